What follows belongs to an exercise in optimizing a design on an open flow for small area, a short achievable clock period and few clock cycles per item; a production flow would make more cautious choices.
Where RTL was checked, it was by simulation tests only, not by an equivalence proof against the original.
Runs are listed by start time; runs that overlapped did not see each other's results, and the first one shown may already differ from the original design.
Some runs may be left out. An edit can pass the tests and still lose a function that they never use.
Only the layout flow was run in runs 2 to 8; the RTL was not checked for function there.

[design.v]
module px_beat (
    input  wire        clk,
    input  wire        rst_n,
    input  wire        cfg_we,
    input  wire [7:0]  cfg_addr,
    input  wire [31:0] cfg_wdata,
    input  wire        in_valid,
    output wire        in_ready,
    input  wire        in_bstart,    
    input  wire        in_first,     
    input  wire [31:0] in_px,        
    input  wire [31:0] in_py,        
    input  wire [2:0]  in_dsrc,
    input  wire [1:0]  in_topo,
    input  wire        in_topo_en,
    input  wire        in_inv_en,
    input  wire        in_lseed,
    input  wire [1:0]  in_chk,
    output reg         out_valid,
    output reg  [31:0] out_data,
    output reg  [15:0] out_check,
    output reg  [3:0]  out_dbi
);
    reg [31:0] bg    [0:3];
    reg [31:0] topox [0:3];
    reg [31:0] topoy [0:3];
    reg [31:0] invx  [0:7];
    reg [31:0] invy  [0:7];
    reg [31:0] lfsr_poly;
    reg [4:0]  lfsr_wm1;
    reg [31:0] lfsr_seed;
    reg [1:0]  chk_type;
    reg [4:0]  chk_feed_m1;
    reg [15:0] chk_init;
    reg [1:0]  dbi_mode;
    reg [3:0]  dbi_groups;
    integer k;
    always @(posedge clk) begin
        if (!rst_n) begin
            for (k = 0; k < 4; k = k + 1) begin
                bg[k]    <= 32'd0;
                topox[k] <= 32'd0;
                topoy[k] <= 32'd0;
            end
            for (k = 0; k < 8; k = k + 1) begin
                invx[k] <= 32'd0;
                invy[k] <= 32'd0;
            end
            lfsr_poly   <= 32'd0;
            lfsr_wm1    <= 5'd31;
            lfsr_seed   <= 32'd1;
            chk_type    <= 2'd0;
            chk_feed_m1 <= 5'd31;
            chk_init    <= 16'd0;
            dbi_mode    <= 2'd0;
            dbi_groups  <= 4'd0;
        end else if (cfg_we) begin
            casez (cfg_addr)
                8'b0110_00??: bg[cfg_addr[1:0]]    <= cfg_wdata;
                8'b0110_01??: topox[cfg_addr[1:0]] <= cfg_wdata;
                8'b0110_10??: topoy[cfg_addr[1:0]] <= cfg_wdata;
                8'b0111_0???: invx[cfg_addr[2:0]]  <= cfg_wdata;
                8'b0111_1???: invy[cfg_addr[2:0]]  <= cfg_wdata;
                8'h80: lfsr_poly <= cfg_wdata;
                8'h81: lfsr_wm1  <= cfg_wdata[4:0];
                8'h82: lfsr_seed <= cfg_wdata;
                8'h84: begin
                    chk_type    <= cfg_wdata[1:0];
                    chk_feed_m1 <= cfg_wdata[12:8];
                    chk_init    <= cfg_wdata[31:16];
                end
                8'h85: begin
                    dbi_mode   <= cfg_wdata[1:0];
                    dbi_groups <= cfg_wdata[7:4];
                end
                default: ;
            endcase
        end
    end
    reg [31:0] lfsr_q;    
    reg [15:0] crc_q;     
    reg [31:0] prev_q;    
    assign in_ready = 1'b1;
    wire beat = in_valid;
    wire [31:0] lfsr_mask = 32'hFFFF_FFFF >> (5'd31 - lfsr_wm1);
    reg [31:0] lfsr_start;
    reg [31:0] lfsr_next;
    reg        lfsr_fb;
    integer    s;
    always @* begin
        if (in_first && in_lseed)
            lfsr_start = lfsr_seed & lfsr_mask;
        else
            lfsr_start = lfsr_q;
        lfsr_next = lfsr_start;
        lfsr_fb   = 1'b0;
        if (in_dsrc == 3'd4) begin
            for (s = 0; s < 32; s = s + 1) begin
                lfsr_fb   = lfsr_next[lfsr_wm1];
                lfsr_next = (lfsr_next << 1) & lfsr_mask;
                if (lfsr_fb)
                    lfsr_next = lfsr_next ^ (lfsr_poly & lfsr_mask);
            end
        end
    end
    reg [31:0] src_word;
    reg [31:0] word;
    reg        topo_flip;
    integer    i;
    always @* begin
        case (in_dsrc)
            3'd0, 3'd1, 3'd2, 3'd3: src_word = bg[in_dsrc[1:0]];
            3'd4:                   src_word = lfsr_next;
            3'd5:                   src_word = in_px;
            3'd6:                   src_word = in_py;
            default:                src_word = 32'd0;
        endcase
        topo_flip = in_topo_en &
                    ((^(in_px & topox[in_topo])) ^ (^(in_py & topoy[in_topo])));
        word = src_word ^ {32{topo_flip}};
        if (in_inv_en) begin
            for (i = 0; i < 8; i = i + 1) begin
                if (in_px[i]) word = word ^ invx[i];
                if (in_py[i]) word = word ^ invy[i];
            end
        end
    end
    wire [15:0] crc_init_val = (chk_type == 2'd1) ? {8'd0, chk_init[7:0]} : chk_init;
    reg [15:0] crc_start;
    reg [15:0] crc_next;
    reg        crc_fb;
    reg [6:0]  secded;
    reg [15:0] check;
    reg [5:0]  pos;
    integer    b;
    integer    h;
    always @* begin
        if (in_first && in_chk[1])
            crc_start = crc_init_val;
        else
            crc_start = crc_q;
        crc_next = crc_start;
        crc_fb   = 1'b0;
        if ((in_chk == 2'd1 || in_chk == 2'd2) &&
            (chk_type == 2'd1 || chk_type == 2'd2)) begin
            for (b = 31; b >= 0; b = b - 1) begin
                if (b <= chk_feed_m1) begin
                    if (chk_type == 2'd1) begin
                        crc_fb   = crc_next[7] ^ word[b];
                        crc_next = {8'd0, crc_next[6:0], 1'b0};
                        if (crc_fb) crc_next = crc_next ^ 16'h0007;
                    end else begin
                        crc_fb   = crc_next[15] ^ word[b];
                        crc_next = {crc_next[14:0], 1'b0};
                        if (crc_fb) crc_next = crc_next ^ 16'h1021;
                    end
                end
            end
        end
        secded = 7'd0;
        pos = 6'd2;
        for (b = 0; b < 32; b = b + 1) begin
            pos = pos + 6'd1;
            if (pos == 6'd4 || pos == 6'd8 || pos == 6'd16 || pos == 6'd32)
                pos = pos + 6'd1;
            for (h = 0; h < 6; h = h + 1)
                if (pos[h]) secded[h] = secded[h] ^ word[b];
        end
        secded[6] = (^word) ^ (^secded[5:0]);
        case (chk_type)
            2'd1:    check = {8'd0, crc_start[7:0]};
            2'd2:    check = crc_start;
            2'd3:    check = {9'd0, secded};
            default: check = 16'd0;
        endcase
    end
    reg [31:0] prev_sent;
    reg [31:0] sent;
    reg [3:0]  dbi;
    reg [3:0]  cnt;
    integer    j;
    integer    q;
    always @* begin
        prev_sent = in_bstart ? 32'd0 : prev_q;
        sent = word;
        dbi  = 4'd0;
        for (j = 0; j < 4; j = j + 1) begin
            cnt = 4'd0;
            for (q = 0; q < 8; q = q + 1) begin
                if (dbi_mode == 2'd1)
                    cnt = cnt + {3'd0, ~word[8*j+q]};
                else
                    cnt = cnt + {3'd0, word[8*j+q] ^ prev_sent[8*j+q]};
            end
            if (dbi_groups[j] && (dbi_mode == 2'd1 || dbi_mode == 2'd2) && cnt > 4'd4) begin
                dbi[j] = 1'b1;
                sent[8*j +: 8] = ~word[8*j +: 8];
            end
        end
    end
    always @(posedge clk) begin
        if (!rst_n) begin
            lfsr_q    <= 32'd0;
            crc_q     <= 16'd0;
            prev_q    <= 32'd0;
            out_valid <= 1'b0;
            out_data  <= 32'd0;
            out_check <= 16'd0;
            out_dbi   <= 4'd0;
        end else begin
            out_valid <= beat;
            if (beat) begin
                lfsr_q    <= lfsr_next;
                crc_q     <= crc_next;
                prev_q    <= sent;
                out_data  <= sent;
                out_check <= check;
                out_dbi   <= dbi;
            end
        end
    end
endmodule
[constraint.sdc]
create_clock -name core_clock -period 150.0 [get_ports {clk}]
set_input_delay 30.0000 -clock core_clock [delete_from_list [all_inputs] [get_ports {clk}]]
set_output_delay 30.0000 -clock core_clock [all_outputs]
set_load 0.01 [all_outputs]
[config.mk]
export PLATFORM = sky130hd
export DESIGN_NAME = px_beat
export DESIGN_NICKNAME = px_beat
export VERILOG_FILES = /design/flow/design.v
export SDC_FILE = /design/flow/constraint.sdc
export NUM_CORES = 4
export LEC_CHECK = 0
export ABC_AREA = 1
export CAP_MARGIN = 20
export CORE_MARGIN = 2
export CORE_UTILIZATION = 35
export SLEW_MARGIN = 20
[run.sh]
#!/bin/bash
# synth_recipe.tcl (not shown) runs the flow's synth.tcl, then flattens the netlist and writes it again
# the make line also repeats each setting of config.mk as NAME=value (left out here)
make -C /OpenROAD-flow-scripts/flow DESIGN_CONFIG=/design/flow/config.mk WORK_HOME=/design/flow/orfs CLKGATE_MAP_FILE= SYNTH_SCRIPT=/design/flow/synth_recipe.tcl finish
==> impl_results.md, run 1 <==
* Area leader, netlist: edfxtp_1
* Gr ovfl total at 0
* First-pass GRT wire length at 716 mm
* Final #Nets at 16,700
* Synth warn at 1
* Final hold vios at 0
* Post-CTS setup repair buffer count at 0
* Final period util at between 50% and 60%
* Arrival @ worst endpoint at about 90 ns
* DRT iter0 DRCs at between 15,000 and 20,000
* Ys async rst share at 0%
* Clock Sinks at 1,095
* Synth Instances at 16,900
* CP Class: in -> reg
* Synth area leaders: edfxtp_1 24%, nand2_1 18%, nand3_1 8.3%
* Largest net degree at the start of global routing at 109
* # DRC at 0
* Syn avg cell area at 6.66 µm²
* Total number of vias at 116,000
* H-tree Lvls at 3
* Critical path's largest stage delay at roughly 0.82 ns
* PortBufs at about 170
* Post-synth EDFFs at 896
* Core ar. at 0.321 mm²
* Post-layout min period at approximately 90 ns
* Vias per Instance at between 5 and 6
* Num CTS Buffers at 105
* Root Driver: clkbuf_16
* Fin Hold WS at 0.465 ns
* Least-Margin Pin Slew at 1.27 ns
* Mapped Area at about 0.11 mm²
* Cell mode on critical path: nand2_1
* #FFs+latches synth at 1,095
* Hold path depth at 2
* Total track usage at between 20 and 30%
* Cell area after layout at 0.118 mm²
* Achievable Freq at ~11 MHz
* Routed WL at 501 mm
* Hold Path Class: reg -> reg
* Dominant synthesized flop cell: edfxtp_1
* # resized after CTS at 0
* Die area at 0.326 mm²
* Critical path launch point type: input pin
* Vias in the first global route at just over 100k
* Dpl hpwl at between 300 and 400 mm
* Ratio of cells with drive above 1 in the final layout at 9.30%
* Post-synth top area share at 23.9%
* Clock-pin slew on the worst setup and hold paths at 0.06 ns
* PnR worst setup slack at 60.19 ns
* Slew headroom at between 10% and 20%
* Starting Density at 35.1%
* Fin Clk Skew at 0.0940 ns
* Worst reg2reg path depth at between 300 and 400
* CTS tree: built
* Netlist cell types at between 60 and 70
* RePlAce Congestion at 1.03
* Worst setup EP type: register
* Critical Path Fanout Max at 57
* Max Slew Vio Count at 0
* Hold buffer count at CTS at 0
* Area grow syn2layout at 4.43%
* Detailed-router iteration count before antenna repair at 8
* Clock Latency Late Sink at 0.79 ns
* # Max-Cap Violations at 0
* Setup WS pre-CTS at around 62 ns
* Placed inst area at approximately 0.11 mm²
* Initial antenna violation count at 19
* Final setup violation count at 0
* Cell with the most instances after synthesis: nand2_1
* RSZ-0062 raised after global routing: false
* Synth cell count leaders: 5,269 x nand2_1, 1,871 x nand3_1, 1,860 x nor2_1
* Register area share after synthesis at 27.4%
* Setup tns final at 0 ns
* DIE HEIGHT at about 570 µm
* Die Width at 571 µm
* # IOs at 174
* Antenna Nets Post-Route at 0
* FP Rows at 208
* Critical-path top delay cell: xor2_1
* Status: no timing/DRC/antenna violations
* Req. time, crit path at between 150 and 200 ns
* WL/cell at 23.9 µm
* Clock Path Buffers at 3
==> final cells by class <==
class	instances	area, µm²
multi-input combinational	13200	67300
fill	34700	203000
antenna	20	50.0
sequential	1095	30900
timing repair buffer	554	4590
clock inverter	68	664
inverter	1582	5990
clock buffer	130	2800
tap	4305	5390
==> per-stage QoR <==
step	utilization (%)	cells
floorplan	-	16900
global placement	35.6	20700
detailed placement	35.6	20700
CTS	36.7	20900
global route	36.7	20900
finish	36.7	20900
==> cell usage in the layout, fill, tap and decap left out, types with 20 or more instances in the layout <==
| cell type | count |
|---|---|
| nor2_4 | 31 |
| or2_2 | 23 |
| a31oi_1 | 49 |
| o21ai_1 | 103 |
| o22ai_1 | 48 |
| buf_4 | 376 |
| and2_1 | 21 |
| nand2_2 | 429 |
| nand4_1 | 361 |
| xnor2_1 | 492 |
| inv_1 | 1419 |
| dfxtp_1 | 194 |
| ha_1 | 52 |
| o211ai_1 | 43 |
| nor2_1 | 1845 |
| a21oi_1 | 387 |
| o21a_1 | 59 |
| clkinv_1 | 62 |
| o21ai_0 | 482 |
| clkbuf_16 | 106 |
| edfxtp_1 | 896 |
| a221oi_1 | 31 |
| inv_2 | 109 |
| diode_2 | 20 |
| nand2_4 | 57 |
| nand3b_1 | 189 |
| clkdlybuf4s50_1 | 156 |
| nand2_1 | 5264 |
| xor2_1 | 947 |
| o21ai_2 | 29 |
| clkinv_2 | 28 |
| nand3_2 | 174 |
| nor2_2 | 58 |
| nand3_1 | 1870 |
==> registers in the layout (all words and copies together), names as in the netlist <==
name         flops
invx           256
invy           256
bg             128
topox          128
topoy          128
lfsr_poly       32
lfsr_q          32
lfsr_seed       32
prev_q          32
chk_init        16
crc_q           16
out_check       16
chk_feed_m1      5
lfsr_wm1         5
dbi_groups       4
out_dbi          4
chk_type         2
dbi_mode         2
out_valid        1
==> per-layer routing <==
layer	track usage (%)	vias up	share of wire, %
li1	-	53200	-
met1	38.2	53700	39
met2	45.1	6917	42
met3	6.06	1610	12
met4	18.1	14	7.3
met5	0	-	0.018
==> logic make-up (layout without fill, tap and decap cells) <==
| kind of cell | count (synthesis) | in the layout | share of synthesized area [%] |
|---|---|---|---|
| buffers and inverters | 2656 | 2334 | 13.1 |
| AO/OA/AOI/OAI | 1294 | 1294 | 6.44 |
| other | 1 | 21 | 0.00333 |
| AND/OR/NAND/NOR | 10400 | 10400 | 41.1 |
| flip-flops | 1095 | 1095 | 27.4 |
| adder cells (fa/ha/maj) | 61 | 61 | 0.731 |
| XOR/XNOR | 1441 | 1441 | 11.2 |
==> critical path, delay by kind of cell <==
| kind | cells | cell delay, ns |
|---|---|---|
| simple gates | 293 | 52.41 |
| compound gates | 18 | 4.22 |
| buf+inv | 14 | 2.09 |
| xor+xnor | 1 | 0.82 |
==> worst paths after layout <==
check / startpoint / endpoint / slack (ns)
min: out_check[14]$_SDFFE_PN0P_ / out_check[14]$_SDFFE_PN0P_ / 0.46
min reg2reg: out_check[14]$_SDFFE_PN0P_ / out_check[14]$_SDFFE_PN0P_ / 0.46
max reg2reg: lfsr_wm1[4]$_SDFFE_PN1P_ / crc_q[2]$_SDFFE_PN0P_ / 87.91
max: in_first / crc_q[2]$_SDFFE_PN0P_ / 60.19
Testbench counts, summed over its fixed seeds: cycles 33,408, beats 32,768.
Power of run 1 is not shown: default switching activity piles up to over one toggle a cycle in this logic, so the estimate is an artifact.
==> run 2, diff against run 1 <==
==> design.v (replaced) <==
module px_beat (
    input  wire        clk,
    input  wire        rst_n,
    input  wire        cfg_we,
    input  wire [7:0]  cfg_addr,
    input  wire [31:0] cfg_wdata,
    input  wire        in_valid,
    output wire        in_ready,
    input  wire        in_bstart,    
    input  wire        in_first,     
    input  wire [31:0] in_px,        
    input  wire [31:0] in_py,        
    input  wire [2:0]  in_dsrc,
    input  wire [1:0]  in_topo,
    input  wire        in_topo_en,
    input  wire        in_inv_en,
    input  wire        in_lseed,
    input  wire [1:0]  in_chk,
    output reg         out_valid,
    output reg  [31:0] out_data,
    output reg  [15:0] out_check,
    output reg  [3:0]  out_dbi
);
    reg [31:0] bg    [0:3];
    reg [31:0] topox [0:3];
    reg [31:0] topoy [0:3];
    reg [31:0] invx  [0:7];
    reg [31:0] invy  [0:7];
    reg [31:0] lfsr_poly;
    reg [4:0]  lfsr_wm1;
    reg [31:0] lfsr_seed;
    reg [1:0]  chk_type;
    reg [4:0]  chk_feed_m1;
    reg [15:0] chk_init;
    reg [1:0]  dbi_mode;
    reg [3:0]  dbi_groups;
    wire        rst   = ~rst_n;
    wire [31:0] wd0   = cfg_wdata & {32{rst_n}};    
    wire [31:0] wd1   = cfg_wdata | {32{rst}};      
    wire        we    = cfg_we | rst;
    integer k;
    always @(posedge clk) begin
        for (k = 0; k < 4; k = k + 1) begin
            if (rst | (cfg_we & (cfg_addr == 8'h60 + k))) bg[k]    <= wd0;
            if (rst | (cfg_we & (cfg_addr == 8'h64 + k))) topox[k] <= wd0;
            if (rst | (cfg_we & (cfg_addr == 8'h68 + k))) topoy[k] <= wd0;
        end
        for (k = 0; k < 8; k = k + 1) begin
            if (rst | (cfg_we & (cfg_addr == 8'h70 + k))) invx[k] <= wd0;
            if (rst | (cfg_we & (cfg_addr == 8'h78 + k))) invy[k] <= wd0;
        end
        if (rst | (cfg_we & (cfg_addr == 8'h80))) lfsr_poly <= wd0;
        if (rst | (cfg_we & (cfg_addr == 8'h81))) lfsr_wm1  <= wd1[4:0];
        if (rst | (cfg_we & (cfg_addr == 8'h82))) lfsr_seed <= {wd0[31:1], wd1[0]};
        if (rst | (cfg_we & (cfg_addr == 8'h84))) begin
            chk_type    <= wd0[1:0];
            chk_feed_m1 <= wd1[12:8];
            chk_init    <= wd0[31:16];
        end
        if (rst | (cfg_we & (cfg_addr == 8'h85))) begin
            dbi_mode   <= wd0[1:0];
            dbi_groups <= wd0[7:4];
        end
    end
    assign in_ready = 1'b1;
    reg        a_v;
    reg        a_bstart;
    reg        a_first;
    reg [31:0] a_px;
    reg [31:0] a_py;
    reg [2:0]  a_dsrc;
    reg [1:0]  a_topo;
    reg        a_topo_en;
    reg        a_inv_en;
    reg        a_lseed;
    reg [1:0]  a_chk;
    always @(posedge clk) begin
        a_v       <= in_valid & rst_n;
        a_bstart  <= in_bstart;
        a_first   <= in_first;
        a_px      <= in_px;
        a_py      <= in_py;
        a_dsrc    <= in_dsrc;
        a_topo    <= in_topo;
        a_topo_en <= in_topo_en;
        a_inv_en  <= in_inv_en;
        a_lseed   <= in_lseed;
        a_chk     <= in_chk;
    end
    wire beat = a_v;
    reg [31:0] lfsr_q;    
    reg [15:0] crc_q;     
    wire [4:0]  lsh   = ~lfsr_wm1;                        
    wire [31:0] lmask = 32'hFFFF_FFFF >> lsh;
    wire [31:0] pm    = lfsr_poly & lmask;
    wire [31:0] pla   = lfsr_poly << lsh;                 
    wire        seedld = a_first & a_lseed;
    wire [31:0] lsrc  = seedld ? lfsr_seed : lfsr_q;
    wire [31:0] sla   = lsrc << lsh;                      
    reg [31:0] f;         
    reg [31:0] lfsr_adv;
    reg        acc;
    integer    s;
    integer    t;
    always @* begin
        for (s = 0; s < 32; s = s + 1) begin
            acc = sla[31-s];
            for (t = 0; t < s; t = t + 1)
                acc = acc ^ (f[31-t] & pla[32-s+t]);
            f[31-s] = acc;
        end
        for (s = 0; s < 32; s = s + 1) begin
            acc = 1'b0;
            for (t = 0; t <= s; t = t + 1)
                acc = acc ^ (f[t] & pm[s-t]);
            lfsr_adv[s] = acc & lmask[s];
        end
    end
    wire [31:0] lfsr_start = seedld ? (lfsr_seed & lmask) : lfsr_q;
    wire        dsrc4      = (a_dsrc == 3'd4);
    wire [31:0] lfsr_next  = dsrc4 ? lfsr_adv : lfsr_start;
    reg [31:0] src_word;
    reg [31:0] word;
    reg        topo_flip;
    integer    i;
    always @* begin
        case (a_dsrc)
            3'd0, 3'd1, 3'd2, 3'd3: src_word = bg[a_dsrc[1:0]];
            3'd4:                   src_word = lfsr_adv;
            3'd5:                   src_word = a_px;
            3'd6:                   src_word = a_py;
            default:                src_word = 32'd0;
        endcase
        topo_flip = a_topo_en &
                    ((^(a_px & topox[a_topo])) ^ (^(a_py & topoy[a_topo])));
        word = src_word ^ {32{topo_flip}};
        for (i = 0; i < 8; i = i + 1) begin
            word = word ^ (invx[i] & {32{a_inv_en & a_px[i]}});
            word = word ^ (invy[i] & {32{a_inv_en & a_py[i]}});
        end
    end
    wire        type1  = (chk_type == 2'd1);
    wire [15:0] crc_init_val = type1 ? {8'd0, chk_init[7:0]} : chk_init;
    wire [15:0] crc_start = (a_first & a_chk[1]) ? crc_init_val : crc_q;
    wire        feed   = (a_chk[0] ^ a_chk[1]) & (chk_type[0] ^ chk_type[1]);
    wire [31:0] fmask  = 32'hFFFF_FFFF >> (~chk_feed_m1);
    wire [31:0] dm     = word & fmask;
    wire [15:0] cs     = type1 ? {8'd0, crc_start[7:0]} : crc_start;
    wire [47:0] z      = {31'd0, cs, 1'b0} << chk_feed_m1;
    wire [31:0] e16    = dm ^ z[47:16];
    wire [31:0] e8     = dm ^ z[39:8];
    reg [15:0] c16;
    reg [7:0]  c8;
    reg        fb;
    integer    b;
    always @* begin
        c16 = 16'd0;
        c8  = 8'd0;
        for (b = 31; b >= 0; b = b - 1) begin
            fb  = c16[15] ^ e16[b];
            c16 = {c16[14:0], 1'b0} ^ (16'h1021 & {16{fb}});
            fb  = c8[7] ^ e8[b];
            c8  = {c8[6:0], 1'b0} ^ (8'h07 & {8{fb}});
        end
    end
    wire [15:0] crc_fed  = type1 ? {8'd0, c8 ^ z[7:0]} : (c16 ^ z[15:0]);
    wire [15:0] crc_next = feed ? crc_fed : crc_start;
    reg [6:0]  secded;
    reg [5:0]  pos;
    reg [15:0] check;
    integer    h;
    always @* begin
        secded = 7'd0;
        pos = 6'd2;
        for (b = 0; b < 32; b = b + 1) begin
            pos = pos + 6'd1;
            if (pos == 6'd4 || pos == 6'd8 || pos == 6'd16 || pos == 6'd32)
                pos = pos + 6'd1;
            for (h = 0; h < 6; h = h + 1)
                if (pos[h]) secded[h] = secded[h] ^ word[b];
        end
        secded[6] = (^word) ^ (^secded[5:0]);
        case (chk_type)
            2'd1:    check = {8'd0, crc_start[7:0]};
            2'd2:    check = crc_start;
            2'd3:    check = {9'd0, secded};
            default: check = 16'd0;
        endcase
    end
    wire       dbi_dc = (dbi_mode == 2'd1);
    wire       dbi_on = dbi_mode[0] ^ dbi_mode[1];
    wire [31:0] ref_word = dbi_dc ? 32'hFFFF_FFFF : (a_bstart ? 32'd0 : out_data);
    wire [31:0] diff = word ^ ref_word;
    reg [31:0] sent;
    reg [3:0]  dbi;
    reg [3:0]  cnt;
    integer    j;
    integer    q;
    always @* begin
        sent = word;
        for (j = 0; j < 4; j = j + 1) begin
            cnt = 4'd0;
            for (q = 0; q < 8; q = q + 1)
                cnt = cnt + {3'd0, diff[8*j+q]};
            dbi[j] = dbi_groups[j] & dbi_on & (cnt > 4'd4);
            sent[8*j +: 8] = word[8*j +: 8] ^ {8{dbi[j]}};
        end
    end
    always @(posedge clk) begin
        if (!rst_n) begin
            lfsr_q    <= 32'd0;
            crc_q     <= 16'd0;
            out_data  <= 32'd0;
            out_valid <= 1'b0;
        end else begin
            out_valid <= beat;
            if (beat) begin
                lfsr_q   <= lfsr_next;
                crc_q    <= crc_next;
                out_data <= sent;
            end
        end
    end
    always @(posedge clk) begin
        out_check <= check;
        out_dbi   <= dbi;
    end
endmodule
==> run 2 against run 1 <==
Routed wire length decreased by 42%. Register-to-register slack improved by 33 ns. Sequential cell count increased by 77. Clock-buffer cell count increased by 8. Via count decreased by 35%. Global-route usage decreased by 6.3 points. Maximum frequency increased to 2.8 times the previous value. Critical endpoint is now dbi_groups[1]$_DFFE_PP_. Setup slack improved by 58 ns. Final area decreased by 22%. Highest routed layer unchanged. First-iteration DRC count decreased by 43%.
==> impl_results.md, run 2 <==
* Status: no timing/DRC/antenna violations (unchanged)
* Largest registers: invx x256, invy x256 (unchanged)
* Cell with the most instances after synthesis: nand2_1 (unchanged)
* DIE HEIGHT at 492 µm (was 571 µm)
* Fin Clk Skew at 0.0589 ns (was 0.0940 ns)
* Num CTS Buffers at 108 (was 105)
* Worst path cell trace: clkdlybuf4s50_1, inv_1, nor2_1, nand2_1, o21ai_0
* Ys async rst share at 0% (unchanged)
* Max Slew Vio Count at 0 (unchanged)
* CP Class: in -> reg (unchanged)
* # IOs at 174 (unchanged)
* Clock Sinks at 1,172 (was 1,095)
* Routed WL at 293 mm (was 501 mm)
* Post-CTS setup repair buffer count at 0 (unchanged)
* Hold Path Class: reg -> reg (unchanged)
* Post-synth top area share at 35.9% (was 23.9%)
* Largest net degree at the start of global routing at 90 (was 109)
* First-pass GRT wire length at 432 mm (was 716 mm)
* Post-synth EDFFs at 994 (was 896)
* Least-Margin Pin Slew at 1.24 ns (was 1.27 ns)
* CTS tree: built (unchanged)
* # DRC at 0 (unchanged)
* RePlAce Congestion at 0.980 (was 1.03)
* Seq. cell area at 0.0334 mm² (was 0.0309 mm²)
* Final period util at 21.4% (was 59.9%)
* PnR worst setup slack at 117.93 ns (was 60.19 ns)
* Vias in the first global route at 67,200 (was 104,000)
* Setup WS pre-CTS at 117.11 ns (was 62.20 ns)
* Synth area leaders: edfxtp_1 36%, nand2_1 18%, nand3_1 12% (was edfxtp_1 24%, nand2_1 18%, nand3_1 8.3%)
* Worst setup EP type: register (unchanged)
* Core ar. at 0.236 mm² (was 0.321 mm²)
* Area grow syn2layout at 10.1% (was 4.43%)
* Clock Path Buffers at 3 (unchanged)
* Commonest non-fill, non-tap cell in the layout: nand2_1 (unchanged)
* # Max-Cap Violations at 0 (unchanged)
* Root Driver: clkbuf_16 (unchanged)
* Ratio of cells with drive above 1 in the final layout at 6.31% (was 9.30%)
* Dpl hpwl at 203 mm (was 338 mm)
* Critical-path top delay cell: o21ai_0 (was xor2_1)
* Hold buffer count at CTS at 0 (unchanged)
* Synth Instances at 11,100 (was 16,900)
* FILL cells at 24,100 (was 34,700)
* # resized after CTS at 0 (unchanged)
* Clock Latency Late Sink at 0.74 ns (was 0.79 ns)
* Critical path launch point type: input pin (unchanged)
* Gr ovfl total at 0 (unchanged)
* Fin util at 38.8% (was 36.7%)
* Synth warn at 6 (was 1)
* DRT iter0 DRCs at 8,673 (was 15,100)
* Antenna Nets Post-Route at 0 (unchanged)
* Achievable Freq at 31.2 MHz (was 11.1 MHz)
* Final #Nets at 11,100 (was 16,700)
* Register area share after synthesis at 40.2% (was 27.4%)
* Post-layout min period at 32.08 ns (was 89.81 ns)
* Starting Density at 35.3% (was 35.1%)
* Detailed-router iteration count before antenna repair at 6 (was 8)
* Req. time, crit path at 150.34 ns (was 150.55 ns)
* Critical path's largest stage delay at 0.91 ns (was 0.82 ns)
* Netlist cell types at 66 (was 69)
* Syn avg cell area at 7.52 µm² (was 6.66 µm²)
* Arrival @ worst endpoint at 32.42 ns (was 90.37 ns)
* Buffers plus inverters on the worst setup path at 2 (was 14)
* Slew headroom at 17.1% (was 15.3%)
* Die area at 0.242 mm² (was 0.326 mm²)
* Final setup violation count at 0 (unchanged)
* Setup tns final at 0 ns (unchanged)
* FP Rows at 178 (was 208)
* Clock-pin slew on the worst setup and hold paths at 0.07 ns (was 0.06 ns)
* Die Width at 492 µm (was 571 µm)
* Mapped Area at 0.0832 mm² (was 0.113 mm²)
* WL/cell at 20.7 µm (was 23.9 µm)
* Worst R2R Setup Slack at 120.91 ns (was 87.91 ns)
* PortBufs at 172 (unchanged)
* Most frequent cells in the layout: 3,962 x nand2_1, 1,961 x nand3_1, 994 x edfxtp_1 (was 5,264 x nand2_1, 1,870 x nand3_1, 1,845 x nor2_1)
* Area leader, netlist: edfxtp_1 (unchanged)
* Critical path's top delay family: buffers and inverters (was simple AND/OR/NAND/NOR gates)
* Dominant synthesized flop cell: edfxtp_1 (unchanged)
* Synth cell count leaders: 3,967 x nand2_1, 1,962 x nand3_1, 994 x edfxtp_1 (was 5,269 x nand2_1, 1,871 x nand3_1, 1,860 x nor2_1)
* Footprint of the multi-input gates at 0.0448 mm² (was 0.0673 mm²)
* RSZ-0062 raised after global routing: false (unchanged)
* Final hold vios at 0 (unchanged)
* Critical Path Fanout Max at 12 (was 57)
* Cell area after layout at 0.0916 mm² (was 0.118 mm²)
* Initial antenna violation count at 17 (was 19)
* H-tree Lvls at 3 (unchanged)
* Vias per Instance at 5.33 (was 5.52)
* Total number of vias at 75,600 (was 116,000)
* Total track usage at 23.3% (was 29.6%)
* #FFs+latches synth at 1,172 (was 1,095)
* Placed inst area at 0.0878 mm² (was 0.114 mm²)
## run 2: cell count changes after synthesis, moves of 269 or more
cell and delta:
nand2_1 -1302, xnor2_1 -269, nor2_1 -1449, nand2_2 -348
nand4_1 -328, inv_1 -838
## run 2: cell families after synthesis
kind of cell             Yosys count  share of synthesized area [%]
AO/OA/AOI/OAI                    761                           5.47
XOR/XNOR                        1101                           11.9
adder cells (fa/ha/maj)           33                          0.641
buffers and inverters           1269                           6.59
flip-flops                      1172                           40.2
multiplexers                       7                         0.0857
other                              1                        0.00451
AND/OR/NAND/NOR                 6713                           35.2
## run 2: layout make-up
class	instances	share of cell area [%]
antenna	7	0.0191
clock buffer	138	3.23
clock inverter	60	0.765
inverter	654	2.68
multi-input combinational	8616	48.9
sequential	1172	36.5
tap	3150	4.30
timing repair buffer	370	3.61
## run 2: through the flow
| stage | cells | hold slack (ns) |
|---|---|---|
| 6_report | 14200 | 0.471 |
| 3_3_place_gp | 14000 | 0.453 |
| 4_1_cts | 14200 | 0.468 |
| 2_1_floorplan | 11100 | 0.440 |
| 5_1_grt | 14200 | 0.485 |
| 3_5_place_dp | 14000 | 0.459 |
## run 2: final timing paths
kind,from,endpoint,cells past startpoint
worst max register to register,lfsr_wm1[1]$_DFFE_PP_,out_data[10]$_SDFFE_PN0P_,105
worst min register to register,crc_q[3]$_SDFFE_PN0P_,crc_q[3]$_SDFFE_PN0P_,2
worst min-delay path,crc_q[3]$_SDFFE_PN0P_,crc_q[3]$_SDFFE_PN0P_,2
worst max-delay path,cfg_we,dbi_groups[1]$_DFFE_PP_,5
## run 2: layer usage
| layer | part of all wire, % | vias to the layer above | wire [µm] | GRT usage, % |
|---|---|---|---|---|
| li1 | - | 36300 | - | - |
| met1 | 44 | 35400 | 127000 | 33.0 |
| met2 | 44 | 3299 | 128000 | 35.9 |
| met4 | 3.7 | 8 | 10700 | 8.01 |
| met5 | 0.018 | - | 53 | 0 |
| met3 | 9.1 | 525 | 26600 | 3.68 |
## run 2: worst reg2reg max path, delay by kind of cell (launching register included)
family	cells	cell delay (ns)
XOR/XNOR	4	0.98
buffers and inverters	16	5.05
flip-flops	1	0.33
adder cells (fa/ha/maj)	5	2.06
AND/OR/NAND/NOR	76	19.57
AO/OA/AOI/OAI	4	1.07
Power of run 2 is not shown: the default activity estimate is doubtful for this run.
==> run 3, diff against run 2 <==
--- a/design.v
+++ b/design.v
@@ -36,6 +36,14 @@
     reg [3:0]  dbi_groups;
-    wire        rst   = ~rst_n;
-    wire [31:0] wd0   = cfg_wdata & {32{rst_n}};    
-    wire [31:0] wd1   = cfg_wdata | {32{rst}};      
-    wire        we    = cfg_we | rst;
+    reg        rst;
+    reg        c_we;
+    reg [7:0]  c_addr;
+    reg [31:0] c_wdata;
+    always @(posedge clk) begin
+        rst     <= ~rst_n;
+        c_we    <= cfg_we;
+        c_addr  <= cfg_addr;
+        c_wdata <= cfg_wdata;
+    end
+    wire [31:0] wd0   = c_wdata & {32{~rst}};       
+    wire [31:0] wd1   = c_wdata | {32{rst}};        
     integer k;
@@ -43,14 +51,14 @@
         for (k = 0; k < 4; k = k + 1) begin
-            if (rst | (cfg_we & (cfg_addr == 8'h60 + k))) bg[k]    <= wd0;
-            if (rst | (cfg_we & (cfg_addr == 8'h64 + k))) topox[k] <= wd0;
-            if (rst | (cfg_we & (cfg_addr == 8'h68 + k))) topoy[k] <= wd0;
+            if (rst | (c_we & (c_addr == 8'h60 + k))) bg[k]    <= wd0;
+            if (rst | (c_we & (c_addr == 8'h64 + k))) topox[k] <= wd0;
+            if (rst | (c_we & (c_addr == 8'h68 + k))) topoy[k] <= wd0;
         end
         for (k = 0; k < 8; k = k + 1) begin
-            if (rst | (cfg_we & (cfg_addr == 8'h70 + k))) invx[k] <= wd0;
-            if (rst | (cfg_we & (cfg_addr == 8'h78 + k))) invy[k] <= wd0;
-        end
-        if (rst | (cfg_we & (cfg_addr == 8'h80))) lfsr_poly <= wd0;
-        if (rst | (cfg_we & (cfg_addr == 8'h81))) lfsr_wm1  <= wd1[4:0];
-        if (rst | (cfg_we & (cfg_addr == 8'h82))) lfsr_seed <= {wd0[31:1], wd1[0]};
-        if (rst | (cfg_we & (cfg_addr == 8'h84))) begin
+            if (rst | (c_we & (c_addr == 8'h70 + k))) invx[k] <= wd0;
+            if (rst | (c_we & (c_addr == 8'h78 + k))) invy[k] <= wd0;
+        end
+        if (rst | (c_we & (c_addr == 8'h80))) lfsr_poly <= wd0;
+        if (rst | (c_we & (c_addr == 8'h81))) lfsr_wm1  <= wd1[4:0];
+        if (rst | (c_we & (c_addr == 8'h82))) lfsr_seed <= {wd0[31:1], wd1[0]};
+        if (rst | (c_we & (c_addr == 8'h84))) begin
             chk_type    <= wd0[1:0];
@@ -59,3 +67,3 @@
         end
-        if (rst | (cfg_we & (cfg_addr == 8'h85))) begin
+        if (rst | (c_we & (c_addr == 8'h85))) begin
             dbi_mode   <= wd0[1:0];
@@ -89,3 +97,2 @@
     end
-    wire beat = a_v;
     reg [31:0] lfsr_q;    
@@ -141,8 +148,20 @@
     end
+    reg        b_v;
+    reg        b_bstart;
+    reg        b_first;
+    reg [1:0]  b_chk;
+    reg [31:0] b_word;
+    always @(posedge clk) begin
+        b_v      <= a_v & rst_n;
+        b_bstart <= a_bstart;
+        b_first  <= a_first;
+        b_chk    <= a_chk;
+        b_word   <= word;
+    end
     wire        type1  = (chk_type == 2'd1);
     wire [15:0] crc_init_val = type1 ? {8'd0, chk_init[7:0]} : chk_init;
-    wire [15:0] crc_start = (a_first & a_chk[1]) ? crc_init_val : crc_q;
-    wire        feed   = (a_chk[0] ^ a_chk[1]) & (chk_type[0] ^ chk_type[1]);
+    wire [15:0] crc_start = (b_first & b_chk[1]) ? crc_init_val : crc_q;
+    wire        feed   = (b_chk[0] ^ b_chk[1]) & (chk_type[0] ^ chk_type[1]);
     wire [31:0] fmask  = 32'hFFFF_FFFF >> (~chk_feed_m1);
-    wire [31:0] dm     = word & fmask;
+    wire [31:0] dm     = b_word & fmask;
     wire [15:0] cs     = type1 ? {8'd0, crc_start[7:0]} : crc_start;
@@ -179,5 +198,5 @@
             for (h = 0; h < 6; h = h + 1)
-                if (pos[h]) secded[h] = secded[h] ^ word[b];
-        end
-        secded[6] = (^word) ^ (^secded[5:0]);
+                if (pos[h]) secded[h] = secded[h] ^ b_word[b];
+        end
+        secded[6] = (^b_word) ^ (^secded[5:0]);
         case (chk_type)
@@ -191,4 +210,4 @@
     wire       dbi_on = dbi_mode[0] ^ dbi_mode[1];
-    wire [31:0] ref_word = dbi_dc ? 32'hFFFF_FFFF : (a_bstart ? 32'd0 : out_data);
-    wire [31:0] diff = word ^ ref_word;
+    wire [31:0] ref_word = dbi_dc ? 32'hFFFF_FFFF : (b_bstart ? 32'd0 : out_data);
+    wire [31:0] diff = b_word ^ ref_word;
     reg [31:0] sent;
@@ -199,3 +218,3 @@
     always @* begin
-        sent = word;
+        sent = b_word;
         for (j = 0; j < 4; j = j + 1) begin
@@ -205,7 +224,8 @@
             dbi[j] = dbi_groups[j] & dbi_on & (cnt > 4'd4);
-            sent[8*j +: 8] = word[8*j +: 8] ^ {8{dbi[j]}};
-        end
-    end
-    always @(posedge clk) begin
-        if (!rst_n) begin
+            sent[8*j +: 8] = b_word[8*j +: 8] ^ {8{dbi[j]}};
+        end
+    end
+    always @(posedge clk) begin
+        out_valid <= b_v & rst_n;
+        if (rst) begin
             lfsr_q    <= 32'd0;
@@ -213,7 +233,6 @@
             out_data  <= 32'd0;
-            out_valid <= 1'b0;
         end else begin
-            out_valid <= beat;
-            if (beat) begin
+            if (a_v)
                 lfsr_q   <= lfsr_next;
+            if (b_v) begin
                 crc_q    <= crc_next;
==> flow/run.sh (new file) <==
#!/bin/bash
# Own layout flow: the standard layout, with synthesis run by synth.tcl
# (the standard flow's synthesis script, with ABC mapping for area plus
# buffering and sizing of critical paths: abc_area_min.script).
# Every tool's output goes to the ORFS logs under orfs/logs; make's own output
# goes to make_flow.log in the work folder.
set -euo pipefail
W=$(pwd)
export PXB_ABC_SCRIPT="$W/flow/abc_area_min.script"
sed -E "s#SYNTH_SCRIPT=[^ ]*synth_recipe\.tcl'?#SYNTH_SCRIPT=$W/flow/synth.tcl#" standard.sh > own_standard.sh
grep -q "SYNTH_SCRIPT=$W/flow/synth.tcl" own_standard.sh
bash own_standard.sh finish > make_flow.log 2>&1
==> flow/abc_area_min.script (new file) <==
strash
dch
map -a
topo
buffer -p
upsize
dnsize
stime -c
==> flow/synth.tcl (new file) <==
# The standard flow's synthesis script (synth_recipe.tcl), with one change: Yosys's abc
# pass runs the script named by PXB_ABC_SCRIPT instead of ORFS's area script.
proc synth {args} { yosys synth -nofsm -noshare {*}$args }
proc abc {args} {
  set i [lsearch -exact $args -script]
  if { $i >= 0 } {
    set args [lreplace $args [expr { $i + 1 }] [expr { $i + 1 }] $::env(PXB_ABC_SCRIPT)]
  }
  yosys abc {*}$args
}
source $::env(SCRIPTS_DIR)/synth.tcl
# left out here: clear keep_hierarchy, flatten, clean up, hide names made inside functions, write 1_2_yosys.v
==> standard.sh (new file) <==
#!/bin/bash
# synth_recipe.tcl (not shown) runs the flow's synth.tcl, then flattens the netlist and writes it again
# the make line also repeats each setting of config.mk as NAME=value (left out here)
make -C /OpenROAD-flow-scripts/flow DESIGN_CONFIG=/design/flow/config.mk WORK_HOME=/design/flow/orfs CLKGATE_MAP_FILE= SYNTH_SCRIPT=/design/flow/synth_recipe.tcl "${@:-finish}"
removed: run.sh
==> run 3 against run 2 <==
Critical path type is now reg -> out. Largest cell class is now flip-flops and latches. Clock skew decreased by 0.021 ns. Area after synthesis is 14% lower. Still clean. Setup slack better by 0.36 ns. Cell count decreased by 27%. Hold slack got worse by 0.14 ns. Critical endpoint is now out_data[16]. Via count down 29%. Routed wire length down 16%.
==> impl_results.md, run 3 <==
* Status: no timing/DRC/antenna violations (unchanged)
* Initial antenna violation count at 15 (was 17)
* WP depth at 1 (was 5)
* # Max-Cap Violations at 0 (unchanged)
* Ratio of cells with drive above 1 in the final layout at 7.20% (was 6.31%)
* Setup crit end: out_data[16] (was dbi_groups[1]$_DFFE_PP_)
* Slew headroom at 17.5% (was 17.1%)
* Critical path's largest stage delay at 0.55 ns (was 0.91 ns)
* Hold buffer count at CTS at 0 (unchanged)
* Clock Latency Late Sink at 0.81 ns (was 0.74 ns)
* Fin util at 40.0% (was 38.8%)
* Die area at 0.207 mm² (was 0.242 mm²)
* DIE HEIGHT at 455 µm (was 492 µm)
* FILL cells at 19,700 (was 24,100)
* Total number of vias at 53,800 (was 75,600)
* Seq. cell area at 0.0350 mm² (was 0.0334 mm²)
* Mapped Area at 0.0712 mm² (was 0.0832 mm²)
* Register area share after synthesis at 49.1% (was 40.2%)
* Synth warn at 6 (unchanged)
* Fin Clk Skew at 0.0380 ns (was 0.0589 ns)
* Routed WL at 247 mm (was 293 mm)
* Clock-pin slew on the worst setup and hold paths at 0.05 ns (was 0.07 ns)
* Antenna Nets Post-Route at 0 (unchanged)
* Critical-path top delay cell: clkdlybuf4s50_1 (was o21ai_0)
* Netlist cell types at 58 (was 66)
* FP Rows at 165 (was 178)
* RSZ-0062 raised after global routing: false (unchanged)
* CTS tree: built (unchanged)
* Final period util at 21.1% (was 21.4%)
* Worst r2r src: a_first$_DFF_P_ (was lfsr_wm1[1]$_DFFE_PP_)
* Dominant synthesized flop cell: edfxtp_1 (unchanged)
* #FFs+latches synth at 1,251 (was 1,172)
* Least-Margin Pin Slew at 1.23 ns (was 1.24 ns)
* Largest net degree at the start of global routing at 74 (was 90)
* Clock Path Buffers at 3 (unchanged)
* Worst setup EP type: primary output (was register)
* Final hold vios at 0 (unchanged)
* Commonest non-fill, non-tap cell in the layout: nand2_1 (unchanged)
* Die Width at 455 µm (was 492 µm)
* Worst reg2reg path depth at 113 (was 105)
* Buffers plus inverters on the worst setup path at 1 (was 2)
* Post-layout min period at 31.71 ns (was 32.08 ns)
* Setup tns final at 0 ns (unchanged)
* Critical Path Fanout Max at 3 (was 12)
* Worst Setup SP: out_data[16]$_SDFFE_PP0P_ (was cfg_we)
* Area grow syn2layout at 13.6% (was 10.1%)
* Hold Path Class: reg -> reg (unchanged)
* Req. time, crit path at 120.00 ns (was 150.34 ns)
* Achievable Freq at 31.5 MHz (was 31.2 MHz)
* Root Driver: clkbuf_16 (unchanged)
* First-pass GRT wire length at 357 mm (was 432 mm)
* Most frequent cells in the layout: 1,766 x nand2_1, 994 x edfxtp_1, 950 x xnor2_1 (was 3,962 x nand2_1, 1,961 x nand3_1, 994 x edfxtp_1)
* Starting Density at 35.2% (was 35.3%)
* Syn avg cell area at 9.53 µm² (was 7.52 µm²)
* PortBufs at 172 (unchanged)
* Vias per Instance at 5.20 (was 5.33)
* CP Class: reg -> out (was in -> reg)
* WL/cell at 23.9 µm (was 20.7 µm)
* Post-CTS setup repair buffer count at 0 (unchanged)
* Dpl hpwl at 169 mm (was 203 mm)
* Clock Sinks at 1,251 (was 1,172)
* Vias in the first global route at 51,700 (was 67,200)
* Worst R2R Setup Slack at 121.27 ns (was 120.91 ns)
* Arrival @ worst endpoint at 1.71 ns (was 32.42 ns)
* Synth cell count leaders: 1,767 x nand2_1, 994 x edfxtp_1, 950 x xnor2_1 (was 3,967 x nand2_1, 1,962 x nand3_1, 994 x edfxtp_1)
* Synth Instances at 7,477 (was 11,100)
* Gr ovfl total at 0 (unchanged)
* Footprint of the multi-input gates at 0.0337 mm² (was 0.0448 mm²)
* Post-synth EDFFs at 994 (unchanged)
* Synth area leaders: edfxtp_1 42%, xnor2_1 12%, xor2_1 11% (was edfxtp_1 36%, nand2_1 18%, nand3_1 12%)
* Post-synth top area share at 41.9% (was 35.9%)
* Ys async rst share at 0% (unchanged)
* Critical path launch point type: register (was input pin)
* Detailed-router iteration count before antenna repair at 6 (unchanged)
* RePlAce Congestion at 1.01 (was 0.980)
* DRT iter0 DRCs at 6,253 (was 8,673)
* Final setup violation count at 0 (unchanged)
* Worst R2R End: b_word[16]$_DFF_P_ (was out_data[10]$_SDFFE_PN0P_)
* Final #Nets at 7,714 (was 11,100)
* Total track usage at 23.4% (was 23.3%)
* Critical path's top delay family: buffers and inverters (unchanged)
* # resized after CTS at 0 (unchanged)
* Cell with the most instances after synthesis: nand2_1 (unchanged)
* Area leader, netlist: edfxtp_1 (unchanged)
* Largest registers: invx x256, invy x256 (unchanged)
* Max Slew Vio Count at 0 (unchanged)
* # DRC at 0 (unchanged)
* Num CTS Buffers at 135 (was 108)
* # IOs at 174 (unchanged)
* Worst path cell trace: clkdlybuf4s50_1 (was clkdlybuf4s50_1, inv_1, nor2_1, nand2_1, o21ai_0)
* H-tree Lvls at 4 (was 3)
* Core ar. at 0.202 mm² (was 0.236 mm²)
[run 3: changes by cell type in the layout (fill, tap and decap cells not counted), sizes merged, moves of 63 or more]
cell,delta
xnor2,+719
a221oi,-71
dfxtp,+79
nand2,-2276
a22oi,+107
nor2,+189
nand3,-1961
xor2,+68
inv,-273
o21ai,+149
nand3b,-63
[run 3: worst min-delay path by stage]
stage                      from  cells after the start  slack (ns)          endpoint
2_1_floorplan  a_bstart$_DFF_P_                      0        0.31  b_bstart$_DFF_P_
5_1_grt        a_bstart$_DFF_P_                      0        0.34  b_bstart$_DFF_P_
3_3_place_gp   a_bstart$_DFF_P_                      0        0.33  b_bstart$_DFF_P_
6_report       a_bstart$_DFF_P_                      0        0.33  b_bstart$_DFF_P_
4_1_cts        a_bstart$_DFF_P_                      0        0.34  b_bstart$_DFF_P_
3_5_place_dp   a_bstart$_DFF_P_                      0        0.32  b_bstart$_DFF_P_
[run 3: area by class of cell]
cell class	count	share of cell area [%]
Clock inverter	60	0.781
Tap cell	2672	4.13
Multi-Input combinational cell	5471	41.7
Sequential cell	1251	43.3
Inverter	366	1.74
Antenna cell	4	0.0124
Clock buffer	179	4.57
Timing Repair Buffer	336	3.80
[run 3: cell families after synthesis]
kind of cell | Yosys count | synth area share (%)
xor gates and xnor gates | 1882 | 23.2
DFF | 1251 | 49.1
buffers and inverters | 755 | 4.51
muxes | 23 | 0.323
AOI/OAI and AO/OA | 997 | 8.23
other | 1 | 0.00526
adders and majority gates | 33 | 0.748
and+or+nand+nor | 2535 | 13.9
[run 3: stage by stage]
stage | std cells | cell area, µm² | hold WS [ns] | worst slack [ns]
after floorplan | 7477 | 71200 | 0.310 | 119.64
after global placement | 10100 | 76400 | 0.329 | 119.14
after detailed placement | 10100 | 76500 | 0.322 | 119.10
after CTS | 10300 | 80800 | 0.335 | 118.22
after global routing | 10300 | 80900 | 0.344 | 118.23
final | 10300 | 80900 | 0.329 | 118.29
[run 3: metal layers]
layer  GRT usage, %  up-vias  share of wire [%]
met1           31.1    26300                 41
met3           3.17      513                7.4
met5              0        -             0.0061
met2           37.9     2324                 46
li1               -    24600                  -
met4           10.6        2                5.1
Power of run 3 is not shown: default switching activity piles up to over one toggle a cycle in this logic, so the estimate is an artifact.
==> run 4, diff against run 3 <==
==> flow/run.sh (replaced) <==
#!/bin/bash
# Own layout flow: the standard layout (standard.sh), with these changes:
# - synthesis runs synth.tcl: the standard flow's synthesis script, with ABC mapping for
#   area plus buffering and sizing of critical paths (abc_area_min.script);
# - the port buffers are buf_2 cells;
# - clock tree synthesis uses no dummy loads.
# Every tool's output goes to its ORFS log under orfs/logs; make's own output
# goes to make_flow.log in the work folder.
set -euo pipefail
W=$(pwd)
export PXB_ABC_SCRIPT="$W/flow/abc_area_min.script"
sed -E "s#SYNTH_SCRIPT=[^ ]*synth_recipe\.tcl'?#SYNTH_SCRIPT=$W/flow/synth.tcl BUFFER_PORTS_ARGS='-buffer_cell sky130_fd_sc_hd__buf_2' CTS_ARGS='-sink_clustering_enable -repair_clock_nets -dont_use_dummy_load'#" standard.sh > own_standard.sh
grep -q "SYNTH_SCRIPT=$W/flow/synth.tcl" own_standard.sh
bash own_standard.sh finish > make_flow.log 2>&1
==> run 4 against run 3 <==
Hold slack worse by 0.0035 ns. Maximum frequency up 1.5%. Via count down 1.5%. Largest cell class unchanged. Utilization down 0.92 points. Critical endpoint is now out_data[31]. Area after synthesis unchanged. Sequential share of layout area up 1.0 points. Critical path depth unchanged. Register-to-register slack worse by 0.56 ns. First-iteration DRC count down 11%. Global-route usage up 0.14 points. Setup slack better by 0.46 ns.
==> impl_results.md, run 4 <==
* Met3 wire length at 19.1 mm (was 18.2 mm)
* Arrival @ worst endpoint at 1.25 ns (was 1.71 ns)
* Req. time, crit path at 120.00 ns (about the same)
* Total track usage at 23.5% (was 23.4%)
* Hold_sp: a_bstart$_DFF_P_ (unchanged)
* Total number of vias at 53,000 (was 53,800)
* Mapped Area at 0.0712 mm² (unchanged)
* Cell area after layout at 0.0791 mm² (was 0.0809 mm²)
* Most frequent cells in the layout: 1,766 x nand2_1, 994 x edfxtp_1, 950 x xnor2_1 (unchanged)
* Synth warn at 6 (unchanged)
* Ys async rst share at 0% (unchanged)
* Antenna Nets Post-Route at 0 (unchanged)
* Synth area leaders: edfxtp_1 42%, xnor2_1 12%, xor2_1 11% (unchanged)
* Final #Nets at 7,706 (was 7,714)
* Critical path's largest stage delay at 0.34 ns (was 0.55 ns)
* Worst setup EP type: primary output (unchanged)
* Detailed-router iteration count before antenna repair at 6 (unchanged)
* CP Class: reg -> out (unchanged)
* Post-synth top area share at 41.9% (unchanged)
* Worst Setup SP: out_data[31]$_SDFFE_PP0P_ (was out_data[16]$_SDFFE_PP0P_)
* Achievable Freq at 32.0 MHz (was 31.5 MHz)
* DRT iter0 DRCs at 5,540 (was 6,253)
* Critical path's top delay family: flip-flops (was buffers and inverters)
* Status: no timing/DRC/antenna violations (unchanged)
* Largest registers: invx x256, invy x256 (unchanged)
* Area grow syn2layout at 11.0% (was 13.6%)
* Synth cell count leaders: 1,767 x nand2_1, 994 x edfxtp_1, 950 x xnor2_1 (unchanged)
* Final hold vios at 0 (unchanged)
* PnR worst setup slack at 118.75 ns (was 118.29 ns)
* Synth Instances at 7,477 (unchanged)
* Hold buffer count at CTS at 0 (unchanged)
* Clock-pin slew on the worst setup and hold paths at 0.05 ns (about the same)
* Worst r2r src: a_first$_DFF_P_ (unchanged)
* DIE HEIGHT at 455 µm (unchanged)
* Post-CTS setup repair buffer count at 0 (unchanged)
* # IOs at 174 (unchanged)
* Area leader, netlist: edfxtp_1 (unchanged)
* Max Slew Vio Count at 0 (unchanged)
* Post-layout min period at 31.25 ns (was 31.71 ns)
* H-tree Lvls at 4 (unchanged)
* Critical-path top delay cell: dfxtp_1 (was clkdlybuf4s50_1)
* WL/cell at 24.3 µm (was 23.9 µm)
* Worst R2R End: b_word[30]$_DFF_P_ (was b_word[16]$_DFF_P_)
* Final period util at 20.8% (was 21.1%)
* Buffers plus inverters on the worst setup path at 1 (unchanged)
* Dominant synthesized flop cell: edfxtp_1 (unchanged)
* Uppermost layer routed: met5 (unchanged)
* CTS tree: built (unchanged)
* Cell with the most instances after synthesis: nand2_1 (unchanged)
* Vias per Instance at 5.18 (was 5.20)
* Vias in the first global route at 50,500 (was 51,700)
* Gr ovfl total at 0 (unchanged)
* Met1 WL at 104 mm (was 102 mm)
* # DRC at 0 (unchanged)
* Starting Density at 35.2% (unchanged)
* Netlist cell types at 58 (unchanged)
* Hold Path Class: reg -> reg (unchanged)
* RePlAce Congestion at 1.01 (about the same)
* Register area share after synthesis at 49.1% (unchanged)
* Setup tns final at 0 ns (unchanged)
* Ratio of cells with drive above 1 in the final layout at 8.75% (was 7.20%)
* Root Driver: clkbuf_16 (unchanged)
* Commonest non-fill, non-tap cell in the layout: nand2_1 (unchanged)
* Final setup violation count at 0 (unchanged)
* Slew headroom at 17.6% (was 17.5%)
* # Max-Cap Violations at 0 (unchanged)
* Worst reg2reg path depth at 118 (was 113)
* Placed inst area at 0.0756 mm² (was 0.0765 mm²)
* FP Rows at 165 (unchanged)
* Num CTS Buffers at 134 (was 135)
* Setup WS pre-CTS at 119.51 ns (was 119.10 ns)
* Fin Clk Skew at 0.0773 ns (was 0.0380 ns)
* Core ar. at 0.202 mm² (unchanged)
* Clock Path Buffers at 3 (unchanged)
* Clock Latency Late Sink at 0.78 ns (was 0.81 ns)
* Worst path cell trace: buf_2 (was clkdlybuf4s50_1)
* Initial antenna violation count at 10 (was 15)
* Largest net degree at the start of global routing at 74 (unchanged)
* Hold Path End: b_bstart$_DFF_P_ (unchanged)
* Die area at 0.207 mm² (unchanged)
* PortBufs at 172 (unchanged)
* First-pass GRT wire length at 357 mm (about the same)
* #FFs+latches synth at 1,251 (unchanged)
* Dpl hpwl at 170 mm (was 169 mm)
* Routed WL at 249 mm (was 247 mm)
* Worst R2R Setup Slack at 120.71 ns (was 121.27 ns)
* Clock Sinks at 1,251 (unchanged)
* Syn avg cell area at 9.53 µm² (unchanged)
* Hold path depth at 0 (unchanged)
* Post-synth EDFFs at 994 (unchanged)
* Least-Margin Pin Slew at 1.22 ns (was 1.23 ns)
* # resized after CTS at 0 (unchanged)
* Critical path launch point type: register (unchanged)
* RSZ-0062 raised after global routing: false (unchanged)
* WL met2 at 115 mm (was 114 mm)
* Die Width at 455 µm (unchanged)
* Critical Path Fanout Max at 3 (unchanged)
[run 4: cell count changes in the layout (fill, tap and decap cells not counted), sizes merged]
cell           previous run  this run
diode                     4         2
clkbuf                  179       134
clkinv                   55        10
inv                     367       356
buf                     164       329
clkdlybuf4s50           172         0
bufinv                    4         0
[run 4: stage by stage]
step	instances	utilization, %	hold slack (ns)
after floorplan	7477	-	0.310
after global placement	10100	37.3	0.321
after detailed placement	10100	37.4	0.315
after CTS	10200	39.0	0.327
after global routing	10200	39.1	0.340
final	10200	39.1	0.325
[run 4: area by class of cell]
class,instances,area (µm²)
repair buffers,329,2200
fillers,19700,123000
well taps,2672,3340
inverters,366,1400
flip-flops and latches,1251,35000
clock buffers,134,3350
multi-input cells,5471,33700
diodes,2,5.00
[run 4: worst max path at each step]
stage,cells past startpoint,end
3_3_place_gp,1,out_data[18]
6_report,1,out_data[31]
2_1_floorplan,0,out_data[0]
5_1_grt,1,out_data[4]
4_1_cts,1,out_data[31]
3_5_place_dp,1,out_data[16]
[run 4: logic make-up after synthesis]
family	share of synthesized area, %
multiplexers	0.323
XOR/XNOR	23.2
buffers and inverters	4.51
AND/OR/NAND/NOR	13.9
AO/OA/AOI/OAI	8.23
other	0.00526
adder cells (fa/ha/maj)	0.748
flip-flops	49.1
[run 4: metal layers]
metal  up-vias  GRT usage (%)
li1      24500              -
met1     25800           31.2
met2      2184           38.5
met3       452           3.77
met4         4           9.03
met5         -              0
[run 4: worst reg2reg max path: cells and delay by family (launching register included)]
kind / cells / cell delay (ns)
and+or+nand+nor: 70 / 14.21
buffers and inverters: 37 / 11.77
AOI/OAI and AO/OA: 6 / 1.61
xor gates and xnor gates: 5 / 1.12
DFF: 1 / 0.44
Power of run 4 is left out for the same reason.
==> run 5, diff against run 4 <==
--- a/flow/run.sh
+++ b/flow/run.sh
@@ -5,3 +5,3 @@
 # - the port buffers are buf_2 cells;
-# - clock tree synthesis uses no dummy loads.
+# - clock tree synthesis uses clkbuf_8 cells and no dummy loads.
 # Every tool's output goes to its ORFS log under orfs/logs; make's own output
@@ -11,3 +11,3 @@
 export PXB_ABC_SCRIPT="$W/flow/abc_area_min.script"
-sed -E "s#SYNTH_SCRIPT=[^ ]*synth_recipe\.tcl'?#SYNTH_SCRIPT=$W/flow/synth.tcl BUFFER_PORTS_ARGS='-buffer_cell sky130_fd_sc_hd__buf_2' CTS_ARGS='-sink_clustering_enable -repair_clock_nets -dont_use_dummy_load'#" standard.sh > own_standard.sh
+sed -E "s#SYNTH_SCRIPT=[^ ]*synth_recipe\.tcl'?#SYNTH_SCRIPT=$W/flow/synth.tcl BUFFER_PORTS_ARGS='-buffer_cell sky130_fd_sc_hd__buf_2' CTS_ARGS='-sink_clustering_enable -repair_clock_nets -dont_use_dummy_load -buf_list sky130_fd_sc_hd__clkbuf_8'#" standard.sh > own_standard.sh
 grep -q "SYNTH_SCRIPT=$W/flow/synth.tcl" own_standard.sh
--- a/config.mk
+++ b/config.mk
@@ -10,3 +10,3 @@
 export CORE_MARGIN = 2
-export CORE_UTILIZATION = 35
+export CORE_UTILIZATION = 50
 export SLEW_MARGIN = 20
==> run 5 against run 4 <==
Clock skew grew 0.053 ns. Via count grew 1.1%. Utilization grew 16 points. Sequential cell count is the same. Global-route usage grew 8.1 points. Register-to-register slack lost 0.02 ns. Sequential share of layout area grew 0.96 points. Routed wire length shrank 5.4%. Area after synthesis is the same. Final area shrank 2.1%. Highest routed layer unchanged.
==> impl_results.md, run 5 <==
* Buffers plus inverters on the worst setup path at 1 (unchanged)
* Final period util at 20.9% (was 20.8%)
* Ratio of cells with drive above 1 in the final layout at 9.43% (was 8.75%)
* Cell with the most instances after synthesis: nand2_1 (unchanged)
* # resized after CTS at 0 (unchanged)
* Final hold vios at 0 (unchanged)
* Mapped Area at 0.0712 mm² (unchanged)
* FP Rows at 138 (was 165)
* Dominant synthesized flop cell: edfxtp_1 (unchanged)
* Worst reg2reg path depth at 113 (was 118)
* Final #Nets at 7,765 (was 7,706)
* Setup WS pre-CTS at 119.50 ns (was 119.51 ns)
* PortBufs at 172 (unchanged)
* Final setup violation count at 0 (unchanged)
* Root Driver: clkbuf_8 (was clkbuf_16)
* Die Width at 381 µm (was 455 µm)
* Detailed-router iteration count before antenna repair at 7 (was 6)
* Syn avg cell area at 9.53 µm² (unchanged)
* Arrival @ worst endpoint at 1.33 ns (was 1.25 ns)
* CTS tree: built (unchanged)
* Worst setup EP type: primary output (unchanged)
* Starting Density at 50.4% (was 35.2%)
* Setup tns final at 0 ns (unchanged)
* First-pass GRT wire length at 341 mm (was 357 mm)
* Synth area leaders: edfxtp_1 42%, xnor2_1 12%, xor2_1 11% (unchanged)
* RePlAce Congestion at 0.988 (was 1.01)
* Hold path depth at 0 (unchanged)
* Critical path's largest stage delay at 0.37 ns (was 0.34 ns)
* Die area at 0.145 mm² (was 0.207 mm²)
* Area leader, netlist: edfxtp_1 (unchanged)
* Synth cell count leaders: 1,767 x nand2_1, 994 x edfxtp_1, 950 x xnor2_1 (unchanged)
* Cell area after layout at 0.0774 mm² (was 0.0791 mm²)
* DIE HEIGHT at 381 µm (was 455 µm)
* Total track usage at 31.6% (was 23.5%)
* Initial antenna violation count at 19 (was 10)
* Antenna Nets Post-Route at 0 (unchanged)
* Num CTS Buffers at 198 (was 134)
* #FFs+latches synth at 1,251 (unchanged)
* Ys async rst share at 0% (unchanged)
* Max Slew Vio Count at 0 (unchanged)
* Dpl hpwl at 159 mm (was 170 mm)
* H-tree Lvls at 4 (unchanged)
* RSZ-0062 raised after global routing: false (unchanged)
* Hold buffer count at CTS at 0 (unchanged)
* Fin Clk Skew at 0.131 ns (was 0.0773 ns)
* Slew headroom at 11.2% (was 17.6%)
* Clock Sinks at 1,251 (unchanged)
* Least-Margin Pin Slew at 1.32 ns (was 1.22 ns)
* Post-synth EDFFs at 994 (unchanged)
* Synth Instances at 7,477 (unchanged)
* Achievable Freq at 31.9 MHz (was 32.0 MHz)
* Largest net degree at the start of global routing at 76 (was 74)
* Total number of vias at 53,600 (was 53,000)
* Netlist cell types at 58 (unchanged)
* CP Class: reg -> out (unchanged)
* WP depth at 1 (unchanged)
* Register area share after synthesis at 49.1% (unchanged)
* PnR worst setup slack at 118.67 ns (was 118.75 ns)
* Critical Path Fanout Max at 3 (unchanged)
* Largest registers: invx x256, invy x256 (unchanged)
* Area grow syn2layout at 8.64% (was 11.0%)
* Placed inst area at 0.0746 mm² (was 0.0756 mm²)
* Gr ovfl total at 0 (unchanged)
* Core ar. at 0.141 mm² (was 0.202 mm²)
* Hold Path Class: reg -> reg (unchanged)
* Clock-pin slew on the worst setup and hold paths at 0.06 ns (was 0.05 ns)
* # DRC at 0 (unchanged)
* # IOs at 174 (unchanged)
* # Max-Cap Violations at 0 (unchanged)
* Routed WL at 235 mm (was 249 mm)
* Vias in the first global route at 50,600 (was 50,500)
* WL/cell at 24.8 µm (was 24.3 µm)
* Clock Path Buffers at 3 (unchanged)
* Critical-path top delay cell: dfxtp_1 (unchanged)
* Post-CTS setup repair buffer count at 0 (unchanged)
* Vias per Instance at 5.64 (was 5.18)
* DRT iter0 DRCs at 6,425 (was 5,540)
* Post-synth top area share at 41.9% (unchanged)
* Status: no timing/DRC/antenna violations (unchanged)
* Commonest non-fill, non-tap cell in the layout: nand2_1 (unchanged)
* Synth warn at 6 (unchanged)
* Clock Latency Late Sink at 0.92 ns (was 0.78 ns)
* Post-layout min period at 31.33 ns (was 31.25 ns)
* Req. time, crit path at 120.00 ns (about the same)
* Worst path cell trace: buf_2 (unchanged)
* Fin util at 54.7% (was 39.1%)
* Critical path's top delay family: flip-flops (unchanged)
* FILL cells at 12,600 (was 19,700)
* Critical path launch point type: register (unchanged)
* Most frequent cells in the layout: 1,766 x nand2_1, 994 x edfxtp_1, 950 x xnor2_1 (unchanged)
run 5: changes by cell type in the layout (fill, tap and decap cells not counted), moves of 3 or more:
cell	before	now
clkbuf_16	134	0
buf_4	148	144
nor2_2	29	24
buf_16	7	4
diode_2	2	11
nor2_4	33	36
buf_6	0	3
clkbuf_8	0	198
run 5: layer usage:
metal / track usage (%) / share of wire, % / up-vias
met5: 0 / 0.0034 / -
met2: 49.3 / 45 / 2701
met1: 44.2 / 42 / 25800
met3: 5.71 / 9.3 / 512
li1: - / - / 24600
met4: 11.4 / 3.8 / 2
run 5: area by class of cell:
cell class | instances | area [µm²] | area share [%]
Antenna cell | 11 | 27.5 | 0.0356
Inverter | 366 | 1400 | 1.81
Multi-Input combinational cell | 5471 | 33800 | 43.6
Timing Repair Buffer | 324 | 2090 | 2.70
Tap cell | 1890 | 2360 | 3.06
Clock buffer | 198 | 2730 | 3.52
Sequential cell | 1251 | 35000 | 45.2
run 5: logic make-up after synthesis:
logic type	Yosys count	synth area share (%)
xor+xnor	1882	23.2
compound gates	997	8.23
mux	23	0.323
buf+inv	755	4.51
other cells	1	0.00526
simple gates	2535	13.9
flops	1251	49.1
fa+ha+maj	33	0.748
run 5: final timing paths:
check                                 start                  to  slack, ns
setup / recovery  out_data[29]$_SDFFE_PP0P_        out_data[29]     118.67
hold / removal             a_chk[1]$_DFF_P_    b_chk[1]$_DFF_P_       0.33
setup reg to reg      lfsr_wm1[1]$_DFFE_PP_  b_word[16]$_DFF_P_     120.69
hold reg to reg            a_chk[1]$_DFF_P_    b_chk[1]$_DFF_P_       0.33
run 5: per-stage QoR:
| stage | hold WS [ns] | instances |
|---|---|---|
| finish | 0.330 | 9511 |
| global route | 0.339 | 9502 |
| CTS | 0.335 | 9497 |
| detailed placement | 0.328 | 9299 |
| global placement | 0.329 | 9294 |
| floorplan | 0.310 | 7477 |
Power of run 5 is left out for the same reason.
==> run 6, diff against run 5 <==
--- a/design.v
+++ b/design.v
@@ -101,3 +101,2 @@
     wire [31:0] lmask = 32'hFFFF_FFFF >> lsh;
-    wire [31:0] pm    = lfsr_poly & lmask;
     wire [31:0] pla   = lfsr_poly << lsh;                 
@@ -106,3 +105,9 @@
     wire [31:0] sla   = lsrc << lsh;                      
-    reg [31:0] f;         
+    localparam LA = 2;
+    reg [31:0] lq;
+    reg [31:0] lv;
+    reg [31:0] lqn;
+    reg [31:0] lvn;
+    reg        c;
+    reg [31:0] f;
     reg [31:0] lfsr_adv;
@@ -111,8 +116,25 @@
     integer    t;
-    always @* begin
+    integer    d;
+    always @* begin
+        lq[0] = 1'b1;
+        for (d = 1; d < 32; d = d + 1)
+            lq[d] = pla[32-d];
+        for (s = 0; s < 32; s = s + 1)
+            lv[s] = sla[31-s];
+        for (t = 1; t <= LA; t = t + 1) begin
+            c  = lq[t];
+            lqn = lq;
+            lvn = lv;
+            for (d = t; d < 32; d = d + 1) begin
+                lqn[d] = lq[d] ^ (c & lq[d-t]);
+                lvn[d] = lv[d] ^ (c & lv[d-t]);
+            end
+            lq = lqn;
+            lv = lvn;
+        end
         for (s = 0; s < 32; s = s + 1) begin
-            acc = sla[31-s];
-            for (t = 0; t < s; t = t + 1)
-                acc = acc ^ (f[31-t] & pla[32-s+t]);
-            f[31-s] = acc;
+            acc = lv[s];
+            for (d = s; d > LA; d = d - 1)
+                acc = acc ^ (f[s-d] & lq[d]);
+            f[s] = acc;
         end
@@ -121,3 +143,3 @@
             for (t = 0; t <= s; t = t + 1)
-                acc = acc ^ (f[t] & pm[s-t]);
+                acc = acc ^ (f[31-t] & lfsr_poly[s-t]);
             lfsr_adv[s] = acc & lmask[s];
--- a/flow/run.sh
+++ b/flow/run.sh
@@ -3,3 +3,3 @@
 # - synthesis runs synth.tcl: the standard flow's synthesis script, with ABC mapping for
-#   area plus buffering and sizing of critical paths (abc_area_min.script);
+#   area (abc_area_min.script);
 # - the port buffers are buf_2 cells;
==> flow/abc_area_min.script (replaced) <==
strash
dch
map -a
topo
stime -c
==> run 6 against run 5 <==
Clock skew rose by 0.055 ns. Clock-buffer cell count rose by 1. Area after synthesis fell by 1.5%. Die area fell by 1.5%. Final area rose by 1.3%. Routed wire length rose by 6.3%. Via count rose by 2.9%. Global-route usage rose by 3.0 points. Critical path depth did not move. Largest cell class unchanged.
==> impl_results.md, run 6 <==
* Status: no timing/DRC/antenna violations (unchanged)
* Fin util at 56.2% (was 54.7%)
* Post-layout min period at 31.36 ns (was 31.33 ns)
* Final hold vios at 0 (unchanged)
* # Max-Cap Violations at 0 (unchanged)
* Mapped Area at 0.0702 mm² (was 0.0712 mm²)
* # IOs at 174 (unchanged)
* Root Driver: clkbuf_8 (unchanged)
* Critical path's largest stage delay at 0.36 ns (was 0.37 ns)
* Post-synth top area share at 42.5% (was 41.9%)
* # resized after CTS at 0 (unchanged)
* Critical Path Fanout Max at 3 (unchanged)
* Critical path launch point type: register (unchanged)
* Largest registers: invx x256, invy x256 (unchanged)
* Clock Sinks at 1,251 (unchanged)
* Worst r2r src: lfsr_wm1[0]$_DFFE_PP_ (was lfsr_wm1[1]$_DFFE_PP_)
* Area grow syn2layout at 11.6% (was 8.64%)
* Vias in the first global route at 52,000 (was 50,600)
* Num CTS Buffers at 199 (was 198)
* Clock Path Buffers at 3 (unchanged)
* CTS tree: built (unchanged)
* Critical path's top delay family: flip-flops (unchanged)
* Worst R2R Setup Slack at 129.73 ns (was 120.69 ns)
* CP Class: reg -> out (unchanged)
* H-tree Lvls at 4 (unchanged)
* Area leader, netlist: edfxtp_1 (unchanged)
* Antenna Nets Post-Route at 0 (unchanged)
* Hold Path End: b_bstart$_DFF_P_ (was b_chk[1]$_DFF_P_)
* DIE HEIGHT at 379 µm (was 381 µm)
* Critical-path top delay cell: dfxtp_1 (unchanged)
* Worst setup EP type: primary output (unchanged)
* Hold_sp: a_bstart$_DFF_P_ (was a_chk[1]$_DFF_P_)
* Fin cells at 9,732 (was 9,511)
* Hold Path Class: reg -> reg (unchanged)
* Die area at 0.143 mm² (was 0.145 mm²)
* Compound-Gate Fraction of Synth Area at 7.91% (was 8.23%)
* Adder-cell area share of the yosys netlist at 0.795% (was 0.748%)
* Die Width at 379 µm (was 381 µm)
* Fin Hold WS at 0.328 ns (was 0.330 ns)
* Detailed-router iteration count before antenna repair at 6 (was 7)
* Post-synth EDFFs at 994 (unchanged)
* Final setup violation count at 0 (unchanged)
* Syn avg cell area at 9.63 µm² (was 9.53 µm²)
* First-pass GRT wire length at 360 mm (was 341 mm)
* RePlAce Congestion at 0.971 (was 0.988)
* Worst R2R End: b_word[24]$_DFF_P_ (was b_word[16]$_DFF_P_)
* RSZ-0062 raised after global routing: false (unchanged)
* Mux share of post-synthesis cell area at 0.415% (was 0.323%)
* Cell with the most instances after synthesis: nand2_1 (unchanged)
* Setup tns final at 0 ns (unchanged)
* Register area share after synthesis at 49.9% (was 49.1%)
* Initial antenna violation count at 17 (was 19)
* Clock-pin slew on the worst setup and hold paths at 0.06 ns (about the same)
* Fin Clk Skew at 0.185 ns (was 0.131 ns)
* Hold buffer count at CTS at 0 (unchanged)
* Synth cell count leaders: 1,707 x nand2_1, 1,249 x xor2_1, 994 x edfxtp_1 (was 1,767 x nand2_1, 994 x edfxtp_1, 950 x xnor2_1)
* PortBufs at 172 (unchanged)
* Least-Margin Pin Slew at 1.22 ns (was 1.32 ns)
* Slew headroom at 18.5% (was 11.2%)
* # DRC at 0 (unchanged)
* Total track usage at 34.6% (was 31.6%)
* Final period util at 20.9% (about the same)
* Core ar. at 0.139 mm² (was 0.141 mm²)
* FP Rows at 137 (was 138)
* Vias per Instance at 5.67 (was 5.64)
* Netlist cell types at 38 (was 58)
* Clock Latency Late Sink at 0.94 ns (was 0.92 ns)
* Starting Density at 50.4% (about the same)
* Post-CTS setup repair buffer count at 0 (unchanged)
* WL/cell at 25.7 µm (was 24.8 µm)
* Hold path depth at 0 (unchanged)
* Final #Nets at 8,008 (was 7,765)
* Routed WL at 250 mm (was 235 mm)
* DRT iter0 DRCs at 6,764 (was 6,425)
* Total number of vias at 55,200 (was 53,600)
* Synth area leaders: edfxtp_1 43%, xor2_1 16%, nand2_1 9.1% (was edfxtp_1 42%, xnor2_1 12%, xor2_1 11%)
* Dpl cells at 9,523 (was 9,299)
* Max Slew Vio Count at 0 (unchanged)
* Req. time, crit path at 120.00 ns (about the same)
* Gr ovfl total at 0 (unchanged)
* Commonest non-fill, non-tap cell in the layout: nand2_1 (unchanged)
* Dpl hpwl at 166 mm (was 159 mm)
* Synth Instances at 7,289 (was 7,477)
* Worst reg2reg path depth at 66 (was 113)
* Achievable Freq at 31.9 MHz (about the same)
* Largest family of logic cells by synthesized area: XOR/XNOR gates (unchanged)
* Synth warn at 6 (unchanged)
* Arrival @ worst endpoint at 1.36 ns (was 1.33 ns)
* Simple-gate share of the synthesized area at 15.2% (was 13.9%)
* Ys async rst share at 0% (unchanged)
* Largest net degree at the start of global routing at 71 (was 76)
* Buffers plus inverters on the worst setup path at 1 (unchanged)
* FILL cells at 12,400 (was 12,600)
* #FFs+latches synth at 1,251 (unchanged)
* Worst path cell trace: buf_2 (unchanged)
* Ratio of cells with drive above 1 in the final layout at 9.26% (was 9.43%)
* Dominant synthesized flop cell: edfxtp_1 (unchanged)
* Xor/xnor share of the synthesized area at 23.7% (was 23.2%)
* Most frequent cells in the layout: 1,705 x nand2_1, 1,249 x xor2_1, 994 x edfxtp_1 (was 1,766 x nand2_1, 994 x edfxtp_1, 950 x xnor2_1)
-- run 6: cells by family (layout without fill, tap and decap cells) --
group | after synthesis | after routing
buf+inv | 385 | 947
compound gates | 942 | 942
xor+xnor | 1901 | 1901
other cells | 1 | 6
fa+ha+maj | 35 | 35
flops | 1251 | 1251
simple gates | 2747 | 2747
mux | 27 | 27
-- run 6: worst max path at each step --
stage	startpoint	to	slack [ns]	cells past startpoint
after CTS	out_data[21]$_SDFFE_PP0P_	out_data[21]	118.56	1
after global routing	out_data[0]$_SDFFE_PP0P_	out_data[0]	118.55	1
final	out_data[30]$_SDFFE_PP0P_	out_data[30]	118.64	1
after global placement	out_data[14]$_SDFFE_PP0P_	out_data[14]	119.53	1
after floorplan	out_data[0]$_SDFFE_PP0P_	out_data[0]	119.64	0
after detailed placement	out_data[0]$_SDFFE_PP0P_	out_data[0]	119.50	1
-- run 6: worst register-to-register path: cells and delay by family (launching register included) --
| family | cells | cell delay (ns) |
|---|---|---|
| simple gates | 25 | 5.04 |
| fa+ha+maj | 2 | 0.92 |
| flops | 1 | 0.32 |
| xor+xnor | 10 | 1.88 |
| buf+inv | 23 | 10.35 |
| compound gates | 6 | 1.63 |
-- run 6: layer usage --
metal / global-route usage (%) / vias to the layer above / wire length [µm]
met2: 54.4 / 2812 / 114000
li1: - / 25300 / -
met1: 48.2 / 26600 / 104000
met4: 11.1 / 2 / 8380
met5: 0 / - / 13
met3: 6.72 / 472 / 24200
-- run 6: through the flow --
step	instance area (µm²)	worst slack [ns]
floorplan	70200	119.64
global placement	75500	119.53
detailed placement	75500	119.50
CTS	78200	118.56
global route	78300	118.55
finish	78400	118.64
-- run 6: layout make-up --
class | count | area, µm² | area share, %
antenna | 5 | 12.5 | 0.0160
clock buffer | 199 | 2740 | 3.50
timing repair buffer | 364 | 2390 | 3.05
tap | 1876 | 2350 | 3.00
inverter | 384 | 1450 | 1.85
sequential | 1251 | 35000 | 44.7
multi-input combinational | 5653 | 34400 | 43.9
Power of run 6 is left out for the same reason.
==> run 7, diff against run 6 <==
==> flow/run.sh (replaced) <==
#!/bin/bash
# Own layout flow: the standard layout (standard.sh), with these changes:
# - synthesis runs synth.tcl: the standard flow's synthesis script, with ABC mapping for
#   area (abc_area_min.script);
# - the port buffers are buf_2 cells;
# - clock tree synthesis uses clkbuf_16 cells driving up to 25 registers
#   each, and no dummy loads.
# Every tool's output goes to its ORFS log under orfs/logs; make's own output
# goes to make_flow.log in the work folder.
set -euo pipefail
W=$(pwd)
export PXB_ABC_SCRIPT="$W/flow/abc_area_min.script"
sed -E "s#SYNTH_SCRIPT=[^ ]*synth_recipe\.tcl'?#SYNTH_SCRIPT=$W/flow/synth.tcl BUFFER_PORTS_ARGS='-buffer_cell sky130_fd_sc_hd__buf_2' CTS_ARGS='-sink_clustering_enable -repair_clock_nets -dont_use_dummy_load -buf_list sky130_fd_sc_hd__clkbuf_16 -sink_clustering_size 25 -sink_clustering_max_diameter 100'#" standard.sh > own_standard.sh
grep -q "SYNTH_SCRIPT=$W/flow/synth.tcl" own_standard.sh
bash own_standard.sh finish > make_flow.log 2>&1
==> run 7 against run 6 <==
Die area unchanged. Sequential cell count is the same. Final area decreased by 1.7%. Area after synthesis stayed put. Cell count fell by 1.5%. First-iteration DRC count down 2.8%. Maximum frequency rose by 0.42%. Synthesized cell count did not move. Setup slack improved by 0.13 ns.
==> impl_results.md, run 7 <==
* Post-layout min period at 31.23 ns (was 31.36 ns)
* CTS tree: built (unchanged)
* Cell with the most instances after synthesis: nand2_1 (unchanged)
* Synth area leaders: edfxtp_1 43%, xor2_1 16%, nand2_1 9.1% (unchanged)
* Fin Clk Skew at 0.132 ns (was 0.185 ns)
* Final setup violation count at 0 (unchanged)
* Worst R2R End: b_word[24]$_DFF_P_ (unchanged)
* Critical path's largest stage delay at 0.38 ns (was 0.36 ns)
* Clock Path Buffers at 3 (unchanged)
* Clock Latency Late Sink at 0.74 ns (was 0.94 ns)
* Least-Margin Pin Slew at 1.21 ns (was 1.22 ns)
* RSZ-0062 raised after global routing: false (unchanged)
* Max Slew Vio Count at 0 (unchanged)
* Xor/xnor share of the synthesized area at 23.7% (unchanged)
* Register area share after synthesis at 49.9% (unchanged)
* Synth warn at 6 (unchanged)
* Final #Nets at 7,867 (was 8,008)
* Gr ovfl total at 0 (unchanged)
* Syn avg cell area at 9.63 µm² (unchanged)
* Hold Path End: b_chk[1]$_DFF_P_ (was b_bstart$_DFF_P_)
* Detailed-router iteration count before antenna repair at 6 (unchanged)
* Hold Path Class: reg -> reg (unchanged)
* First-pass GRT wire length at 356 mm (was 360 mm)
* # Max-Cap Violations at 0 (unchanged)
* Ys async rst share at 0% (unchanged)
* H-tree Lvls at 2 (was 4)
* Clock-pin slew on the worst setup and hold paths at 0.10 ns (was 0.06 ns)
* Mapped Area at 0.0702 mm² (unchanged)
* Hold path depth at 0 (unchanged)
* WL/cell at 25.9 µm (was 25.7 µm)
* Req. time, crit path at 120.00 ns (about the same)
* Commonest non-fill, non-tap cell in the layout: nand2_1 (unchanged)
* Area grow syn2layout at 9.80% (was 11.6%)
* PortBufs at 172 (unchanged)
* Seq. cell area at 0.0350 mm² (unchanged)
* Clock Sinks at 1,251 (unchanged)
* Post-CTS setup repair buffer count at 0 (unchanged)
* Largest registers: invx x256, invy x256 (unchanged)
* Status: no timing/DRC/antenna violations (unchanged)
* Slew headroom at 19.0% (was 18.5%)
* Total number of vias at 54,500 (was 55,200)
* Buffers plus inverters on the worst setup path at 1 (unchanged)
* Achievable Freq at 32.0 MHz (was 31.9 MHz)
* Footprint of the multi-input gates at 0.0344 mm² (unchanged)
* #FFs+latches synth at 1,251 (unchanged)
* Final period util at 20.8% (was 20.9%)
* Worst path cell trace: buf_2 (unchanged)
* Vias in the first global route at 51,000 (was 52,000)
* Compound-Gate Fraction of Synth Area at 7.91% (unchanged)
* Worst r2r src: lfsr_wm1[0]$_DFFE_PP_ (unchanged)
* Critical path's top delay family: flip-flops (unchanged)
* Most frequent cells in the layout: 1,705 x nand2_1, 1,249 x xor2_1, 994 x edfxtp_1 (unchanged)
* FILL cells at 12,500 (was 12,400)
* Core ar. at 0.139 mm² (unchanged)
* Root Driver: clkbuf_16 (was clkbuf_8)
* Mux share of post-synthesis cell area at 0.415% (unchanged)
* Critical Path Fanout Max at 3 (unchanged)
* DIE HEIGHT at 379 µm (unchanged)
* RePlAce Congestion at 0.971 (unchanged)
* # DRC at 0 (unchanged)
* Largest net degree at the start of global routing at 71 (unchanged)
* Critical-path top delay cell: dfxtp_1 (unchanged)
* Routed WL at 248 mm (was 250 mm)
* Worst reg2reg path depth at 66 (unchanged)
* CP Class: reg -> out (unchanged)
* Antenna Nets Post-Route at 0 (unchanged)
* DRT iter0 DRCs at 6,573 (was 6,764)
* Vias per Instance at 5.69 (was 5.67)
* Critical path launch point type: register (unchanged)
* Hold_sp: a_chk[1]$_DFF_P_ (was a_bstart$_DFF_P_)
* FP Rows at 137 (unchanged)
* Setup tns final at 0 ns (unchanged)
* Total track usage at 34.1% (was 34.6%)
* Netlist cell types at 38 (unchanged)
* Post-synth EDFFs at 994 (unchanged)
* # resized after CTS at 0 (unchanged)
* # IOs at 174 (unchanged)
* Die Width at 379 µm (unchanged)
* Dominant synthesized flop cell: edfxtp_1 (unchanged)
* Hold buffer count at CTS at 0 (unchanged)
* Die area at 0.143 mm² (unchanged)
* Initial antenna violation count at 15 (was 17)
* Worst R2R Setup Slack at 129.68 ns (was 129.73 ns)
* Arrival @ worst endpoint at 1.23 ns (was 1.36 ns)
* Ratio of cells with drive above 1 in the final layout at 7.60% (was 9.26%)
* Synth Instances at 7,289 (unchanged)
* Adder-cell area share of the yosys netlist at 0.795% (unchanged)
* Simple-gate share of the synthesized area at 15.2% (unchanged)
* Synth cell count leaders: 1,707 x nand2_1, 1,249 x xor2_1, 994 x edfxtp_1 (unchanged)
* Starting Density at 50.4% (unchanged)
* Final hold vios at 0 (unchanged)
* Num CTS Buffers at 59 (was 199)
* Worst setup EP type: primary output (unchanged)
* Largest family of logic cells by synthesized area: XOR/XNOR gates (unchanged)
* Dpl hpwl at 166 mm (unchanged)
* Area leader, netlist: edfxtp_1 (unchanged)
* Post-synth top area share at 42.5% (unchanged)
run 7: cell types whose count changed in the layout (fill, tap and decap cells not counted):
cell,before,now
clkbuf_8,199,0
clkbuf_16,0,59
diode_2,5,3
buf_16,3,2
run 7: cell families (layout without fill, tap and decap cells):
kind of cell | count (synthesis) | after routing
buffers and inverters | 385 | 806
other | 1 | 4
AOI/OAI and AO/OA | 942 | 942
xor gates and xnor gates | 1901 | 1901
and+or+nand+nor | 2747 | 2747
adders and majority gates | 35 | 35
DFF | 1251 | 1251
muxes | 27 | 27
run 7: final cells by class:
type,instances,area share [%]
flip-flops and latches,1251,45.4
repair buffers,363,3.06
diodes,3,0.00974
inverters,384,1.88
well taps,1876,3.05
clock buffers,59,1.92
multi-input cells,5653,44.7
run 7: worst max-delay path by stage:
stage / start / endpoint / slack [ns] / cells past startpoint
6_report: out_data[8]$_SDFFE_PP0P_ / out_data[8] / 118.77 / 1
5_1_grt: out_data[13]$_SDFFE_PP0P_ / out_data[13] / 118.74 / 1
4_1_cts: out_data[11]$_SDFFE_PP0P_ / out_data[11] / 118.75 / 1
3_5_place_dp: out_data[0]$_SDFFE_PP0P_ / out_data[0] / 119.50 / 1
3_3_place_gp: out_data[14]$_SDFFE_PP0P_ / out_data[14] / 119.53 / 1
2_1_floorplan: out_data[0]$_SDFFE_PP0P_ / out_data[0] / 119.64 / 0
run 7: metrics by stage:
step           hold WS (ns)  util (%)  cell area [µm²]  cells  setup WS [ns]
2_1_floorplan         0.310         -            70200   7289         119.64
3_3_place_gp          0.322      54.2            75500   9523         119.53
3_5_place_dp          0.313      54.2            75500   9523         119.50
4_1_cts               0.307      55.2            77000   9582         118.75
5_1_grt               0.315      55.3            77100   9586         118.74
6_report              0.307      55.3            77100   9589         118.77
run 7: routing by layer:
metal	wire length [µm]	vias up	GRT usage [%]	part of all wire, %
met2	113000	2728	54.2	45
met3	24000	415	5.62	9.7
met1	103000	26400	47.9	42
met5	30	-	0	0.012
li1	-	25000	-	-
met4	8280	4	10.1	3.3
Power of run 7 is left out for the same reason.
==> run 8, diff against run 7 <==
--- a/design.v
+++ b/design.v
@@ -170,20 +170,8 @@
     end
-    reg        b_v;
-    reg        b_bstart;
-    reg        b_first;
-    reg [1:0]  b_chk;
-    reg [31:0] b_word;
-    always @(posedge clk) begin
-        b_v      <= a_v & rst_n;
-        b_bstart <= a_bstart;
-        b_first  <= a_first;
-        b_chk    <= a_chk;
-        b_word   <= word;
-    end
     wire        type1  = (chk_type == 2'd1);
     wire [15:0] crc_init_val = type1 ? {8'd0, chk_init[7:0]} : chk_init;
-    wire [15:0] crc_start = (b_first & b_chk[1]) ? crc_init_val : crc_q;
-    wire        feed   = (b_chk[0] ^ b_chk[1]) & (chk_type[0] ^ chk_type[1]);
+    wire [15:0] crc_start = (a_first & a_chk[1]) ? crc_init_val : crc_q;
+    wire        feed   = (a_chk[0] ^ a_chk[1]) & (chk_type[0] ^ chk_type[1]);
     wire [31:0] fmask  = 32'hFFFF_FFFF >> (~chk_feed_m1);
-    wire [31:0] dm     = b_word & fmask;
+    wire [31:0] dm     = word & fmask;
     wire [15:0] cs     = type1 ? {8'd0, crc_start[7:0]} : crc_start;
@@ -220,5 +208,5 @@
             for (h = 0; h < 6; h = h + 1)
-                if (pos[h]) secded[h] = secded[h] ^ b_word[b];
-        end
-        secded[6] = (^b_word) ^ (^secded[5:0]);
+                if (pos[h]) secded[h] = secded[h] ^ word[b];
+        end
+        secded[6] = (^word) ^ (^secded[5:0]);
         case (chk_type)
@@ -232,4 +220,4 @@
     wire       dbi_on = dbi_mode[0] ^ dbi_mode[1];
-    wire [31:0] ref_word = dbi_dc ? 32'hFFFF_FFFF : (b_bstart ? 32'd0 : out_data);
-    wire [31:0] diff = b_word ^ ref_word;
+    wire [31:0] ref_word = dbi_dc ? 32'hFFFF_FFFF : (a_bstart ? 32'd0 : out_data);
+    wire [31:0] diff = word ^ ref_word;
     reg [31:0] sent;
@@ -240,3 +228,3 @@
     always @* begin
-        sent = b_word;
+        sent = word;
         for (j = 0; j < 4; j = j + 1) begin
@@ -246,7 +234,7 @@
             dbi[j] = dbi_groups[j] & dbi_on & (cnt > 4'd4);
-            sent[8*j +: 8] = b_word[8*j +: 8] ^ {8{dbi[j]}};
-        end
-    end
-    always @(posedge clk) begin
-        out_valid <= b_v & rst_n;
+            sent[8*j +: 8] = word[8*j +: 8] ^ {8{dbi[j]}};
+        end
+    end
+    always @(posedge clk) begin
+        out_valid <= a_v & rst_n;
         if (rst) begin
@@ -258,3 +246,3 @@
                 lfsr_q   <= lfsr_next;
-            if (b_v) begin
+            if (a_v) begin
                 crc_q    <= crc_next;
==> run 8 against run 7 <==
Still clean. Utilization grew 0.17 points. Sequential share of layout area shrank 0.60 points. Routed wire length shrank 5.2%. Critical path type unchanged. Maximum frequency is essentially flat.
==> impl_results.md, run 8 <==
* Most frequent cells in the layout: 1,771 x nand2_1, 1,185 x xor2_1, 994 x edfxtp_1 (was 1,705 x nand2_1, 1,249 x xor2_1, 994 x edfxtp_1)
* # resized after CTS at 0 (unchanged)
* Arrival @ worst endpoint at 1.24 ns (was 1.23 ns)
* Final #Nets at 7,931 (was 7,867)
* Final hold vios at 0 (unchanged)
* Max Slew Vio Count at 0 (unchanged)
* H-tree Lvls at 2 (unchanged)
* Synth Instances at 7,346 (was 7,289)
* First-pass GRT wire length at 344 mm (was 356 mm)
* #FFs+latches synth at 1,214 (was 1,251)
* Total track usage at 32.6% (was 34.1%)
* Area grow syn2layout at 9.88% (was 9.80%)
* Buffers plus inverters on the worst setup path at 1 (unchanged)
* FILL cells at 12,400 (was 12,500)
* Fin Clk Skew at 0.107 ns (was 0.132 ns)
* CP Class: reg -> out (unchanged)
* Least-Margin Pin Slew at 1.22 ns (was 1.21 ns)
* # Max-Cap Violations at 0 (unchanged)
* Gr ovfl total at 0 (unchanged)
* Setup tns final at 0 ns (unchanged)
* Dominant synthesized flop cell: edfxtp_1 (unchanged)
* WL/cell at 24.6 µm (was 25.9 µm)
* DIE HEIGHT at 377 µm (was 379 µm)
* Clock Latency Late Sink at 0.73 ns (was 0.74 ns)
* Post-synth top area share at 42.9% (was 42.5%)
* Worst path cell trace: buf_2 (unchanged)
* Hold Path Class: reg -> reg (unchanged)
* Status: no timing/DRC/antenna violations (unchanged)
* Vias in the first global route at 50,400 (was 51,000)
* Req. time, crit path at 120.00 ns (about the same)
* Critical path launch point type: register (unchanged)
* Synth warn at 6 (unchanged)
* Seq. cell area at 0.0343 mm² (was 0.0350 mm²)
* Root Driver: clkbuf_16 (unchanged)
* Detailed-router iteration count before antenna repair at 8 (was 6)
* Post-CTS setup repair buffer count at 0 (unchanged)
* Area leader, netlist: edfxtp_1 (unchanged)
* DRT iter0 DRCs at 6,008 (was 6,573)
* Final period util at 20.8% (about the same)
* Die Width at 377 µm (was 379 µm)
* Clock Path Buffers at 3 (unchanged)
* Largest registers: invx x256, invy x256 (unchanged)
* Register area share after synthesis at 49.2% (was 49.9%)
* Initial antenna violation count at 6 (was 15)
* Final setup violation count at 0 (unchanged)
* Critical-path top delay cell: dfxtp_1 (unchanged)
* Netlist cell types at 44 (was 38)
* Post-synth EDFFs at 994 (unchanged)
* Ratio of cells with drive above 1 in the final layout at 7.65% (was 7.60%)
* Antenna Nets Post-Route at 0 (unchanged)
* Critical Path Fanout Max at 3 (unchanged)
* Commonest non-fill, non-tap cell in the layout: nand2_1 (unchanged)
* Mapped Area at 0.0696 mm² (was 0.0702 mm²)
* Critical path's largest stage delay at 0.38 ns (about the same)
* Clock-pin slew on the worst setup and hold paths at 0.10 ns (about the same)
* FP Rows at 136 (was 137)
* Die area at 0.142 mm² (was 0.143 mm²)
* # IOs at 174 (unchanged)
* Syn avg cell area at 9.47 µm² (was 9.63 µm²)
* CTS tree: built (unchanged)
* Vias per Instance at 5.67 (was 5.69)
* Achievable Freq at 32.0 MHz (about the same)
* Footprint of the multi-input gates at 0.0345 mm² (was 0.0344 mm²)
* Hold buffer count at CTS at 0 (unchanged)
* Total number of vias at 54,300 (was 54,500)
* Slew headroom at 18.7% (was 19.0%)
* Ys async rst share at 0% (unchanged)
* Routed WL at 235 mm (was 248 mm)
* # DRC at 0 (unchanged)
* Core ar. at 0.138 mm² (was 0.139 mm²)
* RePlAce Congestion at 0.988 (was 0.971)
* Synth area leaders: edfxtp_1 43%, xor2_1 15%, nand2_1 9.6% (was edfxtp_1 43%, xor2_1 16%, nand2_1 9.1%)
* Num CTS Buffers at 56 (was 59)
* PortBufs at 172 (unchanged)
* Worst setup EP type: primary output (unchanged)
* Critical path's top delay family: flip-flops (unchanged)
* Cell with the most instances after synthesis: nand2_1 (unchanged)
* Largest net degree at the start of global routing at 68 (was 71)
* Starting Density at 50.5% (was 50.4%)
* Synth cell count leaders: 1,771 x nand2_1, 1,185 x xor2_1, 994 x edfxtp_1 (was 1,707 x nand2_1, 1,249 x xor2_1, 994 x edfxtp_1)
* Post-layout min period at 31.24 ns (was 31.23 ns)
* RSZ-0062 raised after global routing: false (unchanged)
* Dpl hpwl at 158 mm (was 166 mm)
* Clock Sinks at 1,214 (was 1,251)
run 8: logic make-up (layout without fill, tap and decap cells):
group | Yosys count | in the layout | share of synthesized area [%]
xor gates and xnor gates | 1891 | 1891 | 23.8
AOI/OAI and AO/OA | 906 | 906 | 7.67
adders and majority gates | 35 | 35 | 0.802
buffers and inverters | 401 | 829 | 2.17
muxes | 5 | 5 | 0.0719
other | 1 | 10 | 0.00539
and+or+nand+nor | 2893 | 2893 | 16.2
DFF | 1214 | 1214 | 49.2
run 8: final timing paths:
path                              from                     to  slack [ns]  cells after the start
min              crc_q[6]$_SDFFE_PP0P_  crc_q[6]$_SDFFE_PP0P_        0.47                      2
max reg2reg      lfsr_wm1[0]$_DFFE_PP_  crc_q[2]$_SDFFE_PP0P_      126.61                     89
min reg2reg      crc_q[6]$_SDFFE_PP0P_  crc_q[6]$_SDFFE_PP0P_        0.47                      2
max          out_data[21]$_SDFFE_PP0P_           out_data[21]      118.76                      1
run 8: cell type report:
cell class                 instances  share of cell area (%)
inverter                         400                    1.97
tap                             1794                    2.94
antenna                            9                  0.0295
timing repair buffer             373                    3.28
multi-input combinational       5731                    45.1
clock buffer                      56                    1.83
sequential                      1214                    44.8
run 8: routing by layer:
metal | global-route usage (%) | part of all wire (%)
met5 | 0 | 0.0055
met4 | 12.0 | 4.0
met3 | 4.23 | 8.3
met2 | 50.7 | 45
met1 | 46.7 | 43
run 8: through the flow:
step | hold WS [ns] | utilization, % | instances | setup slack, ns | instance area, µm²
2_1_floorplan | 0.441 | - | 7346 | 119.64 | 69600
3_3_place_gp | 0.451 | 54.3 | 9504 | 119.53 | 74800
3_5_place_dp | 0.455 | 54.3 | 9505 | 119.51 | 74800
4_1_cts | 0.470 | 55.3 | 9561 | 118.72 | 76200
5_1_grt | 0.477 | 55.4 | 9568 | 118.71 | 76400
6_report | 0.468 | 55.5 | 9577 | 118.76 | 76400
Power of run 8 is left out for the same reason.
==> run 9, diff against run 8 <==
--- a/design.v
+++ b/design.v
@@ -105,3 +105,3 @@
     wire [31:0] sla   = lsrc << lsh;                      
-    localparam LA = 2;
+    localparam LA = 1;
     reg [31:0] lq;
==> flow/run.sh (replaced) <==
#!/bin/bash
# Own layout flow: the standard layout (standard.sh), with these changes:
# - synthesis runs synth.tcl: the standard flow's synthesis script, with ABC mapping for
#   area (abc_area_min.script);
# - the port buffers are buf_2 cells;
# - clock tree synthesis uses clkbuf_16 cells driving up to 22 registers
#   each, and no dummy loads.
# Every tool's output goes to its ORFS log under orfs/logs; make's own output
# goes to make_flow.log in the work folder.
set -euo pipefail
W=$(pwd)
export PXB_ABC_SCRIPT="$W/flow/abc_area_min.script"
sed -E "s#SYNTH_SCRIPT=[^ ]*synth_recipe\.tcl'?#SYNTH_SCRIPT=$W/flow/synth.tcl BUFFER_PORTS_ARGS='-buffer_cell sky130_fd_sc_hd__buf_2' CTS_ARGS='-sink_clustering_enable -repair_clock_nets -dont_use_dummy_load -buf_list sky130_fd_sc_hd__clkbuf_16 -sink_clustering_size 22 -sink_clustering_max_diameter 90'#" standard.sh > own_standard.sh
grep -q "SYNTH_SCRIPT=$W/flow/synth.tcl" own_standard.sh
bash own_standard.sh finish > make_flow.log 2>&1
--- a/config.mk
+++ b/config.mk
@@ -10,3 +10,4 @@
 export CORE_MARGIN = 2
-export CORE_UTILIZATION = 50
+export CORE_UTILIZATION = 65
+export PLACE_DENSITY = 0.72
 export SLEW_MARGIN = 20
==> run 9 against run 8 <==
Sequential cell count is the same. Clock-buffer cell count grew 11. Largest cell class is now flip-flops and latches. Still clean. Sequential share of layout area grew 0.64 points. Critical path type unchanged. Routed wire length shrank 5.8%.
==> impl_results.md, run 9 <==
* Least-Margin Pin Slew at 1.22 ns (about the same)
* Mapped Area at 0.0689 mm² (was 0.0696 mm²)
* Hold Path Class: reg -> reg (unchanged)
* Critical Path Fanout Max at 3 (unchanged)
* #FFs+latches synth at 1,214 (unchanged)
* Worst reg2reg path depth at 100 (was 89)
* Fin Clk Skew at 0.0939 ns (was 0.107 ns)
* Max Slew Vio Count at 0 (unchanged)
* Ratio of cells with drive above 1 in the final layout at 7.55% (was 7.65%)
* Clock-pin slew on the worst setup and hold paths at 0.09 ns (was 0.10 ns)
* Final hold vios at 0 (unchanged)
* Seq. cell area at 0.0343 mm² (about the same)
* Post-CTS setup repair buffer count at 0 (unchanged)
* Ys async rst share at 0% (unchanged)
* Achievable Freq at 32.0 MHz (about the same)
* Final period util at 20.8% (about the same)
* RePlAce Congestion at 1.01 (was 0.988)
* DIE HEIGHT at 330 µm (was 377 µm)
* Clock Sinks at 1,214 (unchanged)
* H-tree Lvls at 3 (was 2)
* Total number of vias at 54,700 (was 54,300)
* FP Rows at 119 (was 136)
* Worst r2r src: lfsr_wm1[1]$_DFFE_PP_ (was lfsr_wm1[0]$_DFFE_PP_)
* Post-synth top area share at 43.3% (was 42.9%)
* DRT iter0 DRCs at 7,680 (was 6,008)
* Commonest non-fill, non-tap cell in the layout: nand2_1 (unchanged)
* CP Class: reg -> out (unchanged)
* Worst Setup SP: out_data[6]$_SDFFE_PP0P_ (was out_data[21]$_SDFFE_PP0P_)
* Synth warn at 6 (unchanged)
* Largest registers: invx x256, invy x256 (unchanged)
* Total track usage at 40.3% (was 32.6%)
* # DRC at 0 (unchanged)
* Vias in the first global route at 50,900 (was 50,400)
* Critical path launch point type: register (unchanged)
* Most frequent cells in the layout: 1,866 x nand2_1, 1,014 x xnor2_1, 994 x edfxtp_1 (was 1,771 x nand2_1, 1,185 x xor2_1, 994 x edfxtp_1)
* Initial antenna violation count at 6 (unchanged)
* First-pass GRT wire length at 324 mm (was 344 mm)
* Num CTS Buffers at 67 (was 56)
* Hold_sp: crc_q[11]$_SDFFE_PP0P_ (was crc_q[6]$_SDFFE_PP0P_)
* Synth area leaders: edfxtp_1 43%, xnor2_1 13%, xor2_1 11% (was edfxtp_1 43%, xor2_1 15%, nand2_1 9.6%)
* Starting Density at 65.5% (was 50.5%)
* Final #Nets at 7,750 (was 7,931)
* Routed WL at 222 mm (was 235 mm)
* Root Driver: clkbuf_16 (unchanged)
* Buffers plus inverters on the worst setup path at 1 (unchanged)
* Setup tns final at 0 ns (unchanged)
* # resized after CTS at 0 (unchanged)
* Critical-path top delay cell: dfxtp_1 (unchanged)
* Detailed-router iteration count before antenna repair at 6 (was 8)
* Register area share after synthesis at 49.7% (was 49.2%)
* CTS tree: built (unchanged)
* Largest net degree at the start of global routing at 70 (was 68)
* Hold Path End: crc_q[11]$_SDFFE_PP0P_ (was crc_q[6]$_SDFFE_PP0P_)
* Area leader, netlist: edfxtp_1 (unchanged)
* Dominant synthesized flop cell: edfxtp_1 (unchanged)
* Clock Path Buffers at 3 (unchanged)
* Critical path's top delay family: flip-flops (unchanged)
* Core ar. at 0.105 mm² (was 0.138 mm²)
* Fin util at 71.6% (was 55.5%)
* # Max-Cap Violations at 0 (unchanged)
* Critical path's largest stage delay at 0.38 ns (about the same)
* Worst R2R End: crc_q[6]$_SDFFE_PP0P_ (was crc_q[2]$_SDFFE_PP0P_)
* Status: no timing/DRC/antenna violations (unchanged)
* Syn avg cell area at 9.60 µm² (was 9.47 µm²)
* Arrival @ worst endpoint at 1.22 ns (was 1.24 ns)
* Hold buffer count at CTS at 0 (unchanged)
* Post-synth EDFFs at 994 (unchanged)
* Die area at 0.109 mm² (was 0.142 mm²)
* Die Width at 330 µm (was 377 µm)
* Worst setup EP type: primary output (unchanged)
* Synth Instances at 7,180 (was 7,346)
* Area grow syn2layout at 9.38% (was 9.88%)
* Netlist cell types at 44 (unchanged)
* Dpl hpwl at 149 mm (was 158 mm)
* FILL cells at 7,829 (was 12,400)
* Cell area after layout at 0.0754 mm² (was 0.0764 mm²)
* Final setup violation count at 0 (unchanged)
* Placed inst area at 0.0736 mm² (was 0.0748 mm²)
* Clock Latency Late Sink at 0.68 ns (was 0.73 ns)
* Vias per Instance at 6.09 (was 5.67)
* Cell with the most instances after synthesis: nand2_1 (unchanged)
* Antenna Nets Post-Route at 0 (unchanged)
* Gr ovfl total at 0 (unchanged)
* Footprint of the multi-input gates at 0.0341 mm² (was 0.0345 mm²)
* Worst path cell trace: buf_2 (unchanged)
* Hold path depth at 2 (unchanged)
* # IOs at 174 (unchanged)
* Slew headroom at 18.7% (about the same)
* Worst R2R Setup Slack at 121.93 ns (was 126.61 ns)
* RSZ-0062 raised after global routing: false (unchanged)
* WL/cell at 24.7 µm (was 24.6 µm)
* Synth cell count leaders: 1,866 x nand2_1, 1,017 x xnor2_1, 994 x edfxtp_1 (was 1,771 x nand2_1, 1,185 x xor2_1, 994 x edfxtp_1)
* Post-layout min period at 31.22 ns (was 31.24 ns)
* Req. time, crit path at 120.00 ns (about the same)
* PortBufs at 172 (unchanged)
run 9: cell types whose count changed after synthesis, moves of 10 or more:
cell	change
clkinv_1	-63
o21ai_0	+35
a21oi_1	-24
nand2_1	+95
nand3b_1	+17
or2_2	-13
nor2_1	-190
xor2_1	-321
nor3_1	-10
xnor2_1	+311
run 9: final cells by class:
type                       instances  area share (%)
sequential                      1214            45.5
inverter                         337            1.68
clock buffer                      67            2.22
antenna                            2         0.00664
timing repair buffer             348            3.05
tap                             1391            2.31
multi-input combinational       5628            45.3
run 9: how the worst max path moves through the flow:
stage | end | slack (ns) | cells past startpoint
floorplan | out_data[0] | 119.64 | 0
global placement | out_data[13] | 119.53 | 1
detailed placement | out_data[4] | 119.51 | 1
CTS | out_data[23] | 118.77 | 1
global route | out_data[4] | 118.75 | 1
finish | out_data[6] | 118.78 | 1
run 9: kinds of logic after synthesis:
kind of cell,synth area share (%)
AO/OA/AOI/OAI,7.70
XOR/XNOR,23.9
adder cells (fa/ha/maj),0.792
buffers and inverters,1.85
flip-flops,49.7
multiplexers,0.160
other,0.00544
AND/OR/NAND/NOR,15.9
run 9: routing by layer:
layer	share of wire [%]	routed length (µm)	GRT usage, %	vias to the layer above
li1	-	-	-	24700
met1	38	83900	55.3	26000
met2	45	98700	61.6	3491
met3	12	26800	8.31	588
met4	5.5	12200	19.0	2
met5	0.0090	20	0	-
run 9: through the flow:
| step | setup slack [ns] | hold WS (ns) | std cells |
|---|---|---|---|
| after global placement | 119.53 | 0.448 | 8912 |
| final | 118.78 | 0.470 | 8987 |
| after global routing | 118.75 | 0.488 | 8985 |
| after CTS | 118.77 | 0.472 | 8982 |
| after detailed placement | 119.51 | 0.460 | 8915 |
| after floorplan | 119.64 | 0.441 | 7180 |
Testbench counts for the RTL of run 9, summed over its fixed seeds: cycles 33,536, beats 32,768.
Power of run 9 is left out for the same reason.
==> run 10, diff against run 9 <==
--- a/flow/run.sh
+++ b/flow/run.sh
@@ -3,3 +3,4 @@
 # - synthesis runs synth.tcl: the standard flow's synthesis script, with ABC mapping for
-#   area (abc_area_min.script);
+#   area (abc_area_min.script: two rounds of choice computation and
+#   area-oriented mapping with &nf);
 # - the port buffers are buf_2 cells;
==> flow/abc_area_min.script (replaced) <==
strash
&get -n
&dch -f
&nf -a -R 1000
&put
strash
&get -n
&dch -f
&nf -a -R 1000
&put
topo
stime -c
==> run 10 against run 9 <==
Synthesized cell count fell by 9.3%. Non-clock buffer count is 15 higher. Clock skew is 0.011 ns higher. Setup slack better by 0.047 ns. Critical path type unchanged. Critical endpoint is now out_data[4].
==> impl_results.md, run 10 <==
* Area grow syn2layout at 9.63% (was 9.38%)
* DIE HEIGHT at 328 µm (was 330 µm)
* Adder-cell area share of the yosys netlist at 0.801% (was 0.792%)
* Vias in the first global route at 47,800 (was 50,900)
* Hold Path Class: reg -> reg (unchanged)
* Critical path launch point type: register (unchanged)
* Setup tns final at 0 ns (unchanged)
* Achievable Freq at 32.1 MHz (was 32.0 MHz)
* # Max-Cap Violations at 0 (unchanged)
* Max Slew Vio Count at 0 (unchanged)
* Fin Clk Skew at 0.105 ns (was 0.0939 ns)
* Largest registers: invx x256, invy x256 (unchanged)
* Synth area leaders: edfxtp_1 44%, xnor2_1 21%, nand2_1 9.6% (was edfxtp_1 43%, xnor2_1 13%, xor2_1 11%)
* Synth Instances at 6,514 (was 7,180)
* H-tree Lvls at 3 (unchanged)
* Critical-path top delay cell: dfxtp_1 (unchanged)
* Req. time, crit path at 120.00 ns (about the same)
* Buffers plus inverters on the worst setup path at 1 (unchanged)
* Simple-gate share of the synthesized area at 14.0% (was 15.9%)
* Ys async rst share at 0% (unchanged)
* Synth cell count leaders: 1,745 x nand2_1, 1,610 x xnor2_1, 994 x edfxtp_1 (was 1,866 x nand2_1, 1,017 x xnor2_1, 994 x edfxtp_1)
* Post-layout min period at 31.17 ns (was 31.22 ns)
* Worst setup EP type: primary output (unchanged)
* Commonest non-fill, non-tap cell in the layout: nand2_1 (unchanged)
* Final hold vios at 0 (unchanged)
* Worst reg2reg path depth at 81 (was 100)
* Final period util at 20.8% (about the same)
* Total number of vias at 51,300 (was 54,700)
* Die Width at 328 µm (was 330 µm)
* Hold_sp: crc_q[6]$_SDFFE_PP0P_ (was crc_q[11]$_SDFFE_PP0P_)
* RePlAce Congestion at 0.968 (was 1.01)
* Largest net degree at the start of global routing at 86 (was 70)
* Worst path cell trace: buf_2 (unchanged)
* Initial antenna violation count at 12 (was 6)
* Fin cells at 8,326 (was 8,987)
* Critical Path Fanout Max at 3 (unchanged)
* Hold path depth at 2 (unchanged)
* Dpl cells at 8,250 (was 8,915)
* Antenna Nets Post-Route at 0 (unchanged)
* Arrival @ worst endpoint at 1.17 ns (was 1.22 ns)
* Post-synth top area share at 43.8% (was 43.3%)
* # IOs at 174 (unchanged)
* Detailed-router iteration count before antenna repair at 10 (was 6)
* Num CTS Buffers at 67 (unchanged)
* #FFs+latches synth at 1,214 (unchanged)
* Final #Nets at 7,099 (was 7,750)
* Syn avg cell area at 10.5 µm² (was 9.60 µm²)
* Final setup violation count at 0 (unchanged)
* Vias per Instance at 6.16 (was 6.09)
* # DRC at 0 (unchanged)
* Largest family of logic cells by synthesized area: XOR/XNOR gates (unchanged)
* Xor/xnor share of the synthesized area at 25.5% (was 23.9%)
* Most frequent cells in the layout: 1,743 x nand2_1, 1,604 x xnor2_1, 994 x edfxtp_1 (was 1,866 x nand2_1, 1,014 x xnor2_1, 994 x edfxtp_1)
* FP Rows at 118 (was 119)
* First-pass GRT wire length at 307 mm (was 324 mm)
* Clock Latency Late Sink at 0.69 ns (was 0.68 ns)
* # resized after CTS at 0 (unchanged)
* Clock-pin slew on the worst setup and hold paths at 0.09 ns (about the same)
* Footprint of the multi-input gates at 0.0344 mm² (was 0.0341 mm²)
* Mux share of post-synthesis cell area at 1.84% (was 0.160%)
* Root Driver: clkbuf_16 (unchanged)
* CTS tree: built (unchanged)
* Dominant synthesized flop cell: edfxtp_1 (unchanged)
* Mapped Area at 0.0681 mm² (was 0.0689 mm²)
* Hold buffer count at CTS at 0 (unchanged)
* Starting Density at 65.6% (was 65.5%)
* Least-Margin Pin Slew at 1.26 ns (was 1.22 ns)
* WL/cell at 25.1 µm (was 24.7 µm)
* Critical path's largest stage delay at 0.39 ns (was 0.38 ns)
* Worst Setup SP: out_data[4]$_SDFFE_PP0P_ (was out_data[6]$_SDFFE_PP0P_)
* Critical path's top delay family: flip-flops (unchanged)
* Routed WL at 209 mm (was 222 mm)
* Worst R2R Setup Slack at 127.68 ns (was 121.93 ns)
* Netlist cell types at 57 (was 44)
* Cell with the most instances after synthesis: nand2_1 (unchanged)
* Dpl hpwl at 137 mm (was 149 mm)
* Slew headroom at 15.8% (was 18.7%)
* Post-synth EDFFs at 994 (unchanged)
* DRT iter0 DRCs at 7,728 (was 7,680)
* Post-CTS setup repair buffer count at 0 (unchanged)
* Clock Path Buffers at 3 (unchanged)
* Area leader, netlist: edfxtp_1 (unchanged)
* Ratio of cells with drive above 1 in the final layout at 7.59% (was 7.55%)
* RSZ-0062 raised after global routing: false (unchanged)
* Gr ovfl total at 0 (unchanged)
* PnR worst setup slack at 118.83 ns (was 118.78 ns)
* Total track usage at 38.4% (was 40.3%)
* CP Class: reg -> out (unchanged)
* Worst r2r src: lfsr_wm1[0]$_DFFE_PP_ (was lfsr_wm1[1]$_DFFE_PP_)
* PortBufs at 172 (unchanged)
* FILL cells at 7,591 (was 7,829)
* Clock Sinks at 1,214 (unchanged)
* Compound-Gate Fraction of Synth Area at 7.29% (was 7.70%)
* Register area share after synthesis at 50.3% (was 49.7%)
* Core ar. at 0.104 mm² (was 0.105 mm²)
* Hold Path End: crc_q[6]$_SDFFE_PP0P_ (was crc_q[11]$_SDFFE_PP0P_)
* Seq. cell area at 0.0343 mm² (about the same)
* Synth warn at 6 (unchanged)
* Setup WS pre-CTS at 119.50 ns (was 119.51 ns)
* Status: no timing/DRC/antenna violations (unchanged)
* Die area at 0.107 mm² (was 0.109 mm²)
* Worst R2R End: crc_q[5]$_SDFFE_PP0P_ (was crc_q[6]$_SDFFE_PP0P_)
run 10: metal layers:
metal / vias to the layer above / track usage (%) / part of all wire (%)
met5: - / 0 / 0.0062
met3: 520 / 7.28 / 12
met2: 3110 / 59.5 / 45
met4: 2 / 17.8 / 5.0
met1: 24700 / 52.6 / 38
li1: 23000 / - / -
run 10: metrics by stage:
step           hold WS (ns)  utilization, %  instance area, µm²
5_1_grt               0.503            71.9               74700
6_report              0.467            71.9               74700
4_1_cts               0.470            71.8               74500
2_1_floorplan         0.439               -               68100
3_5_place_dp          0.459            70.2               72800
3_3_place_gp          0.446            70.1               72700
run 10: cells by family (layout without fill, tap and decap cells):
group / count (synthesis) / in the layout
multiplexers: 120 / 120
XOR/XNOR: 1979 / 1979
other: 1 / 4
AND/OR/NAND/NOR: 2353 / 2353
AO/OA/AOI/OAI: 764 / 764
flip-flops: 1214 / 1214
adder cells (fa/ha/maj): 34 / 34
buffers and inverters: 49 / 478
run 10: area by class of cell:
| type | count | share of cell area [%] |
|---|---|---|
| clock buffer | 67 | 2.25 |
| sequential | 1214 | 45.9 |
| antenna | 3 | 0.0101 |
| multi-input combinational | 5251 | 46.0 |
| timing repair buffer | 363 | 3.29 |
| tap | 1380 | 2.31 |
| inverter | 48 | 0.241 |
run 10: worst max-delay path by stage:
stage	slack, ns	endpoint	depth (start not counted)
finish	118.83	out_data[4]	1
global route	118.80	out_data[27]	1
CTS	118.80	out_data[27]	1
detailed placement	119.50	out_data[27]	1
global placement	119.53	out_data[28]	1
floorplan	116.54	crc_q[6]$_SDFFE_PP0P_	67
Power of run 10 is left out for the same reason.
==> run 11, diff against run 10 <==
==> flow/run.sh (replaced) <==
#!/bin/bash
# Own layout flow: the standard layout (standard.sh) with the standard flow's own
# synthesis unchanged, and these changes:
# - the buffers that synthesis inserted are removed at floorplan
#   (REMOVE_ABC_BUFFERS=1), and every combinational cell is swapped for the
#   lowest drive strength of its family (downsize.tcl); placement's repair
#   then sizes up and buffers where slew or load needs it;
# - the port buffers are buf_2 cells;
# - clock tree synthesis uses clkbuf_16 cells driving up to 22 registers
#   each, and no dummy loads.
# Every tool's output goes to its ORFS log under orfs/logs; make's own output
# goes to make_flow.log in the work folder.
set -euo pipefail
W=$(pwd)
sed -E "s#(SYNTH_SCRIPT=[^ ]*synth_recipe\.tcl'?)#\1 REMOVE_ABC_BUFFERS=1 POST_FLOORPLAN_TCL=$W/flow/downsize.tcl BUFFER_PORTS_ARGS='-buffer_cell sky130_fd_sc_hd__buf_2' CTS_ARGS='-sink_clustering_enable -repair_clock_nets -dont_use_dummy_load -buf_list sky130_fd_sc_hd__clkbuf_16 -sink_clustering_size 22 -sink_clustering_max_diameter 90'#" standard.sh > own_standard.sh
grep -q "POST_FLOORPLAN_TCL=$W/flow/downsize.tcl" own_standard.sh
bash own_standard.sh finish > make_flow.log 2>&1
==> flow/downsize.tcl (new file) <==
# Swap every combinational cell of the synthesized netlist for the smallest
# cell of its family (same function and pins, lowest drive strength); the
# placement's repair then sizes up or buffers where slew or load needs it.
set block [ord::get_db_block]
set n 0
foreach inst [$block getInsts] {
  set m [[$inst getMaster] getName]
  if {![regexp {^(sky130_fd_sc_hd__[a-z0-9]+)_([0-9]+)$} $m -> base drv]} { continue }
  if {[regexp {df|dl|sdf|edf|tap|fill|decap|conb} $base]} { continue }
  foreach d {0 1 2 4 6 8} {
    if {$d >= $drv} { break }
    set cand ${base}_$d
    if {[llength [get_lib_cells -quiet $cand]] == 0} { continue }
    if {[lsearch -exact $::env(DONT_USE_CELLS) $cand] >= 0} { continue }
    replace_cell [$inst getName] $cand
    incr n
    break
  }
}
puts "downsize: swapped $n cells"
removed: flow/abc_area_min.script
removed: flow/synth.tcl
==> run 11 against run 10 <==
Critical path depth did not move. Register-to-register slack got worse by 2.9 ns. Synthesized cell count rose by 66%. Still clean. Sequential cell count did not move. Critical path type unchanged. First-iteration DRC count rose by 76%.
==> impl_results.md, run 11 <==
* Max Slew Vio Count at 0 (unchanged)
* Post-layout min period at 31.28 ns (was 31.17 ns)
* Root Driver: clkbuf_16 (unchanged)
* Vias per Instance at 6.55 (was 6.16)
* Ys async rst share at 0% (unchanged)
* Synth warn at 6 (unchanged)
* PortBufs at 172 (unchanged)
* Slew headroom at 14.7% (was 15.8%)
* Final setup violation count at 0 (unchanged)
* Post-CTS setup repair buffer count at 0 (unchanged)
* Detailed-router iteration count before antenna repair at 8 (was 10)
* Worst path cell trace: buf_2 (unchanged)
* Vias in the first global route at 76,400 (was 47,800)
* DRT iter0 DRCs at 13,600 (was 7,728)
* Routed WL at 328 mm (was 209 mm)
* RePlAce Congestion at 1.06 (was 0.968)
* Core ar. at 0.126 mm² (was 0.104 mm²)
* Cell with the most instances after synthesis: nand2_1 (unchanged)
* Fin Clk Skew at 0.118 ns (was 0.105 ns)
* # resized after CTS at 0 (unchanged)
* Die area at 0.130 mm² (was 0.107 mm²)
* Critical-path top delay cell: dfxtp_1 (unchanged)
* Hold buffer count at CTS at 0 (unchanged)
* Worst Setup SP: out_data[12]$_SDFFE_PP0P_ (was out_data[4]$_SDFFE_PP0P_)
* Clock Sinks at 1,214 (unchanged)
* Critical path launch point type: register (unchanged)
* Arrival @ worst endpoint at 1.28 ns (was 1.17 ns)
* Dominant synthesized flop cell: edfxtp_1 (unchanged)
* Final hold vios at 0 (unchanged)
* CP Class: reg -> out (unchanged)
* Critical path's top delay family: flip-flops (unchanged)
* Dpl hpwl at 224 mm (was 137 mm)
* CTS tree: built (unchanged)
* Post-synth top area share at 36.2% (was 43.8%)
* Antenna Nets Post-Route at 0 (unchanged)
* Total number of vias at 81,400 (was 51,300)
* # Max-Cap Violations at 0 (unchanged)
* Most frequent cells in the layout: 3,117 x nand2_1, 2,207 x nand3_1, 994 x edfxtp_1 (was 1,743 x nand2_1, 1,604 x xnor2_1, 994 x edfxtp_1)
* Largest registers: invx x256, invy x256 (unchanged)
* Synth Instances at 10,800 (was 6,514)
* Total track usage at 49.2% (was 38.4%)
* Final period util at 20.9% (was 20.8%)
* Critical path's largest stage delay at 0.41 ns (was 0.39 ns)
* Mapped Area at 0.0825 mm² (was 0.0681 mm²)
* Syn avg cell area at 7.64 µm² (was 10.5 µm²)
* Least-Margin Pin Slew at 1.27 ns (was 1.26 ns)
* Achievable Freq at 32.0 MHz (was 32.1 MHz)
* H-tree Lvls at 3 (unchanged)
* Buffers plus inverters on the worst setup path at 1 (unchanged)
* DIE HEIGHT at 360 µm (was 328 µm)
* Synth cell count leaders: 3,038 x nand2_1, 2,141 x nand3_1, 994 x edfxtp_1 (was 1,745 x nand2_1, 1,610 x xnor2_1, 994 x edfxtp_1)
* Register area share after synthesis at 41.5% (was 50.3%)
* # DRC at 0 (unchanged)
* Ratio of cells with drive above 1 in the final layout at 5.11% (was 7.59%)
* Commonest non-fill, non-tap cell in the layout: nand2_1 (unchanged)
* First-pass GRT wire length at 476 mm (was 307 mm)
* Placed inst area at 0.0845 mm² (was 0.0728 mm²)
* FP Rows at 130 (was 118)
* Clock Latency Late Sink at 0.74 ns (was 0.69 ns)
* Post-synth EDFFs at 994 (unchanged)
* FILL cells at 9,961 (was 7,591)
* # IOs at 174 (unchanged)
* #FFs+latches synth at 1,214 (unchanged)
* RSZ-0062 raised after global routing: false (unchanged)
* Setup tns final at 0 ns (unchanged)
* Clock Path Buffers at 3 (unchanged)
* Largest net degree at the start of global routing at 75 (was 86)
* Die Width at 360 µm (was 328 µm)
* Clock-pin slew on the worst setup and hold paths at 0.09 ns (about the same)
* Starting Density at 65.6% (about the same)
* Netlist cell types at 60 (was 57)
* Gr ovfl total at 0 (unchanged)
* Num CTS Buffers at 71 (was 67)
* Cell area after layout at 0.0866 mm² (was 0.0747 mm²)
* Critical Path Fanout Max at 3 (unchanged)
* Initial antenna violation count at 19 (was 12)
* Area grow syn2layout at 4.93% (was 9.63%)
* Hold Path Class: reg -> reg (unchanged)
* Req. time, crit path at 120.00 ns (about the same)
* Area leader, netlist: edfxtp_1 (unchanged)
* Worst r2r src: lfsr_wm1[0]$_DFFE_PP_ (unchanged)
* Synth area leaders: edfxtp_1 36%, nand2_1 14%, nand3_1 13% (was edfxtp_1 44%, xnor2_1 21%, nand2_1 9.6%)
* Hold_sp: crc_q[5]$_SDFFE_PP0P_ (was crc_q[6]$_SDFFE_PP0P_)
* Status: no timing/DRC/antenna violations (unchanged)
* WL/cell at 26.4 µm (was 25.1 µm)
* Final #Nets at 10,900 (was 7,099)
* Worst setup EP type: primary output (unchanged)
## run 11: cell count changes after synthesis, moves of 445 or more
cell | previous run | this run
nand3_1 | 39 | 2141
nand2_1 | 1745 | 3038
xor2_1 | 368 | 831
inv_1 | 0 | 944
xnor2_1 | 1610 | 266
nor2_1 | 294 | 739
## run 11: cell type report
type                            instances  area (µm²)  area share, %
Timing Repair Buffer                  389        2630           3.04
Tap cell                             1650        2060           2.38
Multi-Input combinational cell       8076       42000           48.5
Sequential cell                      1214       34300           39.6
Clock buffer                           71        1780           2.05
Antenna cell                            7        17.5         0.0202
Inverter                             1017        3820           4.41
## run 11: cell families after synthesis
kind of cell               Yosys count  synth area share [%]
DFF                               1214                  41.5
other                                1               0.00455
muxes                                6                0.0728
AOI/OAI and AO/OA                  675                  5.07
xor gates and xnor gates          1116                  12.1
and+or+nand+nor                   6244                  33.2
buffers and inverters             1512                  7.41
adders and majority gates           34                 0.661
## run 11: path summary, 6_finish.rpt
kind	to	slack (ns)	cells past startpoint
min	crc_q[5]$_SDFFE_PP0P_	0.47	2
max	out_data[12]	118.72	1
min reg2reg	crc_q[5]$_SDFFE_PP0P_	0.47	2
max reg2reg	out_data[20]$_SDFFE_PP0P_	124.81	92
## run 11: worst register-to-register path, delay by kind of cell, from the launching register on
family | cells | cell delay [ns]
simple gates | 62 | 13.96
flops | 1 | 1.05
buf+inv | 19 | 5.66
xor+xnor | 3 | 0.62
compound gates | 3 | 1.61
fa+ha+maj | 5 | 2.21
## run 11: metrics by stage
step | setup slack (ns) | hold slack (ns) | utilization [%] | std cells
after floorplan | 119.64 | 0.441 | - | 10300
after global placement | 119.49 | 0.447 | 67.2 | 12300
after detailed placement | 119.49 | 0.455 | 67.2 | 12300
after CTS | 118.73 | 0.468 | 68.6 | 12400
after global routing | 118.70 | 0.497 | 68.8 | 12400
final | 118.72 | 0.475 | 68.9 | 12400
## run 11: routing by layer
metal | track usage, % | part of all wire, % | vias up
met3 | 16.9 | 16 | 1627
met4 | 37.5 | 9.4 | 18
met1 | 59.5 | 33 | 37400
met5 | 0.407 | 0.038 | -
li1 | - | - | 35500
met2 | 72.2 | 42 | 6802
Power of run 11 is left out for the same reason.
==> run 12, diff against run 11 <==
==> flow/run.sh (replaced) <==
#!/bin/bash
# Own layout flow: the standard layout (standard.sh), with these changes:
# - synthesis runs synth.tcl: the standard flow's synthesis script, in which ABC first
#   maps as the standard flow's own script does and then maps that network again for
#   area (abc_area_min.script);
# - the port buffers are buf_2 cells;
# - clock tree synthesis uses clkbuf_16 cells driving up to 22 registers
#   each, and no dummy loads.
# Every tool's output goes to its ORFS log under orfs/logs; make's own output
# goes to make_flow.log in the work folder.
set -euo pipefail
W=$(pwd)
export PXB_ABC_SCRIPT="$W/flow/abc_area_min.script"
sed -E "s#SYNTH_SCRIPT=[^ ]*synth_recipe\.tcl'?#SYNTH_SCRIPT=$W/flow/synth.tcl BUFFER_PORTS_ARGS='-buffer_cell sky130_fd_sc_hd__buf_2' CTS_ARGS='-sink_clustering_enable -repair_clock_nets -dont_use_dummy_load -buf_list sky130_fd_sc_hd__clkbuf_16 -sink_clustering_size 22 -sink_clustering_max_diameter 90'#" standard.sh > own_standard.sh
grep -q "SYNTH_SCRIPT=$W/flow/synth.tcl" own_standard.sh
bash own_standard.sh finish > make_flow.log 2>&1
==> flow/abc_area_min.script (new file) <==
strash
dch
map -B 0.9
topo
strash
dch
map -a
topo
stime -c
==> flow/synth.tcl (new file) <==
# The standard flow's synthesis script (synth_recipe.tcl), with one change: Yosys's abc
# pass runs the script named by PXB_ABC_SCRIPT instead of ORFS's area script.
proc synth {args} { yosys synth -nofsm -noshare {*}$args }
proc abc {args} {
  set i [lsearch -exact $args -script]
  if { $i >= 0 } {
    set args [lreplace $args [expr { $i + 1 }] [expr { $i + 1 }] $::env(PXB_ABC_SCRIPT)]
  }
  yosys abc {*}$args
}
source $::env(SCRIPTS_DIR)/synth.tcl
# left out here: clear keep_hierarchy, flatten, clean up, hide names made inside functions, write 1_2_yosys.v
removed: flow/downsize.tcl
==> run 12 against run 11 <==
Clock skew is 0.0045 ns higher. Critical path type unchanged. First-iteration DRC count fell by 46%. Still clean on timing, DRC and antenna. Critical endpoint is now out_data[6]. Routed wire length down 31%.
==> impl_results.md, run 12 <==
* Clock Sinks at 1,214 (unchanged)
* Syn avg cell area at 9.45 µm² (was 7.64 µm²)
* Req. time, crit path at 120.00 ns (about the same)
* FP Rows at 120 (was 130)
* Most frequent cells in the layout: 1,507 x nand2_1, 994 x edfxtp_1, 990 x xor2_1 (was 3,117 x nand2_1, 2,207 x nand3_1, 994 x edfxtp_1)
* Antenna Nets Post-Route at 0 (unchanged)
* Die area at 0.110 mm² (was 0.130 mm²)
* Largest net degree at the start of global routing at 75 (unchanged)
* Netlist cell types at 46 (was 60)
* First-pass GRT wire length at 335 mm (was 476 mm)
* #FFs+latches synth at 1,214 (unchanged)
* Clock-pin slew on the worst setup and hold paths at 0.09 ns (about the same)
* DIE HEIGHT at 331 µm (was 360 µm)
* Post-synth top area share at 42.9% (was 36.2%)
* PortBufs at 172 (unchanged)
* Clock Path Buffers at 3 (unchanged)
* Area grow syn2layout at 9.07% (was 4.93%)
* Dominant synthesized flop cell: edfxtp_1 (unchanged)
* Final period util at 20.8% (was 20.9%)
* Num CTS Buffers at 67 (was 71)
* Mapped Area at 0.0697 mm² (was 0.0825 mm²)
* Synth warn at 6 (unchanged)
* Synth area leaders: edfxtp_1 43%, xor2_1 12%, xnor2_1 9.6% (was edfxtp_1 36%, nand2_1 14%, nand3_1 13%)
* Fin Clk Skew at 0.123 ns (was 0.118 ns)
* # DRC at 0 (unchanged)
* Hold buffer count at CTS at 0 (unchanged)
* Starting Density at 65.3% (was 65.6%)
* DRT iter0 DRCs at 7,276 (was 13,600)
* Critical Path Fanout Max at 3 (unchanged)
* Post-CTS setup repair buffer count at 0 (unchanged)
* Register area share after synthesis at 49.2% (was 41.5%)
* Final #Nets at 7,932 (was 10,900)
* Dpl hpwl at 152 mm (was 224 mm)
* Fin cells at 9,182 (was 12,400)
* Critical path's top delay family: flip-flops (unchanged)
* # Max-Cap Violations at 0 (unchanged)
* Clock Latency Late Sink at 0.68 ns (was 0.74 ns)
* Fin Hold WS at 0.458 ns (was 0.475 ns)
* Max Slew Vio Count at 0 (unchanged)
* Synth Instances at 7,371 (was 10,800)
* Buffers plus inverters on the worst setup path at 1 (unchanged)
* # IOs at 174 (unchanged)
* Least-Margin Pin Slew at 1.27 ns (about the same)
* Critical path launch point type: register (unchanged)
* Die Width at 331 µm (was 360 µm)
* RePlAce Congestion at 1.02 (was 1.06)
* Achievable Freq at 32.1 MHz (was 32.0 MHz)
* Dpl cells at 9,105 (was 12,300)
* Cell with the most instances after synthesis: nand2_1 (unchanged)
* Vias in the first global route at 53,500 (was 76,400)
* Initial antenna violation count at 4 (was 19)
* Ys async rst share at 0% (unchanged)
* Final hold vios at 0 (unchanged)
* Vias per Instance at 6.18 (was 6.55)
* Status: no timing/DRC/antenna violations (unchanged)
* Hold Path Class: reg -> reg (unchanged)
* RSZ-0062 raised after global routing: false (unchanged)
* WL/cell at 24.8 µm (was 26.4 µm)
* Post-layout min period at 31.17 ns (was 31.28 ns)
* Ratio of cells with drive above 1 in the final layout at 7.77% (was 5.11%)
* Routed WL at 227 mm (was 328 mm)
* Gr ovfl total at 0 (unchanged)
* Arrival @ worst endpoint at 1.17 ns (was 1.28 ns)
* Root Driver: clkbuf_16 (unchanged)
* Worst setup EP type: primary output (unchanged)
* H-tree Lvls at 3 (unchanged)
* Synth cell count leaders: 1,509 x nand2_1, 1,024 x nor2_1, 994 x edfxtp_1 (was 3,038 x nand2_1, 2,141 x nand3_1, 994 x edfxtp_1)
* Worst path cell trace: buf_2 (unchanged)
* Total track usage at 40.6% (was 49.2%)
* Core ar. at 0.107 mm² (was 0.126 mm²)
* Commonest non-fill, non-tap cell in the layout: nand2_1 (unchanged)
* Post-synth EDFFs at 994 (unchanged)
* CP Class: reg -> out (unchanged)
* CTS tree: built (unchanged)
* Total number of vias at 56,800 (was 81,400)
* Largest registers: invx x256, invy x256 (unchanged)
* Final setup violation count at 0 (unchanged)
* Critical path's largest stage delay at 0.36 ns (was 0.41 ns)
* # resized after CTS at 0 (unchanged)
* Detailed-router iteration count before antenna repair at 6 (was 8)
* Area leader, netlist: edfxtp_1 (unchanged)
* Slew headroom at 15.2% (was 14.7%)
* Critical-path top delay cell: dfxtp_1 (unchanged)
* Setup tns final at 0 ns (unchanged)
==> run 12: cell types whose count changed after synthesis, sizes merged, moves of 105 or more <==
cell	delta
nand3	-2048
nand2	-1609
inv	-997
xnor2	+498
clkinv	+405
clkbuf	-268
nor2	+265
buf	-226
o21ai	+174
xor2	+151
a22oi	+105
==> run 12: stage by stage <==
stage	area (µm²)	worst slack [ns]	utilization [%]
after floorplan	69700	119.64	-
after global placement	74100	119.53	69.5
after detailed placement	74100	119.51	69.5
after CTS	75800	118.81	71.1
after global routing	76000	118.79	71.3
final	76000	118.83	71.3
==> run 12: cell type report <==
cell class	count	area [µm²]
Multi-Input combinational cell	5731	34400
Sequential cell	1214	34300
Fill cell	8055	30600
Timing Repair Buffer	339	2230
Tap cell	1403	1760
Clock buffer	67	1680
Inverter	425	1600
Antenna cell	3	7.51
==> run 12: kinds of logic after synthesis <==
family          after synthesis  synth area share, %
compound gates             1073                 9.23
xor+xnor                   1757                 22.1
fa+ha+maj                    34                0.783
buf+inv                     426                 2.30
flops                      1214                 49.2
mux                          13                0.187
other cells                   1              0.00538
simple gates               2853                 16.2
==> run 12: metal layers <==
metal / GRT usage, % / up-vias / routed length, µm
met4: 21.6 / 2 / 14000
met5: 0 / - / 14
met2: 60.9 / 3757 / 98700
met3: 8.55 / 759 / 29300
li1: - / 25500 / -
met1: 55.8 / 26700 / 85400
==> run 12: worst paths after layout <==
kind / to / depth (start not counted) / startpoint / slack (ns)
hold / removal: crc_q[9]$_SDFFE_PP0P_ / 2 / crc_q[9]$_SDFFE_PP0P_ / 0.46
hold reg to reg: crc_q[9]$_SDFFE_PP0P_ / 2 / crc_q[9]$_SDFFE_PP0P_ / 0.46
setup reg to reg: out_data[22]$_SDFFE_PP0P_ / 95 / lfsr_wm1[0]$_DFFE_PP_ / 124.51
setup / recovery: out_data[6] / 1 / out_data[6]$_SDFFE_PP0P_ / 118.83
Power of run 12 is left out for the same reason.
==> run 13, diff against run 12 <==
==> flow/abc_area_min.script (replaced) <==
strash
dch
map -B 0.9
topo
strash
dch
map -a
topo
strash
dch
map -a
topo
stime -c
==> run 13 against run 12 <==
Still clean on timing, DRC and antenna. Clock-buffer cell count stayed put. Clock skew shrank 0.053 ns. Non-clock buffer count rose by 15. First-iteration DRC count up 6.4%. Cell count decreased by 1.5%. Sequential cell count did not move. Final area shrank 0.87%. Critical path depth stayed put. Maximum frequency about the same. Synthesized cell count shrank 1.9%. Routed wire length increased by 0.46%. Global-route usage is 0.83 points higher.
==> impl_results.md, run 13 <==
* Post-CTS setup repair buffer count at 0 (unchanged)
* Hold buffer count at CTS at 0 (unchanged)
* FILL cells at 7,813 (was 8,055)
* Clock Sinks at 1,214 (unchanged)
* Setup tns final at 0 ns (unchanged)
* First-pass GRT wire length at 333 mm (was 335 mm)
* Critical Path Fanout Max at 3 (unchanged)
* Hold Path Class: reg -> reg (unchanged)
* Ratio of cells with drive above 1 in the final layout at 7.74% (was 7.77%)
* Fin Hold WS at 0.464 ns (was 0.458 ns)
* Buffers plus inverters on the worst setup path at 1 (unchanged)
* Status: no timing/DRC/antenna violations (unchanged)
* Final hold vios at 0 (unchanged)
* Total track usage at 41.4% (was 40.6%)
* Worst path cell trace: buf_2 (unchanged)
* Core ar. at 0.105 mm² (was 0.107 mm²)
* Register area share after synthesis at 49.6% (was 49.2%)
* Clock Latency Late Sink at 0.67 ns (was 0.68 ns)
* Xor/xnor share of the synthesized area at 22.5% (was 22.1%)
* Critical path's largest stage delay at 0.38 ns (was 0.36 ns)
* Clock-pin slew on the worst setup and hold paths at 0.09 ns (about the same)
* Met3 wire length at 28.6 mm (was 29.3 mm)
* WL met2 at 101 mm (was 98.7 mm)
* Gr ovfl total at 0 (unchanged)
* Fin Clk Skew at 0.0694 ns (was 0.123 ns)
* Largest family of logic cells by synthesized area: XOR/XNOR gates (unchanged)
* Die Width at 330 µm (was 331 µm)
* # Max-Cap Violations at 0 (unchanged)
* Slew headroom at 18.8% (was 15.2%)
* Synth area leaders: edfxtp_1 43%, xor2_1 13%, xnor2_1 9.5% (was edfxtp_1 43%, xor2_1 12%, xnor2_1 9.6%)
* Arrival @ worst endpoint at 1.19 ns (was 1.17 ns)
* WL/cell at 25.3 µm (was 24.8 µm)
* Synth warn at 6 (unchanged)
* Critical-path top delay cell: dfxtp_1 (unchanged)
* Syn avg cell area at 9.55 µm² (was 9.45 µm²)
* Adder-cell area share of the yosys netlist at 0.790% (was 0.783%)
* Critical path launch point type: register (unchanged)
* Final #Nets at 7,806 (was 7,932)
* Most frequent cells in the layout: 1,743 x nand2_1, 1,026 x xor2_1, 994 x edfxtp_1 (was 1,507 x nand2_1, 994 x edfxtp_1, 990 x xor2_1)
* #FFs+latches synth at 1,214 (unchanged)
* Largest registers: invx x256, invy x256 (unchanged)
* Post-synth top area share at 43.2% (was 42.9%)
* Post-synth EDFFs at 994 (unchanged)
* Least-Margin Pin Slew at 1.22 ns (was 1.27 ns)
* Area grow syn2layout at 9.10% (was 9.07%)
* Max Slew Vio Count at 0 (unchanged)
* Mapped Area at 0.0690 mm² (was 0.0697 mm²)
* Cell with the most instances after synthesis: nand2_1 (unchanged)
* Vias in the first global route at 52,700 (was 53,500)
* # DRC at 0 (unchanged)
* RePlAce Congestion at 1.02 (about the same)
* FP Rows at 119 (was 120)
* Compound-Gate Fraction of Synth Area at 8.95% (was 9.23%)
* Area leader, netlist: edfxtp_1 (unchanged)
* Commonest non-fill, non-tap cell in the layout: nand2_1 (unchanged)
* Final period util at 20.8% (about the same)
* Routed WL at 228 mm (was 227 mm)
* Starting Density at 65.6% (was 65.3%)
* H-tree Lvls at 3 (unchanged)
* Ys async rst share at 0% (unchanged)
* Synth Instances at 7,230 (was 7,371)
* Detailed-router iteration count before antenna repair at 6 (unchanged)
* # resized after CTS at 0 (unchanged)
* # IOs at 174 (unchanged)
* Total number of vias at 55,800 (was 56,800)
* DRT iter0 DRCs at 7,740 (was 7,276)
* Synth cell count leaders: 1,744 x nand2_1, 1,027 x xor2_1, 994 x edfxtp_1 (was 1,509 x nand2_1, 1,024 x nor2_1, 994 x edfxtp_1)
* Uppermost layer routed: met5 (unchanged)
* Final setup violation count at 0 (unchanged)
* Post-layout min period at 31.19 ns (was 31.17 ns)
* Antenna Nets Post-Route at 0 (unchanged)
* Mux share of post-synthesis cell area at 0.305% (was 0.187%)
* Largest net degree at the start of global routing at 94 (was 75)
* PortBufs at 172 (unchanged)
* Dominant synthesized flop cell: edfxtp_1 (unchanged)
* Num CTS Buffers at 67 (unchanged)
* Vias per Instance at 6.17 (was 6.18)
* Netlist cell types at 41 (was 46)
* Worst setup EP type: primary output (unchanged)
* Req. time, crit path at 120.00 ns (about the same)
* Critical path's top delay family: flip-flops (unchanged)
* Root Driver: clkbuf_16 (unchanged)
* Initial antenna violation count at 6 (was 4)
* Die area at 0.109 mm² (was 0.110 mm²)
* Achievable Freq at 32.1 MHz (about the same)
* CTS tree: built (unchanged)
* RSZ-0062 raised after global routing: false (unchanged)
* Simple-gate share of the synthesized area at 15.7% (was 16.2%)
* DIE HEIGHT at 330 µm (was 331 µm)
* Clock Path Buffers at 3 (unchanged)
* CP Class: reg -> out (unchanged)
* Met1 WL at 85.8 mm (was 85.4 mm)
* Dpl hpwl at 151 mm (was 152 mm)
-- run 13: cells by family after synthesis --
logic type | count (synthesis)
and+or+nand+nor | 2755
buffers and inverters | 387
muxes | 21
adders and majority gates | 34
other | 1
DFF | 1214
xor gates and xnor gates | 1776
AOI/OAI and AO/OA | 1042
-- run 13: final timing paths --
kind,from,cells after the start,slack (ns),endpoint
max,out_data[19]$_SDFFE_PP0P_,1,118.81,out_data[19]
min,lfsr_q[16]$_SDFFE_PP0P_,2,0.46,lfsr_q[16]$_SDFFE_PP0P_
max reg2reg,lfsr_wm1[0]$_DFFE_PP_,92,122.94,crc_q[5]$_SDFFE_PP0P_
min reg2reg,lfsr_q[16]$_SDFFE_PP0P_,2,0.46,lfsr_q[16]$_SDFFE_PP0P_
-- run 13: layout make-up --
type	count	area [µm²]	area share, %
flip-flops and latches	1214	34300	45.5
multi-input cells	5629	33900	45.1
repair buffers	354	2240	2.98
well taps	1391	1740	2.31
clock buffers	67	1680	2.23
inverters	386	1450	1.93
diodes	5	12.5	0.0166
-- run 13: stage by stage --
step	setup slack [ns]	area, µm²	cells	utilization (%)
after floorplan	119.64	69000	7230	-
after global placement	119.52	73600	8970	69.9
after detailed placement	119.50	73600	8971	69.9
after CTS	118.80	75300	9038	71.5
after global routing	118.78	75300	9041	71.5
final	118.81	75300	9046	71.5
-- run 13: layer usage --
layer	vias to the layer above	GRT usage [%]
li1	25100	-
met1	26300	55.8
met2	3776	64.0
met3	648	9.01
met4	8	20.1
met5	-	0
Power of run 13 is left out for the same reason.
==> run 14, diff against run 13 <==
--- a/design.v
+++ b/design.v
@@ -36,6 +36,6 @@
     reg [3:0]  dbi_groups;
-    reg        rst;
-    reg        c_we;
-    reg [7:0]  c_addr;
-    reg [31:0] c_wdata;
+    reg         rst;
+    reg         c_we;
+    wire [7:0]  c_addr;
+    wire [31:0] c_wdata;
     always @(posedge clk) begin
@@ -43,4 +43,2 @@
         c_we    <= cfg_we;
-        c_addr  <= cfg_addr;
-        c_wdata <= cfg_wdata;
     end
@@ -88,4 +86,4 @@
         a_first   <= in_first;
-        a_px      <= in_px;
-        a_py      <= in_py;
+        a_px      <= cfg_we ? cfg_wdata : in_px;
+        a_py      <= {in_py[31:8], cfg_we ? cfg_addr : in_py[7:0]};
         a_dsrc    <= in_dsrc;
@@ -97,2 +95,4 @@
     end
+    assign c_wdata = a_px;
+    assign c_addr  = a_py[7:0];
     reg [31:0] lfsr_q;    
==> flow/abc_area_min.script (replaced) <==
strash
dch
map -B 0.9
topo
strash
dch
map -a
topo
stime -c
==> run 14 against run 13 <==
Still clean on timing, DRC and antenna. Utilization decreased by 0.063 points. Hold slack got worse by 0.0077 ns. First-iteration DRC count down 0.62%. Synthesized cell count is 1.3% higher. Setup slack got worse by 0.030 ns. Area after synthesis up 0.21%. Clock-buffer cell count shrank 7. Critical path depth stayed put. Die area increased by 0.21%. Non-clock buffer count did not move. Sequential share of layout area decreased by 1.1 points. Largest cell class is now multi-input combinational cells. Highest routed layer unchanged.
==> impl_results.md, run 14 <==
* Status: no timing/DRC/antenna violations (unchanged)
* Largest net degree at the start of global routing at 85 (was 94)
* Hold Path Class: reg -> reg (unchanged)
* Cell with the most instances after synthesis: nand2_1 (unchanged)
* Post-CTS setup repair buffer count at 0 (unchanged)
* Initial antenna violation count at 10 (was 6)
* Largest registers: invx x256, invy x256 (unchanged)
* Area leader, netlist: edfxtp_1 (unchanged)
* # Max-Cap Violations at 0 (unchanged)
* Req. time, crit path at 120.00 ns (about the same)
* # resized after CTS at 0 (unchanged)
* Syn avg cell area at 9.45 µm² (was 9.55 µm²)
* DRT iter0 DRCs at 7,692 (was 7,740)
* CP Class: reg -> out (unchanged)
* Critical-path top delay cell: dfxtp_1 (unchanged)
* Hold buffer count at CTS at 0 (unchanged)
* Netlist cell types at 43 (was 41)
* Arrival @ worst endpoint at 1.22 ns (was 1.19 ns)
* FILL cells at 7,986 (was 7,813)
* Mapped Area at 0.0692 mm² (was 0.0690 mm²)
* #FFs+latches synth at 1,174 (was 1,214)
* Dpl hpwl at 154 mm (was 151 mm)
* Post-synth EDFFs at 994 (unchanged)
* Vias per Instance at 6.23 (was 6.17)
* Die area at 0.109 mm² (about the same)
* Placed inst area at 0.0737 mm² (was 0.0736 mm²)
* Area grow syn2layout at 8.92% (was 9.10%)
* # DRC at 0 (unchanged)
* Register area share after synthesis at 48.4% (was 49.6%)
* Clock Path Buffers at 3 (unchanged)
* Worst path cell trace: buf_2 (unchanged)
* Cell area after layout at 0.0754 mm² (was 0.0753 mm²)
* Vias in the first global route at 53,500 (was 52,700)
* Footprint of the multi-input gates at 0.0348 mm² (was 0.0339 mm²)
* Gr ovfl total at 0 (unchanged)
* Synth cell count leaders: 1,536 x nand2_1, 1,029 x xor2_1, 994 x edfxtp_1 (was 1,744 x nand2_1, 1,027 x xor2_1, 994 x edfxtp_1)
* Critical Path Fanout Max at 3 (unchanged)
* Root Driver: clkbuf_16 (unchanged)
* Final period util at 20.8% (about the same)
* Fin cells at 9,134 (was 9,046)
* Total number of vias at 56,900 (was 55,800)
* Num CTS Buffers at 60 (was 67)
* PortBufs at 172 (unchanged)
* Setup tns final at 0 ns (unchanged)
* Final setup violation count at 0 (unchanged)
* Die Width at 330 µm (about the same)
* Dpl cells at 9,060 (was 8,971)
* Critical path's top delay family: flip-flops (unchanged)
* Dominant synthesized flop cell: edfxtp_1 (unchanged)
* Core ar. at 0.105 mm² (about the same)
* # IOs at 174 (unchanged)
* H-tree Lvls at 2 (was 3)
* Ratio of cells with drive above 1 in the final layout at 8.29% (was 7.74%)
* Synth Instances at 7,322 (was 7,230)
* Slew headroom at 11.0% (was 18.8%)
* Seq. cell area at 0.0335 mm² (was 0.0343 mm²)
* Achievable Freq at 32.0 MHz (was 32.1 MHz)
* Most frequent cells in the layout: 1,535 x nand2_1, 1,029 x xor2_1, 994 x edfxtp_1 (was 1,743 x nand2_1, 1,026 x xor2_1, 994 x edfxtp_1)
* Synth area leaders: edfxtp_1 43%, xor2_1 13%, xnor2_1 9.0% (was edfxtp_1 43%, xor2_1 13%, xnor2_1 9.5%)
* Fin Clk Skew at 0.0726 ns (was 0.0694 ns)
* Clock Sinks at 1,174 (was 1,214)
* Post-synth top area share at 43.1% (was 43.2%)
* Ys async rst share at 0% (unchanged)
* WL/cell at 25.2 µm (was 25.3 µm)
* Clock Latency Late Sink at 0.72 ns (was 0.67 ns)
* DIE HEIGHT at 330 µm (about the same)
* Final #Nets at 7,891 (was 7,806)
* Synth warn at 6 (unchanged)
* Antenna Nets Post-Route at 0 (unchanged)
* Starting Density at 65.6% (about the same)
* Least-Margin Pin Slew at 1.33 ns (was 1.22 ns)
* Commonest non-fill, non-tap cell in the layout: nand2_1 (unchanged)
* First-pass GRT wire length at 337 mm (was 333 mm)
* Detailed-router iteration count before antenna repair at 18 (was 6)
* Post-layout min period at 31.22 ns (was 31.19 ns)
* CTS tree: built (unchanged)
* FP Rows at 119 (unchanged)
* Buffers plus inverters on the worst setup path at 1 (unchanged)
* Clock-pin slew on the worst setup and hold paths at 0.09 ns (about the same)
* RSZ-0062 raised after global routing: false (unchanged)
* Critical path launch point type: register (unchanged)
* Worst setup EP type: primary output (unchanged)
* Final hold vios at 0 (unchanged)
* RePlAce Congestion at 1.03 (was 1.02)
* Total track usage at 41.8% (was 41.4%)
* Critical path's largest stage delay at 0.38 ns (about the same)
* Max Slew Vio Count at 0 (unchanged)
* Routed WL at 230 mm (was 228 mm)
[run 14: cell count changes in the layout (fill, tap and decap cells not counted), sizes merged, moves of 12 or more]
cell	change
a21oi	+12
dfxtp	-40
mux2	+41
nand2	-208
nor2	+240
nor3	+12
o211ai	+20
o21ai	-19
xnor2	-40
[run 14: path summary, 6_finish.rpt]
path                                  from                         to  slack [ns]  cells after the start
hold / removal      crc_q[15]$_SDFFE_PP0P_     crc_q[15]$_SDFFE_PP0P_        0.46                      2
setup / recovery  out_data[3]$_SDFFE_PP0P_                out_data[3]      118.78                      1
setup reg to reg     lfsr_wm1[0]$_DFFE_PP_  out_data[22]$_SDFFE_PP0P_      124.39                     93
hold reg to reg     crc_q[15]$_SDFFE_PP0P_     crc_q[15]$_SDFFE_PP0P_        0.46                      2
[run 14: logic make-up (layout without fill, tap and decap cells)]
family	count (synthesis)	count (layout)	synth area share [%]
and+or+nand+nor	2814	2814	16.0
xor gates and xnor gates	1738	1738	22.0
DFF	1174	1174	48.4
AOI/OAI and AO/OA	1098	1098	9.62
buffers and inverters	397	810	2.16
muxes	66	66	1.03
adders and majority gates	34	34	0.789
other	1	9	0.00542
[run 14: through the flow]
stage	util [%]	hold WS (ns)	setup WS (ns)
6_report	71.5	0.457	118.78
5_1_grt	71.5	0.469	118.75
4_1_cts	71.4	0.455	118.77
3_5_place_dp	69.9	0.443	118.67
3_3_place_gp	69.9	0.440	118.73
2_1_floorplan	-	0.430	119.58
[run 14: cell type report]
cell class / count / share of cell area, %
Timing Repair Buffer: 354 / 3.05
Multi-Input combinational cell: 5751 / 46.2
Inverter: 396 / 1.98
Clock buffer: 60 / 1.99
Tap cell: 1391 / 2.31
Antenna cell: 8 / 0.0266
Sequential cell: 1174 / 44.4
[run 14: per-layer routing]
metal | share of wire, % | GRT usage [%]
met5 | 0.017 | 0
met1 | 37 | 56.3
met2 | 44 | 63.5
met3 | 12 | 9.12
met4 | 5.8 | 22.2
[run 14: worst reg2reg max path: cells and delay by family (launching register included)]
family / cells / cell delay [ns]
simple gates: 38 / 7.17
compound gates: 16 / 4.68
xor+xnor: 6 / 0.85
fa+ha+maj: 5 / 2.09
buf+inv: 28 / 10.48
flops: 1 / 0.34
Testbench counts for the RTL of run 14, summed over its fixed seeds: cycles 33,536, beats 32,768.
Power of run 14 is left out for the same reason.
==> run 15, diff against run 14 <==
==> flow/run.sh (replaced) <==
#!/bin/bash
# Own layout flow: the standard layout (standard.sh), with these changes:
# - synthesis runs synth.tcl: the standard flow's synthesis script, in which ABC first
#   maps as the standard flow's own script does and then maps that network again for
#   area (abc_area_min.script);
# - the port buffers are buf_2 cells;
# - clock tree synthesis uses clkbuf_16 cells driving up to 25 registers
#   each, and no dummy loads.
# Every tool's output goes to its ORFS log under orfs/logs; make's own output
# goes to make_flow.log in the work folder.
set -euo pipefail
W=$(pwd)
export PXB_ABC_SCRIPT="$W/flow/abc_area_min.script"
sed -E "s#SYNTH_SCRIPT=[^ ]*synth_recipe\.tcl'?#SYNTH_SCRIPT=$W/flow/synth.tcl BUFFER_PORTS_ARGS='-buffer_cell sky130_fd_sc_hd__buf_2' CTS_ARGS='-sink_clustering_enable -repair_clock_nets -dont_use_dummy_load -buf_list sky130_fd_sc_hd__clkbuf_16 -sink_clustering_size 25 -sink_clustering_max_diameter 100'#" standard.sh > own_standard.sh
grep -q "SYNTH_SCRIPT=$W/flow/synth.tcl" own_standard.sh
bash own_standard.sh finish > make_flow.log 2>&1
==> run 15 against run 14 <==
Critical endpoint unchanged. Utilization shrank 0.12 points. Die area is the same. Critical path depth is the same. Via count is essentially flat. Final area shrank 0.17%.
==> impl_results.md, run 15 <==
* Area grow syn2layout at 8.74% (was 8.92%)
* Hold Path Class: reg -> reg (unchanged)
* Setup WS pre-CTS at 118.67 ns (unchanged)
* Simple-gate share of the synthesized area at 16.0% (unchanged)
* Vias in the first global route at 53,400 (was 53,500)
* Hold path depth at 2 (unchanged)
* # DRC at 0 (unchanged)
* Post-synth top area share at 43.1% (unchanged)
* # Max-Cap Violations at 0 (unchanged)
* Routed WL at 230 mm (about the same)
* Critical path launch point type: register (unchanged)
* Mux share of post-synthesis cell area at 1.03% (unchanged)
* Slew headroom at 14.1% (was 11.0%)
* Mapped Area at 0.0692 mm² (unchanged)
* Synth area leaders: edfxtp_1 43%, xor2_1 13%, xnor2_1 9.0% (unchanged)
* Final #Nets at 7,887 (was 7,891)
* CTS tree: built (unchanged)
* Critical path's largest stage delay at 0.39 ns (was 0.38 ns)
* Largest net degree at the start of global routing at 85 (unchanged)
* Worst r2r src: lfsr_wm1[0]$_DFFE_PP_ (unchanged)
* Setup tns final at 0 ns (unchanged)
* Netlist cell types at 43 (unchanged)
* Synth cell count leaders: 1,536 x nand2_1, 1,029 x xor2_1, 994 x edfxtp_1 (unchanged)
* Hold buffer count at CTS at 0 (unchanged)
* Worst path cell trace: buf_2 (unchanged)
* Final setup violation count at 0 (unchanged)
* Compound-Gate Fraction of Synth Area at 9.62% (unchanged)
* Synth Instances at 7,322 (unchanged)
* Gr ovfl total at 0 (unchanged)
* PortBufs at 172 (unchanged)
* Hold Path End: crc_q[15]$_SDFFE_PP0P_ (unchanged)
* Num CTS Buffers at 53 (was 60)
* Register area share after synthesis at 48.4% (unchanged)
* DRT iter0 DRCs at 7,712 (was 7,692)
* # IOs at 174 (unchanged)
* Least-Margin Pin Slew at 1.29 ns (was 1.33 ns)
* Worst setup EP type: primary output (unchanged)
* Status: no timing/DRC/antenna violations (unchanged)
* Core ar. at 0.105 mm² (unchanged)
* Total number of vias at 56,900 (about the same)
* Ratio of cells with drive above 1 in the final layout at 8.24% (was 8.29%)
* Critical-path top delay cell: dfxtp_1 (unchanged)
* Clock Latency Late Sink at 0.72 ns (about the same)
* Post-layout min period at 31.22 ns (about the same)
* Dpl hpwl at 154 mm (unchanged)
* Clock Sinks at 1,174 (unchanged)
* First-pass GRT wire length at 337 mm (about the same)
* RSZ-0062 raised after global routing: false (unchanged)
* Req. time, crit path at 120.00 ns (about the same)
* Arrival @ worst endpoint at 1.22 ns (about the same)
* Commonest non-fill, non-tap cell in the layout: nand2_1 (unchanged)
* FP Rows at 119 (unchanged)
* Achievable Freq at 32.0 MHz (about the same)
* Xor/xnor share of the synthesized area at 22.0% (unchanged)
* PnR worst setup slack at 118.78 ns (about the same)
* Buffers plus inverters on the worst setup path at 1 (unchanged)
* #FFs+latches synth at 1,174 (unchanged)
* DIE HEIGHT at 330 µm (unchanged)
* Most frequent cells in the layout: 1,535 x nand2_1, 1,029 x xor2_1, 994 x edfxtp_1 (unchanged)
* Die Width at 330 µm (unchanged)
* Starting Density at 65.6% (unchanged)
* Detailed-router iteration count before antenna repair at 17 (was 18)
* Synth warn at 6 (unchanged)
* Max Slew Vio Count at 0 (unchanged)
* Worst Setup SP: out_data[3]$_SDFFE_PP0P_ (unchanged)
* WL/cell at 25.2 µm (about the same)
* Vias per Instance at 6.23 (about the same)
* Syn avg cell area at 9.45 µm² (unchanged)
* H-tree Lvls at 2 (unchanged)
* Total track usage at 41.7% (was 41.8%)
* FILL cells at 8,002 (was 7,986)
* Worst reg2reg path depth at 94 (was 93)
* Antenna Nets Post-Route at 0 (unchanged)
* Final hold vios at 0 (unchanged)
* Post-CTS setup repair buffer count at 0 (unchanged)
* # resized after CTS at 0 (unchanged)
* RePlAce Congestion at 1.03 (unchanged)
* Critical path's top delay family: flip-flops (unchanged)
* Clock Path Buffers at 3 (unchanged)
* Area leader, netlist: edfxtp_1 (unchanged)
* Root Driver: clkbuf_16 (unchanged)
* Adder-cell area share of the yosys netlist at 0.789% (unchanged)
* Largest family of logic cells by synthesized area: XOR/XNOR gates (unchanged)
* Ys async rst share at 0% (unchanged)
* Dominant synthesized flop cell: edfxtp_1 (unchanged)
* Post-synth EDFFs at 994 (unchanged)
* Worst R2R End: crc_q[2]$_SDFFE_PP0P_ (was out_data[22]$_SDFFE_PP0P_)
* Hold_sp: crc_q[15]$_SDFFE_PP0P_ (unchanged)
* Initial antenna violation count at 7 (was 10)
* Clock-pin slew on the worst setup and hold paths at 0.10 ns (was 0.09 ns)
* Cell with the most instances after synthesis: nand2_1 (unchanged)
* Worst R2R Setup Slack at 124.18 ns (was 124.39 ns)
* Fin Clk Skew at 0.0861 ns (was 0.0726 ns)
* Final period util at 20.8% (about the same)
* Critical Path Fanout Max at 3 (unchanged)
* CP Class: reg -> out (unchanged)
* Die area at 0.109 mm² (unchanged)
* Largest registers: invx x256, invy x256 (unchanged)
run 15: cell count changes in the layout (fill, tap and decap cells not counted):
cell       delta
diode_2       -1
buf_12        +1
buf_16        +1
clkbuf_16     -7
buf_2         +1
run 15: logic make-up after synthesis:
kind of cell | after synthesis
muxes | 66
xor gates and xnor gates | 1738
DFF | 1174
AOI/OAI and AO/OA | 1098
adders and majority gates | 34
other | 1
buffers and inverters | 397
and+or+nand+nor | 2814
run 15: how the worst max path moves through the flow:
stage,slack [ns],cells after the start,end
floorplan,119.58,1,a_px[0]$_DFF_P_
global placement,118.73,2,a_py[5]$_DFF_P_
detailed placement,118.67,2,a_px[4]$_DFF_P_
CTS,118.76,1,out_data[24]
global route,118.75,1,out_data[24]
finish,118.78,1,out_data[3]
run 15: routing by layer:
layer / track usage, % / wire length [µm] / vias up
li1: - / - / 25500
met1: 56.6 / 86800 / 26900
met2: 63.2 / 102000 / 3786
met3: 8.82 / 28300 / 694
met4: 22.3 / 13400 / 2
met5: 0 / 13 / -
run 15: layout make-up:
class / count / area [µm²] / share of cell area [%]
inverter: 396 / 1490 / 1.98
multi-input combinational: 5751 / 34800 / 46.3
clock buffer: 53 / 1330 / 1.76
antenna: 7 / 17.5 / 0.0233
sequential: 1174 / 33500 / 44.5
timing repair buffer: 357 / 2350 / 3.12
tap: 1391 / 1740 / 2.31
run 15: per-stage QoR:
step / hold WS (ns) / instance area, µm² / instances / utilization, %
2_1_floorplan: 0.430 / 69200 / 7322 / -
6_report: 0.461 / 75200 / 9129 / 71.4
5_1_grt: 0.473 / 75200 / 9122 / 71.3
3_3_place_gp: 0.440 / 73700 / 9057 / 69.9
3_5_place_dp: 0.443 / 73700 / 9060 / 69.9
4_1_cts: 0.459 / 75000 / 9113 / 71.2
Power of run 15 is left out for the same reason.
==> run 16, diff against run 15 <==
--- a/flow/run.sh
+++ b/flow/run.sh
@@ -2,5 +2,5 @@
 # Own layout flow: the standard layout (standard.sh), with these changes:
-# - synthesis runs synth.tcl: the standard flow's synthesis script, in which ABC first
-#   maps as the standard flow's own script does and then maps that network again for
-#   area (abc_area_min.script);
+# - synthesis runs synth.tcl: the standard flow's synthesis script, with ABC mapping for
+#   area (abc_area_min.script: two rounds of choice computation and
+#   area-oriented mapping with &nf);
 # - the port buffers are buf_2 cells;
==> flow/abc_area_min.script (replaced) <==
strash
&get -n
&dch -f
&nf -a -R 1000
&put
strash
&get -n
&dch -f
&nf -a -R 1000
&put
topo
stime -c
==> run 16 against run 15 <==
Still clean. Utilization rose by 0.25 points. Sequential share of layout area rose by 0.67 points. Cell count fell by 8.7%. Non-clock buffer count rose by 27. Via count fell by 10%. Sequential cell count did not move. Setup slack got worse by 0.015 ns. Area after synthesis fell by 2.0%. Maximum frequency barely moved. First-iteration DRC count fell by 8.9%. Final area fell by 1.5%. Clock-buffer cell count rose by 1.
==> impl_results.md, run 16 <==
* Status: no timing/DRC/antenna violations (unchanged)
* WL/cell at 25.0 µm (was 25.2 µm)
* Clock Latency Late Sink at 0.70 ns (was 0.72 ns)
* Largest registers: invx x256, invy x256 (unchanged)
* Compound-Gate Fraction of Synth Area at 7.31% (was 9.62%)
* Die Width at 327 µm (was 330 µm)
* First-pass GRT wire length at 307 mm (was 337 mm)
* Syn avg cell area at 10.4 µm² (was 9.45 µm²)
* Critical path launch point type: register (unchanged)
* Ys async rst share at 0% (unchanged)
* Post-synth EDFFs at 994 (unchanged)
* Dominant synthesized flop cell: edfxtp_1 (unchanged)
* Simple-gate share of the synthesized area at 14.0% (was 16.0%)
* Initial antenna violation count at 6 (was 7)
* Antenna Nets Post-Route at 0 (unchanged)
* Area leader, netlist: edfxtp_1 (unchanged)
* DIE HEIGHT at 327 µm (was 330 µm)
* Setup tns final at 0 ns (unchanged)
* Slew headroom at 16.8% (was 14.1%)
* Detailed-router iteration count before antenna repair at 8 (was 17)
* Clock-pin slew on the worst setup and hold paths at 0.10 ns (about the same)
* #FFs+latches synth at 1,174 (unchanged)
* CTS tree: built (unchanged)
* Worst r2r src: lfsr_wm1[1]$_DFFE_PP_ (was lfsr_wm1[0]$_DFFE_PP_)
* RePlAce Congestion at 0.983 (was 1.03)
* Clock Path Buffers at 3 (unchanged)
* Dpl hpwl at 136 mm (was 154 mm)
* Least-Margin Pin Slew at 1.25 ns (was 1.29 ns)
* Post-CTS setup repair buffer count at 0 (unchanged)
* Critical path's largest stage delay at 0.40 ns (was 0.39 ns)
* # DRC at 0 (unchanged)
* Worst R2R End: crc_q[1]$_SDFFE_PP0P_ (was crc_q[2]$_SDFFE_PP0P_)
* Mapped Area at 0.0678 mm² (was 0.0692 mm²)
* Netlist cell types at 58 (was 43)
* Hold Path End: crc_q[6]$_SDFFE_PP0P_ (was crc_q[15]$_SDFFE_PP0P_)
* Hold buffer count at CTS at 0 (unchanged)
* Vias per Instance at 6.12 (was 6.23)
* Mux share of post-synthesis cell area at 2.58% (was 1.03%)
* Max Slew Vio Count at 0 (unchanged)
* Synth area leaders: edfxtp_1 44%, xnor2_1 21%, nand2_1 8.9% (was edfxtp_1 43%, xor2_1 13%, xnor2_1 9.0%)
* Total track usage at 38.3% (was 41.7%)
* Xor/xnor share of the synthesized area at 25.7% (was 22.0%)
* Largest net degree at the start of global routing at 83 (was 85)
* Die area at 0.107 mm² (was 0.109 mm²)
* Worst reg2reg path depth at 79 (was 94)
* RSZ-0062 raised after global routing: false (unchanged)
* Final period util at 20.8% (about the same)
* Synth warn at 6 (unchanged)
* DRT iter0 DRCs at 7,029 (was 7,712)
* Vias in the first global route at 48,100 (was 53,400)
* Critical Path Fanout Max at 3 (unchanged)
* FILL cells at 7,597 (was 8,002)
* Req. time, crit path at 120.00 ns (about the same)
* Critical path's top delay family: flip-flops (unchanged)
* Worst path cell trace: buf_2 (unchanged)
* Arrival @ worst endpoint at 1.24 ns (was 1.22 ns)
* CP Class: reg -> out (unchanged)
* PortBufs at 172 (unchanged)
* Largest family of logic cells by synthesized area: XOR/XNOR gates (unchanged)
* Post-synth top area share at 44.0% (was 43.1%)
* Final hold vios at 0 (unchanged)
* Clock Sinks at 1,174 (unchanged)
* Fin Clk Skew at 0.0895 ns (was 0.0861 ns)
* Worst R2R Setup Slack at 127.60 ns (was 124.18 ns)
* Adder-cell area share of the yosys netlist at 0.804% (was 0.789%)
* Synth Instances at 6,511 (was 7,322)
* Post-layout min period at 31.24 ns (was 31.22 ns)
* Gr ovfl total at 0 (unchanged)
* Total number of vias at 51,000 (was 56,900)
* Num CTS Buffers at 54 (was 53)
* Hold_sp: crc_q[6]$_SDFFE_PP0P_ (was crc_q[15]$_SDFFE_PP0P_)
* Hold path depth at 2 (unchanged)
* Routed WL at 208 mm (was 230 mm)
* # resized after CTS at 0 (unchanged)
* Area grow syn2layout at 9.28% (was 8.74%)
* H-tree Lvls at 2 (unchanged)
* Buffers plus inverters on the worst setup path at 1 (unchanged)
* Core ar. at 0.103 mm² (was 0.105 mm²)
* Hold Path Class: reg -> reg (unchanged)
* Synth cell count leaders: 1,615 x xnor2_1, 1,614 x nand2_1, 994 x edfxtp_1 (was 1,536 x nand2_1, 1,029 x xor2_1, 994 x edfxtp_1)
* Most frequent cells in the layout: 1,612 x nand2_1, 1,612 x xnor2_1, 994 x edfxtp_1 (was 1,535 x nand2_1, 1,029 x xor2_1, 994 x edfxtp_1)
* Fin Hold WS at 0.477 ns (was 0.461 ns)
* Final setup violation count at 0 (unchanged)
* Worst setup EP type: primary output (unchanged)
* Critical-path top delay cell: dfxtp_1 (unchanged)
* Cell with the most instances after synthesis: xnor2_1 (was nand2_1)
* Ratio of cells with drive above 1 in the final layout at 7.51% (was 8.24%)
* Final #Nets at 7,104 (was 7,887)
* # Max-Cap Violations at 0 (unchanged)
* Starting Density at 65.5% (was 65.6%)
* Register area share after synthesis at 49.3% (was 48.4%)
* Achievable Freq at 32.0 MHz (about the same)
* FP Rows at 118 (was 119)
* # IOs at 174 (unchanged)
* Root Driver: clkbuf_16 (unchanged)
==> run 16: final cells by class <==
type / count / area [µm²] / area share [%]
multi-input combinational: 5280 / 34700 / 46.9
sequential: 1174 / 33500 / 45.1
timing repair buffer: 384 / 2620 / 3.53
tap: 1380 / 1730 / 2.33
clock buffer: 54 / 1350 / 1.82
inverter: 56 / 210 / 0.284
antenna: 8 / 20.0 / 0.0270
==> run 16: layer usage <==
metal  vias to the layer above  global-route usage, %  share of wire, %
met5                         -                      0                 0
met2                      2992                   59.8                45
li1                      23000                      -                 -
met1                     24500                   52.8                38
met3                       463                   7.42                12
met4                         0                   16.1               4.8
==> run 16: cells by family after synthesis <==
logic type / after synthesis
other: 1
multiplexers: 164
flip-flops: 1174
AO/OA/AOI/OAI: 727
adder cells (fa/ha/maj): 34
buffers and inverters: 57
XOR/XNOR: 1989
AND/OR/NAND/NOR: 2365
==> run 16: stage by stage <==
stage	util, %	cells	worst slack (ns)	cell area (µm²)
final	71.6	8336	118.76	74100
after global routing	71.6	8328	118.74	74100
after CTS	71.4	8318	118.76	73800
after detailed placement	70.0	8264	118.65	72500
after global placement	70.0	8263	118.72	72500
after floorplan	-	6511	119.60	67800
==> run 16: worst max path at each step <==
stage | start | to | slack [ns] | depth (start not counted)
after global routing | out_data[14]$_SDFFE_PP0P_ | out_data[14] | 118.74 | 1
final | out_data[7]$_SDFFE_PP0P_ | out_data[7] | 118.76 | 1
after global placement | cfg_we | a_py[7]$_DFF_P_ | 118.72 | 2
after detailed placement | cfg_we | a_px[12]$_DFF_P_ | 118.65 | 2
after CTS | out_data[7]$_SDFFE_PP0P_ | out_data[7] | 118.76 | 1
after floorplan | cfg_we | a_px[0]$_DFF_P_ | 119.60 | 1
Power of run 16 is left out for the same reason.

static timing again, ports no longer ideal:
No port has a modelled driver above. Below, the same layouts with a new extraction and two added sets of constraints.
Step 1 assumes that a clkbuf_16 drives the clock port and a buf_2 every other input.
Step 2 moves the port delays by t, midway between the first and last clock arrival at a register: inputs arrive t later, outputs are due t later. That takes back most of the time a late clock gives input paths.
Slacks: ideal / step 1 / step 2; pairs: ideal / step 1.
| run | shift t [ns] | setup slack, ns | latest minus earliest clock arrival (ns) |
|---|---|---|---|
| run 1 | 0.815 | 60.190 / 60.241 / 59.426 | 0.094 / 0.094 |
| run 2 | 0.780 | 117.925 / 117.963 / 117.184 | 0.059 / 0.059 |
| run 3 | 0.861 | 118.288 / 118.217 / 119.078 | 0.041 / 0.041 |
| run 4 | 0.818 | 118.747 / 118.675 / 119.493 | 0.084 / 0.084 |
| run 5 | 0.918 | 118.671 / 118.596 / 119.514 | 0.155 / 0.155 |
| run 6 | 0.930 | 118.639 / 118.561 / 119.491 | 0.186 / 0.186 |
| run 7 | 0.755 | 118.770 / 118.686 / 119.441 | 0.133 / 0.133 |
| run 8 | 0.754 | 118.757 / 118.680 / 119.433 | 0.109 / 0.109 |
| run 9 | 0.717 | 118.782 / 118.702 / 119.419 | 0.094 / 0.094 |
| run 10 | 0.717 | 118.829 / 118.748 / 119.465 | 0.105 / 0.105 |
| run 11 | 0.770 | 118.719 / 118.626 / 119.396 | 0.119 / 0.119 |
| run 12 | 0.698 | 118.826 / 118.746 / 119.444 | 0.123 / 0.123 |
| run 13 | 0.714 | 118.812 / 118.732 / 119.445 | 0.079 / 0.079 |
| run 14 | 0.756 | 118.782 / 118.707 / 118.622 | 0.073 / 0.073 |
| run 15 | 0.752 | 118.778 / 118.698 / 118.627 | 0.088 / 0.088 |
| run 16 | 0.734 | 118.763 / 118.686 / 118.661 | 0.090 / 0.089 |
After both steps every run listed still meets setup and hold. The setup slack of run 1, which loses most, moves by +0.051 ns with the drivers and by -0.764 ns with both steps.
